This is an optimization exercise on Yosys and OpenROAD, whose aim is small area, a short achievable clock period and few clock cycles, not a production implementation. Where RTL was checked, it was by simulation tests only, not by an equivalence proof against the original. Order is by start time. A run may have started before the one above it ended, and the first run may already hold edits. The series may have gaps, and a smaller design here may also do less where the tests do not look. Only the layout flow was run in runs 1, 5 and 7 to 10; the RTL was not checked for function there. Power and IR drop assume default switching activity.

<file path="flow/run.sh">
#!/bin/bash
# synth_recipe.tcl (not shown) runs the flow's synth.tcl, then flattens the netlist and writes it again
# the make line also repeats each setting of config.mk as NAME=value (left out here)
make -C /OpenROAD-flow-scripts/flow DESIGN_CONFIG=/design/flow/config.mk WORK_HOME=/design/flow/orfs CLKGATE_MAP_FILE= SYNTH_SCRIPT=/design/flow/synth_recipe.tcl finish
</file>
<file path="flow/config.mk">
export PLATFORM = sky130hd
export DESIGN_NAME = welt_mac
export DESIGN_NICKNAME = welt_mac
export VERILOG_FILES = /design/flow/design.v
export SDC_FILE = /design/flow/constraint.sdc
export NUM_CORES = 4
export LEC_CHECK = 0
export CAP_MARGIN = 20
export CORE_MARGIN = 2
export CORE_UTILIZATION = 40
export PLACE_DENSITY = 0.6
export SLEW_MARGIN = 20
</file>
<file path="flow/constraint.sdc">
create_clock -name core_clock -period 24.0 [get_ports {clk}]
set_input_delay 4.8000 -clock core_clock [delete_from_list [all_inputs] [get_ports {clk}]]
set_output_delay 4.8000 -clock core_clock [all_outputs]
set_load 0.01 [all_outputs]
</file>
<file path="flow/design.v">
module welt_mac (
    input  wire        clk,
    input  wire        rst,         
    input  wire        in_valid,
    output wire        in_ready,
    input  wire [31:0] in_a,
    input  wire [31:0] in_b,
    input  wire        in_last,     
    input  wire        in_feed,     
    input  wire [31:0] in_ceil,     
    output wire        out_valid,
    output wire [31:0] out_f32,
    output wire        out_sat,
    output wire        out_clamped,
    output wire        out_nonfinite
);
    wire accept = in_valid & in_ready;
    reg  [31:0] cslot0, cslot1;     
    reg         wp, rp;
    reg         busy0, busy1;       
    wire        st_done;            
    assign in_ready = ~(busy0 & busy1) | st_done;
    always @(posedge clk) begin
        if (in_ready & ~wp) cslot0 <= {in_feed, in_ceil[30:0]};
        if (in_ready &  wp) cslot1 <= {in_feed, in_ceil[30:0]};
        if (rst) begin
            wp    <= 1'b0;
            rp    <= 1'b0;
            busy0 <= 1'b0;
            busy1 <= 1'b0;
        end else begin
            wp    <= wp ^ (accept & in_last);
            rp    <= rp ^ st_done;
            busy0 <= (busy0 & ~(st_done & ~rp)) | (accept & in_last & ~wp);
            busy1 <= (busy1 & ~(st_done &  rp)) | (accept & in_last &  wp);
        end
    end
    reg [31:0] a0, b0;
    reg        v0, l0;
    always @(posedge clk) begin
        a0 <= in_a;
        b0 <= in_b;
        l0 <= in_last;
        v0 <= accept & ~rst;
    end
    wire       sa = a0[31];
    wire       sb = b0[31];
    wire [7:0] ea = a0[30:23];
    wire [7:0] eb = b0[30:23];
    wire       ha = |ea;
    wire       hb = |eb;
    wire       nf0 = (&ea) | (&eb);
    wire       zero0 = ~(ha | (|a0[22:0])) | ~(hb | (|b0[22:0]));
    wire [23:0] ma = {ha, a0[22:0]};
    wire [23:0] mb = {hb, b0[22:0]};
    wire [7:0]  xa = {ea[7:1], ea[0] | ~ha};
    wire [7:0]  xb = {eb[7:1], eb[0] | ~hb};
    wire [47:0] ps0, pc0;
    welt_mul mul (.x(ma), .y(mb), .ps(ps0), .pc(pc0));
    wire signed [9:0] t = $signed({2'b00, xa}) + $signed({2'b00, xb}) - 10'sd204;
    function [4:0] tz24(input [23:0] m);
        integer j;
        begin
            tz24 = 5'd0;
            for (j = 23; j >= 0; j = j - 1)
                if (m[j]) tz24 = j[4:0];
        end
    endfunction
    wire [5:0] tzs     = {1'b0, tz24(ma)} + {1'b0, tz24(mb)};
    wire [7:0] tsum    = {2'b00, tzs} + {1'b0, t[6:0]};
    wire       sticky0 = (tsum < 8'd47);
    wire       kill0 = ~v0 | nf0 | zero0 | t[9];          
    wire       ge73  = ~t[9] & (t > 10'sd72);
    wire       big0  = ~kill0 & ge73;                      
    wire       exact73 = (t == 10'sd73) & (sa ^ sb) & ~(|a0[22:0]) & ~(|b0[22:0]);
    wire       clf0  = big0 & ~exact73;                    
    wire       t72_0 = ~kill0 & (t == 10'sd72);
    reg [47:0] ps1, pc1;
    reg [6:0]  sh1;
    reg        st1, s1, k1, big1, clf1, t72_1, nf1, v1, l1;
    always @(posedge clk) begin
        ps1   <= ps0;
        pc1   <= pc0;
        sh1   <= t[6:0];
        st1   <= sticky0;
        s1    <= (sa ^ sb) & ~kill0;
        k1    <= kill0;
        big1  <= big0;
        clf1  <= clf0;
        t72_1 <= t72_0;
        nf1   <= v0 & nf0;
        v1    <= v0 & ~rst;
        l1    <= l0;
    end
    wire [47:0]  p1    = ps1 + pc1;
    wire [119:0] wide  = {72'd0, p1} << sh1;
    wire [70:0]  ipart = wide[118:48];
    wire         guard = wide[47];
    wire big  = big1 | (t72_1 & p1[47]);
    wire clf  = clf1 | (t72_1 & p1[47]);
    wire [70:0] mx = {71{big}} | ({71{~k1}} & ipart);
    wire rnd  = big ? s1 : (~k1 & guard & (st1 | ipart[0]));
    reg  [70:0] x2;
    reg         s2, c2, cl2, nf2, v2, l2;
    always @(posedge clk) begin
        x2  <= mx ^ {71{s1}};
        s2  <= s1;
        c2  <= s1 ^ rnd;
        cl2 <= clf;
        nf2 <= nf1;
        v2  <= v1 & ~rst;
        l2  <= l1;
    end
    reg  [71:0] acc;
    reg  [5:0]  acc_w;
    reg         acc_cl, acc_nf;
    reg         fst;                
    reg         done3;              
    wire [71:0] acc_b = acc & {72{~fst}};
    wire [5:0]  w_b   = acc_w & {6{~fst}};
    wire [72:0] sum     = {acc_b[71], acc_b} + {s2, s2, x2} + {72'd0, c2};
    wire        wrap_up = (sum[72:71] == 2'b01);
    wire        wrap_dn = (sum[72:71] == 2'b10);
    wire [5:0]  w_inc   = w_b + 6'd1;
    wire [5:0]  w_dec   = w_b - 6'd1;
    always @(posedge clk) begin
        acc    <= sum[71:0];
        acc_w  <= wrap_up ? w_inc : wrap_dn ? w_dec : w_b;
        acc_cl <= (acc_cl & ~fst) | (cl2 & v2);
        acc_nf <= (acc_nf & ~fst) | (nf2 & v2);
        fst    <= rst | (v2 & l2) | (fst & ~v2);
        done3  <= v2 & l2 & ~rst;
    end
    wire        wsat = |acc_w;
    wire        rsat = (acc[71:63] != {9{acc[63]}});
    wire        sat  = wsat | rsat;
    wire        neg3 = wsat ? acc_w[5] : acc[71];
    wire [63:0] nacc = ~acc[63:0] + 64'd1;
    wire [63:0] smag = sat ? {neg3, {63{~neg3}}} : (acc[63] ? nacc : acc[63:0]);
    function [5:0] lead64(input [63:0] m);
        integer j;
        begin
            lead64 = 6'd0;
            for (j = 0; j < 64; j = j + 1)
                if (m[j]) lead64 = j[5:0];
        end
    endfunction
    function [5:0] trail64(input [63:0] m);
        integer j;
        begin
            trail64 = 6'd0;
            for (j = 63; j >= 0; j = j - 1)
                if (m[j]) trail64 = j[5:0];
        end
    endfunction
    reg  [63:0] m4;
    reg  [5:0]  ld4, tz4;
    reg         z4, sg4, sat4, cl4, nf4, v4;
    always @(posedge clk) begin
        m4   <= smag;
        ld4  <= lead64(smag);
        tz4  <= sat ? {6{neg3}} : trail64(acc[63:0]);
        z4   <= ~sat & ~(|acc[63:0]);
        sg4  <= neg3;
        sat4 <= sat;
        cl4  <= acc_cl;
        nf4  <= acc_nf;
        v4   <= done3 & ~rst;
    end
    wire [5:0]  ns   = ~ld4;                       
    wire [63:0] n32  = ns[5] ? {m4[31:0], 32'd0}  : m4;
    wire [63:0] n16  = ns[4] ? {n32[47:0], 16'd0} : n32;
    wire [63:0] n8   = ns[3] ? {n16[55:0], 8'd0}  : n16;
    wire [63:0] n4   = ns[2] ? {n8[59:0], 4'd0}   : n8;
    wire [63:0] n2   = ns[1] ? {n4[61:0], 2'd0}   : n4;
    wire [63:0] norm = ns[0] ? {n2[62:0], 1'd0}   : n2;
    wire        n_st  = ({1'b0, tz4} + 7'd25) <= {1'b0, ld4};
    wire        n_up  = norm[39] & (n_st | norm[40]);
    wire [30:0] base  = {{2'b00, ld4} + 8'd79, norm[62:40]};
    wire [30:0] f31   = base + {30'd0, n_up};
    wire [31:0] cs    = rp ? cslot1 : cslot0;
    wire        gt    = base > cs[30:0];
    wire        eq    = base == cs[30:0];
    wire        over  = cs[31] & ~z4 & (gt | (eq & n_up));
    wire [30:0] mag31 = z4 ? 31'd0 : over ? cs[30:0] : f31;
    assign st_done = v4;
    reg [31:0] o_f32;
    reg        o_sat, o_cl, o_nf, o_v;
    always @(posedge clk) begin
        o_f32 <= {sg4 & ~z4, mag31};
        o_sat <= sat4 | cl4 | nf4 | over;
        o_cl  <= cl4;
        o_nf  <= nf4;
        o_v   <= v4 & ~rst;
    end
    assign out_valid     = o_v;
    assign out_f32       = o_f32;
    assign out_sat       = o_sat;
    assign out_clamped   = o_cl;
    assign out_nonfinite = o_nf;
endmodule
module welt_mul (input wire [23:0] x, input wire [23:0] y, output wire [47:0] ps, output wire [47:0] pc);
    wire [26:0] yx = {2'b00, y, 1'b0};
    wire g0_n = yx[2] & ~(yx[1] & yx[0]);
    wire g0_1 = yx[1] ^ yx[0];
    wire g0_2 = (yx[2] & ~yx[1] & ~yx[0]) | (~yx[2] & yx[1] & yx[0]);
    wire pp0_0 = ((g0_1 & x[0]) | (g0_2 & 1'b0)) ^ g0_n;
    wire pp0_1 = ((g0_1 & x[1]) | (g0_2 & x[0])) ^ g0_n;
    wire pp0_2 = ((g0_1 & x[2]) | (g0_2 & x[1])) ^ g0_n;
    wire pp0_3 = ((g0_1 & x[3]) | (g0_2 & x[2])) ^ g0_n;
    wire pp0_4 = ((g0_1 & x[4]) | (g0_2 & x[3])) ^ g0_n;
    wire pp0_5 = ((g0_1 & x[5]) | (g0_2 & x[4])) ^ g0_n;
    wire pp0_6 = ((g0_1 & x[6]) | (g0_2 & x[5])) ^ g0_n;
    wire pp0_7 = ((g0_1 & x[7]) | (g0_2 & x[6])) ^ g0_n;
    wire pp0_8 = ((g0_1 & x[8]) | (g0_2 & x[7])) ^ g0_n;
    wire pp0_9 = ((g0_1 & x[9]) | (g0_2 & x[8])) ^ g0_n;
    wire pp0_10 = ((g0_1 & x[10]) | (g0_2 & x[9])) ^ g0_n;
    wire pp0_11 = ((g0_1 & x[11]) | (g0_2 & x[10])) ^ g0_n;
    wire pp0_12 = ((g0_1 & x[12]) | (g0_2 & x[11])) ^ g0_n;
    wire pp0_13 = ((g0_1 & x[13]) | (g0_2 & x[12])) ^ g0_n;
    wire pp0_14 = ((g0_1 & x[14]) | (g0_2 & x[13])) ^ g0_n;
    wire pp0_15 = ((g0_1 & x[15]) | (g0_2 & x[14])) ^ g0_n;
    wire pp0_16 = ((g0_1 & x[16]) | (g0_2 & x[15])) ^ g0_n;
    wire pp0_17 = ((g0_1 & x[17]) | (g0_2 & x[16])) ^ g0_n;
    wire pp0_18 = ((g0_1 & x[18]) | (g0_2 & x[17])) ^ g0_n;
    wire pp0_19 = ((g0_1 & x[19]) | (g0_2 & x[18])) ^ g0_n;
    wire pp0_20 = ((g0_1 & x[20]) | (g0_2 & x[19])) ^ g0_n;
    wire pp0_21 = ((g0_1 & x[21]) | (g0_2 & x[20])) ^ g0_n;
    wire pp0_22 = ((g0_1 & x[22]) | (g0_2 & x[21])) ^ g0_n;
    wire pp0_23 = ((g0_1 & x[23]) | (g0_2 & x[22])) ^ g0_n;
    wire pp0_24 = ((g0_1 & 1'b0) | (g0_2 & x[23])) ^ g0_n;
    wire pn0 = ~g0_n;
    wire g1_n = yx[4] & ~(yx[3] & yx[2]);
    wire g1_1 = yx[3] ^ yx[2];
    wire g1_2 = (yx[4] & ~yx[3] & ~yx[2]) | (~yx[4] & yx[3] & yx[2]);
    wire pp1_0 = ((g1_1 & x[0]) | (g1_2 & 1'b0)) ^ g1_n;
    wire pp1_1 = ((g1_1 & x[1]) | (g1_2 & x[0])) ^ g1_n;
    wire pp1_2 = ((g1_1 & x[2]) | (g1_2 & x[1])) ^ g1_n;
    wire pp1_3 = ((g1_1 & x[3]) | (g1_2 & x[2])) ^ g1_n;
    wire pp1_4 = ((g1_1 & x[4]) | (g1_2 & x[3])) ^ g1_n;
    wire pp1_5 = ((g1_1 & x[5]) | (g1_2 & x[4])) ^ g1_n;
    wire pp1_6 = ((g1_1 & x[6]) | (g1_2 & x[5])) ^ g1_n;
    wire pp1_7 = ((g1_1 & x[7]) | (g1_2 & x[6])) ^ g1_n;
    wire pp1_8 = ((g1_1 & x[8]) | (g1_2 & x[7])) ^ g1_n;
    wire pp1_9 = ((g1_1 & x[9]) | (g1_2 & x[8])) ^ g1_n;
    wire pp1_10 = ((g1_1 & x[10]) | (g1_2 & x[9])) ^ g1_n;
    wire pp1_11 = ((g1_1 & x[11]) | (g1_2 & x[10])) ^ g1_n;
    wire pp1_12 = ((g1_1 & x[12]) | (g1_2 & x[11])) ^ g1_n;
    wire pp1_13 = ((g1_1 & x[13]) | (g1_2 & x[12])) ^ g1_n;
    wire pp1_14 = ((g1_1 & x[14]) | (g1_2 & x[13])) ^ g1_n;
    wire pp1_15 = ((g1_1 & x[15]) | (g1_2 & x[14])) ^ g1_n;
    wire pp1_16 = ((g1_1 & x[16]) | (g1_2 & x[15])) ^ g1_n;
    wire pp1_17 = ((g1_1 & x[17]) | (g1_2 & x[16])) ^ g1_n;
    wire pp1_18 = ((g1_1 & x[18]) | (g1_2 & x[17])) ^ g1_n;
    wire pp1_19 = ((g1_1 & x[19]) | (g1_2 & x[18])) ^ g1_n;
    wire pp1_20 = ((g1_1 & x[20]) | (g1_2 & x[19])) ^ g1_n;
    wire pp1_21 = ((g1_1 & x[21]) | (g1_2 & x[20])) ^ g1_n;
    wire pp1_22 = ((g1_1 & x[22]) | (g1_2 & x[21])) ^ g1_n;
    wire pp1_23 = ((g1_1 & x[23]) | (g1_2 & x[22])) ^ g1_n;
    wire pp1_24 = ((g1_1 & 1'b0) | (g1_2 & x[23])) ^ g1_n;
    wire pn1 = ~g1_n;
    wire g2_n = yx[6] & ~(yx[5] & yx[4]);
    wire g2_1 = yx[5] ^ yx[4];
    wire g2_2 = (yx[6] & ~yx[5] & ~yx[4]) | (~yx[6] & yx[5] & yx[4]);
    wire pp2_0 = ((g2_1 & x[0]) | (g2_2 & 1'b0)) ^ g2_n;
    wire pp2_1 = ((g2_1 & x[1]) | (g2_2 & x[0])) ^ g2_n;
    wire pp2_2 = ((g2_1 & x[2]) | (g2_2 & x[1])) ^ g2_n;
    wire pp2_3 = ((g2_1 & x[3]) | (g2_2 & x[2])) ^ g2_n;
    wire pp2_4 = ((g2_1 & x[4]) | (g2_2 & x[3])) ^ g2_n;
    wire pp2_5 = ((g2_1 & x[5]) | (g2_2 & x[4])) ^ g2_n;
    wire pp2_6 = ((g2_1 & x[6]) | (g2_2 & x[5])) ^ g2_n;
    wire pp2_7 = ((g2_1 & x[7]) | (g2_2 & x[6])) ^ g2_n;
    wire pp2_8 = ((g2_1 & x[8]) | (g2_2 & x[7])) ^ g2_n;
    wire pp2_9 = ((g2_1 & x[9]) | (g2_2 & x[8])) ^ g2_n;
    wire pp2_10 = ((g2_1 & x[10]) | (g2_2 & x[9])) ^ g2_n;
    wire pp2_11 = ((g2_1 & x[11]) | (g2_2 & x[10])) ^ g2_n;
    wire pp2_12 = ((g2_1 & x[12]) | (g2_2 & x[11])) ^ g2_n;
    wire pp2_13 = ((g2_1 & x[13]) | (g2_2 & x[12])) ^ g2_n;
    wire pp2_14 = ((g2_1 & x[14]) | (g2_2 & x[13])) ^ g2_n;
    wire pp2_15 = ((g2_1 & x[15]) | (g2_2 & x[14])) ^ g2_n;
    wire pp2_16 = ((g2_1 & x[16]) | (g2_2 & x[15])) ^ g2_n;
    wire pp2_17 = ((g2_1 & x[17]) | (g2_2 & x[16])) ^ g2_n;
    wire pp2_18 = ((g2_1 & x[18]) | (g2_2 & x[17])) ^ g2_n;
    wire pp2_19 = ((g2_1 & x[19]) | (g2_2 & x[18])) ^ g2_n;
    wire pp2_20 = ((g2_1 & x[20]) | (g2_2 & x[19])) ^ g2_n;
    wire pp2_21 = ((g2_1 & x[21]) | (g2_2 & x[20])) ^ g2_n;
    wire pp2_22 = ((g2_1 & x[22]) | (g2_2 & x[21])) ^ g2_n;
    wire pp2_23 = ((g2_1 & x[23]) | (g2_2 & x[22])) ^ g2_n;
    wire pp2_24 = ((g2_1 & 1'b0) | (g2_2 & x[23])) ^ g2_n;
    wire pn2 = ~g2_n;
    wire g3_n = yx[8] & ~(yx[7] & yx[6]);
    wire g3_1 = yx[7] ^ yx[6];
    wire g3_2 = (yx[8] & ~yx[7] & ~yx[6]) | (~yx[8] & yx[7] & yx[6]);
    wire pp3_0 = ((g3_1 & x[0]) | (g3_2 & 1'b0)) ^ g3_n;
    wire pp3_1 = ((g3_1 & x[1]) | (g3_2 & x[0])) ^ g3_n;
    wire pp3_2 = ((g3_1 & x[2]) | (g3_2 & x[1])) ^ g3_n;
    wire pp3_3 = ((g3_1 & x[3]) | (g3_2 & x[2])) ^ g3_n;
    wire pp3_4 = ((g3_1 & x[4]) | (g3_2 & x[3])) ^ g3_n;
    wire pp3_5 = ((g3_1 & x[5]) | (g3_2 & x[4])) ^ g3_n;
    wire pp3_6 = ((g3_1 & x[6]) | (g3_2 & x[5])) ^ g3_n;
    wire pp3_7 = ((g3_1 & x[7]) | (g3_2 & x[6])) ^ g3_n;
    wire pp3_8 = ((g3_1 & x[8]) | (g3_2 & x[7])) ^ g3_n;
    wire pp3_9 = ((g3_1 & x[9]) | (g3_2 & x[8])) ^ g3_n;
    wire pp3_10 = ((g3_1 & x[10]) | (g3_2 & x[9])) ^ g3_n;
    wire pp3_11 = ((g3_1 & x[11]) | (g3_2 & x[10])) ^ g3_n;
    wire pp3_12 = ((g3_1 & x[12]) | (g3_2 & x[11])) ^ g3_n;
    wire pp3_13 = ((g3_1 & x[13]) | (g3_2 & x[12])) ^ g3_n;
    wire pp3_14 = ((g3_1 & x[14]) | (g3_2 & x[13])) ^ g3_n;
    wire pp3_15 = ((g3_1 & x[15]) | (g3_2 & x[14])) ^ g3_n;
    wire pp3_16 = ((g3_1 & x[16]) | (g3_2 & x[15])) ^ g3_n;
    wire pp3_17 = ((g3_1 & x[17]) | (g3_2 & x[16])) ^ g3_n;
    wire pp3_18 = ((g3_1 & x[18]) | (g3_2 & x[17])) ^ g3_n;
    wire pp3_19 = ((g3_1 & x[19]) | (g3_2 & x[18])) ^ g3_n;
    wire pp3_20 = ((g3_1 & x[20]) | (g3_2 & x[19])) ^ g3_n;
    wire pp3_21 = ((g3_1 & x[21]) | (g3_2 & x[20])) ^ g3_n;
    wire pp3_22 = ((g3_1 & x[22]) | (g3_2 & x[21])) ^ g3_n;
    wire pp3_23 = ((g3_1 & x[23]) | (g3_2 & x[22])) ^ g3_n;
    wire pp3_24 = ((g3_1 & 1'b0) | (g3_2 & x[23])) ^ g3_n;
    wire pn3 = ~g3_n;
    wire g4_n = yx[10] & ~(yx[9] & yx[8]);
    wire g4_1 = yx[9] ^ yx[8];
    wire g4_2 = (yx[10] & ~yx[9] & ~yx[8]) | (~yx[10] & yx[9] & yx[8]);
    wire pp4_0 = ((g4_1 & x[0]) | (g4_2 & 1'b0)) ^ g4_n;
    wire pp4_1 = ((g4_1 & x[1]) | (g4_2 & x[0])) ^ g4_n;
    wire pp4_2 = ((g4_1 & x[2]) | (g4_2 & x[1])) ^ g4_n;
    wire pp4_3 = ((g4_1 & x[3]) | (g4_2 & x[2])) ^ g4_n;
    wire pp4_4 = ((g4_1 & x[4]) | (g4_2 & x[3])) ^ g4_n;
    wire pp4_5 = ((g4_1 & x[5]) | (g4_2 & x[4])) ^ g4_n;
    wire pp4_6 = ((g4_1 & x[6]) | (g4_2 & x[5])) ^ g4_n;
    wire pp4_7 = ((g4_1 & x[7]) | (g4_2 & x[6])) ^ g4_n;
    wire pp4_8 = ((g4_1 & x[8]) | (g4_2 & x[7])) ^ g4_n;
    wire pp4_9 = ((g4_1 & x[9]) | (g4_2 & x[8])) ^ g4_n;
    wire pp4_10 = ((g4_1 & x[10]) | (g4_2 & x[9])) ^ g4_n;
    wire pp4_11 = ((g4_1 & x[11]) | (g4_2 & x[10])) ^ g4_n;
    wire pp4_12 = ((g4_1 & x[12]) | (g4_2 & x[11])) ^ g4_n;
    wire pp4_13 = ((g4_1 & x[13]) | (g4_2 & x[12])) ^ g4_n;
    wire pp4_14 = ((g4_1 & x[14]) | (g4_2 & x[13])) ^ g4_n;
    wire pp4_15 = ((g4_1 & x[15]) | (g4_2 & x[14])) ^ g4_n;
    wire pp4_16 = ((g4_1 & x[16]) | (g4_2 & x[15])) ^ g4_n;
    wire pp4_17 = ((g4_1 & x[17]) | (g4_2 & x[16])) ^ g4_n;
    wire pp4_18 = ((g4_1 & x[18]) | (g4_2 & x[17])) ^ g4_n;
    wire pp4_19 = ((g4_1 & x[19]) | (g4_2 & x[18])) ^ g4_n;
    wire pp4_20 = ((g4_1 & x[20]) | (g4_2 & x[19])) ^ g4_n;
    wire pp4_21 = ((g4_1 & x[21]) | (g4_2 & x[20])) ^ g4_n;
    wire pp4_22 = ((g4_1 & x[22]) | (g4_2 & x[21])) ^ g4_n;
    wire pp4_23 = ((g4_1 & x[23]) | (g4_2 & x[22])) ^ g4_n;
    wire pp4_24 = ((g4_1 & 1'b0) | (g4_2 & x[23])) ^ g4_n;
    wire pn4 = ~g4_n;
    wire g5_n = yx[12] & ~(yx[11] & yx[10]);
    wire g5_1 = yx[11] ^ yx[10];
    wire g5_2 = (yx[12] & ~yx[11] & ~yx[10]) | (~yx[12] & yx[11] & yx[10]);
    wire pp5_0 = ((g5_1 & x[0]) | (g5_2 & 1'b0)) ^ g5_n;
    wire pp5_1 = ((g5_1 & x[1]) | (g5_2 & x[0])) ^ g5_n;
    wire pp5_2 = ((g5_1 & x[2]) | (g5_2 & x[1])) ^ g5_n;
    wire pp5_3 = ((g5_1 & x[3]) | (g5_2 & x[2])) ^ g5_n;
    wire pp5_4 = ((g5_1 & x[4]) | (g5_2 & x[3])) ^ g5_n;
    wire pp5_5 = ((g5_1 & x[5]) | (g5_2 & x[4])) ^ g5_n;
    wire pp5_6 = ((g5_1 & x[6]) | (g5_2 & x[5])) ^ g5_n;
    wire pp5_7 = ((g5_1 & x[7]) | (g5_2 & x[6])) ^ g5_n;
    wire pp5_8 = ((g5_1 & x[8]) | (g5_2 & x[7])) ^ g5_n;
    wire pp5_9 = ((g5_1 & x[9]) | (g5_2 & x[8])) ^ g5_n;
    wire pp5_10 = ((g5_1 & x[10]) | (g5_2 & x[9])) ^ g5_n;
    wire pp5_11 = ((g5_1 & x[11]) | (g5_2 & x[10])) ^ g5_n;
    wire pp5_12 = ((g5_1 & x[12]) | (g5_2 & x[11])) ^ g5_n;
    wire pp5_13 = ((g5_1 & x[13]) | (g5_2 & x[12])) ^ g5_n;
    wire pp5_14 = ((g5_1 & x[14]) | (g5_2 & x[13])) ^ g5_n;
    wire pp5_15 = ((g5_1 & x[15]) | (g5_2 & x[14])) ^ g5_n;
    wire pp5_16 = ((g5_1 & x[16]) | (g5_2 & x[15])) ^ g5_n;
    wire pp5_17 = ((g5_1 & x[17]) | (g5_2 & x[16])) ^ g5_n;
    wire pp5_18 = ((g5_1 & x[18]) | (g5_2 & x[17])) ^ g5_n;
    wire pp5_19 = ((g5_1 & x[19]) | (g5_2 & x[18])) ^ g5_n;
    wire pp5_20 = ((g5_1 & x[20]) | (g5_2 & x[19])) ^ g5_n;
    wire pp5_21 = ((g5_1 & x[21]) | (g5_2 & x[20])) ^ g5_n;
    wire pp5_22 = ((g5_1 & x[22]) | (g5_2 & x[21])) ^ g5_n;
    wire pp5_23 = ((g5_1 & x[23]) | (g5_2 & x[22])) ^ g5_n;
    wire pp5_24 = ((g5_1 & 1'b0) | (g5_2 & x[23])) ^ g5_n;
    wire pn5 = ~g5_n;
    wire g6_n = yx[14] & ~(yx[13] & yx[12]);
    wire g6_1 = yx[13] ^ yx[12];
    wire g6_2 = (yx[14] & ~yx[13] & ~yx[12]) | (~yx[14] & yx[13] & yx[12]);
    wire pp6_0 = ((g6_1 & x[0]) | (g6_2 & 1'b0)) ^ g6_n;
    wire pp6_1 = ((g6_1 & x[1]) | (g6_2 & x[0])) ^ g6_n;
    wire pp6_2 = ((g6_1 & x[2]) | (g6_2 & x[1])) ^ g6_n;
    wire pp6_3 = ((g6_1 & x[3]) | (g6_2 & x[2])) ^ g6_n;
    wire pp6_4 = ((g6_1 & x[4]) | (g6_2 & x[3])) ^ g6_n;
    wire pp6_5 = ((g6_1 & x[5]) | (g6_2 & x[4])) ^ g6_n;
    wire pp6_6 = ((g6_1 & x[6]) | (g6_2 & x[5])) ^ g6_n;
    wire pp6_7 = ((g6_1 & x[7]) | (g6_2 & x[6])) ^ g6_n;
    wire pp6_8 = ((g6_1 & x[8]) | (g6_2 & x[7])) ^ g6_n;
    wire pp6_9 = ((g6_1 & x[9]) | (g6_2 & x[8])) ^ g6_n;
    wire pp6_10 = ((g6_1 & x[10]) | (g6_2 & x[9])) ^ g6_n;
    wire pp6_11 = ((g6_1 & x[11]) | (g6_2 & x[10])) ^ g6_n;
    wire pp6_12 = ((g6_1 & x[12]) | (g6_2 & x[11])) ^ g6_n;
    wire pp6_13 = ((g6_1 & x[13]) | (g6_2 & x[12])) ^ g6_n;
    wire pp6_14 = ((g6_1 & x[14]) | (g6_2 & x[13])) ^ g6_n;
    wire pp6_15 = ((g6_1 & x[15]) | (g6_2 & x[14])) ^ g6_n;
    wire pp6_16 = ((g6_1 & x[16]) | (g6_2 & x[15])) ^ g6_n;
    wire pp6_17 = ((g6_1 & x[17]) | (g6_2 & x[16])) ^ g6_n;
    wire pp6_18 = ((g6_1 & x[18]) | (g6_2 & x[17])) ^ g6_n;
    wire pp6_19 = ((g6_1 & x[19]) | (g6_2 & x[18])) ^ g6_n;
    wire pp6_20 = ((g6_1 & x[20]) | (g6_2 & x[19])) ^ g6_n;
    wire pp6_21 = ((g6_1 & x[21]) | (g6_2 & x[20])) ^ g6_n;
    wire pp6_22 = ((g6_1 & x[22]) | (g6_2 & x[21])) ^ g6_n;
    wire pp6_23 = ((g6_1 & x[23]) | (g6_2 & x[22])) ^ g6_n;
    wire pp6_24 = ((g6_1 & 1'b0) | (g6_2 & x[23])) ^ g6_n;
    wire pn6 = ~g6_n;
    wire g7_n = yx[16] & ~(yx[15] & yx[14]);
    wire g7_1 = yx[15] ^ yx[14];
    wire g7_2 = (yx[16] & ~yx[15] & ~yx[14]) | (~yx[16] & yx[15] & yx[14]);
    wire pp7_0 = ((g7_1 & x[0]) | (g7_2 & 1'b0)) ^ g7_n;
    wire pp7_1 = ((g7_1 & x[1]) | (g7_2 & x[0])) ^ g7_n;
    wire pp7_2 = ((g7_1 & x[2]) | (g7_2 & x[1])) ^ g7_n;
    wire pp7_3 = ((g7_1 & x[3]) | (g7_2 & x[2])) ^ g7_n;
    wire pp7_4 = ((g7_1 & x[4]) | (g7_2 & x[3])) ^ g7_n;
    wire pp7_5 = ((g7_1 & x[5]) | (g7_2 & x[4])) ^ g7_n;
    wire pp7_6 = ((g7_1 & x[6]) | (g7_2 & x[5])) ^ g7_n;
    wire pp7_7 = ((g7_1 & x[7]) | (g7_2 & x[6])) ^ g7_n;
    wire pp7_8 = ((g7_1 & x[8]) | (g7_2 & x[7])) ^ g7_n;
    wire pp7_9 = ((g7_1 & x[9]) | (g7_2 & x[8])) ^ g7_n;
    wire pp7_10 = ((g7_1 & x[10]) | (g7_2 & x[9])) ^ g7_n;
    wire pp7_11 = ((g7_1 & x[11]) | (g7_2 & x[10])) ^ g7_n;
    wire pp7_12 = ((g7_1 & x[12]) | (g7_2 & x[11])) ^ g7_n;
    wire pp7_13 = ((g7_1 & x[13]) | (g7_2 & x[12])) ^ g7_n;
    wire pp7_14 = ((g7_1 & x[14]) | (g7_2 & x[13])) ^ g7_n;
    wire pp7_15 = ((g7_1 & x[15]) | (g7_2 & x[14])) ^ g7_n;
    wire pp7_16 = ((g7_1 & x[16]) | (g7_2 & x[15])) ^ g7_n;
    wire pp7_17 = ((g7_1 & x[17]) | (g7_2 & x[16])) ^ g7_n;
    wire pp7_18 = ((g7_1 & x[18]) | (g7_2 & x[17])) ^ g7_n;
    wire pp7_19 = ((g7_1 & x[19]) | (g7_2 & x[18])) ^ g7_n;
    wire pp7_20 = ((g7_1 & x[20]) | (g7_2 & x[19])) ^ g7_n;
    wire pp7_21 = ((g7_1 & x[21]) | (g7_2 & x[20])) ^ g7_n;
    wire pp7_22 = ((g7_1 & x[22]) | (g7_2 & x[21])) ^ g7_n;
    wire pp7_23 = ((g7_1 & x[23]) | (g7_2 & x[22])) ^ g7_n;
    wire pp7_24 = ((g7_1 & 1'b0) | (g7_2 & x[23])) ^ g7_n;
    wire pn7 = ~g7_n;
    wire g8_n = yx[18] & ~(yx[17] & yx[16]);
    wire g8_1 = yx[17] ^ yx[16];
    wire g8_2 = (yx[18] & ~yx[17] & ~yx[16]) | (~yx[18] & yx[17] & yx[16]);
    wire pp8_0 = ((g8_1 & x[0]) | (g8_2 & 1'b0)) ^ g8_n;
    wire pp8_1 = ((g8_1 & x[1]) | (g8_2 & x[0])) ^ g8_n;
    wire pp8_2 = ((g8_1 & x[2]) | (g8_2 & x[1])) ^ g8_n;
    wire pp8_3 = ((g8_1 & x[3]) | (g8_2 & x[2])) ^ g8_n;
    wire pp8_4 = ((g8_1 & x[4]) | (g8_2 & x[3])) ^ g8_n;
    wire pp8_5 = ((g8_1 & x[5]) | (g8_2 & x[4])) ^ g8_n;
    wire pp8_6 = ((g8_1 & x[6]) | (g8_2 & x[5])) ^ g8_n;
    wire pp8_7 = ((g8_1 & x[7]) | (g8_2 & x[6])) ^ g8_n;
    wire pp8_8 = ((g8_1 & x[8]) | (g8_2 & x[7])) ^ g8_n;
    wire pp8_9 = ((g8_1 & x[9]) | (g8_2 & x[8])) ^ g8_n;
    wire pp8_10 = ((g8_1 & x[10]) | (g8_2 & x[9])) ^ g8_n;
    wire pp8_11 = ((g8_1 & x[11]) | (g8_2 & x[10])) ^ g8_n;
    wire pp8_12 = ((g8_1 & x[12]) | (g8_2 & x[11])) ^ g8_n;
    wire pp8_13 = ((g8_1 & x[13]) | (g8_2 & x[12])) ^ g8_n;
    wire pp8_14 = ((g8_1 & x[14]) | (g8_2 & x[13])) ^ g8_n;
    wire pp8_15 = ((g8_1 & x[15]) | (g8_2 & x[14])) ^ g8_n;
    wire pp8_16 = ((g8_1 & x[16]) | (g8_2 & x[15])) ^ g8_n;
    wire pp8_17 = ((g8_1 & x[17]) | (g8_2 & x[16])) ^ g8_n;
    wire pp8_18 = ((g8_1 & x[18]) | (g8_2 & x[17])) ^ g8_n;
    wire pp8_19 = ((g8_1 & x[19]) | (g8_2 & x[18])) ^ g8_n;
    wire pp8_20 = ((g8_1 & x[20]) | (g8_2 & x[19])) ^ g8_n;
    wire pp8_21 = ((g8_1 & x[21]) | (g8_2 & x[20])) ^ g8_n;
    wire pp8_22 = ((g8_1 & x[22]) | (g8_2 & x[21])) ^ g8_n;
    wire pp8_23 = ((g8_1 & x[23]) | (g8_2 & x[22])) ^ g8_n;
    wire pp8_24 = ((g8_1 & 1'b0) | (g8_2 & x[23])) ^ g8_n;
    wire pn8 = ~g8_n;
    wire g9_n = yx[20] & ~(yx[19] & yx[18]);
    wire g9_1 = yx[19] ^ yx[18];
    wire g9_2 = (yx[20] & ~yx[19] & ~yx[18]) | (~yx[20] & yx[19] & yx[18]);
    wire pp9_0 = ((g9_1 & x[0]) | (g9_2 & 1'b0)) ^ g9_n;
    wire pp9_1 = ((g9_1 & x[1]) | (g9_2 & x[0])) ^ g9_n;
    wire pp9_2 = ((g9_1 & x[2]) | (g9_2 & x[1])) ^ g9_n;
    wire pp9_3 = ((g9_1 & x[3]) | (g9_2 & x[2])) ^ g9_n;
    wire pp9_4 = ((g9_1 & x[4]) | (g9_2 & x[3])) ^ g9_n;
    wire pp9_5 = ((g9_1 & x[5]) | (g9_2 & x[4])) ^ g9_n;
    wire pp9_6 = ((g9_1 & x[6]) | (g9_2 & x[5])) ^ g9_n;
    wire pp9_7 = ((g9_1 & x[7]) | (g9_2 & x[6])) ^ g9_n;
    wire pp9_8 = ((g9_1 & x[8]) | (g9_2 & x[7])) ^ g9_n;
    wire pp9_9 = ((g9_1 & x[9]) | (g9_2 & x[8])) ^ g9_n;
    wire pp9_10 = ((g9_1 & x[10]) | (g9_2 & x[9])) ^ g9_n;
    wire pp9_11 = ((g9_1 & x[11]) | (g9_2 & x[10])) ^ g9_n;
    wire pp9_12 = ((g9_1 & x[12]) | (g9_2 & x[11])) ^ g9_n;
    wire pp9_13 = ((g9_1 & x[13]) | (g9_2 & x[12])) ^ g9_n;
    wire pp9_14 = ((g9_1 & x[14]) | (g9_2 & x[13])) ^ g9_n;
    wire pp9_15 = ((g9_1 & x[15]) | (g9_2 & x[14])) ^ g9_n;
    wire pp9_16 = ((g9_1 & x[16]) | (g9_2 & x[15])) ^ g9_n;
    wire pp9_17 = ((g9_1 & x[17]) | (g9_2 & x[16])) ^ g9_n;
    wire pp9_18 = ((g9_1 & x[18]) | (g9_2 & x[17])) ^ g9_n;
    wire pp9_19 = ((g9_1 & x[19]) | (g9_2 & x[18])) ^ g9_n;
    wire pp9_20 = ((g9_1 & x[20]) | (g9_2 & x[19])) ^ g9_n;
    wire pp9_21 = ((g9_1 & x[21]) | (g9_2 & x[20])) ^ g9_n;
    wire pp9_22 = ((g9_1 & x[22]) | (g9_2 & x[21])) ^ g9_n;
    wire pp9_23 = ((g9_1 & x[23]) | (g9_2 & x[22])) ^ g9_n;
    wire pp9_24 = ((g9_1 & 1'b0) | (g9_2 & x[23])) ^ g9_n;
    wire pn9 = ~g9_n;
    wire g10_n = yx[22] & ~(yx[21] & yx[20]);
    wire g10_1 = yx[21] ^ yx[20];
    wire g10_2 = (yx[22] & ~yx[21] & ~yx[20]) | (~yx[22] & yx[21] & yx[20]);
    wire pp10_0 = ((g10_1 & x[0]) | (g10_2 & 1'b0)) ^ g10_n;
    wire pp10_1 = ((g10_1 & x[1]) | (g10_2 & x[0])) ^ g10_n;
    wire pp10_2 = ((g10_1 & x[2]) | (g10_2 & x[1])) ^ g10_n;
    wire pp10_3 = ((g10_1 & x[3]) | (g10_2 & x[2])) ^ g10_n;
    wire pp10_4 = ((g10_1 & x[4]) | (g10_2 & x[3])) ^ g10_n;
    wire pp10_5 = ((g10_1 & x[5]) | (g10_2 & x[4])) ^ g10_n;
    wire pp10_6 = ((g10_1 & x[6]) | (g10_2 & x[5])) ^ g10_n;
    wire pp10_7 = ((g10_1 & x[7]) | (g10_2 & x[6])) ^ g10_n;
    wire pp10_8 = ((g10_1 & x[8]) | (g10_2 & x[7])) ^ g10_n;
    wire pp10_9 = ((g10_1 & x[9]) | (g10_2 & x[8])) ^ g10_n;
    wire pp10_10 = ((g10_1 & x[10]) | (g10_2 & x[9])) ^ g10_n;
    wire pp10_11 = ((g10_1 & x[11]) | (g10_2 & x[10])) ^ g10_n;
    wire pp10_12 = ((g10_1 & x[12]) | (g10_2 & x[11])) ^ g10_n;
    wire pp10_13 = ((g10_1 & x[13]) | (g10_2 & x[12])) ^ g10_n;
    wire pp10_14 = ((g10_1 & x[14]) | (g10_2 & x[13])) ^ g10_n;
    wire pp10_15 = ((g10_1 & x[15]) | (g10_2 & x[14])) ^ g10_n;
    wire pp10_16 = ((g10_1 & x[16]) | (g10_2 & x[15])) ^ g10_n;
    wire pp10_17 = ((g10_1 & x[17]) | (g10_2 & x[16])) ^ g10_n;
    wire pp10_18 = ((g10_1 & x[18]) | (g10_2 & x[17])) ^ g10_n;
    wire pp10_19 = ((g10_1 & x[19]) | (g10_2 & x[18])) ^ g10_n;
    wire pp10_20 = ((g10_1 & x[20]) | (g10_2 & x[19])) ^ g10_n;
    wire pp10_21 = ((g10_1 & x[21]) | (g10_2 & x[20])) ^ g10_n;
    wire pp10_22 = ((g10_1 & x[22]) | (g10_2 & x[21])) ^ g10_n;
    wire pp10_23 = ((g10_1 & x[23]) | (g10_2 & x[22])) ^ g10_n;
    wire pp10_24 = ((g10_1 & 1'b0) | (g10_2 & x[23])) ^ g10_n;
    wire pn10 = ~g10_n;
    wire g11_n = yx[24] & ~(yx[23] & yx[22]);
    wire g11_1 = yx[23] ^ yx[22];
    wire g11_2 = (yx[24] & ~yx[23] & ~yx[22]) | (~yx[24] & yx[23] & yx[22]);
    wire pp11_0 = ((g11_1 & x[0]) | (g11_2 & 1'b0)) ^ g11_n;
    wire pp11_1 = ((g11_1 & x[1]) | (g11_2 & x[0])) ^ g11_n;
    wire pp11_2 = ((g11_1 & x[2]) | (g11_2 & x[1])) ^ g11_n;
    wire pp11_3 = ((g11_1 & x[3]) | (g11_2 & x[2])) ^ g11_n;
    wire pp11_4 = ((g11_1 & x[4]) | (g11_2 & x[3])) ^ g11_n;
    wire pp11_5 = ((g11_1 & x[5]) | (g11_2 & x[4])) ^ g11_n;
    wire pp11_6 = ((g11_1 & x[6]) | (g11_2 & x[5])) ^ g11_n;
    wire pp11_7 = ((g11_1 & x[7]) | (g11_2 & x[6])) ^ g11_n;
    wire pp11_8 = ((g11_1 & x[8]) | (g11_2 & x[7])) ^ g11_n;
    wire pp11_9 = ((g11_1 & x[9]) | (g11_2 & x[8])) ^ g11_n;
    wire pp11_10 = ((g11_1 & x[10]) | (g11_2 & x[9])) ^ g11_n;
    wire pp11_11 = ((g11_1 & x[11]) | (g11_2 & x[10])) ^ g11_n;
    wire pp11_12 = ((g11_1 & x[12]) | (g11_2 & x[11])) ^ g11_n;
    wire pp11_13 = ((g11_1 & x[13]) | (g11_2 & x[12])) ^ g11_n;
    wire pp11_14 = ((g11_1 & x[14]) | (g11_2 & x[13])) ^ g11_n;
    wire pp11_15 = ((g11_1 & x[15]) | (g11_2 & x[14])) ^ g11_n;
    wire pp11_16 = ((g11_1 & x[16]) | (g11_2 & x[15])) ^ g11_n;
    wire pp11_17 = ((g11_1 & x[17]) | (g11_2 & x[16])) ^ g11_n;
    wire pp11_18 = ((g11_1 & x[18]) | (g11_2 & x[17])) ^ g11_n;
    wire pp11_19 = ((g11_1 & x[19]) | (g11_2 & x[18])) ^ g11_n;
    wire pp11_20 = ((g11_1 & x[20]) | (g11_2 & x[19])) ^ g11_n;
    wire pp11_21 = ((g11_1 & x[21]) | (g11_2 & x[20])) ^ g11_n;
    wire pp11_22 = ((g11_1 & x[22]) | (g11_2 & x[21])) ^ g11_n;
    wire pp11_23 = ((g11_1 & x[23]) | (g11_2 & x[22])) ^ g11_n;
    wire pp11_24 = ((g11_1 & 1'b0) | (g11_2 & x[23])) ^ g11_n;
    wire pn11 = ~g11_n;
    wire g12_n = yx[26] & ~(yx[25] & yx[24]);
    wire g12_1 = yx[25] ^ yx[24];
    wire g12_2 = (yx[26] & ~yx[25] & ~yx[24]) | (~yx[26] & yx[25] & yx[24]);
    wire pp12_0 = g12_1 & x[0];
    wire pp12_1 = g12_1 & x[1];
    wire pp12_2 = g12_1 & x[2];
    wire pp12_3 = g12_1 & x[3];
    wire pp12_4 = g12_1 & x[4];
    wire pp12_5 = g12_1 & x[5];
    wire pp12_6 = g12_1 & x[6];
    wire pp12_7 = g12_1 & x[7];
    wire pp12_8 = g12_1 & x[8];
    wire pp12_9 = g12_1 & x[9];
    wire pp12_10 = g12_1 & x[10];
    wire pp12_11 = g12_1 & x[11];
    wire pp12_12 = g12_1 & x[12];
    wire pp12_13 = g12_1 & x[13];
    wire pp12_14 = g12_1 & x[14];
    wire pp12_15 = g12_1 & x[15];
    wire pp12_16 = g12_1 & x[16];
    wire pp12_17 = g12_1 & x[17];
    wire pp12_18 = g12_1 & x[18];
    wire pp12_19 = g12_1 & x[19];
    wire pp12_20 = g12_1 & x[20];
    wire pp12_21 = g12_1 & x[21];
    wire pp12_22 = g12_1 & x[22];
    wire pp12_23 = g12_1 & x[23];
    wire hs0 = 1'b1 ^ pn0;
    wire hc0 = 1'b1 & pn0;
    wire hs1 = 1'b1 ^ pp1_24;
    wire hc1 = 1'b1 & pp1_24;
    wire hs2 = pp0_16 ^ pp1_14;
    wire hc2 = pp0_16 & pp1_14;
    wire hs3 = pp0_17 ^ pp1_15;
    wire hc3 = pp0_17 & pp1_15;
    wire fs4 = pp0_18 ^ pp1_16 ^ pp2_14;
    wire fc4 = (pp0_18 & pp1_16) | (pp0_18 & pp2_14) | (pp1_16 & pp2_14);
    wire hs5 = pp3_12 ^ pp4_10;
    wire hc5 = pp3_12 & pp4_10;
    wire fs6 = pp0_19 ^ pp1_17 ^ pp2_15;
    wire fc6 = (pp0_19 & pp1_17) | (pp0_19 & pp2_15) | (pp1_17 & pp2_15);
    wire hs7 = pp3_13 ^ pp4_11;
    wire hc7 = pp3_13 & pp4_11;
    wire fs8 = pp0_20 ^ pp1_18 ^ pp2_16;
    wire fc8 = (pp0_20 & pp1_18) | (pp0_20 & pp2_16) | (pp1_18 & pp2_16);
    wire fs9 = pp3_14 ^ pp4_12 ^ pp5_10;
    wire fc9 = (pp3_14 & pp4_12) | (pp3_14 & pp5_10) | (pp4_12 & pp5_10);
    wire hs10 = pp6_8 ^ pp7_6;
    wire hc10 = pp6_8 & pp7_6;
    wire fs11 = pp0_21 ^ pp1_19 ^ pp2_17;
    wire fc11 = (pp0_21 & pp1_19) | (pp0_21 & pp2_17) | (pp1_19 & pp2_17);
    wire fs12 = pp3_15 ^ pp4_13 ^ pp5_11;
    wire fc12 = (pp3_15 & pp4_13) | (pp3_15 & pp5_11) | (pp4_13 & pp5_11);
    wire hs13 = pp6_9 ^ pp7_7;
    wire hc13 = pp6_9 & pp7_7;
    wire fs14 = pp0_22 ^ pp1_20 ^ pp2_18;
    wire fc14 = (pp0_22 & pp1_20) | (pp0_22 & pp2_18) | (pp1_20 & pp2_18);
    wire fs15 = pp3_16 ^ pp4_14 ^ pp5_12;
    wire fc15 = (pp3_16 & pp4_14) | (pp3_16 & pp5_12) | (pp4_14 & pp5_12);
    wire fs16 = pp6_10 ^ pp7_8 ^ pp8_6;
    wire fc16 = (pp6_10 & pp7_8) | (pp6_10 & pp8_6) | (pp7_8 & pp8_6);
    wire hs17 = pp9_4 ^ pp10_2;
    wire hc17 = pp9_4 & pp10_2;
    wire fs18 = pp0_23 ^ pp1_21 ^ pp2_19;
    wire fc18 = (pp0_23 & pp1_21) | (pp0_23 & pp2_19) | (pp1_21 & pp2_19);
    wire fs19 = pp3_17 ^ pp4_15 ^ pp5_13;
    wire fc19 = (pp3_17 & pp4_15) | (pp3_17 & pp5_13) | (pp4_15 & pp5_13);
    wire fs20 = pp6_11 ^ pp7_9 ^ pp8_7;
    wire fc20 = (pp6_11 & pp7_9) | (pp6_11 & pp8_7) | (pp7_9 & pp8_7);
    wire hs21 = pp9_5 ^ pp10_3;
    wire hc21 = pp9_5 & pp10_3;
    wire fs22 = pp0_24 ^ pp1_22 ^ pp2_20;
    wire fc22 = (pp0_24 & pp1_22) | (pp0_24 & pp2_20) | (pp1_22 & pp2_20);
    wire fs23 = pp3_18 ^ pp4_16 ^ pp5_14;
    wire fc23 = (pp3_18 & pp4_16) | (pp3_18 & pp5_14) | (pp4_16 & pp5_14);
    wire fs24 = pp6_12 ^ pp7_10 ^ pp8_8;
    wire fc24 = (pp6_12 & pp7_10) | (pp6_12 & pp8_8) | (pp7_10 & pp8_8);
    wire fs25 = pp9_6 ^ pp10_4 ^ pp11_2;
    wire fc25 = (pp9_6 & pp10_4) | (pp9_6 & pp11_2) | (pp10_4 & pp11_2);
    wire fs26 = hs0 ^ pp1_23 ^ pp2_21;
    wire fc26 = (hs0 & pp1_23) | (hs0 & pp2_21) | (pp1_23 & pp2_21);
    wire fs27 = pp3_19 ^ pp4_17 ^ pp5_15;
    wire fc27 = (pp3_19 & pp4_17) | (pp3_19 & pp5_15) | (pp4_17 & pp5_15);
    wire fs28 = pp6_13 ^ pp7_11 ^ pp8_9;
    wire fc28 = (pp6_13 & pp7_11) | (pp6_13 & pp8_9) | (pp7_11 & pp8_9);
    wire fs29 = pp9_7 ^ pp10_5 ^ pp11_3;
    wire fc29 = (pp9_7 & pp10_5) | (pp9_7 & pp11_3) | (pp10_5 & pp11_3);
    wire fs30 = hs1 ^ pp2_22 ^ pp3_20;
    wire fc30 = (hs1 & pp2_22) | (hs1 & pp3_20) | (pp2_22 & pp3_20);
    wire fs31 = pp4_18 ^ pp5_16 ^ pp6_14;
    wire fc31 = (pp4_18 & pp5_16) | (pp4_18 & pp6_14) | (pp5_16 & pp6_14);
    wire fs32 = pp7_12 ^ pp8_10 ^ pp9_8;
    wire fc32 = (pp7_12 & pp8_10) | (pp7_12 & pp9_8) | (pp8_10 & pp9_8);
    wire fs33 = pp10_6 ^ pp11_4 ^ pp12_2;
    wire fc33 = (pp10_6 & pp11_4) | (pp10_6 & pp12_2) | (pp11_4 & pp12_2);
    wire fs34 = pn1 ^ pp2_23 ^ pp3_21;
    wire fc34 = (pn1 & pp2_23) | (pn1 & pp3_21) | (pp2_23 & pp3_21);
    wire fs35 = pp4_19 ^ pp5_17 ^ pp6_15;
    wire fc35 = (pp4_19 & pp5_17) | (pp4_19 & pp6_15) | (pp5_17 & pp6_15);
    wire fs36 = pp7_13 ^ pp8_11 ^ pp9_9;
    wire fc36 = (pp7_13 & pp8_11) | (pp7_13 & pp9_9) | (pp8_11 & pp9_9);
    wire fs37 = pp10_7 ^ pp11_5 ^ pp12_3;
    wire fc37 = (pp10_7 & pp11_5) | (pp10_7 & pp12_3) | (pp11_5 & pp12_3);
    wire fs38 = ~(pp2_24 ^ pp3_22);
    wire fc38 = pp2_24 | pp3_22;
    wire fs39 = pp4_20 ^ pp5_18 ^ pp6_16;
    wire fc39 = (pp4_20 & pp5_18) | (pp4_20 & pp6_16) | (pp5_18 & pp6_16);
    wire fs40 = pp7_14 ^ pp8_12 ^ pp9_10;
    wire fc40 = (pp7_14 & pp8_12) | (pp7_14 & pp9_10) | (pp8_12 & pp9_10);
    wire hs41 = pp10_8 ^ pp11_6;
    wire hc41 = pp10_8 & pp11_6;
    wire fs42 = pn2 ^ pp3_23 ^ pp4_21;
    wire fc42 = (pn2 & pp3_23) | (pn2 & pp4_21) | (pp3_23 & pp4_21);
    wire fs43 = pp5_19 ^ pp6_17 ^ pp7_15;
    wire fc43 = (pp5_19 & pp6_17) | (pp5_19 & pp7_15) | (pp6_17 & pp7_15);
    wire fs44 = pp8_13 ^ pp9_11 ^ pp10_9;
    wire fc44 = (pp8_13 & pp9_11) | (pp8_13 & pp10_9) | (pp9_11 & pp10_9);
    wire fs45 = ~(pp3_24 ^ pp4_22);
    wire fc45 = pp3_24 | pp4_22;
    wire fs46 = pp5_20 ^ pp6_18 ^ pp7_16;
    wire fc46 = (pp5_20 & pp6_18) | (pp5_20 & pp7_16) | (pp6_18 & pp7_16);
    wire hs47 = pp8_14 ^ pp9_12;
    wire hc47 = pp8_14 & pp9_12;
    wire fs48 = pn3 ^ pp4_23 ^ pp5_21;
    wire fc48 = (pn3 & pp4_23) | (pn3 & pp5_21) | (pp4_23 & pp5_21);
    wire fs49 = pp6_19 ^ pp7_17 ^ pp8_15;
    wire fc49 = (pp6_19 & pp7_17) | (pp6_19 & pp8_15) | (pp7_17 & pp8_15);
    wire fs50 = ~(pp4_24 ^ pp5_22);
    wire fc50 = pp4_24 | pp5_22;
    wire hs51 = pp6_20 ^ pp7_18;
    wire hc51 = pp6_20 & pp7_18;
    wire fs52 = pn4 ^ pp5_23 ^ pp6_21;
    wire fc52 = (pn4 & pp5_23) | (pn4 & pp6_21) | (pp5_23 & pp6_21);
    wire hs53 = 1'b1 ^ pp5_24;
    wire hc53 = 1'b1 & pp5_24;
    wire hs54 = pp0_10 ^ pp1_8;
    wire hc54 = pp0_10 & pp1_8;
    wire hs55 = pp0_11 ^ pp1_9;
    wire hc55 = pp0_11 & pp1_9;
    wire fs56 = pp0_12 ^ pp1_10 ^ pp2_8;
    wire fc56 = (pp0_12 & pp1_10) | (pp0_12 & pp2_8) | (pp1_10 & pp2_8);
    wire hs57 = pp3_6 ^ pp4_4;
    wire hc57 = pp3_6 & pp4_4;
    wire fs58 = pp0_13 ^ pp1_11 ^ pp2_9;
    wire fc58 = (pp0_13 & pp1_11) | (pp0_13 & pp2_9) | (pp1_11 & pp2_9);
    wire hs59 = pp3_7 ^ pp4_5;
    wire hc59 = pp3_7 & pp4_5;
    wire fs60 = pp0_14 ^ pp1_12 ^ pp2_10;
    wire fc60 = (pp0_14 & pp1_12) | (pp0_14 & pp2_10) | (pp1_12 & pp2_10);
    wire fs61 = pp3_8 ^ pp4_6 ^ pp5_4;
    wire fc61 = (pp3_8 & pp4_6) | (pp3_8 & pp5_4) | (pp4_6 & pp5_4);
    wire hs62 = pp6_2 ^ pp7_0;
    wire hc62 = pp6_2 & pp7_0;
    wire fs63 = pp0_15 ^ pp1_13 ^ pp2_11;
    wire fc63 = (pp0_15 & pp1_13) | (pp0_15 & pp2_11) | (pp1_13 & pp2_11);
    wire fs64 = pp3_9 ^ pp4_7 ^ pp5_5;
    wire fc64 = (pp3_9 & pp4_7) | (pp3_9 & pp5_5) | (pp4_7 & pp5_5);
    wire hs65 = pp6_3 ^ pp7_1;
    wire hc65 = pp6_3 & pp7_1;
    wire fs66 = hs2 ^ pp2_12 ^ pp3_10;
    wire fc66 = (hs2 & pp2_12) | (hs2 & pp3_10) | (pp2_12 & pp3_10);
    wire fs67 = pp4_8 ^ pp5_6 ^ pp6_4;
    wire fc67 = (pp4_8 & pp5_6) | (pp4_8 & pp6_4) | (pp5_6 & pp6_4);
    wire fs68 = pp7_2 ^ pp8_0 ^ g8_n;
    wire fc68 = (pp7_2 & pp8_0) | (pp7_2 & g8_n) | (pp8_0 & g8_n);
    wire fs69 = hs3 ^ pp2_13 ^ pp3_11;
    wire fc69 = (hs3 & pp2_13) | (hs3 & pp3_11) | (pp2_13 & pp3_11);
    wire fs70 = pp4_9 ^ pp5_7 ^ pp6_5;
    wire fc70 = (pp4_9 & pp5_7) | (pp4_9 & pp6_5) | (pp5_7 & pp6_5);
    wire fs71 = pp7_3 ^ pp8_1 ^ hc2;
    wire fc71 = (pp7_3 & pp8_1) | (pp7_3 & hc2) | (pp8_1 & hc2);
    wire fs72 = fs4 ^ hs5 ^ pp5_8;
    wire fc72 = (fs4 & hs5) | (fs4 & pp5_8) | (hs5 & pp5_8);
    wire fs73 = pp6_6 ^ pp7_4 ^ pp8_2;
    wire fc73 = (pp6_6 & pp7_4) | (pp6_6 & pp8_2) | (pp7_4 & pp8_2);
    wire fs74 = pp9_0 ^ g9_n ^ hc3;
    wire fc74 = (pp9_0 & g9_n) | (pp9_0 & hc3) | (g9_n & hc3);
    wire fs75 = fs6 ^ hs7 ^ pp5_9;
    wire fc75 = (fs6 & hs7) | (fs6 & pp5_9) | (hs7 & pp5_9);
    wire fs76 = pp6_7 ^ pp7_5 ^ pp8_3;
    wire fc76 = (pp6_7 & pp7_5) | (pp6_7 & pp8_3) | (pp7_5 & pp8_3);
    wire fs77 = pp9_1 ^ fc4 ^ hc5;
    wire fc77 = (pp9_1 & fc4) | (pp9_1 & hc5) | (fc4 & hc5);
    wire fs78 = fs8 ^ fs9 ^ hs10;
    wire fc78 = (fs8 & fs9) | (fs8 & hs10) | (fs9 & hs10);
    wire fs79 = pp8_4 ^ pp9_2 ^ pp10_0;
    wire fc79 = (pp8_4 & pp9_2) | (pp8_4 & pp10_0) | (pp9_2 & pp10_0);
    wire fs80 = g10_n ^ fc6 ^ hc7;
    wire fc80 = (g10_n & fc6) | (g10_n & hc7) | (fc6 & hc7);
    wire fs81 = fs11 ^ fs12 ^ hs13;
    wire fc81 = (fs11 & fs12) | (fs11 & hs13) | (fs12 & hs13);
    wire fs82 = pp8_5 ^ pp9_3 ^ pp10_1;
    wire fc82 = (pp8_5 & pp9_3) | (pp8_5 & pp10_1) | (pp9_3 & pp10_1);
    wire fs83 = fc8 ^ fc9 ^ hc10;
    wire fc83 = (fc8 & fc9) | (fc8 & hc10) | (fc9 & hc10);
    wire fs84 = fs14 ^ fs15 ^ fs16;
    wire fc84 = (fs14 & fs15) | (fs14 & fs16) | (fs15 & fs16);
    wire fs85 = hs17 ^ pp11_0 ^ g11_n;
    wire fc85 = (hs17 & pp11_0) | (hs17 & g11_n) | (pp11_0 & g11_n);
    wire fs86 = fc11 ^ fc12 ^ hc13;
    wire fc86 = (fc11 & fc12) | (fc11 & hc13) | (fc12 & hc13);
    wire fs87 = fs18 ^ fs19 ^ fs20;
    wire fc87 = (fs18 & fs19) | (fs18 & fs20) | (fs19 & fs20);
    wire fs88 = hs21 ^ pp11_1 ^ fc14;
    wire fc88 = (hs21 & pp11_1) | (hs21 & fc14) | (pp11_1 & fc14);
    wire fs89 = fc15 ^ fc16 ^ hc17;
    wire fc89 = (fc15 & fc16) | (fc15 & hc17) | (fc16 & hc17);
    wire fs90 = fs22 ^ fs23 ^ fs24;
    wire fc90 = (fs22 & fs23) | (fs22 & fs24) | (fs23 & fs24);
    wire fs91 = fs25 ^ pp12_0 ^ fc18;
    wire fc91 = (fs25 & pp12_0) | (fs25 & fc18) | (pp12_0 & fc18);
    wire fs92 = fc19 ^ fc20 ^ hc21;
    wire fc92 = (fc19 & fc20) | (fc19 & hc21) | (fc20 & hc21);
    wire fs93 = fs26 ^ fs27 ^ fs28;
    wire fc93 = (fs26 & fs27) | (fs26 & fs28) | (fs27 & fs28);
    wire fs94 = fs29 ^ pp12_1 ^ fc22;
    wire fc94 = (fs29 & pp12_1) | (fs29 & fc22) | (pp12_1 & fc22);
    wire fs95 = fc23 ^ fc24 ^ fc25;
    wire fc95 = (fc23 & fc24) | (fc23 & fc25) | (fc24 & fc25);
    wire fs96 = fs30 ^ fs31 ^ fs32;
    wire fc96 = (fs30 & fs31) | (fs30 & fs32) | (fs31 & fs32);
    wire fs97 = fs33 ^ hc0 ^ fc26;
    wire fc97 = (fs33 & hc0) | (fs33 & fc26) | (hc0 & fc26);
    wire fs98 = fc27 ^ fc28 ^ fc29;
    wire fc98 = (fc27 & fc28) | (fc27 & fc29) | (fc28 & fc29);
    wire fs99 = fs34 ^ fs35 ^ fs36;
    wire fc99 = (fs34 & fs35) | (fs34 & fs36) | (fs35 & fs36);
    wire fs100 = fs37 ^ hc1 ^ fc30;
    wire fc100 = (fs37 & hc1) | (fs37 & fc30) | (hc1 & fc30);
    wire fs101 = fc31 ^ fc32 ^ fc33;
    wire fc101 = (fc31 & fc32) | (fc31 & fc33) | (fc32 & fc33);
    wire fs102 = fs38 ^ fs39 ^ fs40;
    wire fc102 = (fs38 & fs39) | (fs38 & fs40) | (fs39 & fs40);
    wire fs103 = hs41 ^ pp12_4 ^ fc34;
    wire fc103 = (hs41 & pp12_4) | (hs41 & fc34) | (pp12_4 & fc34);
    wire fs104 = fc35 ^ fc36 ^ fc37;
    wire fc104 = (fc35 & fc36) | (fc35 & fc37) | (fc36 & fc37);
    wire fs105 = fs42 ^ fs43 ^ fs44;
    wire fc105 = (fs42 & fs43) | (fs42 & fs44) | (fs43 & fs44);
    wire fs106 = pp11_7 ^ pp12_5 ^ fc38;
    wire fc106 = (pp11_7 & pp12_5) | (pp11_7 & fc38) | (pp12_5 & fc38);
    wire fs107 = fc39 ^ fc40 ^ hc41;
    wire fc107 = (fc39 & fc40) | (fc39 & hc41) | (fc40 & hc41);
    wire fs108 = fs45 ^ fs46 ^ hs47;
    wire fc108 = (fs45 & fs46) | (fs45 & hs47) | (fs46 & hs47);
    wire fs109 = pp10_10 ^ pp11_8 ^ pp12_6;
    wire fc109 = (pp10_10 & pp11_8) | (pp10_10 & pp12_6) | (pp11_8 & pp12_6);
    wire fs110 = fc42 ^ fc43 ^ fc44;
    wire fc110 = (fc42 & fc43) | (fc42 & fc44) | (fc43 & fc44);
    wire fs111 = fs48 ^ fs49 ^ pp9_13;
    wire fc111 = (fs48 & fs49) | (fs48 & pp9_13) | (fs49 & pp9_13);
    wire fs112 = pp10_11 ^ pp11_9 ^ pp12_7;
    wire fc112 = (pp10_11 & pp11_9) | (pp10_11 & pp12_7) | (pp11_9 & pp12_7);
    wire fs113 = fc45 ^ fc46 ^ hc47;
    wire fc113 = (fc45 & fc46) | (fc45 & hc47) | (fc46 & hc47);
    wire fs114 = fs50 ^ hs51 ^ pp8_16;
    wire fc114 = (fs50 & hs51) | (fs50 & pp8_16) | (hs51 & pp8_16);
    wire fs115 = pp9_14 ^ pp10_12 ^ pp11_10;
    wire fc115 = (pp9_14 & pp10_12) | (pp9_14 & pp11_10) | (pp10_12 & pp11_10);
    wire fs116 = pp12_8 ^ fc48 ^ fc49;
    wire fc116 = (pp12_8 & fc48) | (pp12_8 & fc49) | (fc48 & fc49);
    wire fs117 = fs52 ^ pp7_19 ^ pp8_17;
    wire fc117 = (fs52 & pp7_19) | (fs52 & pp8_17) | (pp7_19 & pp8_17);
    wire fs118 = pp9_15 ^ pp10_13 ^ pp11_11;
    wire fc118 = (pp9_15 & pp10_13) | (pp9_15 & pp11_11) | (pp10_13 & pp11_11);
    wire fs119 = pp12_9 ^ fc50 ^ hc51;
    wire fc119 = (pp12_9 & fc50) | (pp12_9 & hc51) | (fc50 & hc51);
    wire fs120 = hs53 ^ pp6_22 ^ pp7_20;
    wire fc120 = (hs53 & pp6_22) | (hs53 & pp7_20) | (pp6_22 & pp7_20);
    wire fs121 = pp8_18 ^ pp9_16 ^ pp10_14;
    wire fc121 = (pp8_18 & pp9_16) | (pp8_18 & pp10_14) | (pp9_16 & pp10_14);
    wire fs122 = pp11_12 ^ pp12_10 ^ fc52;
    wire fc122 = (pp11_12 & pp12_10) | (pp11_12 & fc52) | (pp12_10 & fc52);
    wire fs123 = pn5 ^ pp6_23 ^ pp7_21;
    wire fc123 = (pn5 & pp6_23) | (pn5 & pp7_21) | (pp6_23 & pp7_21);
    wire fs124 = pp8_19 ^ pp9_17 ^ pp10_15;
    wire fc124 = (pp8_19 & pp9_17) | (pp8_19 & pp10_15) | (pp9_17 & pp10_15);
    wire fs125 = pp11_13 ^ pp12_11 ^ hc53;
    wire fc125 = (pp11_13 & pp12_11) | (pp11_13 & hc53) | (pp12_11 & hc53);
    wire fs126 = ~(pp6_24 ^ pp7_22);
    wire fc126 = pp6_24 | pp7_22;
    wire fs127 = pp8_20 ^ pp9_18 ^ pp10_16;
    wire fc127 = (pp8_20 & pp9_18) | (pp8_20 & pp10_16) | (pp9_18 & pp10_16);
    wire hs128 = pp11_14 ^ pp12_12;
    wire hc128 = pp11_14 & pp12_12;
    wire fs129 = pn6 ^ pp7_23 ^ pp8_21;
    wire fc129 = (pn6 & pp7_23) | (pn6 & pp8_21) | (pp7_23 & pp8_21);
    wire fs130 = pp9_19 ^ pp10_17 ^ pp11_15;
    wire fc130 = (pp9_19 & pp10_17) | (pp9_19 & pp11_15) | (pp10_17 & pp11_15);
    wire fs131 = ~(pp7_24 ^ pp8_22);
    wire fc131 = pp7_24 | pp8_22;
    wire hs132 = pp9_20 ^ pp10_18;
    wire hc132 = pp9_20 & pp10_18;
    wire fs133 = pn7 ^ pp8_23 ^ pp9_21;
    wire fc133 = (pn7 & pp8_23) | (pn7 & pp9_21) | (pp8_23 & pp9_21);
    wire hs134 = 1'b1 ^ pp8_24;
    wire hc134 = 1'b1 & pp8_24;
    wire hs135 = pp0_6 ^ pp1_4;
    wire hc135 = pp0_6 & pp1_4;
    wire hs136 = pp0_7 ^ pp1_5;
    wire hc136 = pp0_7 & pp1_5;
    wire fs137 = pp0_8 ^ pp1_6 ^ pp2_4;
    wire fc137 = (pp0_8 & pp1_6) | (pp0_8 & pp2_4) | (pp1_6 & pp2_4);
    wire hs138 = pp3_2 ^ pp4_0;
    wire hc138 = pp3_2 & pp4_0;
    wire fs139 = pp0_9 ^ pp1_7 ^ pp2_5;
    wire fc139 = (pp0_9 & pp1_7) | (pp0_9 & pp2_5) | (pp1_7 & pp2_5);
    wire hs140 = pp3_3 ^ pp4_1;
    wire hc140 = pp3_3 & pp4_1;
    wire fs141 = hs54 ^ pp2_6 ^ pp3_4;
    wire fc141 = (hs54 & pp2_6) | (hs54 & pp3_4) | (pp2_6 & pp3_4);
    wire fs142 = pp4_2 ^ pp5_0 ^ g5_n;
    wire fc142 = (pp4_2 & pp5_0) | (pp4_2 & g5_n) | (pp5_0 & g5_n);
    wire fs143 = hs55 ^ pp2_7 ^ pp3_5;
    wire fc143 = (hs55 & pp2_7) | (hs55 & pp3_5) | (pp2_7 & pp3_5);
    wire fs144 = pp4_3 ^ pp5_1 ^ hc54;
    wire fc144 = (pp4_3 & pp5_1) | (pp4_3 & hc54) | (pp5_1 & hc54);
    wire fs145 = fs56 ^ hs57 ^ pp5_2;
    wire fc145 = (fs56 & hs57) | (fs56 & pp5_2) | (hs57 & pp5_2);
    wire fs146 = pp6_0 ^ g6_n ^ hc55;
    wire fc146 = (pp6_0 & g6_n) | (pp6_0 & hc55) | (g6_n & hc55);
    wire fs147 = fs58 ^ hs59 ^ pp5_3;
    wire fc147 = (fs58 & hs59) | (fs58 & pp5_3) | (hs59 & pp5_3);
    wire fs148 = pp6_1 ^ fc56 ^ hc57;
    wire fc148 = (pp6_1 & fc56) | (pp6_1 & hc57) | (fc56 & hc57);
    wire fs149 = fs60 ^ fs61 ^ hs62;
    wire fc149 = (fs60 & fs61) | (fs60 & hs62) | (fs61 & hs62);
    wire fs150 = g7_n ^ fc58 ^ hc59;
    wire fc150 = (g7_n & fc58) | (g7_n & hc59) | (fc58 & hc59);
    wire fs151 = fs63 ^ fs64 ^ hs65;
    wire fc151 = (fs63 & fs64) | (fs63 & hs65) | (fs64 & hs65);
    wire fs152 = fc60 ^ fc61 ^ hc62;
    wire fc152 = (fc60 & fc61) | (fc60 & hc62) | (fc61 & hc62);
    wire fs153 = fs66 ^ fs67 ^ fs68;
    wire fc153 = (fs66 & fs67) | (fs66 & fs68) | (fs67 & fs68);
    wire fs154 = fc63 ^ fc64 ^ hc65;
    wire fc154 = (fc63 & fc64) | (fc63 & hc65) | (fc64 & hc65);
    wire fs155 = fs69 ^ fs70 ^ fs71;
    wire fc155 = (fs69 & fs70) | (fs69 & fs71) | (fs70 & fs71);
    wire fs156 = fc66 ^ fc67 ^ fc68;
    wire fc156 = (fc66 & fc67) | (fc66 & fc68) | (fc67 & fc68);
    wire fs157 = fs72 ^ fs73 ^ fs74;
    wire fc157 = (fs72 & fs73) | (fs72 & fs74) | (fs73 & fs74);
    wire fs158 = fc69 ^ fc70 ^ fc71;
    wire fc158 = (fc69 & fc70) | (fc69 & fc71) | (fc70 & fc71);
    wire fs159 = fs75 ^ fs76 ^ fs77;
    wire fc159 = (fs75 & fs76) | (fs75 & fs77) | (fs76 & fs77);
    wire fs160 = fc72 ^ fc73 ^ fc74;
    wire fc160 = (fc72 & fc73) | (fc72 & fc74) | (fc73 & fc74);
    wire fs161 = fs78 ^ fs79 ^ fs80;
    wire fc161 = (fs78 & fs79) | (fs78 & fs80) | (fs79 & fs80);
    wire fs162 = fc75 ^ fc76 ^ fc77;
    wire fc162 = (fc75 & fc76) | (fc75 & fc77) | (fc76 & fc77);
    wire fs163 = fs81 ^ fs82 ^ fs83;
    wire fc163 = (fs81 & fs82) | (fs81 & fs83) | (fs82 & fs83);
    wire fs164 = fc78 ^ fc79 ^ fc80;
    wire fc164 = (fc78 & fc79) | (fc78 & fc80) | (fc79 & fc80);
    wire fs165 = fs84 ^ fs85 ^ fs86;
    wire fc165 = (fs84 & fs85) | (fs84 & fs86) | (fs85 & fs86);
    wire fs166 = fc81 ^ fc82 ^ fc83;
    wire fc166 = (fc81 & fc82) | (fc81 & fc83) | (fc82 & fc83);
    wire fs167 = fs87 ^ fs88 ^ fs89;
    wire fc167 = (fs87 & fs88) | (fs87 & fs89) | (fs88 & fs89);
    wire fs168 = fc84 ^ fc85 ^ fc86;
    wire fc168 = (fc84 & fc85) | (fc84 & fc86) | (fc85 & fc86);
    wire fs169 = fs90 ^ fs91 ^ fs92;
    wire fc169 = (fs90 & fs91) | (fs90 & fs92) | (fs91 & fs92);
    wire fs170 = fc87 ^ fc88 ^ fc89;
    wire fc170 = (fc87 & fc88) | (fc87 & fc89) | (fc88 & fc89);
    wire fs171 = fs93 ^ fs94 ^ fs95;
    wire fc171 = (fs93 & fs94) | (fs93 & fs95) | (fs94 & fs95);
    wire fs172 = fc90 ^ fc91 ^ fc92;
    wire fc172 = (fc90 & fc91) | (fc90 & fc92) | (fc91 & fc92);
    wire fs173 = fs96 ^ fs97 ^ fs98;
    wire fc173 = (fs96 & fs97) | (fs96 & fs98) | (fs97 & fs98);
    wire fs174 = fc93 ^ fc94 ^ fc95;
    wire fc174 = (fc93 & fc94) | (fc93 & fc95) | (fc94 & fc95);
    wire fs175 = fs99 ^ fs100 ^ fs101;
    wire fc175 = (fs99 & fs100) | (fs99 & fs101) | (fs100 & fs101);
    wire fs176 = fc96 ^ fc97 ^ fc98;
    wire fc176 = (fc96 & fc97) | (fc96 & fc98) | (fc97 & fc98);
    wire fs177 = fs102 ^ fs103 ^ fs104;
    wire fc177 = (fs102 & fs103) | (fs102 & fs104) | (fs103 & fs104);
    wire fs178 = fc99 ^ fc100 ^ fc101;
    wire fc178 = (fc99 & fc100) | (fc99 & fc101) | (fc100 & fc101);
    wire fs179 = fs105 ^ fs106 ^ fs107;
    wire fc179 = (fs105 & fs106) | (fs105 & fs107) | (fs106 & fs107);
    wire fs180 = fc102 ^ fc103 ^ fc104;
    wire fc180 = (fc102 & fc103) | (fc102 & fc104) | (fc103 & fc104);
    wire fs181 = fs108 ^ fs109 ^ fs110;
    wire fc181 = (fs108 & fs109) | (fs108 & fs110) | (fs109 & fs110);
    wire fs182 = fc105 ^ fc106 ^ fc107;
    wire fc182 = (fc105 & fc106) | (fc105 & fc107) | (fc106 & fc107);
    wire fs183 = fs111 ^ fs112 ^ fs113;
    wire fc183 = (fs111 & fs112) | (fs111 & fs113) | (fs112 & fs113);
    wire fs184 = fc108 ^ fc109 ^ fc110;
    wire fc184 = (fc108 & fc109) | (fc108 & fc110) | (fc109 & fc110);
    wire fs185 = fs114 ^ fs115 ^ fs116;
    wire fc185 = (fs114 & fs115) | (fs114 & fs116) | (fs115 & fs116);
    wire fs186 = fc111 ^ fc112 ^ fc113;
    wire fc186 = (fc111 & fc112) | (fc111 & fc113) | (fc112 & fc113);
    wire fs187 = fs117 ^ fs118 ^ fs119;
    wire fc187 = (fs117 & fs118) | (fs117 & fs119) | (fs118 & fs119);
    wire fs188 = fc114 ^ fc115 ^ fc116;
    wire fc188 = (fc114 & fc115) | (fc114 & fc116) | (fc115 & fc116);
    wire fs189 = fs120 ^ fs121 ^ fs122;
    wire fc189 = (fs120 & fs121) | (fs120 & fs122) | (fs121 & fs122);
    wire fs190 = fc117 ^ fc118 ^ fc119;
    wire fc190 = (fc117 & fc118) | (fc117 & fc119) | (fc118 & fc119);
    wire fs191 = fs123 ^ fs124 ^ fs125;
    wire fc191 = (fs123 & fs124) | (fs123 & fs125) | (fs124 & fs125);
    wire fs192 = fc120 ^ fc121 ^ fc122;
    wire fc192 = (fc120 & fc121) | (fc120 & fc122) | (fc121 & fc122);
    wire fs193 = fs126 ^ fs127 ^ hs128;
    wire fc193 = (fs126 & fs127) | (fs126 & hs128) | (fs127 & hs128);
    wire fs194 = fc123 ^ fc124 ^ fc125;
    wire fc194 = (fc123 & fc124) | (fc123 & fc125) | (fc124 & fc125);
    wire fs195 = fs129 ^ fs130 ^ pp12_13;
    wire fc195 = (fs129 & fs130) | (fs129 & pp12_13) | (fs130 & pp12_13);
    wire fs196 = fc126 ^ fc127 ^ hc128;
    wire fc196 = (fc126 & fc127) | (fc126 & hc128) | (fc127 & hc128);
    wire fs197 = fs131 ^ hs132 ^ pp11_16;
    wire fc197 = (fs131 & hs132) | (fs131 & pp11_16) | (hs132 & pp11_16);
    wire fs198 = pp12_14 ^ fc129 ^ fc130;
    wire fc198 = (pp12_14 & fc129) | (pp12_14 & fc130) | (fc129 & fc130);
    wire fs199 = fs133 ^ pp10_19 ^ pp11_17;
    wire fc199 = (fs133 & pp10_19) | (fs133 & pp11_17) | (pp10_19 & pp11_17);
    wire fs200 = pp12_15 ^ fc131 ^ hc132;
    wire fc200 = (pp12_15 & fc131) | (pp12_15 & hc132) | (fc131 & hc132);
    wire fs201 = hs134 ^ pp9_22 ^ pp10_20;
    wire fc201 = (hs134 & pp9_22) | (hs134 & pp10_20) | (pp9_22 & pp10_20);
    wire fs202 = pp11_18 ^ pp12_16 ^ fc133;
    wire fc202 = (pp11_18 & pp12_16) | (pp11_18 & fc133) | (pp12_16 & fc133);
    wire fs203 = pn8 ^ pp9_23 ^ pp10_21;
    wire fc203 = (pn8 & pp9_23) | (pn8 & pp10_21) | (pp9_23 & pp10_21);
    wire fs204 = pp11_19 ^ pp12_17 ^ hc134;
    wire fc204 = (pp11_19 & pp12_17) | (pp11_19 & hc134) | (pp12_17 & hc134);
    wire fs205 = ~(pp9_24 ^ pp10_22);
    wire fc205 = pp9_24 | pp10_22;
    wire hs206 = pp11_20 ^ pp12_18;
    wire hc206 = pp11_20 & pp12_18;
    wire fs207 = pn9 ^ pp10_23 ^ pp11_21;
    wire fc207 = (pn9 & pp10_23) | (pn9 & pp11_21) | (pp10_23 & pp11_21);
    wire hs208 = 1'b1 ^ pp10_24;
    wire hc208 = 1'b1 & pp10_24;
    wire hs209 = pp0_4 ^ pp1_2;
    wire hc209 = pp0_4 & pp1_2;
    wire hs210 = pp0_5 ^ pp1_3;
    wire hc210 = pp0_5 & pp1_3;
    wire fs211 = hs135 ^ pp2_2 ^ pp3_0;
    wire fc211 = (hs135 & pp2_2) | (hs135 & pp3_0) | (pp2_2 & pp3_0);
    wire fs212 = hs136 ^ pp2_3 ^ pp3_1;
    wire fc212 = (hs136 & pp2_3) | (hs136 & pp3_1) | (pp2_3 & pp3_1);
    wire fs213 = fs137 ^ hs138 ^ g4_n;
    wire fc213 = (fs137 & hs138) | (fs137 & g4_n) | (hs138 & g4_n);
    wire fs214 = fs139 ^ hs140 ^ fc137;
    wire fc214 = (fs139 & hs140) | (fs139 & fc137) | (hs140 & fc137);
    wire fs215 = fs141 ^ fs142 ^ fc139;
    wire fc215 = (fs141 & fs142) | (fs141 & fc139) | (fs142 & fc139);
    wire fs216 = fs143 ^ fs144 ^ fc141;
    wire fc216 = (fs143 & fs144) | (fs143 & fc141) | (fs144 & fc141);
    wire fs217 = fs145 ^ fs146 ^ fc143;
    wire fc217 = (fs145 & fs146) | (fs145 & fc143) | (fs146 & fc143);
    wire fs218 = fs147 ^ fs148 ^ fc145;
    wire fc218 = (fs147 & fs148) | (fs147 & fc145) | (fs148 & fc145);
    wire fs219 = fs149 ^ fs150 ^ fc147;
    wire fc219 = (fs149 & fs150) | (fs149 & fc147) | (fs150 & fc147);
    wire fs220 = fs151 ^ fs152 ^ fc149;
    wire fc220 = (fs151 & fs152) | (fs151 & fc149) | (fs152 & fc149);
    wire fs221 = fs153 ^ fs154 ^ fc151;
    wire fc221 = (fs153 & fs154) | (fs153 & fc151) | (fs154 & fc151);
    wire fs222 = fs155 ^ fs156 ^ fc153;
    wire fc222 = (fs155 & fs156) | (fs155 & fc153) | (fs156 & fc153);
    wire fs223 = fs157 ^ fs158 ^ fc155;
    wire fc223 = (fs157 & fs158) | (fs157 & fc155) | (fs158 & fc155);
    wire fs224 = fs159 ^ fs160 ^ fc157;
    wire fc224 = (fs159 & fs160) | (fs159 & fc157) | (fs160 & fc157);
    wire fs225 = fs161 ^ fs162 ^ fc159;
    wire fc225 = (fs161 & fs162) | (fs161 & fc159) | (fs162 & fc159);
    wire fs226 = fs163 ^ fs164 ^ fc161;
    wire fc226 = (fs163 & fs164) | (fs163 & fc161) | (fs164 & fc161);
    wire fs227 = fs165 ^ fs166 ^ fc163;
    wire fc227 = (fs165 & fs166) | (fs165 & fc163) | (fs166 & fc163);
    wire fs228 = fs167 ^ fs168 ^ fc165;
    wire fc228 = (fs167 & fs168) | (fs167 & fc165) | (fs168 & fc165);
    wire fs229 = fs169 ^ fs170 ^ fc167;
    wire fc229 = (fs169 & fs170) | (fs169 & fc167) | (fs170 & fc167);
    wire fs230 = fs171 ^ fs172 ^ fc169;
    wire fc230 = (fs171 & fs172) | (fs171 & fc169) | (fs172 & fc169);
    wire fs231 = fs173 ^ fs174 ^ fc171;
    wire fc231 = (fs173 & fs174) | (fs173 & fc171) | (fs174 & fc171);
    wire fs232 = fs175 ^ fs176 ^ fc173;
    wire fc232 = (fs175 & fs176) | (fs175 & fc173) | (fs176 & fc173);
    wire fs233 = fs177 ^ fs178 ^ fc175;
    wire fc233 = (fs177 & fs178) | (fs177 & fc175) | (fs178 & fc175);
    wire fs234 = fs179 ^ fs180 ^ fc177;
    wire fc234 = (fs179 & fs180) | (fs179 & fc177) | (fs180 & fc177);
    wire fs235 = fs181 ^ fs182 ^ fc179;
    wire fc235 = (fs181 & fs182) | (fs181 & fc179) | (fs182 & fc179);
    wire fs236 = fs183 ^ fs184 ^ fc181;
    wire fc236 = (fs183 & fs184) | (fs183 & fc181) | (fs184 & fc181);
    wire fs237 = fs185 ^ fs186 ^ fc183;
    wire fc237 = (fs185 & fs186) | (fs185 & fc183) | (fs186 & fc183);
    wire fs238 = fs187 ^ fs188 ^ fc185;
    wire fc238 = (fs187 & fs188) | (fs187 & fc185) | (fs188 & fc185);
    wire fs239 = fs189 ^ fs190 ^ fc187;
    wire fc239 = (fs189 & fs190) | (fs189 & fc187) | (fs190 & fc187);
    wire fs240 = fs191 ^ fs192 ^ fc189;
    wire fc240 = (fs191 & fs192) | (fs191 & fc189) | (fs192 & fc189);
    wire fs241 = fs193 ^ fs194 ^ fc191;
    wire fc241 = (fs193 & fs194) | (fs193 & fc191) | (fs194 & fc191);
    wire fs242 = fs195 ^ fs196 ^ fc193;
    wire fc242 = (fs195 & fs196) | (fs195 & fc193) | (fs196 & fc193);
    wire fs243 = fs197 ^ fs198 ^ fc195;
    wire fc243 = (fs197 & fs198) | (fs197 & fc195) | (fs198 & fc195);
    wire fs244 = fs199 ^ fs200 ^ fc197;
    wire fc244 = (fs199 & fs200) | (fs199 & fc197) | (fs200 & fc197);
    wire fs245 = fs201 ^ fs202 ^ fc199;
    wire fc245 = (fs201 & fs202) | (fs201 & fc199) | (fs202 & fc199);
    wire fs246 = fs203 ^ fs204 ^ fc201;
    wire fc246 = (fs203 & fs204) | (fs203 & fc201) | (fs204 & fc201);
    wire fs247 = fs205 ^ hs206 ^ fc203;
    wire fc247 = (fs205 & hs206) | (fs205 & fc203) | (hs206 & fc203);
    wire fs248 = fs207 ^ pp12_19 ^ fc205;
    wire fc248 = (fs207 & pp12_19) | (fs207 & fc205) | (pp12_19 & fc205);
    wire fs249 = hs208 ^ pp11_22 ^ pp12_20;
    wire fc249 = (hs208 & pp11_22) | (hs208 & pp12_20) | (pp11_22 & pp12_20);
    wire fs250 = pn10 ^ pp11_23 ^ pp12_21;
    wire fc250 = (pn10 & pp11_23) | (pn10 & pp12_21) | (pp11_23 & pp12_21);
    wire hs251 = 1'b1 ^ pp11_24;
    wire hc251 = 1'b1 & pp11_24;
    wire hs252 = pp0_2 ^ pp1_0;
    wire hc252 = pp0_2 & pp1_0;
    wire hs253 = pp0_3 ^ pp1_1;
    wire hc253 = pp0_3 & pp1_1;
    wire fs254 = hs209 ^ pp2_0 ^ g2_n;
    wire fc254 = (hs209 & pp2_0) | (hs209 & g2_n) | (pp2_0 & g2_n);
    wire fs255 = hs210 ^ pp2_1 ^ hc209;
    wire fc255 = (hs210 & pp2_1) | (hs210 & hc209) | (pp2_1 & hc209);
    wire fs256 = fs211 ^ g3_n ^ hc210;
    wire fc256 = (fs211 & g3_n) | (fs211 & hc210) | (g3_n & hc210);
    wire fs257 = fs212 ^ hc135 ^ fc211;
    wire fc257 = (fs212 & hc135) | (fs212 & fc211) | (hc135 & fc211);
    wire fs258 = fs213 ^ hc136 ^ fc212;
    wire fc258 = (fs213 & hc136) | (fs213 & fc212) | (hc136 & fc212);
    wire fs259 = fs214 ^ hc138 ^ fc213;
    wire fc259 = (fs214 & hc138) | (fs214 & fc213) | (hc138 & fc213);
    wire fs260 = fs215 ^ hc140 ^ fc214;
    wire fc260 = (fs215 & hc140) | (fs215 & fc214) | (hc140 & fc214);
    wire fs261 = fs216 ^ fc142 ^ fc215;
    wire fc261 = (fs216 & fc142) | (fs216 & fc215) | (fc142 & fc215);
    wire fs262 = fs217 ^ fc144 ^ fc216;
    wire fc262 = (fs217 & fc144) | (fs217 & fc216) | (fc144 & fc216);
    wire fs263 = fs218 ^ fc146 ^ fc217;
    wire fc263 = (fs218 & fc146) | (fs218 & fc217) | (fc146 & fc217);
    wire fs264 = fs219 ^ fc148 ^ fc218;
    wire fc264 = (fs219 & fc148) | (fs219 & fc218) | (fc148 & fc218);
    wire fs265 = fs220 ^ fc150 ^ fc219;
    wire fc265 = (fs220 & fc150) | (fs220 & fc219) | (fc150 & fc219);
    wire fs266 = fs221 ^ fc152 ^ fc220;
    wire fc266 = (fs221 & fc152) | (fs221 & fc220) | (fc152 & fc220);
    wire fs267 = fs222 ^ fc154 ^ fc221;
    wire fc267 = (fs222 & fc154) | (fs222 & fc221) | (fc154 & fc221);
    wire fs268 = fs223 ^ fc156 ^ fc222;
    wire fc268 = (fs223 & fc156) | (fs223 & fc222) | (fc156 & fc222);
    wire fs269 = fs224 ^ fc158 ^ fc223;
    wire fc269 = (fs224 & fc158) | (fs224 & fc223) | (fc158 & fc223);
    wire fs270 = fs225 ^ fc160 ^ fc224;
    wire fc270 = (fs225 & fc160) | (fs225 & fc224) | (fc160 & fc224);
    wire fs271 = fs226 ^ fc162 ^ fc225;
    wire fc271 = (fs226 & fc162) | (fs226 & fc225) | (fc162 & fc225);
    wire fs272 = fs227 ^ fc164 ^ fc226;
    wire fc272 = (fs227 & fc164) | (fs227 & fc226) | (fc164 & fc226);
    wire fs273 = fs228 ^ fc166 ^ fc227;
    wire fc273 = (fs228 & fc166) | (fs228 & fc227) | (fc166 & fc227);
    wire fs274 = fs229 ^ fc168 ^ fc228;
    wire fc274 = (fs229 & fc168) | (fs229 & fc228) | (fc168 & fc228);
    wire fs275 = fs230 ^ fc170 ^ fc229;
    wire fc275 = (fs230 & fc170) | (fs230 & fc229) | (fc170 & fc229);
    wire fs276 = fs231 ^ fc172 ^ fc230;
    wire fc276 = (fs231 & fc172) | (fs231 & fc230) | (fc172 & fc230);
    wire fs277 = fs232 ^ fc174 ^ fc231;
    wire fc277 = (fs232 & fc174) | (fs232 & fc231) | (fc174 & fc231);
    wire fs278 = fs233 ^ fc176 ^ fc232;
    wire fc278 = (fs233 & fc176) | (fs233 & fc232) | (fc176 & fc232);
    wire fs279 = fs234 ^ fc178 ^ fc233;
    wire fc279 = (fs234 & fc178) | (fs234 & fc233) | (fc178 & fc233);
    wire fs280 = fs235 ^ fc180 ^ fc234;
    wire fc280 = (fs235 & fc180) | (fs235 & fc234) | (fc180 & fc234);
    wire fs281 = fs236 ^ fc182 ^ fc235;
    wire fc281 = (fs236 & fc182) | (fs236 & fc235) | (fc182 & fc235);
    wire fs282 = fs237 ^ fc184 ^ fc236;
    wire fc282 = (fs237 & fc184) | (fs237 & fc236) | (fc184 & fc236);
    wire fs283 = fs238 ^ fc186 ^ fc237;
    wire fc283 = (fs238 & fc186) | (fs238 & fc237) | (fc186 & fc237);
    wire fs284 = fs239 ^ fc188 ^ fc238;
    wire fc284 = (fs239 & fc188) | (fs239 & fc238) | (fc188 & fc238);
    wire fs285 = fs240 ^ fc190 ^ fc239;
    wire fc285 = (fs240 & fc190) | (fs240 & fc239) | (fc190 & fc239);
    wire fs286 = fs241 ^ fc192 ^ fc240;
    wire fc286 = (fs241 & fc192) | (fs241 & fc240) | (fc192 & fc240);
    wire fs287 = fs242 ^ fc194 ^ fc241;
    wire fc287 = (fs242 & fc194) | (fs242 & fc241) | (fc194 & fc241);
    wire fs288 = fs243 ^ fc196 ^ fc242;
    wire fc288 = (fs243 & fc196) | (fs243 & fc242) | (fc196 & fc242);
    wire fs289 = fs244 ^ fc198 ^ fc243;
    wire fc289 = (fs244 & fc198) | (fs244 & fc243) | (fc198 & fc243);
    wire fs290 = fs245 ^ fc200 ^ fc244;
    wire fc290 = (fs245 & fc200) | (fs245 & fc244) | (fc200 & fc244);
    wire fs291 = fs246 ^ fc202 ^ fc245;
    wire fc291 = (fs246 & fc202) | (fs246 & fc245) | (fc202 & fc245);
    wire fs292 = fs247 ^ fc204 ^ fc246;
    wire fc292 = (fs247 & fc204) | (fs247 & fc246) | (fc204 & fc246);
    wire fs293 = fs248 ^ hc206 ^ fc247;
    wire fc293 = (fs248 & hc206) | (fs248 & fc247) | (hc206 & fc247);
    wire fs294 = fs249 ^ fc207 ^ fc248;
    wire fc294 = (fs249 & fc207) | (fs249 & fc248) | (fc207 & fc248);
    wire fs295 = fs250 ^ hc208 ^ fc249;
    wire fc295 = (fs250 & hc208) | (fs250 & fc249) | (hc208 & fc249);
    wire fs296 = hs251 ^ pp12_22 ^ fc250;
    wire fc296 = (hs251 & pp12_22) | (hs251 & fc250) | (pp12_22 & fc250);
    wire fs297 = pn11 ^ pp12_23 ^ hc251;
    wire fc297 = (pn11 & pp12_23) | (pn11 & hc251) | (pp12_23 & hc251);
    wire [47:0] ra = {fs297 , fs296 , fs295 , fs294 , fs293 , fs292 , fs291 , fs290 , fs289 , fs288 , fs287 , fs286 , fs285 , fs284 , fs283 , fs282 , fs281 , fs280 , fs279 , fs278 , fs277 , fs276 , fs275 , fs274 , fs273 , fs272 , fs271 , fs270 , fs269 , fs268 , fs267 , fs266 , fs265 , fs264 , fs263 , fs262 , fs261 , fs260 , fs259 , fs258 , fs257 , fs256 , fs255 , fs254 , hs253 , hs252 , pp0_1 , pp0_0};
    wire [47:0] rb = {fc296 , fc295 , fc294 , fc293 , fc292 , fc291 , fc290 , fc289 , fc288 , fc287 , fc286 , fc285 , fc284 , fc283 , fc282 , fc281 , fc280 , fc279 , fc278 , fc277 , fc276 , fc275 , fc274 , fc273 , fc272 , fc271 , fc270 , fc269 , fc268 , fc267 , fc266 , fc265 , fc264 , fc263 , fc262 , fc261 , fc260 , fc259 , fc258 , fc257 , fc256 , fc255 , fc254 , hc253 , hc252 , g1_n , 1'b0 , g0_n};
    assign ps = ra;
    assign pc = rb;
endmodule
</file>
==> impl_metrics.json, run 1 <==
{
  "area_growth_pct": 10.1,
  "layout-drive-gt1-share_pct": 7.21,
  "tightest_slew_ns": 1.18,
  "crit_type": "flop to output pin",
  "yosysWarnings": 1,
  "setup_tns_ns": 0,
  "synth_top_area_share_pct": 19.7,
  "syn-num-nets": 5902,
  "synth_area_leaders": "dfxtp_1, fa_1, ha_1",
  "cts_made_buffers": 54,
  "vias": 40346,
  "crit_required_ns": 19.20,
  "io_buffers": 136,
  "drc": 0,
  "ctsLongestPathBuffers": 3,
  "hpwlAfterDp_um": 112000,
  "post_cts_buffers": 0,
  "total_power_mw": 7.35,
  "synth.avg_cell_area_um2": 8.73,
  "grt_pass1_vias": 39657,
  "synth_area_mm2": 0.0463,
  "viasPerCell": 5.94,
  "p_per_area_mw_per_mm2": 144,
  "antenna_found_initial": 4,
  "cp_max_fo": 5,
  "timing.max_cap.violations": 0,
  "clk_latency_ns": 0.67,
  "synth_seq_cells": 521,
  "io_pins": 138,
  "yosysSeqAreaShare_pct": 23.9,
  "synth_top_area_cell": "dfxtp_1",
  "tritoncts": "built",
  "ant_nets": 0,
  "grt_pass1_wl_um": 235000,
  "grt_max_degree": 77,
  "post-place-cells": 6694,
  "wirelength_um": 154000,
  "cp-start-kind": "flop",
  "final_area_mm2": 0.0510,
  "period_needed_ns": 6.61,
  "synth_top_flop_cell": "dfxtp_1",
  "start_util_pct": 40.4,
  "dieArea_mm2": 0.119,
  "overflow": 0,
  "worstSetupEndpointType": "output pin",
  "fin_util_pct": 44.5,
  "htree_levels": 2,
  "path_clk_slew_ns": 0.06,
  "fmax_mhz": 151,
  "worstPathArrival_ns": 1.81,
  "post-route-period-util_pct": 27.5,
  "gp_routability_congestion": 0.970,
  "finalSetupViolations": 0,
  "drv_slew": 0,
  "ctsHoldBuffers": 0,
  "placed_area_mm2": 0.0490,
  "fin_cells": 6796,
  "fill_cells": 11296,
  "nets": 5832,
  "hold_class": "flop to flop",
  "leakage_nw": 21.3,
  "ys_types": 95,
  "post_drt_wl_per_cell_um": 22.6,
  "synth_async_sr_flop_share_pct": 0,
  "rsz0062_at_grt": "false",
  "core_mm2": 0.115,
  "cts_sinks": 521,
  "cts.repair.resized": 0,
  "fp.dieW_um": 344,
  "hold_violations": 0,
  "root_buffer": "clkbuf_16",
  "placementRows": 124,
  "pre_cts_slack_ns": 17.64,
  "drt_iter0_drc": 3698,
  "netlist_instances": 5309,
  "hold_slack_ns": 0.308,
  "dr.pass1.iters": 6,
  "fin_ws_ns": 17.39,
  "synth-edff-count": 64,
  "status": "no timing/DRC/antenna violations",
  "die_y_um": 344,
  "peakVddDrop_mv": 0.157,
  "track_usage_pct": 25.4,
  "skew_ns": 0.0591,
  "max-slew-margin-rel_pct": 21.1
}
-- cells in the final DEF, fill, tap and decap left out, types with 20 or more instances in the layout --
cell and instances:
a211o_1 21, a211oi_1 44, a21o_1 83, a21oi_1 321, a22oi_1 262, a31oi_1 31
and2_1 49, and3_1 33, buf_4 91, clkbuf_16 55, clkdlybuf4s50_1 136, dfxtp_1 448
edfxtp_1 64, fa_1 261, ha_1 230, inv_1 375, mux2_2 45, mux2i_1 163
mux4_2 66, nand2_1 351, nand2b_1 41, nand3_1 86, nand4_1 44, nor2_1 337
nor2b_1 92, nor3_1 102, nor4_1 46, o211ai_1 36, o21a_1 39, o21ai_0 234
o21ai_1 20, o21bai_1 45, o22ai_1 26, o31ai_1 47, or2_2 24, or3_1 28
or4_1 21, xnor2_1 301, xor2_1 282
-- worst paths after layout --
path	start	to	slack, ns	depth (start not counted)
max reg2reg	ld4[4]	o_f32[7]	17.87	20
min reg2reg	nf1	nf2	0.31	0
min	nf1	nf2	0.31	0
max	v4	in_ready	17.39	2
-- flip-flops by register name, summed over array words and instances (netlist names), 7 cells and up --
| signal | cells |
|---|---|
| b0 | 32 |
| sh1 | 7 |
| cslot0 | 32 |
| m4 | 63 |
| a0 | 32 |
| acc | 72 |
| cslot1 | 32 |
| pc1 | 47 |
| ps1 | 48 |
| o_f32 | 32 |
| x2 | 71 |
-- per-layer routing --
metal,track usage (%),vias to the layer above,share of wire [%]
li1,-,18647,-
met1,32.6,19573,41
met2,42.0,1718,47
met3,3.67,408,6.9
met4,12.0,0,5.0
met5,0,-,0
-- Yosys cell counts (all sizes together) (47+ instances only) --
cell / instances
mux4: 66
nor2: 341
nor2b: 97
clkbuf: 293
nand2: 352
buf: 61
mux2i: 163
xor2: 282
fa: 261
edfxtp: 64
nand3: 89
and2: 49
a21o: 83
ha: 231
xnor2: 301
o21ai: 256
a22oi: 262
dfxtp: 457
inv: 382
a21oi: 322
nor3: 103
o31ai: 47
-- critical path, cell delays in order, from the launching register on --
cell and delay (ns):
dfxtp_1 0.37, nand3b_1 0.20, clkdlybuf4s50_1 0.57
-- where the power goes --
group	total [mW]	switching, mW	leakage [nW]	internal [mW]
Combinational	5.09	3.12	15.9	1.97
Clock	0.922	0.389	0.939	0.533
Sequential	1.34	0.177	4.44	1.16
Total	7.35	3.69	21.3	3.66
-- logic make-up after synthesis --
family          share of synthesized area, %
xor+xnor                                11.0
mux                                     7.82
compound gates                          20.0
simple gates                            13.6
flops                                   23.9
fa+ha+maj                               17.5
buf+inv                                 6.14
-- area by class of cell --
type / instances / area [um2] / area share [%]
Clock inverter: 31 / 448 / 0.878
Timing Repair Buffer: 228 / 2070 / 4.06
Inverter: 386 / 1450 / 2.84
Tap cell: 1512 / 1890 / 3.71
Multi-Input combinational cell: 4048 / 32500 / 63.8
Antenna cell: 1 / 2.50 / 0.00491
Sequential cell: 521 / 11100 / 21.7
Clock buffer: 69 / 1530 / 3.00
==> run 2: changes to the inputs <==
--- a/flow/design.v
+++ b/flow/design.v
@@ -20,7 +20,12 @@
     reg         busy0, busy1;       
+    reg         rdy;                
     wire        st_done;            
-    assign in_ready = ~(busy0 & busy1) | st_done;
+    wire        st_next;            
+    assign in_ready = rdy;
+    wire take  = accept & in_last;
+    wire busy0_n = (busy0 & ~(st_done & ~rp)) | (take & ~wp);
+    wire busy1_n = (busy1 & ~(st_done &  rp)) | (take &  wp);
     always @(posedge clk) begin
-        if (in_ready & ~wp) cslot0 <= {in_feed, in_ceil[30:0]};
-        if (in_ready &  wp) cslot1 <= {in_feed, in_ceil[30:0]};
+        if (rdy & ~wp) cslot0 <= {in_feed, in_ceil[30:0]};
+        if (rdy &  wp) cslot1 <= {in_feed, in_ceil[30:0]};
         if (rst) begin
@@ -30,7 +35,9 @@
             busy1 <= 1'b0;
+            rdy   <= 1'b1;
         end else begin
-            wp    <= wp ^ (accept & in_last);
+            wp    <= wp ^ take;
             rp    <= rp ^ st_done;
-            busy0 <= (busy0 & ~(st_done & ~rp)) | (accept & in_last & ~wp);
-            busy1 <= (busy1 & ~(st_done &  rp)) | (accept & in_last &  wp);
+            busy0 <= busy0_n;
+            busy1 <= busy1_n;
+            rdy   <= ~(busy0_n & busy1_n) | st_next;
         end
@@ -120,3 +127,4 @@
     wire [5:0]  w_b   = acc_w & {6{~fst}};
-    wire [72:0] sum     = {acc_b[71], acc_b} + {s2, s2, x2} + {72'd0, c2};
+    wire [73:0] sum_c   = {acc_b[71], acc_b, 1'b1} + {s2, s2, x2, c2};
+    wire [72:0] sum     = sum_c[73:1];
     wire        wrap_up = (sum[72:71] == 2'b01);
@@ -186,2 +194,3 @@
     assign st_done = v4;
+    assign st_next = done3;
     reg [31:0] o_f32;
==> flow/flow/run.sh (new file) <==
#!/bin/bash
set -o pipefail
export SETUP_SLACK_MARGIN=18
export TNS_END_PERCENT=5
bash standard.sh > standard.log 2>&1
==> flow/standard.sh (new file) <==
#!/bin/bash
# synth_recipe.tcl (not shown) runs the flow's synth.tcl, then flattens the netlist and writes it again
# the make line also repeats each setting of config.mk as NAME=value (left out here)
make -C /OpenROAD-flow-scripts/flow DESIGN_CONFIG=/design/flow/config.mk WORK_HOME=/design/flow/orfs CLKGATE_MAP_FILE= SYNTH_SCRIPT=/design/flow/synth_recipe.tcl "${@:-finish}"
removed: flow/run.sh
==> run 2 against run 1 <==
  * Sequential share of layout area down 0.55 points
  * Register-to-register slack improved by 0.27 ns
  * Non-clock buffer count grew 13
  * Wire length is 5.1% higher
  * Flip-flop and latch count is 1 higher
  * Critical path type unchanged
  * Critical endpoint is now out_f32[25]
==> impl_metrics.json, run 2 <==
{
  "drt_iter0_drc": 4243,
  "crit_required_ns": 19.20,
  "hpwlAfterDp_um": 119000,
  "peakVddDrop_mv": 0.0951,
  "drv_slew": 0,
  "final_area_mm2": 0.0525,
  "area_growth_pct": 9.97,
  "yosysMostFrequentCell": "dfxtp_1",
  "synth.avg_cell_area_um2": 8.67,
  "worstSetupEndpointType": "output pin",
  "final_common_cell": "dfxtp_1",
  "dieArea_mm2": 0.122,
  "synth_area_leaders": "dfxtp_1, fa_1, ha_1",
  "critPathTopFamily": "flip-flops",
  "r2r-start": "ps1[26]",
  "path_clk_slew_ns": 0.07,
  "tritoncts": "built",
  "use_met1_pct": 33.5,
  "synth_top_flop_cell": "dfxtp_1",
  "netlist_instances": 5500,
  "cp-start-kind": "flop",
  "synth_area_mm2": 0.0477,
  "crit_chain": "clkdlybuf4s15_1",
  "multiInputGateArea_mm2": 0.0338,
  "placed_area_mm2": 0.0504,
  "grt_pass1_wl_um": 248000,
  "ys_types": 109,
  "synth_async_sr_flop_share_pct": 0,
  "ant_nets": 0,
  "synth_top_area_share_pct": 19.2,
  "io_buffers": 136,
  "gp_routability_congestion": 1.01,
  "post_drt_wl_per_cell_um": 23.1,
  "skew_ns": 0.0545,
  "finalSetupViolations": 0,
  "largest_register_ffs": 72,
  "top_regs": "acc: 72 flops, x2: 71 flops, m4: 63 flops",
  "cts_made_buffers": 57,
  "post-route-period-util_pct": 25.3,
  "max-slew-margin-rel_pct": 17.7,
  "yosysSeqAreaShare_pct": 23.2,
  "synth_seq_cells": 522,
  "crit_start": "o_f32[25]",
  "synth-edff-count": 64,
  "placementRows": 126,
  "ctsLongestPathBuffers": 3,
  "core_mm2": 0.118,
  "hp-start": "nf1",
  "die_y_um": 349,
  "crit_type": "flop to output pin",
  "io_pins": 138,
  "drc": 0,
  "seqCellArea_mm2": 0.0111,
  "antenna_cells": 0,
  "track_usage_pct": 25.8,
  "fp.dieW_um": 349,
  "vias": 42376,
  "cp_max_fo": 1,
  "hold_violations": 0,
  "mostFrequentLayoutCells": "dfxtp_1, inv_1, nor2_1",
  "rsz0062_at_grt": "true",
  "overflow": 0,
  "htree_levels": 2,
  "timing.max_cap.violations": 0,
  "leakage_nw": 21.8,
  "tightest_slew_ns": 1.20,
  "synth_top_area_cell": "dfxtp_1",
  "use_met3_pct": 3.66,
  "layout-drive-gt1-share_pct": 7.97,
  "worst-path-buf-inv": 1,
  "viasPerCell": 6.05,
  "slowest_delay_ns": 0.34,
  "yosysWarnings": 1,
  "dr.pass1.iters": 6,
  "fmax_mhz": 165,
  "crit_path_top_delay_cell": "dfxtp_1",
  "regMostFlops": "acc",
  "syn-num-nets": 6093,
  "setup_tns_ns": 0,
  "grt.busiest_layer": "met2",
  "worstPathArrival_ns": 1.27,
  "wirelength_um": 162000,
  "cts_sinks": 522,
  "nets": 6014,
  "grt_max_degree": 69,
  "period_needed_ns": 6.07,
  "hold_class": "flop to flop",
  "p_per_area_mw_per_mm2": 141,
  "grt_pass1_vias": 41502,
  "antenna_found_initial": 0,
  "start_util_pct": 40.3,
  "clk_latency_ns": 0.68,
  "status": "no timing/DRC/antenna violations",
  "root_buffer": "clkbuf_16",
  "met2_usage_pct": 43.1,
  "synth_common_cells": "dfxtp_1, inv_1, nor2_1",
  "fill_cells": 11655
}
-- run 2: cell count changes in the layout (fill, tap and decap cells not counted), moves of 16 or more --
cell,delta
clkdlybuf4s15_1,+18
a211oi_1,+16
clkdlybuf4s50_1,-37
xnor2_1,-20
nor2_1,+27
nor3_1,+16
o21ai_0,-26
-- run 2: final timing paths --
kind         slack [ns]  cells past startpoint          end
max reg2reg       18.14                     13       x2[49]
min                0.31                      0          nf2
max               17.93                      1  out_f32[25]
min reg2reg        0.31                      0          nf2
-- run 2: report_power, final --
part / leakage (nW) / internal, mW / switching, mW
registers: 4.44 / 1.17 / 0.182
logic: 16.4 / 1.95 / 3.14
clock network: 0.997 / 0.561 / 0.390
total: 21.8 / 3.69 / 3.71
-- run 2: what timing repair did --
action                                  CTS  global route
resized for setup                        65            23
setup buffers                             0             0
endpoints found under the hold margin     0             0
endpoints found under the setup margin   70            65
hold buffers                              0             0
-- run 2: metal layers --
metal	wire (um)	up-vias
met1	67500	20597
met2	75800	1812
met3	11400	412
met5	0	-
met4	6960	0
li1	-	19555
-- run 2: cell families after synthesis --
group                    after synthesis  synth area share, %
AO/OA/AOI/OAI                       1486                 21.4
AND/OR/NAND/NOR                     1410                 14.6
buffers and inverters                767                 6.18
XOR/XNOR                             550                 10.1
flip-flops                           522                 23.2
adder cells (fa/ha/maj)              495                 17.1
multiplexers                         270                 7.48
-- run 2: area by class of cell --
class / instances / area share [%]
Timing Repair Buffer: 241 / 4.05
Clock buffer: 80 / 3.22
Clock inverter: 27 / 0.749
Sequential cell: 522 / 21.2
Multi-Input combinational cell: 4211 / 64.4
Tap cell: 1536 / 3.66
Inverter: 388 / 2.79
-- run 2: metrics by stage --
stage	total power, mW	cells	utilization, %	hold slack (ns)	setup WS, ns
after detailed placement	6.35	6897	42.6	0.318	17.33
after floorplan	4.75	5500	-	0.310	18.55
final	7.39	7005	44.4	0.309	17.93
after CTS	7.33	7004	44.4	0.298	17.86
after global placement	6.31	6897	42.6	0.316	17.38
after global routing	7.94	7005	44.4	0.316	17.89
Testbench counts for the RTL of run 2, summed over its fixed seeds: cycles 31,764.
==> run 3: changes to the inputs <==
==> flow/run.sh (new file) <==
#!/bin/bash
# synth_recipe.tcl (not shown) runs the flow's synth.tcl, then flattens the netlist and writes it again
# the make line also repeats each setting of config.mk as NAME=value (left out here)
make -C /OpenROAD-flow-scripts/flow DESIGN_CONFIG=/design/flow/config.mk WORK_HOME=/design/flow/orfs CLKGATE_MAP_FILE= SYNTH_SCRIPT=/design/flow/synth_recipe.tcl finish
removed: flow/flow/run.sh
removed: flow/standard.sh
==> run 3 against run 2 <==
  * Register-to-register slack got worse by 0.90 ns
  * Count of clock-buffer cells in the layout unchanged
  * Synthesized cell count unchanged
  * Maximum frequency decreased by 10%
  * Core utilization unchanged
  * Power increased by 0.19%
  * Still clean
  * Sequential share of layout area about the same
  * Largest power group unchanged
  * Clock power about the same
  * Global-route usage about the same
  * First-iteration DRC count about the same
  * Die area unchanged
  * Setup slack got worse by 0.69 ns
==> impl_metrics.json, run 3 <==
{
  "status": "no timing/DRC/antenna violations",
  "synth_seq_cells": 522,
  "placementRows": 126,
  "hpwlAfterDp_um": 119000,
  "viasPerCell": 6.05,
  "post-route-period-util_pct": 28.1,
  "cts_sinks": 522,
  "drt_iter0_drc": 4247,
  "tightest_slew_ns": 1.29,
  "final_area_mm2": 0.0525,
  "core_mm2": 0.118,
  "p_per_area_mw_per_mm2": 141,
  "synth_top_flop_cell": "dfxtp_1",
  "placed_area_mm2": 0.0504,
  "synth-edff-count": 64,
  "ctsHoldBuffers": 0,
  "netlist_instances": 5500,
  "fp.dieW_um": 349,
  "nets": 6014,
  "hold_depth": 0,
  "post_cts_buffers": 0,
  "antenna_cells": 0,
  "io_buffers": 136,
  "cts_made_buffers": 57,
  "io_pins": 138,
  "use_met1_pct": 33.5,
  "fmax_mhz": 148,
  "crit_path_top_delay_cell": "clkinv_1",
  "grt_pass1_wl_um": 248000,
  "synth_top_area_cell": "dfxtp_1",
  "die_y_um": 349,
  "period_needed_ns": 6.76,
  "skew_ns": 0.0556,
  "root_buffer": "clkbuf_16",
  "slowest_delay_ns": 0.81,
  "ctsLongestPathBuffers": 3,
  "final_common_cell": "dfxtp_1",
  "worst-path-stages": 19,
  "overflow": 0,
  "grt_pass1_vias": 41505,
  "dr.pass1.iters": 6,
  "hold_violations": 0,
  "largest_register_ffs": 72,
  "wirelength_um": 162000,
  "post_drt_wl_per_cell_um": 23.1,
  "fill_cells": 11649,
  "cp-start-kind": "flop",
  "timing.max_cap.violations": 0,
  "yosysWarnings": 1,
  "ant_nets": 0,
  "synth_area_mm2": 0.0477,
  "crit_type": "flop to flop",
  "critPathTopFamily": "simple AND/OR/NAND/NOR gates",
  "start_util_pct": 40.3,
  "cts.repair.resized": 0,
  "track_usage_pct": 25.8,
  "setup_tns_ns": 0,
  "leakage_nw": 21.8,
  "crit_required_ns": 24.54,
  "synth_area_leaders": "dfxtp_1, fa_1, ha_1",
  "finalSetupViolations": 0,
  "top_regs": "acc: 72 flops, x2: 71 flops, m4: 63 flops",
  "clk_latency_ns": 0.68,
  "yosysMostFrequentCell": "dfxtp_1",
  "dieArea_mm2": 0.122,
  "synth_async_sr_flop_share_pct": 0,
  "crit_chain": "buf_4, clkinv_1, mux4_2, mux2i_1, nor2_1, o31ai_1, ha_1, nand4_1, nor4_1, nand2_1, or4_1, nand3_1, a21oi_1, o21ai_0, a21oi_1, or4_1, buf_4, nand2_1, o22ai_1",
  "htree_levels": 2,
  "drv_slew": 0,
  "grt_max_degree": 69,
  "met2_usage_pct": 43.1,
  "worst-path-buf-inv": 3,
  "mostFrequentLayoutCells": "dfxtp_1, inv_1, nor2_1",
  "syn-num-nets": 6093,
  "area_growth_pct": 9.97,
  "synth_top_area_share_pct": 19.2,
  "synth.avg_cell_area_um2": 8.67,
  "synth_common_cells": "dfxtp_1, inv_1, nor2_1",
  "grt.busiest_layer": "met2",
  "rsz0062_at_grt": "false",
  "use_met3_pct": 3.66,
  "max-slew-margin-rel_pct": 11.5,
  "fin_util_pct": 44.4,
  "drc": 0,
  "antenna_found_initial": 0,
  "yosysSeqAreaShare_pct": 23.2,
  "layout-drive-gt1-share_pct": 7.62,
  "gp_routability_congestion": 1.01,
  "peakVddDrop_mv": 0.0955,
  "worstSetupEndpointType": "flop",
  "vias": 42392,
  "r2r_cells": 19,
  "regMostFlops": "acc",
  "ys_types": 109,
  "cp_max_fo": 26,
  "hold_class": "flop to flop",
  "tritoncts": "built",
  "worstPathArrival_ns": 7.30,
  "path_clk_slew_ns": 0.06
}
==> run 3: final timing paths <==
kind,from,end,slack [ns]
min reg2reg,nf1,nf2,0.31
max reg2reg,ld4[4],o_f32[18],17.24
max,ld4[4],o_f32[18],17.24
min,nf1,nf2,0.31
==> run 3: where the power goes <==
| group | switching (mW) | internal, mW |
|---|---|---|
| clock | 0.390 | 0.561 |
| combinational | 3.14 | 1.97 |
| sequential | 0.183 | 1.17 |
| total | 3.71 | 3.70 |
==> run 3: per-stage QoR <==
stage	instances	worst slack (ns)	power [mW]	hold slack [ns]
3_3_place_gp	6897	17.38	6.31	0.316
3_5_place_dp	6897	17.33	6.35	0.318
6_report	7005	17.24	7.41	0.309
2_1_floorplan	5500	18.55	4.75	0.310
4_1_cts	7004	17.32	7.34	0.298
5_1_grt	7005	16.83	7.95	0.316
==> run 3: area by class of cell <==
cell class,instances,area (um2),share of cell area [%]
inverters,388,1460,2.78
flip-flops and latches,522,11100,21.2
clock inverters,27,393,0.749
multi-input cells,4211,33800,64.3
clock buffers,80,1690,3.22
well taps,1536,1920,3.66
repair buffers,241,2150,4.09
==> run 3: worst reg2reg max path: stages (launching register included) <==
cell,delay [ns]
dfxtp_1,0.31
buf_4,0.33
clkinv_1,0.83
mux4_2,0.60
mux2i_1,0.28
nor2_1,0.07
o31ai_1,0.55
ha_1,0.26
nand4_1,0.10
nor4_1,0.44
nand2_1,0.16
or4_1,0.64
nand3_1,0.14
a21oi_1,0.05
o21ai_0,0.09
a21oi_1,0.11
or4_1,0.81
buf_4,0.35
nand2_1,0.34
o22ai_1,0.17
==> run 3: logic make-up after synthesis <==
| logic type | synth area share [%] |
|---|---|
| compound gates | 21.4 |
| xor+xnor | 10.1 |
| fa+ha+maj | 17.1 |
| buf+inv | 6.18 |
| flops | 23.2 |
| mux | 7.48 |
| simple gates | 14.6 |
==> run 3: per-layer routing <==
layer  share of wire (%)  routed length, um  vias to the layer above
li1                    -                  -                    19546
met1                  42              67500                    20653
met2                  47              75700                     1759
met3                 7.1              11400                      434
met4                 4.4               7150                        0
met5                   0                  0                        -
==> run 4: changes to the inputs <==
==> flow/flow/run.sh (new file) <==
#!/bin/bash
# Layout flow: the standard flow (standard synthesis, floorplan, place,
# CTS, route) with two changes in how the layout is made, the SDC being
# the design's:
#  - the port buffers are buf_2 cells (the default pick is a delay cell);
#  - repair_timing runs with a setup margin, so it works on the paths that
#    set the achieved period, and only on the worst few percent of them.
# Each step's full output is in this folder (standard.log and the ORFS
# logs under orfs/logs).
set -o pipefail
export BUFFER_PORTS_ARGS="-buffer_cell sky130_fd_sc_hd__buf_2"
export SETUP_SLACK_MARGIN=18.4
export TNS_END_PERCENT=5
bash standard.sh > standard.log 2>&1
==> flow/standard.sh (new file) <==
#!/bin/bash
# synth_recipe.tcl (not shown) runs the flow's synth.tcl, then flattens the netlist and writes it again
# the make line also repeats each setting of config.mk as NAME=value (left out here)
make -C /OpenROAD-flow-scripts/flow DESIGN_CONFIG=/design/flow/config.mk WORK_HOME=/design/flow/orfs CLKGATE_MAP_FILE= SYNTH_SCRIPT=/design/flow/synth_recipe.tcl "${@:-finish}"
removed: flow/run.sh
==> run 4 against run 3 <==
  * Still clean
  * Critical path depth down 18
  * Sequential share of layout area up 0.26 points
  * Non-clock buffer count up 2
  * Flip-flop and latch count unchanged
  * Setup slack better by 0.84 ns
  * Power down 0.88%
  * Clock power down 2.6%
  * Combinational power down 0.8%
  * Clock skew up 0.027 ns
  * Critical path type is now flop to output pin
  * Critical endpoint is now out_f32[25]
  * Highest routed layer unchanged
==> impl_metrics.json, run 4 <==
{
  "htree_levels": 2,
  "synthMuxAreaShare_pct": 7.48,
  "pre_cts_slack_ns": 17.41,
  "critPathTopFamily": "flip-flops",
  "switching_share_pct": 50.4,
  "synth_area_leaders": "dfxtp_1, fa_1, ha_1",
  "synth.avg_cell_area_um2": 8.67,
  "viasPerCell": 6.07,
  "cp-start-kind": "flop",
  "placementRows": 126,
  "synth-compound-area-share_pct": 21.4,
  "rrSetupSlack_ns": 18.24,
  "clkPwrFrac_pct": 12.6,
  "syn-num-nets": 6093,
  "layout-drive-gt1-share_pct": 10.4,
  "drt_iter0_drc": 3973,
  "start_util_pct": 40.3,
  "area_growth_pct": 8.73,
  "grt_max_degree": 69,
  "crit_type": "flop to output pin",
  "combPwrFrac_pct": 68.9,
  "p_switching_mw": 3.70,
  "skew_ns": 0.0830,
  "synth_xor_area_share_pct": 10.1,
  "wirelength_um": 162000,
  "setup_tns_ns": 0,
  "peakVddDrop_mv": 0.0919,
  "clk_latency_ns": 0.68,
  "yosysMostFrequentCell": "dfxtp_1",
  "synth-edff-count": 64,
  "hold_depth": 0,
  "vias": 42486,
  "worst-path-buf-inv": 1,
  "cp_max_fo": 1,
  "pwr-share-seq_pct": 18.5,
  "hold_slack_ns": 0.332,
  "hp-start": "l1",
  "tritoncts": "built",
  "fin_ws_ns": 18.08,
  "ys_types": 109,
  "overflow": 0,
  "slowest_delay_ns": 0.35,
  "ctsLongestPathBuffers": 3,
  "status": "no timing/DRC/antenna violations",
  "dr.pass1.iters": 8,
  "synthAdderAreaFrac_pct": 17.1,
  "track_usage_pct": 25.7,
  "cts_sinks": 522,
  "synth_common_cells": "dfxtp_1, inv_1, nor2_1",
  "hold_violations": 0,
  "drc": 0,
  "synthSimpleGateAreaFrac_pct": 14.6,
  "worstPathArrival_ns": 1.12,
  "dieArea_mm2": 0.122,
  "crit_path_top_delay_cell": "dfxtp_2",
  "antenna_found_initial": 2,
  "hpwlAfterDp_um": 119000,
  "antenna_cells": 0,
  "rsz0062_at_grt": "true",
  "io_buffers": 136,
  "synth_top_area_share_pct": 19.2,
  "synth_seq_cells": 522,
  "total_power_mw": 7.34,
  "mostFrequentLayoutCells": "dfxtp_1, inv_1, nor2_1",
  "crit_chain": "buf_6",
  "gp_routability_congestion": 1.00,
  "drv_slew": 0,
  "r2r_end": "x2[3]",
  "cts_made_buffers": 55,
  "synth_async_sr_flop_share_pct": 0,
  "max-slew-margin-rel_pct": 19.1,
  "hold_class": "flop to flop",
  "r2r-start": "ps1[28]",
  "period_needed_ns": 5.92,
  "finalSetupViolations": 0,
  "crit_required_ns": 19.20,
  "root_buffer": "clkbuf_16",
  "grt_pass1_wl_um": 248000,
  "nets": 6014,
  "ctsHoldBuffers": 0,
  "leakage_nw": 21.8,
  "top_regs": "acc: 72 flops, x2: 71 flops, m4: 63 flops",
  "fmax_mhz": 169,
  "die_y_um": 349,
  "synth_area_mm2": 0.0477,
  "io_pins": 138,
  "synth_comb_area_leader": "compound AO/OA/AOI/OAI gates",
  "yosysSeqAreaShare_pct": 23.2,
  "tightest_slew_ns": 1.21,
  "fp.dieW_um": 349,
  "final_common_cell": "dfxtp_1",
  "synth_top_flop_cell": "dfxtp_1",
  "worstHoldEndpoint": "l2",
  "synth_top_area_cell": "dfxtp_1",
  "core_mm2": 0.118,
  "path_clk_slew_ns": 0.06,
  "post-route-period-util_pct": 24.7,
  "p_int_mw": 3.64,
  "ant_nets": 0,
  "worstSetupEndpointType": "output pin",
  "regMostFlops": "acc",
  "post_drt_wl_per_cell_um": 23.1,
  "fill_cells": 11617,
  "netlist_instances": 5500,
  "grt_pass1_vias": 41437,
  "p_per_area_mw_per_mm2": 142,
  "yosysWarnings": 1,
  "r2r_cells": 13,
  "timing.max_cap.violations": 0,
  "largest_register_ffs": 72
}
run 4: cell counts after synthesis:
Identical to the previous run, type by type.
run 4: layout make-up:
cell class	count	area, um2	area share [%]
Timing Repair Buffer	243	1550	2.99
Multi-Input combinational cell	4211	33800	65.2
Clock buffer	76	1580	3.04
Clock inverter	28	424	0.818
Tap cell	1536	1920	3.71
Inverter	388	1470	2.82
Sequential cell	522	11100	21.4
run 4: per-stage QoR:
stage          instances  area, um2  utilization, %
5_1_grt             7004      51900            43.9
3_3_place_gp        6898      49700            42.0
3_5_place_dp        6898      49700            42.0
2_1_floorplan       5500      47700               -
6_report            7004      51900            43.9
4_1_cts             7002      51800            43.8
run 4: routing by layer:
metal  part of all wire [%]  wire, um  up-vias  global-route usage, %
met4                    4.9      7870        0                   11.5
met2                     46     74300     1874                   41.8
met5                      0         0        -                      0
li1                       -         -    19538                      -
met3                    7.4     12000      445                   3.94
met1                     42     67400    20629                   33.7
run 4: repair_timing:
| item | 4_1_cts | 5_1_grt |
|---|---|---|
| cloned | 0 | 1 |
| endpoints found under the hold margin | 0 | 0 |
| gates resized for setup | 25 | 8 |
| setup buffers | 0 | 1 |
| endpoints found under the setup margin | 72 | 80 |
| pin swaps | 0 | 1 |
run 4: worst max path at each step:
| stage | start | end | cells after the start | slack [ns] |
|---|---|---|---|---|
| 3_5_place_dp | ld4[4] | o_f32[16] | 19 | 17.41 |
| 4_1_cts | o_f32[25] | out_f32[25] | 1 | 18.04 |
| 6_report | o_f32[25] | out_f32[25] | 1 | 18.08 |
| 3_3_place_gp | ld4[4] | o_f32[16] | 19 | 17.41 |
| 5_1_grt | o_f32[25] | out_f32[25] | 1 | 18.03 |
| 2_1_floorplan | in_last | busy0 | 4 | 18.55 |
run 4: power by group through the flow:
stage          sequential (mW)  combinational, mW  clock (mW)
3_3_place_gp              1.37               4.91           0
2_1_floorplan             1.28               3.47           0
4_1_cts                   1.35               4.97       0.949
3_5_place_dp              1.37               4.94           0
5_1_grt                   1.38               5.53       0.985
6_report                  1.36               5.06       0.926
run 4: cells by family (layout without fill, tap and decap cells):
kind of cell | count (synthesis) | count (layout)
adders and majority gates | 495 | 495
AOI/OAI and AO/OA | 1486 | 1486
DFF | 522 | 522
muxes | 270 | 270
and+or+nand+nor | 1410 | 1410
xor gates and xnor gates | 550 | 550
buffers and inverters | 767 | 735
==> run 5: changes to the inputs <==
--- a/flow/design.v
+++ b/flow/design.v
@@ -17,3 +17,3 @@
     wire accept = in_valid & in_ready;
-    reg  [31:0] cslot0, cslot1;     
+    reg  [30:0] cslot0, cslot1;
     reg         wp, rp;
@@ -24,3 +24,3 @@
     assign in_ready = rdy;
-    wire take  = accept & in_last;
+    wire take    = accept & in_last & in_feed;
     wire busy0_n = (busy0 & ~(st_done & ~rp)) | (take & ~wp);
@@ -28,4 +28,4 @@
     always @(posedge clk) begin
-        if (rdy & ~wp) cslot0 <= {in_feed, in_ceil[30:0]};
-        if (rdy &  wp) cslot1 <= {in_feed, in_ceil[30:0]};
+        if (rdy & ~wp) cslot0 <= in_ceil[30:0];
+        if (rdy &  wp) cslot1 <= in_ceil[30:0];
         if (rst) begin
@@ -45,3 +45,3 @@
     reg [31:0] a0, b0;
-    reg        v0, l0;
+    reg        v0, l0, f0;
     always @(posedge clk) begin
@@ -50,2 +50,3 @@
         l0 <= in_last;
+        f0 <= in_feed;
         v0 <= accept & ~rst;
@@ -86,3 +87,3 @@
     reg [6:0]  sh1;
-    reg        st1, s1, k1, big1, clf1, t72_1, nf1, v1, l1;
+    reg        st1, s1, k1, big1, clf1, t72_1, nf1, v1, l1, f1;
     always @(posedge clk) begin
@@ -100,2 +101,3 @@
         l1    <= l0;
+        f1    <= f0;
     end
@@ -110,3 +112,3 @@
     reg  [70:0] x2;
-    reg         s2, c2, cl2, nf2, v2, l2;
+    reg         s2, c2, cl2, nf2, v2, l2, f2;
     always @(posedge clk) begin
@@ -119,5 +121,6 @@
         l2  <= l1;
+        f2  <= f1;
     end
     reg  [71:0] acc;
-    reg  [5:0]  acc_w;
+    reg         wu, wd;             
     reg         acc_cl, acc_nf;
@@ -125,13 +128,10 @@
     reg         done3;              
+    reg         f3;
     wire [71:0] acc_b = acc & {72{~fst}};
-    wire [5:0]  w_b   = acc_w & {6{~fst}};
     wire [73:0] sum_c   = {acc_b[71], acc_b, 1'b1} + {s2, s2, x2, c2};
     wire [72:0] sum     = sum_c[73:1];
-    wire        wrap_up = (sum[72:71] == 2'b01);
-    wire        wrap_dn = (sum[72:71] == 2'b10);
-    wire [5:0]  w_inc   = w_b + 6'd1;
-    wire [5:0]  w_dec   = w_b - 6'd1;
     always @(posedge clk) begin
         acc    <= sum[71:0];
-        acc_w  <= wrap_up ? w_inc : wrap_dn ? w_dec : w_b;
+        wu     <= v2 & (sum[72:71] == 2'b01);
+        wd     <= v2 & (sum[72:71] == 2'b10);
         acc_cl <= (acc_cl & ~fst) | (cl2 & v2);
@@ -140,7 +140,15 @@
         done3  <= v2 & l2 & ~rst;
+        f3     <= f2;
     end
-    wire        wsat = |acc_w;
+    reg  [5:0]  lw;
+    reg         fst_d;
+    wire [5:0]  w_now = (lw & {6{~fst_d}}) + {5'd0, wu} - {5'd0, wd};
+    always @(posedge clk) begin
+        lw    <= w_now;
+        fst_d <= fst;
+    end
+    wire        wsat = |w_now;
     wire        rsat = (acc[71:63] != {9{acc[63]}});
     wire        sat  = wsat | rsat;
-    wire        neg3 = wsat ? acc_w[5] : acc[71];
+    wire        neg3 = wsat ? w_now[5] : acc[71];
     wire [63:0] nacc = ~acc[63:0] + 64'd1;
@@ -164,7 +172,6 @@
     reg  [63:0] m4;
-    reg  [5:0]  ld4, tz4;
-    reg         z4, sg4, sat4, cl4, nf4, v4;
+    reg  [5:0]  tz4;
+    reg         z4, sg4, sat4, cl4, nf4, v4, f4;
     always @(posedge clk) begin
         m4   <= smag;
-        ld4  <= lead64(smag);
         tz4  <= sat ? {6{neg3}} : trail64(acc[63:0]);
@@ -176,4 +183,6 @@
         v4   <= done3 & ~rst;
+        f4   <= f3;
     end
-    wire [5:0]  ns   = ~ld4;                       
+    wire [5:0]  ld   = lead64(m4);
+    wire [5:0]  ns   = ~ld;                        
     wire [63:0] n32  = ns[5] ? {m4[31:0], 32'd0}  : m4;
@@ -184,13 +193,27 @@
     wire [63:0] norm = ns[0] ? {n2[62:0], 1'd0}   : n2;
-    wire        n_st  = ({1'b0, tz4} + 7'd25) <= {1'b0, ld4};
-    wire        n_up  = norm[39] & (n_st | norm[40]);
-    wire [30:0] base  = {{2'b00, ld4} + 8'd79, norm[62:40]};
+    reg  [24:0] mt5;                
+    reg  [5:0]  ld5;
+    reg         st5, z5, sg5, sat5, cl5, nf5, v5, f5;
+    always @(posedge clk) begin
+        mt5  <= norm[63:39];
+        ld5  <= ld;
+        st5  <= ({1'b0, tz4} + 7'd25) <= {1'b0, ld};
+        z5   <= z4;
+        sg5  <= sg4;
+        sat5 <= sat4;
+        cl5  <= cl4;
+        nf5  <= nf4;
+        v5   <= v4 & ~rst;
+        f5   <= f4;
+    end
+    wire        n_up  = mt5[0] & (st5 | mt5[1]);
+    wire [30:0] base  = {{2'b00, ld5} + 8'd79, mt5[23:1]};
     wire [30:0] f31   = base + {30'd0, n_up};
-    wire [31:0] cs    = rp ? cslot1 : cslot0;
-    wire        gt    = base > cs[30:0];
-    wire        eq    = base == cs[30:0];
-    wire        over  = cs[31] & ~z4 & (gt | (eq & n_up));
-    wire [30:0] mag31 = z4 ? 31'd0 : over ? cs[30:0] : f31;
-    assign st_done = v4;
-    assign st_next = done3;
+    wire [30:0] cs    = rp ? cslot1 : cslot0;
+    wire        gt    = base > cs;
+    wire        eq    = base == cs;
+    wire        over  = f5 & ~z5 & (gt | (eq & n_up));
+    wire [30:0] mag31 = z5 ? 31'd0 : over ? cs : f31;
+    assign st_done = v5 & f5;
+    assign st_next = v4 & f4;
     reg [31:0] o_f32;
@@ -198,7 +221,7 @@
     always @(posedge clk) begin
-        o_f32 <= {sg4 & ~z4, mag31};
-        o_sat <= sat4 | cl4 | nf4 | over;
-        o_cl  <= cl4;
-        o_nf  <= nf4;
-        o_v   <= v4 & ~rst;
+        o_f32 <= {sg5 & ~z5, mag31};
+        o_sat <= sat5 | cl5 | nf5 | over;
+        o_cl  <= cl5;
+        o_nf  <= nf5;
+        o_v   <= v5 & ~rst;
     end
==> flow/flow/run.sh (replaced) <==
#!/bin/bash
set -o pipefail
export BUFFER_PORTS_ARGS="-buffer_cell sky130_fd_sc_hd__buf_2"
export SETUP_SLACK_MARGIN=18.2
export TNS_END_PERCENT=100
bash standard.sh > standard.log 2>&1
--- a/flow/config.mk
+++ b/flow/config.mk
@@ -7,2 +7,3 @@
 export LEC_CHECK = 0
+export ABC_AREA = 1
 export CAP_MARGIN = 20
==> run 5 against run 4 <==
  * Wire length is 13% lower
  * Largest power group unchanged
  * Final cell count rose by 6.4%
  * Highest routed layer unchanged
  * Maximum frequency decreased by 0.24%
  * Still clean
  * Core utilization increased by 0.64 points
  * Critical path depth unchanged
  * Setup slack got worse by 0.014 ns
  * Clock skew fell by 0.015 ns
  * Non-clock buffer count shrank 15
  * Cell area decreased by 5.0%
  * Count of clock-buffer cells in the layout up 2
==> impl_metrics.json, run 5 <==
{
  "synth_area_leaders": "dfxtp_1, fa_1, xor2_1",
  "cts_sinks": 561,
  "track_usage_pct": 24.3,
  "mostFrequentLayoutCells": "nand2_1, inv_1, xor2_1",
  "worst-path-buf-inv": 1,
  "overflow": 0,
  "crit_type": "flop to output pin",
  "dr.pass1.iters": 5,
  "cp-start-kind": "flop",
  "r2r_cells": 13,
  "netlist_instances": 5911,
  "skew_ns": 0.0677,
  "htree_levels": 2,
  "critPathTopFamily": "flip-flops",
  "drv_slew": 0,
  "dieArea_mm2": 0.114,
  "synth_area_mm2": 0.0446,
  "root_buffer": "clkbuf_16",
  "grt_pass1_vias": 38290,
  "wl_met1_um": 57400,
  "io_buffers": 136,
  "yosysWarnings": 1,
  "grt_pass1_wl_um": 217000,
  "wl_met3_um": 9080,
  "path_clk_slew_ns": 0.07,
  "ctsLongestPathBuffers": 3,
  "nets": 6510,
  "drc": 0,
  "yosysMostFrequentCell": "nand2_1",
  "yosysSeqAreaShare_pct": 26.6,
  "fin_ws_ns": 18.07,
  "syn-num-nets": 6509,
  "synth_top_area_share_pct": 22.4,
  "finalSetupViolations": 0,
  "crit_chain": "buf_6",
  "gp_routability_congestion": 0.946,
  "placementRows": 122,
  "vias": 39513,
  "antenna_cells": 0,
  "ant_nets": 0,
  "hold_class": "flop to flop",
  "synth_top_flop_cell": "dfxtp_1",
  "status": "no timing/DRC/antenna violations",
  "cp_max_fo": 1,
  "multiInputGateArea_mm2": 0.0286,
  "synth.avg_cell_area_um2": 7.55,
  "area_growth_pct": 10.4,
  "wirelength_um": 141000,
  "regMostFlops": "acc",
  "top_regs": "acc: 72 flops, x2: 71 flops, m4: 64 flops",
  "io_pins": 138,
  "drt_iter0_drc": 3080,
  "die_y_um": 338,
  "hold_violations": 0,
  "ctsHoldBuffers": 0,
  "rsz0062_at_grt": "true",
  "final_area_mm2": 0.0493,
  "viasPerCell": 5.30,
  "crit_required_ns": 19.20,
  "rrSetupSlack_ns": 18.50,
  "p_per_area_mw_per_mm2": 129,
  "period_needed_ns": 5.93,
  "r2r_end": "ps1[26]",
  "pre_cts_slack_ns": 17.77,
  "tritoncts": "built",
  "setup_tns_ns": 0,
  "highest_layer": "met4",
  "final_common_cell": "nand2_1",
  "start_util_pct": 40.3,
  "ys_types": 70,
  "timing.max_cap.violations": 0,
  "peakVddDrop_mv": 0.0816,
  "fill_cells": 11276,
  "fp.dieW_um": 338,
  "synth_top_area_cell": "dfxtp_1",
  "post-route-period-util_pct": 24.7,
  "largest_register_ffs": 72,
  "synth_common_cells": "nand2_1, inv_1, dfxtp_1",
  "grt_max_degree": 74,
  "seqCellArea_mm2": 0.0119,
  "dr_wl_met2_um": 66500,
  "fmax_mhz": 169,
  "worstSetupEndpointType": "output pin",
  "clk_latency_ns": 0.69,
  "synth_async_sr_flop_share_pct": 0,
  "worstHoldEndpoint": "f4",
  "core_mm2": 0.111,
  "tightest_slew_ns": 1.23,
  "placed_area_mm2": 0.0468,
  "layout-drive-gt1-share_pct": 8.42,
  "hold_depth": 0,
  "worstPathArrival_ns": 1.13,
  "synth_seq_cells": 561,
  "antenna_found_initial": 0,
  "post_drt_wl_per_cell_um": 18.9,
  "r2r-start": "b0[1]",
  "crit_path_top_delay_cell": "dfxtp_2",
  "cts_made_buffers": 61,
  "slowest_delay_ns": 0.36,
  "hp-start": "f3",
  "synth-edff-count": 62,
  "max-slew-margin-rel_pct": 17.8,
  "hpwlAfterDp_um": 106000,
  "leakage_nw": 23.2
}
-- run 5: cells by family after synthesis --
logic type	synth area share (%)
simple gates	15.9
compound gates	17.6
flops	26.6
mux	1.34
fa+ha+maj	18.3
xor+xnor	10.6
buf+inv	9.65
-- run 5: worst max path at each step --
stage	slack [ns]	depth (start not counted)	from	endpoint
final	18.07	1	o_f32[14]	out_f32[14]
after global placement	17.78	36	ps1[2]	x2[70]
after floorplan	18.47	6	in_valid	rdy
after detailed placement	17.77	36	ps1[2]	x2[70]
after global routing	18.04	1	o_f32[11]	out_f32[11]
after CTS	18.03	1	o_f32[11]	out_f32[11]
-- run 5: timing repair --
action | 4_1_cts | 5_1_grt
gates resized for setup | 50 | 29
pin swaps | 0 | 6
hold endpoints to repair | 0 | 0
endpoints found under the setup margin | 85 | 112
setup buffers | 1 | 5
-- run 5: layout make-up --
| type | instances | share of cell area [%] |
|---|---|---|
| clock buffers | 78 | 3.45 |
| clock inverters | 38 | 0.920 |
| inverters | 846 | 6.45 |
| multi-input cells | 4214 | 58.0 |
| flip-flops and latches | 561 | 24.1 |
| well taps | 1488 | 3.78 |
| repair buffers | 228 | 3.25 |
-- run 5: report_power, final --
part | total, mW | internal [mW] | switching (mW) | leakage [nW]
clock | 0.981 | 0.571 | 0.410 | 1.03
sequential | 1.44 | 1.25 | 0.188 | 4.77
combinational | 3.92 | 1.44 | 2.48 | 17.4
-- run 5: stage by stage --
step	total power [mW]	util (%)	std cells	hold slack [ns]
floorplan	4.14	-	5911	0.310
global placement	5.25	42.2	7329	0.311
detailed placement	5.29	42.2	7331	0.313
CTS	6.32	44.4	7448	0.322
global route	6.97	44.5	7453	0.331
finish	6.34	44.5	7453	0.321
-- run 5: metal layers --
metal / vias up / global-route usage, %
met4: 0 / 11.6
met5: - / 0
met1: 18466 / 29.8
met2: 1347 / 41.8
li1: 19277 / -
met3: 423 / 3.56
==> run 6: changes to the inputs <==
==> flow/design.v: back to that of run 2 <==
==> flow/flow/run.sh (replaced) <==
#!/bin/bash
# Layout flow: the standard flow (standard synthesis, floorplan, place,
# CTS, route) with two changes in how the layout is made, the SDC being
# the design's:
#  - the port buffers are buf_2 cells (the default pick is a delay cell);
#  - repair_timing runs with a setup margin, so it works on the paths that
#    set the achieved period, and only on the worst few percent of them.
# Each step's full output is in this folder (standard.log and the ORFS
# logs under orfs/logs).
set -o pipefail
export BUFFER_PORTS_ARGS="-buffer_cell sky130_fd_sc_hd__buf_2"
export SETUP_SLACK_MARGIN=18.4
export TNS_END_PERCENT=5
bash standard.sh > standard.log 2>&1
==> run 6 against run 5 <==
  * Still clean on timing, DRC and antenna
  * Highest routed layer is now met5
  * Critical endpoint is now out_f32[4]
  * Maximum frequency up 0.13%
  * Largest power group unchanged
  * Combinational power about the same
  * Synthesized cell count down 0.34%
  * Largest cell class unchanged
==> impl_metrics.json, run 6 <==
{
  "status": "no timing/DRC/antenna violations",
  "cts_made_buffers": 59,
  "dr.pass1.iters": 12,
  "hold_violations": 0,
  "grt_pass1_vias": 38374,
  "synth_area_mm2": 0.0441,
  "grt.busiest_layer": "met2",
  "synth_area_leaders": "dfxtp_1, fa_1, xor2_1",
  "vias": 39363,
  "die_y_um": 336,
  "total_power_mw": 6.19,
  "io_buffers": 136,
  "synth_top_area_cell": "dfxtp_1",
  "antenna_found_initial": 2,
  "crit_required_ns": 19.20,
  "wirelength_um": 139000,
  "fmax_mhz": 169,
  "hold_class": "flop to flop",
  "start_util_pct": 40.4,
  "ctsHoldBuffers": 0,
  "met2_usage_pct": 40.7,
  "grt_max_degree": 80,
  "yosysMostFrequentCell": "nand2_1",
  "synth_common_cells": "nand2_1, inv_1, xor2_1",
  "synth.avg_cell_area_um2": 7.49,
  "regMostFlops": "acc",
  "post-place-cells": 7275,
  "netlist_instances": 5891,
  "ant_nets": 0,
  "crit_chain": "buf_2",
  "skew_ns": 0.0518,
  "root_buffer": "clkbuf_16",
  "track_usage_pct": 24.1,
  "synth_top_flop_cell": "dfxtp_1",
  "drc": 0,
  "yosysSeqAreaShare_pct": 25.1,
  "synth_seq_cells": 522,
  "finalSetupViolations": 0,
  "hpwlAfterDp_um": 105000,
  "gp_routability_congestion": 0.927,
  "slowest_delay_ns": 0.34,
  "cp-start-kind": "flop",
  "layout-drive-gt1-share_pct": 8.35,
  "post-route-period-util_pct": 24.7,
  "placementRows": 121,
  "peakVddDrop_mv": 0.0777,
  "crit_path_top_delay_cell": "dfxtp_1",
  "drv_slew": 0,
  "yosysWarnings": 1,
  "nets": 6462,
  "grt_pass1_wl_um": 215000,
  "crit_type": "flop to output pin",
  "fp.dieW_um": 336,
  "htree_levels": 2,
  "use_met3_pct": 3.39,
  "clk_latency_ns": 0.66,
  "core_mm2": 0.109,
  "hold_slack_ns": 0.290,
  "worstPathArrival_ns": 1.13,
  "p_per_area_mw_per_mm2": 128,
  "worstSetupEndpointType": "output pin",
  "critPathTopFamily": "flip-flops",
  "post_drt_wl_per_cell_um": 18.7,
  "viasPerCell": 5.32,
  "use_met1_pct": 30.3,
  "cts_sinks": 522,
  "io_pins": 138,
  "overflow": 0,
  "area_growth_pct": 9.85,
  "leakage_nw": 22.5,
  "max-slew-margin-rel_pct": 19.6,
  "path_clk_slew_ns": 0.06,
  "synth_async_sr_flop_share_pct": 0,
  "ys_types": 78,
  "dieArea_mm2": 0.113,
  "final_common_cell": "nand2_1",
  "tightest_slew_ns": 1.21,
  "tritoncts": "built",
  "fin_util_pct": 44.4,
  "period_needed_ns": 5.93,
  "rsz0062_at_grt": "true",
  "top_regs": "acc: 72 flops, x2: 71 flops, m4: 63 flops",
  "mostFrequentLayoutCells": "nand2_1, inv_1, xor2_1",
  "synth_top_area_share_pct": 20.8,
  "syn-num-nets": 6484,
  "worst-path-buf-inv": 1,
  "largest_register_ffs": 72,
  "cp_max_fo": 1,
  "fin_cells": 7396,
  "synth-edff-count": 64,
  "setup_tns_ns": 0,
  "ctsLongestPathBuffers": 3,
  "timing.max_cap.violations": 0,
  "drt_iter0_drc": 3015
}
## run 6: final timing paths
path	slack (ns)	cells after the start	end	start
worst max register to register	18.40	28	x2[58]	ps1[4]
worst min register to register	0.29	0	l1	l0
worst min-delay path	0.29	0	l1	l0
worst max-delay path	18.07	1	out_f32[4]	o_f32[4]
## run 6: per-stage QoR
step	setup WS, ns	instance area (um2)
after floorplan	18.58	44100
after global placement	17.68	46000
after detailed placement	17.61	46000
after CTS	18.04	48200
after global routing	18.04	48500
final	18.07	48500
## run 6: area by class of cell
type | count | area (um2)
clock inverter | 41 | 611
multi-input combinational | 4241 | 28800
timing repair buffer | 216 | 1340
clock buffer | 70 | 1590
antenna | 1 | 2.50
sequential | 522 | 11100
inverter | 826 | 3140
timing repair inverter | 3 | 17.5
tap | 1476 | 1850
fill | 10990 | 60700
## run 6: cells by family (layout without fill, tap and decap cells)
group	count (synthesis)	in the layout	share of synthesized area, %
adders and majority gates	492	492	18.4
muxes	64	64	1.46
AOI/OAI and AO/OA	1269	1269	16.8
buffers and inverters	1128	1156	9.83
other	0	1	0
DFF	522	522	25.1
and+or+nand+nor	1865	1865	17.4
xor gates and xnor gates	551	551	11.0
## run 6: report_power, final
part / total (mW) / switching (mW) / internal, mW / leakage, nW
clock: 1.01 / 0.397 / 0.609 / 1.07
sequential: 1.27 / 0.120 / 1.15 / 4.44
combinational: 3.91 / 2.49 / 1.42 / 17.0
total: 6.19 / 3.01 / 3.18 / 22.5
## run 6: repair_timing
action,4_1_cts,5_1_grt
pin swaps,0,1
endpoints found under the setup margin,77,148
hold endpoints to repair,0,0
setup buffers,0,4
gates resized for setup,16,40
gates cloned,0,3
## run 6: routing by layer
metal,part of all wire (%),routed length (um)
met1,42,57800
met5,0.032,44
met3,6.2,8540
met4,5.3,7350
met2,47,64900
Testbench counts for the RTL of run 6, summed over its fixed seeds: cycles 31,764.
==> run 7: changes to the inputs <==
--- a/flow/design.v
+++ b/flow/design.v
@@ -17,3 +17,3 @@
     wire accept = in_valid & in_ready;
-    reg  [31:0] cslot0, cslot1;     
+    reg  [30:0] cslot0, cslot1;
     reg         wp, rp;
@@ -24,3 +24,3 @@
     assign in_ready = rdy;
-    wire take  = accept & in_last;
+    wire take    = accept & in_last & in_feed;
     wire busy0_n = (busy0 & ~(st_done & ~rp)) | (take & ~wp);
@@ -28,4 +28,4 @@
     always @(posedge clk) begin
-        if (rdy & ~wp) cslot0 <= {in_feed, in_ceil[30:0]};
-        if (rdy &  wp) cslot1 <= {in_feed, in_ceil[30:0]};
+        if (rdy & ~wp) cslot0 <= in_ceil[30:0];
+        if (rdy &  wp) cslot1 <= in_ceil[30:0];
         if (rst) begin
@@ -45,3 +45,3 @@
     reg [31:0] a0, b0;
-    reg        v0, l0;
+    reg        v0, l0, f0;
     always @(posedge clk) begin
@@ -50,2 +50,3 @@
         l0 <= in_last;
+        f0 <= in_feed;
         v0 <= accept & ~rst;
@@ -86,3 +87,3 @@
     reg [6:0]  sh1;
-    reg        st1, s1, k1, big1, clf1, t72_1, nf1, v1, l1;
+    reg        st1, s1, k1, big1, clf1, t72_1, nf1, v1, l1, f1;
     always @(posedge clk) begin
@@ -100,2 +101,3 @@
         l1    <= l0;
+        f1    <= f0;
     end
@@ -110,3 +112,3 @@
     reg  [70:0] x2;
-    reg         s2, c2, cl2, nf2, v2, l2;
+    reg         s2, c2, cl2, nf2, v2, l2, f2;
     always @(posedge clk) begin
@@ -119,5 +121,6 @@
         l2  <= l1;
+        f2  <= f1;
     end
     reg  [71:0] acc;
-    reg  [5:0]  acc_w;
+    reg         wu, wd;             
     reg         acc_cl, acc_nf;
@@ -125,13 +128,10 @@
     reg         done3;              
+    reg         f3;
     wire [71:0] acc_b = acc & {72{~fst}};
-    wire [5:0]  w_b   = acc_w & {6{~fst}};
     wire [73:0] sum_c   = {acc_b[71], acc_b, 1'b1} + {s2, s2, x2, c2};
     wire [72:0] sum     = sum_c[73:1];
-    wire        wrap_up = (sum[72:71] == 2'b01);
-    wire        wrap_dn = (sum[72:71] == 2'b10);
-    wire [5:0]  w_inc   = w_b + 6'd1;
-    wire [5:0]  w_dec   = w_b - 6'd1;
     always @(posedge clk) begin
         acc    <= sum[71:0];
-        acc_w  <= wrap_up ? w_inc : wrap_dn ? w_dec : w_b;
+        wu     <= v2 & (sum[72:71] == 2'b01);
+        wd     <= v2 & (sum[72:71] == 2'b10);
         acc_cl <= (acc_cl & ~fst) | (cl2 & v2);
@@ -140,7 +140,15 @@
         done3  <= v2 & l2 & ~rst;
+        f3     <= f2;
     end
-    wire        wsat = |acc_w;
+    reg  [5:0]  lw;
+    reg         fst_d;
+    wire [5:0]  w_now = (lw & {6{~fst_d}}) + {5'd0, wu} - {5'd0, wd};
+    always @(posedge clk) begin
+        lw    <= w_now;
+        fst_d <= fst;
+    end
+    wire        wsat = |w_now;
     wire        rsat = (acc[71:63] != {9{acc[63]}});
     wire        sat  = wsat | rsat;
-    wire        neg3 = wsat ? acc_w[5] : acc[71];
+    wire        neg3 = wsat ? w_now[5] : acc[71];
     wire [63:0] nacc = ~acc[63:0] + 64'd1;
@@ -165,3 +173,3 @@
     reg  [5:0]  ld4, tz4;
-    reg         z4, sg4, sat4, cl4, nf4, v4;
+    reg         z4, sg4, sat4, cl4, nf4, v4, f4;
     always @(posedge clk) begin
@@ -176,2 +184,3 @@
         v4   <= done3 & ~rst;
+        f4   <= f3;
     end
@@ -188,9 +197,9 @@
     wire [30:0] f31   = base + {30'd0, n_up};
-    wire [31:0] cs    = rp ? cslot1 : cslot0;
-    wire        gt    = base > cs[30:0];
-    wire        eq    = base == cs[30:0];
-    wire        over  = cs[31] & ~z4 & (gt | (eq & n_up));
-    wire [30:0] mag31 = z4 ? 31'd0 : over ? cs[30:0] : f31;
-    assign st_done = v4;
-    assign st_next = done3;
+    wire [30:0] cs    = rp ? cslot1 : cslot0;
+    wire        gt    = base > cs;
+    wire        eq    = base == cs;
+    wire        over  = f4 & ~z4 & (gt | (eq & n_up));
+    wire [30:0] mag31 = z4 ? 31'd0 : over ? cs : f31;
+    assign st_done = v4 & f4;
+    assign st_next = done3 & f3;
     reg [31:0] o_f32;
==> flow/flow/run.sh (replaced) <==
#!/bin/bash
set -o pipefail
export BUFFER_PORTS_ARGS="-buffer_cell sky130_fd_sc_hd__buf_2"
export SETUP_SLACK_MARGIN=18.4
export TNS_END_PERCENT=5
bash standard.sh > standard.log 2>&1
==> run 7 against run 6 <==
  * Die area decreased by 0.37%
  * Cell area increased by 2.6%
  * Combinational power up 5%
  * Critical path type is now flop to flop
  * Largest cell class unchanged
  * Highest routed layer unchanged
==> impl_metrics.json, run 7 <==
{
  "finalSetupViolations": 0,
  "fmax_mhz": 167,
  "peakVddDrop_mv": 0.0733,
  "synth_async_sr_flop_share_pct": 0,
  "worst-path-buf-inv": 2,
  "synth_top_area_share_pct": 21.2,
  "dr.pass1.iters": 6,
  "status": "no timing/DRC/antenna violations",
  "placed_area_mm2": 0.0458,
  "drc": 0,
  "synth_top_area_cell": "dfxtp_1",
  "hold_class": "flop to flop",
  "critPathTopFamily": "compound AO/OA/AOI/OAI gates",
  "syn-num-nets": 6415,
  "timing.max_cap.violations": 0,
  "regMostFlops": "acc",
  "ant_nets": 0,
  "cp_max_fo": 4,
  "wirelength_um": 139000,
  "hold_violations": 0,
  "setup_tns_ns": 0,
  "synth_top_flop_cell": "dfxtp_1",
  "slowest_delay_ns": 0.37,
  "drv_slew": 0,
  "hold_slack_ns": 0.319,
  "final_common_cell": "nand2_1",
  "top_regs": "acc: 72 flops, x2: 71 flops, m4: 63 flops",
  "p_per_area_mw_per_mm2": 128,
  "antenna_found_initial": 2,
  "leakage_nw": 22.9,
  "mostFrequentLayoutCells": "nand2_1, inv_1, xor2_1",
  "htree_levels": 2,
  "overflow": 0,
  "post-route-period-util_pct": 24.9,
  "layout-drive-gt1-share_pct": 11.7,
  "viasPerCell": 5.37,
  "die_y_um": 336,
  "area_growth_pct": 13.2,
  "dieArea_mm2": 0.113,
  "core_mm2": 0.109,
  "yosysWarnings": 1,
  "rsz0062_at_grt": "true",
  "worstSetupEndpointType": "flop",
  "track_usage_pct": 24.0,
  "tightest_slew_ns": 1.23,
  "yosysSeqAreaShare_pct": 25.4,
  "grt_max_degree": 68,
  "nets": 6484,
  "io_buffers": 136,
  "io_pins": 138,
  "synth-edff-count": 62,
  "worstPathArrival_ns": 6.53,
  "placementRows": 121,
  "cp-start-kind": "flop",
  "cp_common_cell": "nand2_1",
  "max-slew-margin-rel_pct": 17.9,
  "path_clk_slew_ns": 0.06,
  "largest_register_ffs": 72,
  "ctsHoldBuffers": 0,
  "gp_routability_congestion": 0.940,
  "grt_pass1_wl_um": 213000,
  "fp.dieW_um": 336,
  "synth_area_leaders": "dfxtp_1, fa_1, xor2_1",
  "root_buffer": "clkbuf_16",
  "tritoncts": "built",
  "ys_types": 75,
  "period_needed_ns": 5.99,
  "cts_made_buffers": 59,
  "post_drt_wl_per_cell_um": 19.0,
  "final_area_mm2": 0.0498,
  "ctsLongestPathBuffers": 3,
  "cts_sinks": 528,
  "synth_area_mm2": 0.0440,
  "crit_required_ns": 24.55,
  "skew_ns": 0.0311,
  "synth_seq_cells": 528,
  "clk_latency_ns": 0.66,
  "crit_path_top_delay_cell": "o21ai_1",
  "crit_type": "flop to flop",
  "hpwlAfterDp_um": 103000,
  "grt_pass1_vias": 38168,
  "synth.avg_cell_area_um2": 7.56,
  "start_util_pct": 40.3,
  "yosysMostFrequentCell": "nand2_1",
  "drt_iter0_drc": 3104,
  "vias": 39463,
  "netlist_instances": 5817,
  "synth_common_cells": "nand2_1, inv_1, xor2_1"
}
[run 7: cell types whose count changed in the layout (fill, tap and decap cells not counted), sizes merged, moves of 15 or more]
cell | before | now
nand2 | 1101 | 1017
buf | 216 | 298
nand3 | 196 | 138
a21oi | 262 | 281
o21ai | 533 | 551
nor2 | 424 | 409
[run 7: layer usage]
layer  global-route usage (%)  part of all wire (%)  vias up
li1                         -                     -    19144
met1                     29.7                    42    18445
met2                     41.4                    47     1468
met3                     3.58                   6.3      404
met4                     9.79                   4.6        2
met5                        0                0.0093        -
[run 7: kinds of logic (layout without fill, tap and decap cells)]
family / Yosys count / after routing / synth area share, %
compound gates: 1329 / 1329 / 17.8
xor+xnor: 553 / 553 / 11.0
fa+ha+maj: 497 / 497 / 18.6
buf+inv: 1140 / 1257 / 9.83
flops: 528 / 528 / 25.4
mux: 58 / 58 / 1.33
other cells: 0 / 2 / 0
simple gates: 1712 / 1713 / 16.0
[run 7: final cells by class]
| type | count | area (um2) |
|---|---|---|
| Multi-Input combinational cell | 4150 | 29300 |
| Antenna cell | 2 | 5.00 |
| Clock buffer | 73 | 1640 |
| Fill cell | 10921 | 59200 |
| Clock inverter | 37 | 472 |
| Tap cell | 1414 | 1770 |
| Inverter | 842 | 3190 |
| Timing Repair Buffer | 302 | 2150 |
| Timing Repair inverter | 3 | 21.3 |
| Sequential cell | 528 | 11200 |
[run 7: metrics by stage]
| stage | instances | power (mW) | setup WS (ns) | utilization [%] |
|---|---|---|---|---|
| 3_3_place_gp | 7135 | 5.14 | 16.96 | 42.0 |
| 6_report | 7351 | 6.37 | 18.01 | 45.6 |
| 2_1_floorplan | 5817 | 4.07 | 18.47 | - |
| 5_1_grt | 7349 | 6.98 | 17.37 | 45.6 |
| 4_1_cts | 7270 | 6.25 | 18.05 | 44.4 |
| 3_5_place_dp | 7135 | 5.20 | 17.08 | 42.0 |
[run 7: where the power goes]
group | internal [mW] | leakage, nW | total (mW) | switching (mW)
combinational | 1.53 | 17.3 | 4.11 | 2.58
clock | 0.575 | 1.05 | 0.966 | 0.391
sequential | 1.17 | 4.49 | 1.29 | 0.124
total | 3.28 | 22.9 | 6.37 | 3.09
[run 7: repair_timing]
action	4_1_cts	5_1_grt
setup buffers	21	73
gates resized for setup	75	132
gates cloned	4	3
setup endpoints to repair	160	169
pin swaps	7	96
[run 7: path summary, 6_finish.rpt]
check          from  endpoint  slack [ns]  cells after the start
max          ps1[0]     x2[4]       18.01                     39
min             nf1       nf2        0.32                      0
max reg2reg  ps1[0]     x2[4]       18.01                     39
min reg2reg     nf1       nf2        0.32                      0
==> run 8: changes to the inputs <==
--- a/flow/config.mk
+++ b/flow/config.mk
@@ -10,4 +10,7 @@
 export CORE_MARGIN = 2
-export CORE_UTILIZATION = 40
-export PLACE_DENSITY = 0.6
+export CORE_UTILIZATION = 50
+export CTS_BUF_LIST = sky130_fd_sc_hd__clkbuf_8 sky130_fd_sc_hd__clkbuf_16
+export CTS_CLUSTER_DIAMETER = 80
+export CTS_CLUSTER_SIZE = 24
+export PLACE_DENSITY = 0.65
 export SLEW_MARGIN = 20
==> run 8 against run 7 <==
  * Still clean on timing, DRC and antenna
  * Wire length is 1.7% lower
  * Non-clock buffer count is 6 lower
  * Critical path depth rose by 1
  * Count of clock-buffer cells in the layout fell by 34
  * First-iteration DRC count is 3.6% higher
  * Synthesized cell count did not move
  * Cell area down 3.1%
  * Largest cell class unchanged
==> impl_metrics.json, run 8 <==
{
  "crit_path_top_delay_cell": "a21oi_1",
  "wl_met1_um": 54400,
  "io_buffers": 136,
  "cp-start-kind": "flop",
  "track_usage_pct": 29.6,
  "cp_common_cell": "nand2_1",
  "slowest_delay_ns": 0.64,
  "ys_types": 75,
  "netlist_instances": 5817,
  "synth_comb_area_leader": "adder cells",
  "synth_common_cells": "nand2_1, inv_1, xor2_1",
  "period_needed_ns": 6.03,
  "synth_top_area_share_pct": 21.2,
  "antenna_cells": 0,
  "synthAdderAreaFrac_pct": 18.6,
  "clk_latency_ns": 0.63,
  "path_clk_slew_ns": 0.10,
  "cp_max_fo": 4,
  "root_buffer": "clkbuf_16",
  "crit_type": "flop to flop",
  "yosysWarnings": 1,
  "post-place-cells": 6890,
  "skew_ns": 0.0448,
  "core_mm2": 0.0870,
  "cts_made_buffers": 37,
  "yosysMostFrequentCell": "nand2_1",
  "worstSetupEndpointType": "flop",
  "rrSetupSlack_ns": 17.97,
  "placementRows": 108,
  "synth_xor_area_share_pct": 11.0,
  "io_pins": 138,
  "wirelength_um": 137000,
  "hold_class": "flop to flop",
  "mostFrequentLayoutCells": "nand2_1, inv_1, xor2_1",
  "synth_seq_cells": 528,
  "layout-drive-gt1-share_pct": 10.0,
  "synth_top_flop_cell": "dfxtp_1",
  "fp.dieW_um": 301,
  "gp_routability_congestion": 0.959,
  "timing.max_cap.violations": 0,
  "start_util_pct": 50.5,
  "ctsLongestPathBuffers": 3,
  "peakVddDrop_mv": 0.0976,
  "worstHoldEndpoint": "l2",
  "fmax_mhz": 166,
  "synth_top_area_cell": "dfxtp_1",
  "dieArea_mm2": 0.0903,
  "wl_met3_um": 8920,
  "drc": 0,
  "r2r_cells": 40,
  "synth_async_sr_flop_share_pct": 0,
  "p_per_area_mw_per_mm2": 125,
  "rsz0062_at_grt": "true",
  "die_y_um": 301,
  "area_growth_pct": 9.67,
  "htree_levels": 2,
  "r2r-start": "ps1[0]",
  "tightest_slew_ns": 1.22,
  "hpwlAfterDp_um": 101000,
  "status": "no timing/DRC/antenna violations",
  "ant_nets": 0,
  "regMostFlops": "acc",
  "max-slew-margin-rel_pct": 18.5,
  "tritoncts": "built",
  "post-route-period-util_pct": 25.1,
  "synth_area_mm2": 0.0440,
  "cts_sinks": 528,
  "synthSimpleGateAreaFrac_pct": 16.0,
  "viasPerCell": 5.59,
  "drv_slew": 0,
  "yosysSeqAreaShare_pct": 25.4,
  "nets": 6456,
  "crit_required_ns": 24.46,
  "setup_tns_ns": 0,
  "r2r_end": "x2[59]",
  "grt_pass1_vias": 38279,
  "largest_register_ffs": 72,
  "fin_cells": 7039,
  "final_common_cell": "nand2_1",
  "overflow": 0,
  "hold_depth": 0,
  "synth.avg_cell_area_um2": 7.56,
  "synth_area_leaders": "dfxtp_1, fa_1, xor2_1",
  "highest_layer": "met4",
  "grt_pass1_wl_um": 211000,
  "post_drt_wl_per_cell_um": 19.5,
  "hp-start": "l1",
  "antenna_found_initial": 3,
  "finalSetupViolations": 0,
  "dr.pass1.iters": 6,
  "drt_iter0_drc": 3217,
  "pre_cts_slack_ns": 17.44,
  "fin_ws_ns": 17.97,
  "synth-edff-count": 62,
  "dr_wl_met2_um": 65600,
  "leakage_nw": 22.4,
  "syn-num-nets": 6415,
  "grt_max_degree": 74,
  "synth-compound-area-share_pct": 17.8,
  "top_regs": "acc: 72 flops, x2: 71 flops, m4: 63 flops",
  "synthMuxAreaShare_pct": 1.33,
  "hold_violations": 0,
  "vias": 39338,
  "worstPathArrival_ns": 6.49
}
-- run 8: where the power goes --
group	switching (mW)	internal, mW	leakage, nW
sequential	0.116	1.17	4.49
clock	0.362	0.324	0.645
combinational	2.58	1.50	17.3
-- run 8: final cells by class --
| type | instances | area [um2] |
|---|---|---|
| multi-input cells | 4149 | 28900 |
| well taps | 1155 | 1450 |
| repair inverters | 4 | 26.3 |
| repair buffers | 296 | 2150 |
| clock buffers | 39 | 965 |
| clock inverters | 26 | 315 |
| inverters | 842 | 3200 |
| flip-flops and latches | 528 | 11200 |
| fillers | 8352 | 38800 |
-- run 8: critical path: cells and delay by family, from the launching register on --
family | cells | cell delay [ns]
buffers and inverters | 2 | 0.10
flip-flops | 1 | 0.31
adder cells (fa/ha/maj) | 2 | 0.40
XOR/XNOR | 2 | 0.32
AO/OA/AOI/OAI | 21 | 3.68
AND/OR/NAND/NOR | 13 | 1.08
-- run 8: worst max-delay path by stage --
stage / start / endpoint / slack, ns / cells after the start
after floorplan: in_valid / rdy / 18.47 / 6
after global placement: fst_d / ld4[0] / 17.35 / 73
after detailed placement: fst_d / ld4[0] / 17.44 / 75
after CTS: o_f32[31] / out_f32[31] / 18.06 / 1
after global routing: fst_d / ld4[0] / 17.50 / 74
final: ps1[0] / x2[59] / 17.97 / 40
-- run 8: per-layer routing --
metal | global-route usage (%) | vias up
met1 | 35.8 | 18270
met5 | 0 | -
met3 | 3.86 | 454
li1 | - | 19080
met4 | 15.5 | 0
met2 | 51.4 | 1534
-- run 8: stage by stage --
stage	instance area, um2	utilization (%)	hold slack, ns	power (mW)
final	48200	55.4	0.329	6.05
after global routing	48200	55.4	0.327	6.62
after CTS	47900	55.0	0.324	6.02
after detailed placement	45600	52.3	0.312	5.20
after global placement	45600	52.3	0.312	5.14
after floorplan	44000	-	0.310	4.07
-- run 8: what timing repair did --
| action | 4_1_cts | 5_1_grt |
|---|---|---|
| gates cloned | 9 | 1 |
| setup buffers | 53 | 20 |
| pin swaps | 62 | 12 |
| setup endpoints to repair | 159 | 171 |
| resized for setup | 112 | 35 |
| hold buffers | 0 | 0 |
-- run 8: kinds of logic (layout without fill, tap and decap cells) --
group	Yosys count	after routing
multiplexers	58	58
adder cells (fa/ha/maj)	497	497
AO/OA/AOI/OAI	1329	1329
AND/OR/NAND/NOR	1712	1712
XOR/XNOR	553	553
buffers and inverters	1140	1207
flip-flops	528	528
==> run 9: changes to the inputs <==
--- a/flow/design.v
+++ b/flow/design.v
@@ -17,3 +17,3 @@
     wire accept = in_valid & in_ready;
-    reg  [30:0] cslot0, cslot1;
+    reg  [31:0] cslot0, cslot1;     
     reg         wp, rp;
@@ -24,3 +24,3 @@
     assign in_ready = rdy;
-    wire take    = accept & in_last & in_feed;
+    wire take  = accept & in_last;
     wire busy0_n = (busy0 & ~(st_done & ~rp)) | (take & ~wp);
@@ -28,4 +28,4 @@
     always @(posedge clk) begin
-        if (rdy & ~wp) cslot0 <= in_ceil[30:0];
-        if (rdy &  wp) cslot1 <= in_ceil[30:0];
+        if (rdy & ~wp) cslot0 <= {in_feed, in_ceil[30:0]};
+        if (rdy &  wp) cslot1 <= {in_feed, in_ceil[30:0]};
         if (rst) begin
@@ -45,3 +45,3 @@
     reg [31:0] a0, b0;
-    reg        v0, l0, f0;
+    reg        v0, l0;
     always @(posedge clk) begin
@@ -50,3 +50,2 @@
         l0 <= in_last;
-        f0 <= in_feed;
         v0 <= accept & ~rst;
@@ -87,3 +86,3 @@
     reg [6:0]  sh1;
-    reg        st1, s1, k1, big1, clf1, t72_1, nf1, v1, l1, f1;
+    reg        st1, s1, k1, big1, clf1, t72_1, nf1, v1, l1;
     always @(posedge clk) begin
@@ -101,3 +100,2 @@
         l1    <= l0;
-        f1    <= f0;
     end
@@ -112,3 +110,3 @@
     reg  [70:0] x2;
-    reg         s2, c2, cl2, nf2, v2, l2, f2;
+    reg         s2, c2, cl2, nf2, v2, l2;
     always @(posedge clk) begin
@@ -121,6 +119,5 @@
         l2  <= l1;
-        f2  <= f1;
     end
     reg  [71:0] acc;
-    reg         wu, wd;             
+    reg  [5:0]  acc_w;
     reg         acc_cl, acc_nf;
@@ -128,10 +125,13 @@
     reg         done3;              
-    reg         f3;
     wire [71:0] acc_b = acc & {72{~fst}};
+    wire [5:0]  w_b   = acc_w & {6{~fst}};
     wire [73:0] sum_c   = {acc_b[71], acc_b, 1'b1} + {s2, s2, x2, c2};
     wire [72:0] sum     = sum_c[73:1];
+    wire        wrap_up = (sum[72:71] == 2'b01);
+    wire        wrap_dn = (sum[72:71] == 2'b10);
+    wire [5:0]  w_inc   = w_b + 6'd1;
+    wire [5:0]  w_dec   = w_b - 6'd1;
     always @(posedge clk) begin
         acc    <= sum[71:0];
-        wu     <= v2 & (sum[72:71] == 2'b01);
-        wd     <= v2 & (sum[72:71] == 2'b10);
+        acc_w  <= wrap_up ? w_inc : wrap_dn ? w_dec : w_b;
         acc_cl <= (acc_cl & ~fst) | (cl2 & v2);
@@ -140,17 +140,9 @@
         done3  <= v2 & l2 & ~rst;
-        f3     <= f2;
     end
-    reg  [5:0]  lw;
-    reg         fst_d;
-    wire [5:0]  w_now = (lw & {6{~fst_d}}) + {5'd0, wu} - {5'd0, wd};
-    always @(posedge clk) begin
-        lw    <= w_now;
-        fst_d <= fst;
-    end
-    wire        wsat = |w_now;
+    wire        wsat = |acc_w;
     wire        rsat = (acc[71:63] != {9{acc[63]}});
     wire        sat  = wsat | rsat;
-    wire        neg3 = wsat ? w_now[5] : acc[71];
+    wire        neg3 = wsat ? acc_w[5] : acc[71];
     wire [63:0] nacc = ~acc[63:0] + 64'd1;
-    wire [63:0] smag = sat ? {neg3, {63{~neg3}}} : (acc[63] ? nacc : acc[63:0]);
+    wire [63:0] umag = acc[63] ? nacc : acc[63:0];
     function [5:0] lead64(input [63:0] m);
@@ -173,6 +165,6 @@
     reg  [5:0]  ld4, tz4;
-    reg         z4, sg4, sat4, cl4, nf4, v4, f4;
+    reg         z4, sg4, sat4, cl4, nf4, v4;
     always @(posedge clk) begin
-        m4   <= smag;
-        ld4  <= lead64(smag);
+        m4   <= sat ? {neg3, {63{~neg3}}} : umag;
+        ld4  <= sat ? {5'b11111, neg3} : lead64(umag);
         tz4  <= sat ? {6{neg3}} : trail64(acc[63:0]);
@@ -184,3 +176,2 @@
         v4   <= done3 & ~rst;
-        f4   <= f3;
     end
@@ -197,9 +188,9 @@
     wire [30:0] f31   = base + {30'd0, n_up};
-    wire [30:0] cs    = rp ? cslot1 : cslot0;
-    wire        gt    = base > cs;
-    wire        eq    = base == cs;
-    wire        over  = f4 & ~z4 & (gt | (eq & n_up));
-    wire [30:0] mag31 = z4 ? 31'd0 : over ? cs : f31;
-    assign st_done = v4 & f4;
-    assign st_next = done3 & f3;
+    wire [31:0] cs    = rp ? cslot1 : cslot0;
+    wire        gt    = base > cs[30:0];
+    wire        eq    = base == cs[30:0];
+    wire        over  = cs[31] & ~z4 & (gt | (eq & n_up));
+    wire [30:0] mag31 = z4 ? 31'd0 : over ? cs[30:0] : f31;
+    assign st_done = v4;
+    assign st_next = done3;
     reg [31:0] o_f32;
--- a/flow/flow/run.sh
+++ b/flow/flow/run.sh
@@ -1,2 +1,10 @@
 #!/bin/bash
+# Layout flow: the standard flow (standard synthesis, floorplan, place,
+# CTS, route) with two changes in how the layout is made, the SDC being
+# the design's:
+#  - the port buffers are buf_2 cells (the default pick is a delay cell);
+#  - repair_timing runs with a setup margin, so it works on the paths that
+#    set the achieved period, and only on the worst few percent of them.
+# Each step's full output is in this folder (standard.log and the ORFS
+# logs under orfs/logs).
 set -o pipefail
--- a/flow/config.mk
+++ b/flow/config.mk
@@ -10,7 +10,4 @@
 export CORE_MARGIN = 2
-export CORE_UTILIZATION = 50
-export CTS_BUF_LIST = sky130_fd_sc_hd__clkbuf_8 sky130_fd_sc_hd__clkbuf_16
-export CTS_CLUSTER_DIAMETER = 80
-export CTS_CLUSTER_SIZE = 24
-export PLACE_DENSITY = 0.65
+export CORE_UTILIZATION = 40
+export PLACE_DENSITY = 0.6
 export SLEW_MARGIN = 20
==> run 9 against run 8 <==
  * Synthesized area grew 0.63%
  * Sequential share of layout area shrank 0.71 points
  * First-iteration DRC count shrank 3.0%
  * Combinational power is essentially flat
  * Power grew 4.0%
  * Final cell count grew 6.1%
  * Wire length shrank 1.1%
  * Register-to-register slack gained 0.53 ns
==> impl_metrics.json, run 9 <==
{
  "status": "no timing/DRC/antenna violations",
  "root_buffer": "clkbuf_16",
  "period_needed_ns": 5.93,
  "p_per_area_mw_per_mm2": 128,
  "timing.max_cap.violations": 0,
  "hold_violations": 0,
  "yosysSeqAreaShare_pct": 25.1,
  "crit_chain": "buf_6",
  "worstPathArrival_ns": 1.13,
  "tightest_slew_ns": 1.20,
  "clkPwrFrac_pct": 15.0,
  "dr.pass1.iters": 8,
  "drv_slew": 0,
  "synth_async_sr_flop_share_pct": 0,
  "worst-path-buf-inv": 1,
  "vias": 39579,
  "critPathTopFamily": "flip-flops",
  "mostFrequentLayoutCells": "nand2_1, inv_1, xor2_1",
  "start_util_pct": 40.1,
  "gp_routability_congestion": 0.949,
  "p_switching_mw": 3.08,
  "leakage_nw": 23.2,
  "top_regs": "acc: 72 flops, x2: 71 flops, m4: 63 flops",
  "hpwlAfterDp_um": 101000,
  "hold_class": "flop to flop",
  "total_power_mw": 6.29,
  "placementRows": 122,
  "final_common_cell": "nand2_1",
  "pre_cts_slack_ns": 17.33,
  "ctsHoldBuffers": 0,
  "io_buffers": 136,
  "synth_top_area_cell": "dfxtp_1",
  "crit_required_ns": 19.20,
  "r2r_cells": 37,
  "cp-start-kind": "flop",
  "switching_share_pct": 49.0,
  "worst-path-stages": 1,
  "synth.avg_cell_area_um2": 7.49,
  "clk_latency_ns": 0.66,
  "synth_area_leaders": "dfxtp_1, fa_1, xor2_1",
  "combPwrFrac_pct": 64.7,
  "htree_levels": 2,
  "crit_path_top_delay_cell": "dfxtp_4",
  "regMostFlops": "acc",
  "r2r-start": "ps1[0]",
  "ctsLongestPathBuffers": 3,
  "overflow": 0,
  "synth_top_flop_cell": "dfxtp_1",
  "layout-drive-gt1-share_pct": 10.0,
  "r2r_end": "x2[55]",
  "netlist_instances": 5908,
  "slowest_delay_ns": 0.36,
  "core_mm2": 0.110,
  "ys_types": 73,
  "rsz0062_at_grt": "true",
  "yosysWarnings": 1,
  "antenna_found_initial": 8,
  "tritoncts": "built",
  "crit_type": "flop to output pin",
  "crit_start": "o_f32[31]",
  "worstSetupEndpointType": "output pin",
  "setup_tns_ns": 0,
  "yosysMostFrequentCell": "nand2_1",
  "synth_common_cells": "nand2_1, inv_1, xor2_1",
  "syn-num-nets": 6501,
  "pwr-share-seq_pct": 20.2,
  "synth_area_mm2": 0.0442,
  "drt_iter0_drc": 3120,
  "area_growth_pct": 11.4,
  "p_int_mw": 3.21,
  "grt_pass1_vias": 38263,
  "drc": 0,
  "synth-edff-count": 64,
  "largest_register_ffs": 72,
  "dieArea_mm2": 0.113,
  "finalSetupViolations": 0,
  "post_drt_wl_per_cell_um": 18.2,
  "cp_max_fo": 1,
  "grt_max_degree": 74,
  "rrSetupSlack_ns": 18.50,
  "io_pins": 138,
  "viasPerCell": 5.30,
  "cts_made_buffers": 57,
  "crit_path_end": "out_f32[31]",
  "ant_nets": 0,
  "die_y_um": 337,
  "path_clk_slew_ns": 0.07,
  "synth_top_area_share_pct": 20.7,
  "track_usage_pct": 23.3,
  "fmax_mhz": 169,
  "synth_seq_cells": 522,
  "cts_sinks": 522,
  "peakVddDrop_mv": 0.0962,
  "max-slew-margin-rel_pct": 20.1,
  "fp.dieW_um": 337,
  "fin_ws_ns": 18.07,
  "skew_ns": 0.0503,
  "nets": 6527,
  "wirelength_um": 136000,
  "grt_pass1_wl_um": 210000,
  "post-route-period-util_pct": 24.7
}
[run 9: cell count changes after synthesis, moves of 8 or more]
cell     previous run  this run
nand2_1          1001      1100
a21oi_1           262       221
o21ai_0           420       453
xor2_1            497       528
o21ai_1            99        69
nand2_2            13        32
nor4_1             20        31
nand3_1           136       145
o21ai_2            31        22
dfxtp_1           466       458
[run 9: how the worst min path moves through the flow]
stage	end	startpoint	depth (start not counted)
global route	nf2	nf1	0
detailed placement	nf2	nf1	0
finish	l1	l0	0
floorplan	l1	l0	0
global placement	nf2	nf1	0
CTS	nf2	nf1	0
[run 9: cell type report]
class                           count  area, um2
Antenna cell                        2       5.00
Clock buffer                       71       1530
Clock inverter                     34        500
Fill cell                       11225      60900
Inverter                          832       3130
Multi-Input combinational cell   4257      29400
Sequential cell                   522      11100
Tap cell                         1488       1860
Timing Repair Buffer              261       1750
Timing Repair inverter              3       17.5
[run 9: what timing repair did]
| item | CTS | global route |
|---|---|---|
| gates resized for setup | 21 | 107 |
| endpoints found under the hold margin | 0 | 0 |
| setup buffers | 2 | 47 |
| pin swaps | 0 | 54 |
| setup endpoints to repair | 92 | 152 |
| gates cloned | 2 | 3 |
[run 9: cells by family (layout without fill, tap and decap cells)]
group | Yosys count | after routing | share of synthesized area [%]
simple gates | 1864 | 1864 | 17.4
compound gates | 1259 | 1259 | 16.6
buf+inv | 1129 | 1201 | 9.67
xor+xnor | 580 | 580 | 11.6
flops | 522 | 522 | 25.1
fa+ha+maj | 492 | 492 | 18.3
mux | 62 | 62 | 1.41
other cells | 0 | 2 | 0
[run 9: power groups by stage]
stage | registers, mW | logic [mW] | clock network (mW)
2_1_floorplan | 1.25 | 2.85 | 0
3_3_place_gp | 1.29 | 3.88 | 0
3_5_place_dp | 1.29 | 3.93 | 0
4_1_cts | 1.27 | 3.95 | 0.966
5_1_grt | 1.29 | 4.64 | 1.00
6_report | 1.27 | 4.07 | 0.946
[run 9: per-stage QoR]
stage,instance area (um2),hold WS [ns],util [%],cells
2_1_floorplan,44200,0.310,-,5908
3_3_place_gp,46200,0.315,41.9,7306
3_5_place_dp,46200,0.317,41.9,7307
4_1_cts,48300,0.327,43.8,7416
5_1_grt,49300,0.337,44.7,7468
6_report,49300,0.329,44.7,7470
[run 9: per-layer routing]
| layer | GRT usage (%) | vias up | part of all wire (%) |
|---|---|---|---|
| met3 | 3.89 | 403 | 6.4 |
| li1 | - | 19277 | - |
| met1 | 28.9 | 18480 | 42 |
| met4 | 10.8 | 0 | 5.1 |
| met2 | 39.5 | 1419 | 47 |
| met5 | 0 | - | 0 |
==> run 10: changes to the inputs <==
==> flow/flow/run.sh (replaced) <==
#!/bin/bash
set -o pipefail
export BUFFER_PORTS_ARGS="-buffer_cell sky130_fd_sc_hd__buf_2"
export SETUP_SLACK_MARGIN=18.2
export TNS_END_PERCENT=100
bash standard.sh > standard.log 2>&1
--- a/flow/config.mk
+++ b/flow/config.mk
@@ -10,4 +10,6 @@
 export CORE_MARGIN = 2
-export CORE_UTILIZATION = 40
-export PLACE_DENSITY = 0.6
+export CORE_UTILIZATION = 50
+export CTS_CLUSTER_DIAMETER = 80
+export CTS_CLUSTER_SIZE = 24
+export PLACE_DENSITY = 0.65
 export SLEW_MARGIN = 20
==> run 10 against run 9 <==
  * Synthesized cell count stayed put
  * Critical path depth stayed put
  * Final cell count is 5.3% lower
  * Register-to-register slack hardly changed
  * Still clean
  * First-iteration DRC count is 3.8% higher
  * Wire length is 1.7% lower
  * Flip-flop and latch count stayed put
  * Clock power is 31% lower
  * Power is 4.9% lower
  * Sequential power hardly changed
  * Setup slack better by 0.056 ns
==> impl_metrics.json, run 10 <==
{
  "placed_area_mm2": 0.0458,
  "yosysWarnings": 1,
  "synth_area_leaders": "dfxtp_1, fa_1, xor2_1",
  "dieArea_mm2": 0.0909,
  "synth_async_sr_flop_share_pct": 0,
  "pwr-share-seq_pct": 21.3,
  "r2r_cells": 29,
  "total_power_mw": 5.98,
  "post-route-period-util_pct": 24.5,
  "ctsLongestPathBuffers": 3,
  "track_usage_pct": 28.6,
  "worst-path-buf-inv": 1,
  "viasPerCell": 5.58,
  "grt_pass1_vias": 37867,
  "ctsHoldBuffers": 0,
  "synth_common_cells": "nand2_1, inv_1, xor2_1",
  "layout-drive-gt1-share_pct": 8.80,
  "hold_depth": 0,
  "worstPathArrival_ns": 1.08,
  "cp-start-kind": "flop",
  "hold_class": "flop to flop",
  "path_clk_slew_ns": 0.09,
  "yosysMostFrequentCell": "nand2_1",
  "fp.dieW_um": 301,
  "p_per_area_mw_per_mm2": 125,
  "p_int_mw": 2.96,
  "crit_chain": "buf_6",
  "slowest_delay_ns": 0.36,
  "period_needed_ns": 5.88,
  "ys_types": 73,
  "cts_sinks": 522,
  "start_util_pct": 50.2,
  "synth_top_area_share_pct": 20.7,
  "worst-path-stages": 1,
  "dr.pass1.iters": 7,
  "area_growth_pct": 8.06,
  "synth_top_area_cell": "dfxtp_1",
  "timing.max_cap.violations": 0,
  "ant_nets": 0,
  "tritoncts": "built",
  "p_switching_mw": 3.02,
  "skew_ns": 0.0445,
  "nets": 6480,
  "cp_max_fo": 1,
  "switching_share_pct": 50.5,
  "syn-num-nets": 6501,
  "crit_type": "flop to output pin",
  "clk_latency_ns": 0.61,
  "drv_slew": 0,
  "gp_routability_congestion": 0.947,
  "die_y_um": 301,
  "crit_path_top_delay_cell": "dfxtp_4",
  "vias": 39441,
  "synth.avg_cell_area_um2": 7.49,
  "grt_max_degree": 73,
  "rsz0062_at_grt": "true",
  "post-place-cells": 6988,
  "max-slew-margin-rel_pct": 17.6,
  "antenna_cells": 0,
  "critPathTopFamily": "flip-flops",
  "setup_tns_ns": 0,
  "leakage_nw": 22.7,
  "fmax_mhz": 170,
  "regMostFlops": "acc",
  "drt_iter0_drc": 3240,
  "synth_top_flop_cell": "dfxtp_1",
  "synth_area_mm2": 0.0442,
  "peakVddDrop_mv": 0.0903,
  "worstSetupEndpointType": "output pin",
  "final_area_mm2": 0.0478,
  "io_buffers": 136,
  "yosysSeqAreaShare_pct": 25.1,
  "root_buffer": "clkbuf_16",
  "final_common_cell": "nand2_1",
  "cts_made_buffers": 35,
  "hpwlAfterDp_um": 100000,
  "overflow": 0,
  "htree_levels": 2,
  "mostFrequentLayoutCells": "nand2_1, inv_1, xor2_1",
  "synth-edff-count": 64,
  "crit_required_ns": 19.20,
  "core_mm2": 0.0881,
  "wirelength_um": 133000,
  "tightest_slew_ns": 1.23,
  "synth_seq_cells": 522,
  "antenna_found_initial": 3,
  "netlist_instances": 5908,
  "post_drt_wl_per_cell_um": 18.8,
  "io_pins": 138,
  "drc": 0,
  "hold_violations": 0,
  "status": "no timing/DRC/antenna violations",
  "combPwrFrac_pct": 67.8,
  "grt_pass1_wl_um": 206000,
  "top_regs": "acc: 72 flops, x2: 71 flops, m4: 63 flops",
  "fin_cells": 7074,
  "largest_register_ffs": 72,
  "clkPwrFrac_pct": 11.0,
  "finalSetupViolations": 0,
  "placementRows": 109
}
[run 10: cell counts after synthesis]
No cell type changed its count.
[run 10: area by class of cell]
cell class,instances,area [um2]
repair buffers,238,1730
well taps,1165,1460
fillers,8509,40300
flip-flops and latches,522,11100
clock inverters,18,284
clock buffers,41,928
inverters,832,3130
repair inverters,1,5.00
multi-input cells,4257,29200
[run 10: layer usage]
| layer | GRT usage [%] | part of all wire, % | up-vias |
|---|---|---|---|
| li1 | - | - | 19128 |
| met1 | 34.9 | 40 | 18408 |
| met2 | 49.1 | 48 | 1468 |
| met3 | 3.43 | 6.4 | 437 |
| met4 | 15.9 | 6.1 | 0 |
| met5 | 0 | 0 | - |
[run 10: cell families after synthesis]
logic type	count (synthesis)	share of synthesized area, %
fa+ha+maj	492	18.3
simple gates	1864	17.4
flops	522	25.1
xor+xnor	580	11.6
buf+inv	1129	9.67
mux	62	1.41
compound gates	1259	16.6
[run 10: worst paths after layout]
check	slack, ns	to	startpoint
setup reg to reg	18.49	o_f32[30]	ld4[5]
setup / recovery	18.12	out_f32[31]	o_f32[31]
hold / removal	0.30	nf2	nf1
hold reg to reg	0.30	nf2	nf1
[run 10: timing repair]
| item | 4_1_cts | 5_1_grt |
|---|---|---|
| pin swaps | 0 | 29 |
| resized for setup | 45 | 87 |
| gates cloned | 0 | 4 |
| setup buffers | 1 | 22 |
| endpoints found under the setup margin | 74 | 137 |
[run 10: stage by stage]
stage | worst slack [ns] | utilization, % | hold slack (ns)
6_report | 18.12 | 54.3 | 0.305
5_1_grt | 18.08 | 54.3 | 0.311
4_1_cts | 18.08 | 53.6 | 0.307
3_5_place_dp | 17.98 | 52.0 | 0.314
3_3_place_gp | 18.04 | 52.0 | 0.314
2_1_floorplan | 18.58 | - | 0.310
[run 10: power by group through the flow]
stage	Clock (mW)	Sequential, mW	Combinational, mW
after CTS	0.671	1.27	3.98
after global placement	0	1.28	3.89
after detailed placement	0	1.28	3.94
final	0.655	1.27	4.05
after floorplan	0	1.25	2.85
after global routing	0.700	1.29	4.59
==> run 11: changes to the inputs <==
--- a/flow/design.v
+++ b/flow/design.v
@@ -146,3 +146,3 @@
     wire [63:0] nacc = ~acc[63:0] + 64'd1;
-    wire [63:0] umag = acc[63] ? nacc : acc[63:0];
+    wire [63:0] smag = sat ? {neg3, {63{~neg3}}} : (acc[63] ? nacc : acc[63:0]);
     function [5:0] lead64(input [63:0] m);
@@ -167,4 +167,4 @@
     always @(posedge clk) begin
-        m4   <= sat ? {neg3, {63{~neg3}}} : umag;
-        ld4  <= sat ? {5'b11111, neg3} : lead64(umag);
+        m4   <= smag;
+        ld4  <= lead64(smag);
         tz4  <= sat ? {6{neg3}} : trail64(acc[63:0]);
==> flow/flow/run.sh (replaced) <==
#!/bin/bash
# Layout flow: the standard flow (standard synthesis, floorplan, place,
# CTS, route) with two changes in how the layout is made, the SDC being
# the design's:
#  - the port buffers are buf_2 cells (the default pick is a delay cell);
#  - repair_timing runs with a setup margin, so it works on the paths that
#    set the achieved period, and only on the worst few percent of them.
# Each step's full output is in this folder (standard.log and the ORFS
# logs under orfs/logs).
set -o pipefail
export BUFFER_PORTS_ARGS="-buffer_cell sky130_fd_sc_hd__buf_2"
export SETUP_SLACK_MARGIN=18.4
export TNS_END_PERCENT=5
bash standard.sh > standard.log 2>&1
==> run 11 against run 10 <==
  * Still clean
  * Sequential power barely moved
  * Global-route usage is 0.66 points higher
  * Core utilization increased by 0.38 points
  * Maximum frequency decreased by 0.24%
  * Register-to-register slack worse by 0.03 ns
  * Clock skew increased by 0.0017 ns
  * First-iteration DRC count is 0.52% higher
  * Count of clock-buffer cells in the layout increased by 1
  * Wire length up 1.6%
  * Combinational power is 2% lower
  * Die area decreased by 0.25%
  * Cell area is 0.38% lower
  * Largest cell class unchanged
  * Largest power group unchanged
==> impl_metrics.json, run 11 <==
{
  "synth_top_area_cell": "dfxtp_1",
  "core_mm2": 0.0872,
  "final_common_cell": "nand2_1",
  "netlist_instances": 5891,
  "yosysWarnings": 1,
  "tritoncts": "built",
  "fp.dieW_um": 301,
  "leakage_nw": 22.3,
  "syn-num-nets": 6484,
  "synth_async_sr_flop_share_pct": 0,
  "synth_common_cells": "nand2_1, inv_1, xor2_1",
  "ant_nets": 0,
  "grt_max_degree": 77,
  "synth_top_flop_cell": "dfxtp_1",
  "io_pins": 138,
  "layout-drive-gt1-share_pct": 8.60,
  "hpwlAfterDp_um": 102000,
  "nets": 6453,
  "hold_class": "flop to flop",
  "cts_sinks": 522,
  "path_clk_slew_ns": 0.09,
  "worst-path-buf-inv": 1,
  "post_drt_wl_per_cell_um": 19.2,
  "ctsHoldBuffers": 0,
  "pre_cts_slack_ns": 17.42,
  "hold_violations": 0,
  "overflow": 0,
  "fmax_mhz": 170,
  "drv_slew": 0,
  "ctsLongestPathBuffers": 3,
  "ys_types": 78,
  "vias": 39508,
  "slowest_delay_ns": 0.34,
  "grt_pass1_vias": 38250,
  "synth_area_mm2": 0.0441,
  "fin_ws_ns": 18.11,
  "cp-start-kind": "flop",
  "synth_top_area_share_pct": 20.8,
  "track_usage_pct": 29.3,
  "cp_max_fo": 1,
  "status": "no timing/DRC/antenna violations",
  "critPathTopFamily": "flip-flops",
  "finalSetupViolations": 0,
  "timing.max_cap.violations": 0,
  "p_per_area_mw_per_mm2": 125,
  "regMostFlops": "acc",
  "grt_pass1_wl_um": 210000,
  "largest_register_ffs": 72,
  "top_regs": "acc: 72 flops, x2: 71 flops, m4: 63 flops",
  "worstPathArrival_ns": 1.09,
  "skew_ns": 0.0462,
  "synth-edff-count": 64,
  "area_growth_pct": 7.92,
  "root_buffer": "clkbuf_16",
  "cts_made_buffers": 37,
  "crit_path_top_delay_cell": "dfxtp_2",
  "worstSetupEndpointType": "output pin",
  "antenna_found_initial": 2,
  "wirelength_um": 135000,
  "clk_latency_ns": 0.61,
  "die_y_um": 301,
  "period_needed_ns": 5.89,
  "start_util_pct": 50.6,
  "fill_cells": 8443,
  "rsz0062_at_grt": "true",
  "peakVddDrop_mv": 0.0939,
  "htree_levels": 2,
  "synth_area_leaders": "dfxtp_1, fa_1, xor2_1",
  "placementRows": 108,
  "max-slew-margin-rel_pct": 20.1,
  "dr.pass1.iters": 6,
  "synth.avg_cell_area_um2": 7.49,
  "crit_required_ns": 19.20,
  "tightest_slew_ns": 1.19,
  "post-route-period-util_pct": 24.5,
  "crit_chain": "buf_2",
  "crit_type": "flop to output pin",
  "setup_tns_ns": 0,
  "drt_iter0_drc": 3257,
  "antenna_cells": 0,
  "viasPerCell": 5.61,
  "mostFrequentLayoutCells": "nand2_1, inv_1, xor2_1",
  "gp_routability_congestion": 0.954,
  "drc": 0,
  "rrSetupSlack_ns": 18.46,
  "io_buffers": 136,
  "synth_seq_cells": 522,
  "yosysSeqAreaShare_pct": 25.1,
  "dieArea_mm2": 0.0907,
  "yosysMostFrequentCell": "nand2_1"
}
==> run 11: cell types whose count changed after synthesis, sizes merged, moves of 11 or more <==
cell   before   now
nand4      44    31
xor2      531   490
a21oi     235   262
nand2    1134  1101
nor2      413   424
xnor2      49    61
o21ai     547   533
buf        74    85
nand3     151   196
==> run 11: logic make-up (layout without fill, tap and decap cells) <==
group,Yosys count,in the layout,share of synthesized area [%]
XOR/XNOR,551,551,11.0
adder cells (fa/ha/maj),492,492,18.4
AO/OA/AOI/OAI,1269,1269,16.8
AND/OR/NAND/NOR,1865,1865,17.4
flip-flops,522,522,25.1
buffers and inverters,1128,1123,9.83
multiplexers,64,64,1.46
==> run 11: metrics by stage <==
stage | area (um2) | std cells | util, % | power (mW) | hold slack [ns]
global placement | 45500 | 6946 | 52.3 | 5.03 | 0.314
detailed placement | 45600 | 6946 | 52.3 | 5.09 | 0.314
CTS | 47000 | 7011 | 53.9 | 5.82 | 0.336
floorplan | 44100 | 5891 | - | 4.02 | 0.310
global route | 47600 | 7041 | 54.6 | 6.54 | 0.342
finish | 47600 | 7041 | 54.6 | 5.93 | 0.333
==> run 11: worst paths after layout <==
kind / start / endpoint / depth (start not counted)
max: o_f32[8] / out_f32[8] / 1
min: l1 / l2 / 0
max reg2reg: pc1[4] / x2[69] / 36
min reg2reg: l1 / l2 / 0
==> run 11: layout make-up <==
type	instances	area [um2]	area share [%]
Sequential cell	522	11100	23.3
Clock inverter	23	378	0.793
Clock buffer	42	976	2.05
Timing Repair inverter	1	7.51	0.0158
Timing Repair Buffer	231	1500	3.14
Inverter	826	3150	6.61
Multi-Input combinational cell	4241	29100	61.0
Tap cell	1155	1450	3.03
==> run 11: timing repair <==
action                                  CTS  global route
endpoints found under the hold margin     0             0
pin swaps                                 0            30
endpoints found under the setup margin  128           158
setup buffers                             0            27
cloned                                    0             2
resized for setup                        22           102
==> run 11: layer usage <==
layer / vias to the layer above / wire length (um) / track usage [%]
met5: - / 20 / 0
met4: 2 / 8270 / 16.0
met3: 431 / 9000 / 3.77
met2: 1503 / 63200 / 49.0
met1: 18453 / 55000 / 36.7
li1: 19119 / - / -
==> run 11: report_power, final <==
group / leakage [nW] / internal [mW] / switching [mW]
sequential: 4.44 / 1.15 / 0.119
clock: 0.649 / 0.349 / 0.362
combinational: 17.2 / 1.46 / 2.49
Testbench counts for the RTL of run 11, summed over its fixed seeds: cycles 31,764.
==> run 12: changes to the inputs <==
--- a/flow/config.mk
+++ b/flow/config.mk
@@ -8,3 +8,3 @@
 export ABC_AREA = 1
-export CAP_MARGIN = 20
+export CAP_MARGIN = 10
 export CORE_MARGIN = 2
@@ -14,2 +14,2 @@
 export PLACE_DENSITY = 0.65
-export SLEW_MARGIN = 20
+export SLEW_MARGIN = 10
==> run 12 against run 11 <==
  * Sequential power about the same
  * Critical path depth unchanged
  * Synthesized cell count unchanged
  * Largest cell class unchanged
  * Clock power down 0.8%
  * Register-to-register slack better by 0.07 ns
  * Critical path type unchanged
  * Cell area down 0.12%
  * First-iteration DRC count up 5.2%
  * Die area unchanged
  * Synthesized area unchanged
  * Power up 0.16%
  * Largest power group unchanged
  * Maximum frequency down 0.11%
  * Clock skew up 0.0054 ns
==> impl_metrics.json, run 12 <==
{
  "htree_levels": 2,
  "viasPerCell": 5.61,
  "post-route-period-util_pct": 24.6,
  "crit_chain": "buf_6",
  "yosysSeqAreaShare_pct": 25.1,
  "path_clk_slew_ns": 0.09,
  "root_buffer": "clkbuf_16",
  "synth_top_area_share_pct": 20.8,
  "dr.pass1.iters": 7,
  "synth_top_area_cell": "dfxtp_1",
  "rsz0062_at_grt": "true",
  "mostFrequentLayoutCells": "nand2_1, inv_1, xor2_1",
  "placementRows": 108,
  "cts_sinks": 522,
  "io_buffers": 136,
  "hpwlAfterDp_um": 102000,
  "setup_tns_ns": 0,
  "r2r_cells": 35,
  "skew_ns": 0.0516,
  "crit_required_ns": 19.20,
  "nets": 6453,
  "leakage_nw": 22.3,
  "r2r_end": "x2[65]",
  "fmax_mhz": 170,
  "cts_made_buffers": 37,
  "tritoncts": "built",
  "peakVddDrop_mv": 0.0912,
  "die_y_um": 301,
  "cp_max_fo": 1,
  "antenna_found_initial": 0,
  "crit_path_end": "out_f32[1]",
  "final_common_cell": "nand2_1",
  "synth_seq_cells": 522,
  "drc": 0,
  "ant_nets": 0,
  "core_mm2": 0.0872,
  "crit_path_top_delay_cell": "dfxtp_2",
  "worst-path-stages": 1,
  "timing.max_cap.violations": 0,
  "worstPathArrival_ns": 1.10,
  "synth_async_sr_flop_share_pct": 0,
  "hold_class": "flop to flop",
  "area_growth_pct": 7.79,
  "worst-path-buf-inv": 1,
  "largest_register_ffs": 72,
  "fp.dieW_um": 301,
  "worstSetupEndpointType": "output pin",
  "gp_routability_congestion": 0.954,
  "vias": 39466,
  "overflow": 0,
  "wirelength_um": 136000,
  "regMostFlops": "acc",
  "grt_max_degree": 77,
  "layout-drive-gt1-share_pct": 8.46,
  "synth_area_leaders": "dfxtp_1, fa_1, xor2_1",
  "total_power_mw": 5.94,
  "drv_slew": 0,
  "yosysMostFrequentCell": "nand2_1",
  "critPathTopFamily": "flip-flops",
  "rrSetupSlack_ns": 18.53,
  "netlist_instances": 5891,
  "ys_types": 78,
  "synth_area_mm2": 0.0441,
  "top_regs": "acc: 72 flops, x2: 71 flops, m4: 63 flops",
  "grt_pass1_vias": 37913,
  "io_pins": 138,
  "synth_top_flop_cell": "dfxtp_1",
  "max-slew-margin-rel_pct": 10.2,
  "start_util_pct": 50.6,
  "crit_type": "flop to output pin",
  "clk_latency_ns": 0.62,
  "status": "no timing/DRC/antenna violations",
  "syn-num-nets": 6484,
  "p_per_area_mw_per_mm2": 125,
  "r2r-start": "ps1[5]",
  "track_usage_pct": 29.3,
  "post_drt_wl_per_cell_um": 19.3,
  "grt_pass1_wl_um": 210000,
  "drt_iter0_drc": 3426,
  "synth_common_cells": "nand2_1, inv_1, xor2_1",
  "period_needed_ns": 5.90,
  "finalSetupViolations": 0,
  "cp-start-kind": "flop",
  "slowest_delay_ns": 0.37,
  "tightest_slew_ns": 1.34,
  "synth-edff-count": 64,
  "ctsLongestPathBuffers": 3,
  "yosysWarnings": 1,
  "synth.avg_cell_area_um2": 7.49,
  "crit_start": "o_f32[1]",
  "hold_violations": 0,
  "dieArea_mm2": 0.0907
}
[run 12: cell counts after synthesis]
No cell type changed its count.
[run 12: per-layer routing]
| metal | vias to the layer above | global-route usage [%] | wire (um) |
|---|---|---|---|
| met5 | - | 0 | 0 |
| met4 | 0 | 15.3 | 7860 |
| met3 | 421 | 3.34 | 8470 |
| met2 | 1475 | 49.3 | 63700 |
| met1 | 18468 | 37.1 | 55500 |
| li1 | 19102 | - | - |
[run 12: final cells by class]
type | instances | area (um2)
multi-input combinational | 4241 | 29000
clock buffer | 41 | 972
timing repair buffer | 231 | 1480
timing repair inverter | 1 | 5.00
tap | 1155 | 1450
inverter | 826 | 3140
clock inverter | 23 | 378
sequential | 522 | 11100
fill | 8464 | 39600
antenna | 1 | 2.50
[run 12: worst min path at each step]
stage	endpoint	cells past startpoint	slack (ns)	from
global route	cl4	0	0.33	acc_cl
finish	nf4	0	0.33	acc_nf
global placement	nf2	0	0.31	nf1
floorplan	l1	0	0.31	l0
CTS	nf4	0	0.33	acc_nf
detailed placement	l2	0	0.31	l1
[run 12: per-stage QoR]
step           hold WS (ns)  setup WS (ns)  util, %  std cells  instance area, um2
6_report              0.330          18.10     54.6       7041               47600
5_1_grt               0.333          18.08     54.6       7040               47600
4_1_cts               0.335          18.07     53.9       7010               47000
3_5_place_dp          0.314          17.45     52.3       6946               45500
3_3_place_gp          0.314          17.49     52.3       6946               45500
2_1_floorplan         0.310          18.58        -       5891               44100
[run 12: cells by family after synthesis]
family | count (synthesis) | synth area share, %
xor+xnor | 551 | 11.0
mux | 64 | 1.46
compound gates | 1269 | 16.8
flops | 522 | 25.1
buf+inv | 1128 | 9.83
fa+ha+maj | 492 | 18.4
simple gates | 1865 | 17.4
[run 12: report_power, final]
group	total [mW]	internal (mW)	leakage (nW)	switching (mW)
clock	0.705	0.348	0.648	0.358
sequential	1.27	1.15	4.44	0.119
combinational	3.96	1.47	17.2	2.49
[run 12: timing repair]
action                                  in CTS  in global routing
setup buffers                                0                 28
endpoints found under the setup margin     129                158
gates resized for setup                     22                 88
pin swaps                                    0                 32
hold buffers                                 0                  0
cloned                                       0                  2
==> run 13: changes to the inputs <==
--- a/flow/config.mk
+++ b/flow/config.mk
@@ -10,6 +10,6 @@
 export CORE_MARGIN = 2
-export CORE_UTILIZATION = 50
+export CORE_UTILIZATION = 60
 export CTS_CLUSTER_DIAMETER = 80
 export CTS_CLUSTER_SIZE = 24
-export PLACE_DENSITY = 0.65
+export PLACE_DENSITY = 0.75
 export SLEW_MARGIN = 10
==> run 13 against run 12 <==
  * Still clean on timing, DRC and antenna
  * Synthesized area stayed put
  * Combinational power is 3% lower
  * Maximum frequency is 0.46% higher
  * Global-route usage is 5.3 points higher
  * Synthesized cell count stayed put
  * Clock skew is 0.015 ns lower
  * Core utilization is 9.7 points higher
  * Largest power group unchanged
==> impl_metrics.json, run 13 <==
{
  "synth-edff-count": 64,
  "critPathTopFamily": "flip-flops",
  "pwr-share-seq_pct": 22.2,
  "dieArea_mm2": 0.0757,
  "root_buffer": "clkbuf_16",
  "crit_type": "flop to output pin",
  "grt_pass1_vias": 38624,
  "cp_max_fo": 1,
  "crit_required_ns": 19.20,
  "mostFrequentLayoutCells": "nand2_1, inv_1, xor2_1",
  "setup_tns_ns": 0,
  "yosysSeqAreaShare_pct": 25.1,
  "status": "no timing/DRC/antenna violations",
  "rrSetupSlack_ns": 18.32,
  "netlist_instances": 5891,
  "synth_async_sr_flop_share_pct": 0,
  "synth_seq_cells": 522,
  "clkPwrFrac_pct": 11.0,
  "grt_pass1_wl_um": 206000,
  "wirelength_um": 134000,
  "period_needed_ns": 5.87,
  "viasPerCell": 5.85,
  "r2r_end": "st1",
  "overflow": 0,
  "start_util_pct": 60.6,
  "synth_top_flop_cell": "dfxtp_1",
  "hold_violations": 0,
  "htree_levels": 2,
  "fin_util_pct": 64.3,
  "drv_slew": 0,
  "yosysMostFrequentCell": "nand2_1",
  "highest_layer": "met4",
  "io_buffers": 136,
  "drt_iter0_drc": 4148,
  "drc": 0,
  "final_area_mm2": 0.0468,
  "synth_common_cells": "nand2_1, inv_1, xor2_1",
  "max-slew-margin-rel_pct": 20.3,
  "tritoncts": "built",
  "r2r-start": "b0[30]",
  "p_int_mw": 2.86,
  "peakVddDrop_mv": 0.127,
  "wl_met3_um": 9910,
  "tightest_slew_ns": 1.19,
  "syn-num-nets": 6484,
  "die_y_um": 275,
  "hpwlAfterDp_um": 100000,
  "combPwrFrac_pct": 66.8,
  "antenna_found_initial": 0,
  "post_drt_wl_per_cell_um": 19.6,
  "p_switching_mw": 2.90,
  "ctsLongestPathBuffers": 3,
  "crit_path_end": "out_f32[3]",
  "io_pins": 138,
  "fp.dieW_um": 275,
  "slowest_delay_ns": 0.37,
  "nets": 6443,
  "worst-path-stages": 1,
  "total_power_mw": 5.77,
  "placed_area_mm2": 0.0454,
  "track_usage_pct": 34.6,
  "ant_nets": 0,
  "yosysWarnings": 1,
  "grt_max_degree": 79,
  "crit_start": "o_f32[3]",
  "cp-start-kind": "flop",
  "largest_register_ffs": 72,
  "layout-drive-gt1-share_pct": 7.70,
  "skew_ns": 0.0362,
  "worstPathArrival_ns": 1.07,
  "ys_types": 78,
  "p_per_area_mw_per_mm2": 123,
  "worst-path-buf-inv": 1,
  "wl_met1_um": 51900,
  "path_clk_slew_ns": 0.10,
  "timing.max_cap.violations": 0,
  "dr.pass1.iters": 8,
  "rsz0062_at_grt": "true",
  "cts_sinks": 522,
  "vias": 39980,
  "crit_path_top_delay_cell": "dfxtp_2",
  "top_regs": "acc: 72 flops, x2: 71 flops, m4: 63 flops",
  "clk_latency_ns": 0.59,
  "placementRows": 99,
  "leakage_nw": 22.1,
  "dr_wl_met2_um": 63100,
  "switching_share_pct": 50.3,
  "final_common_cell": "nand2_1",
  "gp_routability_congestion": 0.990,
  "hold_class": "flop to flop",
  "regMostFlops": "acc",
  "ctsHoldBuffers": 0,
  "finalSetupViolations": 0,
  "fin_ws_ns": 18.13,
  "synth_area_mm2": 0.0441,
  "synth_top_area_share_pct": 20.8,
  "area_growth_pct": 6.11,
  "fmax_mhz": 170,
  "synth.avg_cell_area_um2": 7.49,
  "pre_cts_slack_ns": 18.05,
  "synth_area_leaders": "dfxtp_1, fa_1, xor2_1",
  "crit_chain": "buf_6",
  "synth_top_area_cell": "dfxtp_1",
  "r2r_cells": 21,
  "post-route-period-util_pct": 24.5,
  "antenna_cells": 0,
  "core_mm2": 0.0728,
  "cts_made_buffers": 34,
  "worstSetupEndpointType": "output pin"
}
## run 13: cell counts after synthesis
No cell type changed its count.
## run 13: power groups by stage
stage,clock network [mW],registers [mW],logic [mW]
2_1_floorplan,0,1.25,2.77
3_3_place_gp,0,1.29,3.68
3_5_place_dp,0,1.29,3.77
4_1_cts,0.648,1.28,3.80
5_1_grt,0.676,1.30,4.35
6_report,0.636,1.28,3.85
## run 13: cell type report
class | instances | area [um2]
repair inverters | 2 | 12.5
repair buffers | 223 | 1440
clock inverters | 15 | 210
well taps | 959 | 1200
clock buffers | 42 | 932
fillers | 6584 | 26000
flip-flops and latches | 522 | 11100
multi-input cells | 4241 | 28800
inverters | 826 | 3130
## run 13: worst min path at each step
stage,from,to,slack [ns],cells after the start
after floorplan,l0,l1,0.31,0
after global placement,nf1,nf2,0.31,0
after detailed placement,nf1,nf2,0.32,0
after CTS,nf1,nf2,0.34,0
after global routing,nf1,nf2,0.34,0
final,nf1,nf2,0.33,0
## run 13: per-layer routing
metal  up-vias  GRT usage, %
met5         -             0
li1      19083             -
met3       541          4.80
met2      1843          59.2
met1     18513          41.6
met4         0          20.5
## run 13: what timing repair did
action / CTS / global route
pin swaps: 0 / 1
gates resized for setup: 16 / 51
cloned: 0 / 3
setup endpoints to repair: 80 / 156
setup buffers: 0 / 10
## run 13: kinds of logic (layout without fill, tap and decap cells)
kind of cell    Yosys count  in the layout  synth area share, %
xor+xnor                551            551                 11.0
flops                   522            522                 25.1
buf+inv                1128           1108                 9.83
fa+ha+maj               492            492                 18.4
mux                      64             64                 1.46
compound gates         1269           1269                 16.8
simple gates           1865           1865                 17.4
## run 13: metrics by stage
step | hold slack (ns) | std cells
2_1_floorplan | 0.310 | 5891
3_3_place_gp | 0.313 | 6760
3_5_place_dp | 0.315 | 6760
4_1_cts | 0.336 | 6817
5_1_grt | 0.339 | 6830
6_report | 0.333 | 6830
==> run 14: changes to the inputs <==
--- a/flow/config.mk
+++ b/flow/config.mk
@@ -10,6 +10,6 @@
 export CORE_MARGIN = 2
-export CORE_UTILIZATION = 60
+export CORE_UTILIZATION = 70
 export CTS_CLUSTER_DIAMETER = 80
 export CTS_CLUSTER_SIZE = 24
-export PLACE_DENSITY = 0.75
+export PLACE_DENSITY = 0.85
 export SLEW_MARGIN = 10
==> run 14 against run 13 <==
  * Still clean
  * Flip-flop and latch count unchanged
  * First-iteration DRC count increased by 9.2%
  * Setup slack got worse by 0.078 ns
  * Worst hold slack improved by 0.00076 ns
  * Core utilization increased by 9.6 points
  * Combinational power increased by 2%
  * Critical endpoint is now out_f32[31]
  * Largest cell class unchanged
  * Largest power group unchanged
==> impl_metrics.json, run 14 <==
{
  "status": "no timing/DRC/antenna violations",
  "top_regs": "acc: 72 flops, x2: 71 flops, m4: 63 flops",
  "pre_cts_slack_ns": 18.15,
  "synth_top_area_share_pct": 20.8,
  "yosysWarnings": 1,
  "clk_latency_ns": 0.66,
  "fp.dieW_um": 255,
  "largest_register_ffs": 72,
  "crit_start": "o_f32[31]",
  "post-route-period-util_pct": 24.8,
  "yosysMostFrequentCell": "nand2_1",
  "mostFrequentLayoutCells": "nand2_1, inv_1, xor2_1",
  "netlist_instances": 5891,
  "slowest_delay_ns": 0.38,
  "grt_pass1_vias": 39442,
  "crit_path_top_delay_cell": "dfxtp_2",
  "cts_sinks": 522,
  "synth_area_mm2": 0.0441,
  "total_power_mw": 5.78,
  "syn-num-nets": 6484,
  "ant_nets": 0,
  "regMostFlops": "acc",
  "dieArea_mm2": 0.0651,
  "dr_wl_met2_um": 61300,
  "synth_area_leaders": "dfxtp_1, fa_1, xor2_1",
  "hold_class": "flop to flop",
  "track_usage_pct": 40.2,
  "timing.max_cap.violations": 0,
  "ctsHoldBuffers": 0,
  "synth-edff-count": 64,
  "finalSetupViolations": 0,
  "hold_violations": 0,
  "tritoncts": "built",
  "fin_ws_ns": 18.05,
  "setup_tns_ns": 0,
  "wl_met3_um": 12900,
  "cp-start-kind": "flop",
  "yosysSeqAreaShare_pct": 25.1,
  "tightest_slew_ns": 1.27,
  "path_clk_slew_ns": 0.09,
  "synth_common_cells": "nand2_1, inv_1, xor2_1",
  "placementRows": 92,
  "grt_max_degree": 80,
  "synth_seq_cells": 522,
  "worstSetupEndpointType": "output pin",
  "io_pins": 138,
  "cts_made_buffers": 31,
  "critPathTopFamily": "flip-flops",
  "dr.pass1.iters": 9,
  "wirelength_um": 134000,
  "drc": 0,
  "area_growth_pct": 5.11,
  "crit_required_ns": 19.20,
  "viasPerCell": 6.10,
  "r2r-start": "b0[1]",
  "highest_layer": "met5",
  "synth_top_area_cell": "dfxtp_1",
  "overflow": 0,
  "max-slew-margin-rel_pct": 15.0,
  "ys_types": 78,
  "drt_iter0_drc": 4529,
  "htree_levels": 1,
  "antenna_found_initial": 2,
  "io_buffers": 136,
  "final_common_cell": "nand2_1",
  "peakVddDrop_mv": 0.114,
  "cp_max_fo": 1,
  "synth.avg_cell_area_um2": 7.49,
  "wl_met1_um": 48400,
  "hpwlAfterDp_um": 97100,
  "hp-start": "l0",
  "fmax_mhz": 168,
  "p_per_area_mw_per_mm2": 125,
  "crit_type": "flop to output pin",
  "drv_slew": 0,
  "hold_slack_ns": 0.334,
  "nets": 6425,
  "grt_pass1_wl_um": 206000,
  "ctsLongestPathBuffers": 3,
  "rsz0062_at_grt": "true",
  "start_util_pct": 70.4,
  "layout-drive-gt1-share_pct": 7.30,
  "synth_async_sr_flop_share_pct": 0,
  "period_needed_ns": 5.95,
  "synth_top_flop_cell": "dfxtp_1",
  "die_y_um": 255,
  "core_mm2": 0.0627,
  "post_drt_wl_per_cell_um": 19.9,
  "worstPathArrival_ns": 1.15,
  "leakage_nw": 21.9,
  "root_buffer": "clkbuf_16",
  "crit_chain": "buf_6",
  "gp_routability_congestion": 1.01,
  "worst-path-buf-inv": 1,
  "skew_ns": 0.0326,
  "vias": 40850
}
run 14: path summary, 6_finish.rpt:
kind         depth (start not counted)  slack [ns]          end
max                                  1       18.05  out_f32[31]
min                                  0        0.33           l1
max reg2reg                         13       18.28      ps1[26]
min reg2reg                          0        0.33           l1
run 14: area by class of cell:
cell class	count	area, um2
Multi-Input combinational cell	4241	28800
Fill cell	4839	16300
Sequential cell	522	11100
Inverter	826	3130
Timing Repair Buffer	207	1250
Tap cell	846	1060
Clock buffer	39	826
Clock inverter	15	204
Timing Repair inverter	3	21.3
Antenna cell	2	5.00
run 14: cell families after synthesis:
| logic type | after synthesis | synth area share, % |
|---|---|---|
| adders and majority gates | 492 | 18.4 |
| DFF | 522 | 25.1 |
| muxes | 64 | 1.46 |
| AOI/OAI and AO/OA | 1269 | 16.8 |
| buffers and inverters | 1128 | 9.83 |
| and+or+nand+nor | 1865 | 17.4 |
| xor gates and xnor gates | 551 | 11.0 |
run 14: metal layers:
metal / track usage, % / vias up
met4: 27.9 / 2
met2: 66.8 / 2334
met1: 46.7 / 18727
met3: 8.28 / 754
li1: - / 19033
met5: 0 / -
run 14: power by group:
part | internal (mW) | total [mW] | switching, mW
Clock | 0.259 | 0.591 | 0.331
Combinational | 1.43 | 3.92 | 2.49
Sequential | 1.15 | 1.27 | 0.120
run 14: through the flow:
stage / util, % / instances / area [um2]
floorplan: - / 5891 / 44100
global placement: 71.9 / 6634 / 45100
detailed placement: 71.9 / 6634 / 45100
CTS: 73.7 / 6690 / 46200
global route: 73.9 / 6700 / 46400
finish: 73.9 / 6701 / 46400
run 14: what timing repair did:
item / in CTS / in global routing
setup buffers: 1 / 7
cloned: 1 / 2
endpoints found under the setup margin: 79 / 175
pin swaps: 0 / 2
gates resized for setup: 13 / 38
hold endpoints to repair: 0 / 0

-- port drivers added, routing unchanged --
The results above use ideal ports. As a check the final layouts listed here were re-extracted and re-timed, cells and wires unchanged. Step 1, drivers: a clkbuf_16 drives clk and a buf_2 each remaining input, both assumed. Step 2 adds t to the input delays and takes it off the output delays; t is the mean of the earliest and latest rising clock arrival at the registers after step 1. Input paths then give back, and output paths get back, about the clock's delay inside the block. Three values: ideal ports, drivers, drivers and shift; two values: the first two.
run | t, ns | slack for setup (ns) | worst setup path at the end | worst register clock-pin slew, ns | cell pins on the clock port's net
run 1 | 0.714 | 17.394 / 17.319 / 17.872 | register to register | 0.08 / 0.08 | 1
run 2 | 0.728 | 17.933 / 17.861 / 18.048 | input to register | 0.07 / 0.07 | 1
run 3 | 0.729 | 17.244 / 17.244 / 17.244 | register to register | 0.07 / 0.07 | 1
run 4 | 0.711 | 18.080 / 18.007 / 18.245 | register to register | 0.07 / 0.07 | 1
run 5 | 0.731 | 18.066 / 17.995 / 18.282 | input to register | 0.07 / 0.07 | 1
run 6 | 0.701 | 18.074 / 18.008 / 18.398 | register to register | 0.07 / 0.07 | 1
run 7 | 0.716 | 18.015 / 18.015 / 18.015 | register to register | 0.07 / 0.07 | 1
run 8 | 0.670 | 17.971 / 17.971 / 17.971 | register to register | 0.10 / 0.10 | 1
run 9 | 0.706 | 18.068 / 17.998 / 18.407 | input to register | 0.07 / 0.07 | 1
run 10 | 0.657 | 18.124 / 18.057 / 18.444 | input to register | 0.10 / 0.10 | 1
run 11 | 0.661 | 18.110 / 18.040 / 18.436 | input to register | 0.10 / 0.10 | 1
run 12 | 0.668 | 18.104 / 18.031 / 18.428 | input to register | 0.10 / 0.10 | 1
run 13 | 0.637 | 18.130 / 18.066 / 18.316 | register to register | 0.10 / 0.10 | 1
run 14 | 0.710 | 18.052 / 17.986 / 18.276 | register to register | 0.10 / 0.10 | 1
After both steps setup and hold are still met in every run listed.
